Context: an optimization exercise on an open-source flow, tuned for small area, a short achievable clock period and few clock cycles. The choices shown serve that exercise and are no tape-out recipe. At most, simulation tests tie the RTL to the original design; equivalence was not proved. Order is by start time. A run may have started before the one above it ended, and the first run may already hold edits. Some runs may be left out. An edit can pass the tests and still lose a function that they never use. Function not checked in runs 1 to 8, 11 to 15 and 19: the RTL went through the layout flow alone. Power figures rest on the tool's default switching activity, not on a simulated workload.

$ cat flow/run.sh
#!/bin/bash
# synth_recipe.tcl (not shown) runs the flow's synth.tcl, then flattens the netlist and writes it again
# the make line also repeats each setting of config.mk as NAME=value (left out here)
make -C /OpenROAD-flow-scripts/flow DESIGN_CONFIG=/design/flow/config.mk WORK_HOME=/design/flow/orfs CLKGATE_MAP_FILE= SYNTH_SCRIPT=/design/flow/synth_recipe.tcl finish
$ cat flow/config.mk
export PLATFORM = sky130hd
export DESIGN_NAME = corr_channel
export DESIGN_NICKNAME = corr_channel
export VERILOG_FILES = /design/flow/design.v
export SDC_FILE = /design/flow/constraint.sdc
export NUM_CORES = 4
export LEC_CHECK = 0
export CAP_MARGIN = 20
export CORE_MARGIN = 2
export CORE_UTILIZATION = 40
export PLACE_DENSITY = 0.6
export SLEW_MARGIN = 20
$ cat flow/constraint.sdc
create_clock -name core_clock -period 13.0 [get_ports {clk}]
set_input_delay 2.6000 -clock core_clock [delete_from_list [all_inputs] [get_ports {clk}]]
set_output_delay 2.6000 -clock core_clock [all_outputs]
set_load 0.01 [all_outputs]
$ cat flow/design.v
module corr_cos_sin (
    input  wire        [5:0] k,
    output reg  signed [6:0] wc,
    output reg  signed [6:0] ws
);
  always @(*) begin
    case (k)
      6'd0: begin wc = 7'sd63; ws = 7'sd0; end
      6'd1: begin wc = 7'sd63; ws = 7'sd6; end
      6'd2: begin wc = 7'sd62; ws = 7'sd12; end
      6'd3: begin wc = 7'sd60; ws = 7'sd18; end
      6'd4: begin wc = 7'sd58; ws = 7'sd24; end
      6'd5: begin wc = 7'sd56; ws = 7'sd30; end
      6'd6: begin wc = 7'sd52; ws = 7'sd35; end
      6'd7: begin wc = 7'sd49; ws = 7'sd40; end
      6'd8: begin wc = 7'sd45; ws = 7'sd45; end
      6'd9: begin wc = 7'sd40; ws = 7'sd49; end
      6'd10: begin wc = 7'sd35; ws = 7'sd52; end
      6'd11: begin wc = 7'sd30; ws = 7'sd56; end
      6'd12: begin wc = 7'sd24; ws = 7'sd58; end
      6'd13: begin wc = 7'sd18; ws = 7'sd60; end
      6'd14: begin wc = 7'sd12; ws = 7'sd62; end
      6'd15: begin wc = 7'sd6; ws = 7'sd63; end
      6'd16: begin wc = 7'sd0; ws = 7'sd63; end
      6'd17: begin wc = -7'sd6; ws = 7'sd63; end
      6'd18: begin wc = -7'sd12; ws = 7'sd62; end
      6'd19: begin wc = -7'sd18; ws = 7'sd60; end
      6'd20: begin wc = -7'sd24; ws = 7'sd58; end
      6'd21: begin wc = -7'sd30; ws = 7'sd56; end
      6'd22: begin wc = -7'sd35; ws = 7'sd52; end
      6'd23: begin wc = -7'sd40; ws = 7'sd49; end
      6'd24: begin wc = -7'sd45; ws = 7'sd45; end
      6'd25: begin wc = -7'sd49; ws = 7'sd40; end
      6'd26: begin wc = -7'sd52; ws = 7'sd35; end
      6'd27: begin wc = -7'sd56; ws = 7'sd30; end
      6'd28: begin wc = -7'sd58; ws = 7'sd24; end
      6'd29: begin wc = -7'sd60; ws = 7'sd18; end
      6'd30: begin wc = -7'sd62; ws = 7'sd12; end
      6'd31: begin wc = -7'sd63; ws = 7'sd6; end
      6'd32: begin wc = -7'sd63; ws = 7'sd0; end
      6'd33: begin wc = -7'sd63; ws = -7'sd6; end
      6'd34: begin wc = -7'sd62; ws = -7'sd12; end
      6'd35: begin wc = -7'sd60; ws = -7'sd18; end
      6'd36: begin wc = -7'sd58; ws = -7'sd24; end
      6'd37: begin wc = -7'sd56; ws = -7'sd30; end
      6'd38: begin wc = -7'sd52; ws = -7'sd35; end
      6'd39: begin wc = -7'sd49; ws = -7'sd40; end
      6'd40: begin wc = -7'sd45; ws = -7'sd45; end
      6'd41: begin wc = -7'sd40; ws = -7'sd49; end
      6'd42: begin wc = -7'sd35; ws = -7'sd52; end
      6'd43: begin wc = -7'sd30; ws = -7'sd56; end
      6'd44: begin wc = -7'sd24; ws = -7'sd58; end
      6'd45: begin wc = -7'sd18; ws = -7'sd60; end
      6'd46: begin wc = -7'sd12; ws = -7'sd62; end
      6'd47: begin wc = -7'sd6; ws = -7'sd63; end
      6'd48: begin wc = 7'sd0; ws = -7'sd63; end
      6'd49: begin wc = 7'sd6; ws = -7'sd63; end
      6'd50: begin wc = 7'sd12; ws = -7'sd62; end
      6'd51: begin wc = 7'sd18; ws = -7'sd60; end
      6'd52: begin wc = 7'sd24; ws = -7'sd58; end
      6'd53: begin wc = 7'sd30; ws = -7'sd56; end
      6'd54: begin wc = 7'sd35; ws = -7'sd52; end
      6'd55: begin wc = 7'sd40; ws = -7'sd49; end
      6'd56: begin wc = 7'sd45; ws = -7'sd45; end
      6'd57: begin wc = 7'sd49; ws = -7'sd40; end
      6'd58: begin wc = 7'sd52; ws = -7'sd35; end
      6'd59: begin wc = 7'sd56; ws = -7'sd30; end
      6'd60: begin wc = 7'sd58; ws = -7'sd24; end
      6'd61: begin wc = 7'sd60; ws = -7'sd18; end
      6'd62: begin wc = 7'sd62; ws = -7'sd12; end
      6'd63: begin wc = 7'sd63; ws = -7'sd6; end
      default: begin wc = 7'sd0; ws = 7'sd0; end
    endcase
  end
endmodule
module corr_acc (
    input  wire               clk,
    input  wire               clear,
    input  wire               en,
    input  wire               neg,
    input  wire signed [11:0] term,
    output reg  signed [31:0] acc,
    output wire               sat
);
  localparam signed [32:0] MAXV = 33'sd2147483647;
  localparam signed [32:0] MINV = -33'sd2147483647;
  wire signed [12:0] addend = neg ? -{term[11], term} : {term[11], term};
  wire signed [32:0] sum    = {acc[31], acc} + {{20{addend[12]}}, addend};
  assign sat = en && ((sum > MAXV) || (sum < MINV));
  always @(posedge clk) begin
    if (clear)
      acc <= 32'sd0;
    else if (en) begin
      if (sum > MAXV)
        acc <= MAXV[31:0];
      else if (sum < MINV)
        acc <= MINV[31:0];
      else
        acc <= sum[31:0];
    end
  end
endmodule
module corr_channel (
    input  wire        clk,
    input  wire        rst,
    input  wire        cfg_valid,
    output wire        cfg_ready,
    input  wire [35:0] cfg_fcw,
    input  wire [35:0] cfg_phi,
    input  wire [35:0] cfg_cfw,
    input  wire [35:0] cfg_frac,
    input  wire [3:0]  cfg_de,
    input  wire [3:0]  cfg_dv,
    input  wire [23:0] cfg_nsamp,
    input  wire        s_valid,
    output wire        s_ready,
    input  wire        s_x,
    input  wire [3:0]  s_i,
    input  wire [3:0]  s_q,
    input  wire        chip,
    output wire        chip_take,
    output wire        res_valid,
    output wire [31:0] res_ve_i,
    output wire [31:0] res_ve_q,
    output wire [31:0] res_e_i,
    output wire [31:0] res_e_q,
    output wire [31:0] res_p_i,
    output wire [31:0] res_p_q,
    output wire [31:0] res_l_i,
    output wire [31:0] res_l_q,
    output wire [31:0] res_vl_i,
    output wire [31:0] res_vl_q,
    output wire [23:0] res_used,
    output wire        res_range
);
  localparam [1:0] S_IDLE = 2'd0, S_FILL = 2'd1, S_RUN = 2'd2, S_DONE = 2'd3;
  reg [1:0]  state;
  reg [1:0]  fill_cnt;
  reg [35:0] fcw, cfw;
  reg [3:0]  de, dv;
  reg [35:0] phase;
  reg [35:0] frac;
  reg [23:0] remaining;
  reg [2:0]  window;      
  reg [23:0] used;
  reg        range;
  wire cfg_fire = (state == S_IDLE) && cfg_valid;
  wire s_fire   = (state == S_RUN) && s_valid;
  wire last     = (remaining == 24'd1);
  wire [9:0]  sat;           
  wire        any_sat = |sat;
  wire [36:0] frac_sum = {1'b0, frac} + {1'b0, cfw};
  wire        carry    = frac_sum[36];
  assign cfg_ready = (state == S_IDLE);
  assign s_ready   = (state == S_RUN);
  assign chip_take = (state == S_FILL) || (s_fire && carry && !last);
  assign res_valid = (state == S_DONE);
  always @(posedge clk) begin
    if (rst) begin
      state <= S_IDLE;
    end else begin
      case (state)
        S_IDLE: if (cfg_valid) begin
          state    <= S_FILL;
          fill_cnt <= 2'd0;
        end
        S_FILL: begin
          fill_cnt <= fill_cnt + 2'd1;
          if (fill_cnt == 2'd2) state <= S_RUN;
        end
        S_RUN:  if (s_valid && last) state <= S_DONE;
        S_DONE: state <= S_IDLE;
        default: state <= S_IDLE;
      endcase
    end
  end
  always @(posedge clk) begin
    if (cfg_fire) begin
      fcw       <= cfg_fcw;
      cfw       <= cfg_cfw;
      de        <= cfg_de;
      dv        <= cfg_dv;
      phase     <= cfg_phi;
      frac      <= cfg_frac;
      remaining <= cfg_nsamp;
      used      <= 24'd0;
      range     <= 1'b0;
    end else begin
      if (chip_take)
        window <= {window[1:0], chip};
      if (s_fire) begin
        phase     <= phase + fcw;
        frac      <= frac_sum[35:0];
        remaining <= remaining - 24'd1;
        if (!s_x) begin
          used <= used + 24'd1;
          if (any_sat) range <= 1'b1;
        end
      end
    end
  end
  wire signed [6:0] wc, ws;
  corr_cos_sin u_lut (.k(phase[35:30]), .wc(wc), .ws(ws));
  wire signed [4:0]  vi = {s_i, 1'b1};
  wire signed [4:0]  vq = {s_q, 1'b1};
  wire signed [11:0] re = vi * wc + vq * ws;
  wire signed [11:0] im = vq * wc - vi * ws;
  wire [3:0] fh = frac[35:32];
  wire c_m = window[2];
  wire c_0 = window[1];
  wire c_p = window[0];
  wire [4:0] fh_de = {1'b0, fh} + {1'b0, de};
  wire [4:0] fh_dv = {1'b0, fh} + {1'b0, dv};
  wire r_ve = (fh < dv) ? c_m : c_0;
  wire r_e  = (fh < de) ? c_m : c_0;
  wire r_p  = c_0;
  wire r_l  = fh_de[4] ? c_p : c_0;
  wire r_vl = fh_dv[4] ? c_p : c_0;
  wire acc_en = s_fire && !s_x;
  corr_acc u_ve_i (.clk(clk), .clear(cfg_fire), .en(acc_en), .neg(r_ve), .term(re), .acc(res_ve_i), .sat(sat[0]));
  corr_acc u_ve_q (.clk(clk), .clear(cfg_fire), .en(acc_en), .neg(r_ve), .term(im), .acc(res_ve_q), .sat(sat[1]));
  corr_acc u_e_i  (.clk(clk), .clear(cfg_fire), .en(acc_en), .neg(r_e),  .term(re), .acc(res_e_i),  .sat(sat[2]));
  corr_acc u_e_q  (.clk(clk), .clear(cfg_fire), .en(acc_en), .neg(r_e),  .term(im), .acc(res_e_q),  .sat(sat[3]));
  corr_acc u_p_i  (.clk(clk), .clear(cfg_fire), .en(acc_en), .neg(r_p),  .term(re), .acc(res_p_i),  .sat(sat[4]));
  corr_acc u_p_q  (.clk(clk), .clear(cfg_fire), .en(acc_en), .neg(r_p),  .term(im), .acc(res_p_q),  .sat(sat[5]));
  corr_acc u_l_i  (.clk(clk), .clear(cfg_fire), .en(acc_en), .neg(r_l),  .term(re), .acc(res_l_i),  .sat(sat[6]));
  corr_acc u_l_q  (.clk(clk), .clear(cfg_fire), .en(acc_en), .neg(r_l),  .term(im), .acc(res_l_q),  .sat(sat[7]));
  corr_acc u_vl_i (.clk(clk), .clear(cfg_fire), .en(acc_en), .neg(r_vl), .term(re), .acc(res_vl_i), .sat(sat[8]));
  corr_acc u_vl_q (.clk(clk), .clear(cfg_fire), .en(acc_en), .neg(r_vl), .term(im), .acc(res_vl_q), .sat(sat[9]));
  assign res_used  = used;
  assign res_range = range;
endmodule
==> results of run 1 <==
[cell usage in the layout (no fill, tap or decap), types with 121 or more instances in the layout]
| cell type | count |
|---|---|
| inv_1 | 346 |
| nor3_1 | 121 |
| fa_1 | 130 |
| a21o_1 | 178 |
| xor2_1 | 212 |
| ha_1 | 492 |
| buf_4 | 121 |
| nand2_1 | 494 |
| a21oi_1 | 676 |
| dfxtp_1 | 361 |
| o21ai_0 | 576 |
| nor2_1 | 544 |
| xnor2_1 | 241 |
| edfxtp_1 | 181 |
| clkdlybuf4s50_1 | 537 |
[layer usage]
metal | GRT usage | share of wire
met1 | 0.358 | 0.45
met2 | 0.435 | 0.45
met3 | 0.0462 | 0.062
met4 | 0.104 | 0.033
met5 | 0 | 0.00035
[stage by stage]
| step | cells | setup TNS (ns) |
|---|---|---|
| global placement | 8401 | -0.336 |
| global route | 8553 | 0 |
| CTS | 8533 | 0 |
| detailed placement | 8401 | -0.600 |
| finish | 8554 | 0 |
| floorplan | 6355 | 0 |
[sequential cells by signal, summed over array words and instances, names as in the netlist, 3 cells and up]
| name | cells |
|---|---|
| cfw | 36 |
| de | 4 |
| dv | 4 |
| fcw | 36 |
| frac | 36 |
| phase | 36 |
| remaining | 24 |
| u_e_i.acc | 32 |
| u_e_q.acc | 32 |
| u_l_i.acc | 32 |
| u_l_q.acc | 32 |
| u_p_i.acc | 32 |
| u_p_q.acc | 32 |
| u_ve_i.acc | 32 |
| u_ve_q.acc | 32 |
| u_vl_i.acc | 32 |
| u_vl_q.acc | 32 |
| used | 24 |
| wc | 7 |
| window | 3 |
| ws | 7 |
[cell type report]
type / count / area [um2] / area share
clock buffers: 97 / 2040 / 0.0333
multi-input cells: 5184 / 36100 / 0.591
repair buffers: 662 / 6360 / 0.104
flip-flops and latches: 542 / 12700 / 0.207
clock inverters: 35 / 480 / 0.00786
inverters: 351 / 1330 / 0.0217
well taps: 1662 / 2080 / 0.0340
diodes: 21 / 52.6 / 0.000860
[kinds of logic (layout without fill, tap and decap cells)]
kind of cell,count (synthesis),count (layout),synth area share
buffers and inverters,629,1145,0.0469
other,0,21,0
adder cells (fa/ha/maj),658,658,0.179
flip-flops,542,542,0.248
AND/OR/NAND/NOR,1894,1894,0.181
multiplexers,48,48,0.00978
AO/OA/AOI/OAI,2128,2128,0.257
XOR/XNOR,456,456,0.0783
[worst register-to-register path, delay by kind of cell, from the launching register on]
kind            cells  cell delay (ns)
compound gates     14             3.35
xor+xnor            1             0.30
fa+ha+maj           7             3.19
buf+inv             6             0.85
flops               1             0.60
mux                 1             0.53
simple gates        8             1.49
[worst paths after layout]
kind	end	cells after the start
setup / recovery	u_l_q.acc[1]$_SDFFE_PP0P_	38
hold / removal	used[5]$_SDFFE_PP0P_	2
setup reg to reg	u_l_q.acc[1]$_SDFFE_PP0P_	37
hold reg to reg	used[5]$_SDFFE_PP0P_	2
[repair_timing]
item,4_1_cts,5_1_grt
gates resized for setup,0,10
endpoints found under the hold margin,0,0
endpoints found under the setup margin,0,33
==> results.toml, run 1 <==
[setup_path]
worst_setup_path_end_kind = "flip-flop"
crit_arrival_ns = 12.96
r2r_start = "wc[1]$_DFF_P_"
crit_slowest_cell = "a2111oi_0"
cpMostUsedCell = "fa_1"
crit_required_ns = 13.54
crit_family = "adder cells"
rrSetupSlack_ns = 2.54
crit_start = "s_i[1]"
crit_type = "primary input to flip-flop"
path_max_fanout = 17
start_kind = "primary input"
cp_slowest_stage_delay_ns = 0.84
worst-path-buf-inv = 8

[yosys]
synth_cells = 6355
yosysMostFrequentCell = "a21oi_1"
synth_seq_cells = 542
ys_types = 98
seq_area_frac_synth = 0.248
yosysWarnings = 3
syn_area_per_cell_um2 = 8.03
ys_top_cells_by_area = "dfxtp_1 (14%), ha_1 (12%), edfxtp_1 (11%)"
synth-edff-count = 181
synth_fp_nets = 7167
dominantRegCellSynth = "dfxtp_1"
yosys-top-cells-count = "a21oi_1 (679), o21ai_0 (577), nor2_1 (546)"
yosys.area.top_type = "dfxtp_1"
synth_area_mm2 = 0.0510
synth_top_area_frac = 0.142
ys_async_sr_fraction = 0

[cts]
post_cts.repair.setup_buffers = 0
cts.sinks = 542
insertion_delay_ns = 0.74
cts_buffers = 73
clkTransAtPathRegs_ns = 0.06
cts_buffer_depth = 3
hold_buffers = 0
cts_root_buf = "clkbuf_16"
h-tree-depth = 3
cts_tree = "done"

[global_routing]
grt_use_total = 0.269
grt_overflow = 0
antenna_found_initial = 27
grt_pass1_vias = 47239
grt_max_degree = 128
grt_pass1_wl_mm = 279

[run]
max_cap_viol_count = 0

[timing]
finalCritPeriodShare = 0.955
skew_ns = 0.0454
rsz0062_at_grt = "no"
maxSlewViolCount = 0
finalHoldViolCount = 0
setup_ws_ns = 0.582
tightest_slew_ns = 1.06
fin_crit_ns = 12.42
relSlewSlack = 0.295
fin_hold_ws_ns = 0.504
timing.fmax_ghz = 0.0805
setup_viol = 0

[routing]
routedWlPerCell_um = 21.2
via_per_inst = 5.78
drt_iter0_markers = 3967
drtPass1Iterations = 6
routed_wl_mm = 181
drc = 0
postRouteAntennaNets = 0
via_count = 49425

[cells_and_area]
postLayoutCoreUtil = 0.481
fin_area_mm2 = 0.0611
fillCellCount = 12482
fin_nets = 7626
area_delta_synth_final_pct = 19.8
drive_above_1_share = 0.0544

[floorplan]
num_rows = 131
start_util = 0.402
core_mm2 = 0.127
ios = 539
die_h_um = 361
die-area_mm2 = 0.130
die_x_um = 361

[placed_design]
gp_congestion = 0.930
io_buffers = 538
hpwl_mm = 141
placed_cell_area_mm2 = 0.0585
dp_slack_ns = -0.379

[outcome]
outcome = "finished clean"

[worst_hold_path]
hp-class = "flip-flop to flip-flop"
min_from = "used[5]$_SDFFE_PP0P_"
Power of run 1 is not shown: default switching activity piles up to over one toggle a cycle in this logic, so the estimate is an artifact.
==> inputs of run 2 (changes only) <==
==> flow/design.v (replaced) <==
module corr_cos_sin (
    input  wire [3:0] m,
    output reg  [5:0] wc,
    output reg  [5:0] ws
);
  always @(*) begin
    case (m)
      4'd0:  begin wc = 6'd63; ws = 6'd0;  end
      4'd1:  begin wc = 6'd63; ws = 6'd6;  end
      4'd2:  begin wc = 6'd62; ws = 6'd12; end
      4'd3:  begin wc = 6'd60; ws = 6'd18; end
      4'd4:  begin wc = 6'd58; ws = 6'd24; end
      4'd5:  begin wc = 6'd56; ws = 6'd30; end
      4'd6:  begin wc = 6'd52; ws = 6'd35; end
      4'd7:  begin wc = 6'd49; ws = 6'd40; end
      4'd8:  begin wc = 6'd45; ws = 6'd45; end
      4'd9:  begin wc = 6'd40; ws = 6'd49; end
      4'd10: begin wc = 6'd35; ws = 6'd52; end
      4'd11: begin wc = 6'd30; ws = 6'd56; end
      4'd12: begin wc = 6'd24; ws = 6'd58; end
      4'd13: begin wc = 6'd18; ws = 6'd60; end
      4'd14: begin wc = 6'd12; ws = 6'd62; end
      default: begin wc = 6'd6; ws = 6'd63; end
    endcase
  end
endmodule
module corr_acc (
    input  wire        clk,
    input  wire        first,    
    input  wire        neg,
    input  wire [11:0] term,     
    output wire [31:0] acc,
    output wire        sat
);
  reg [11:0] lo;
  reg [19:0] hi;
  reg        pu, pd;             
  wire [11:0] lb  = first ? 12'd0 : lo;
  wire        pub = !first & pu;
  wire        pdb = !first & pd;
  wire [12:0] tx  = {term[11], term} ^ {13{neg}};
  wire [13:0] ls  = {2'b00, lb} + {tx[12], tx} + {13'd0, neg};
  wire        c_up = !ls[13] & ls[12];
  wire        c_dn = ls[13];
  wire        lzero = (ls == 14'd0);
  wire h_top = (hi[19:1] == 19'h3FFFF);
  wire h_bot = (hi[19:1] == 19'h40000);
  wire eq_max = !first & h_top & (hi[0] ? (!pu & !pd) : pu);
  wire eq_min = !first & h_bot & (hi[0] ? pd : (!pu & !pd));
  wire ovp = eq_max & c_up;
  wire ovn = eq_min & (c_dn | lzero);
  assign sat = ovp | ovn;
  always @(posedge clk) begin
    lo <= ovp ? 12'hFFF : ovn ? 12'h001 : ls[11:0];
    pu <= c_up & !eq_max;
    pd <= c_dn & !eq_min;
    hi <= first ? 20'd0 : hi + {{19{pd}}, pu | pd};
  end
  assign acc = {hi, lo};
endmodule
module corr_channel (
    input  wire        clk,
    input  wire        rst,
    input  wire        cfg_valid,
    output wire        cfg_ready,
    input  wire [35:0] cfg_fcw,
    input  wire [35:0] cfg_phi,
    input  wire [35:0] cfg_cfw,
    input  wire [35:0] cfg_frac,
    input  wire [3:0]  cfg_de,
    input  wire [3:0]  cfg_dv,
    input  wire [23:0] cfg_nsamp,
    input  wire        s_valid,
    output wire        s_ready,
    input  wire        s_x,
    input  wire [3:0]  s_i,
    input  wire [3:0]  s_q,
    input  wire        chip,
    output wire        chip_take,
    output wire        res_valid,
    output wire [31:0] res_ve_i,
    output wire [31:0] res_ve_q,
    output wire [31:0] res_e_i,
    output wire [31:0] res_e_q,
    output wire [31:0] res_p_i,
    output wire [31:0] res_p_q,
    output wire [31:0] res_l_i,
    output wire [31:0] res_l_q,
    output wire [31:0] res_vl_i,
    output wire [31:0] res_vl_q,
    output wire [23:0] res_used,
    output wire        res_range
);
  reg        rdy;         
  reg        wact;        
  reg        s_rdy;
  reg        si_v;        
  reg        si_x;
  reg  [3:0] si_i, si_q;
  reg [35:0] fcw, cfw, phase, frac;
  reg  [3:0] de, dv;
  reg [23:0] rem;         
  reg        rem1;        
  reg        first;
  reg  [6:0] q;
  reg  [2:0] occ;
  reg        take;
  wire s_fire = s_valid & s_rdy;
  wire nv     = si_v & wact;           
  wire lastn  = nv & rem1;
  wire [36:0] frac_sum = {1'b0, frac} + {1'b0, cfw};
  wire        carry    = frac_sum[36];
  wire        pop3     = lastn;
  wire        pop1     = nv & !rem1 & carry;
  wire [6:0] q_sh  = pop3 ? {3'b000, q[6:3]} : pop1 ? {1'b0, q[6:1]} : q;
  wire [2:0] occ_p = occ - (pop3 ? 3'd3 : pop1 ? 3'd1 : 3'd0);
  wire [2:0] occ_n = occ_p + {2'b00, take};
  reg  [6:0] q_n;
  integer j;
  always @(*) begin
    q_n = q_sh;
    for (j = 0; j < 7; j = j + 1)
      if (take && occ_p == j) q_n[j] = chip;
  end
  wire       wact_n = rdy ? cfg_valid : (wact & !lastn);
  wire       si_v_n = s_fire | (si_v & !nv);
  wire       rem2   = (rem == 24'd2);
  wire       rem1c  = rdy | (nv ? rem2 : rem1);      
  wire       nv_n   = si_v_n & wact_n;
  wire [3:0] occ_lb = {1'b0, occ} + {3'b000, take} - (nv ? (rem1 ? 4'd3 : 4'd1) : 4'd0);
  wire [3:0] need   = nv_n ? (rem1c ? 4'd6 : 4'd4) : 4'd3;
  wire       chip_ok = (occ_lb >= need);
  always @(posedge clk) begin
    if (rst) begin
      rdy   <= 1'b1;
      wact  <= 1'b0;
      s_rdy <= 1'b0;
      si_v  <= 1'b0;
      occ   <= 3'd0;
      take  <= 1'b0;
    end else begin
      rdy   <= rdy ? !cfg_valid : lastn;
      wact  <= wact_n;
      s_rdy <= (!si_v_n | wact_n) & chip_ok;
      si_v  <= si_v_n;
      occ   <= occ_n;
      take  <= (occ_n != 3'd7);
    end
  end
  always @(posedge clk) begin
    q <= q_n;
    if (s_rdy) begin
      si_x <= s_x;
      si_i <= s_i;
      si_q <= s_q;
    end
    if (rdy) begin
      fcw   <= cfg_fcw;
      cfw   <= cfg_cfw;
      de    <= cfg_de;
      dv    <= cfg_dv;
      phase <= cfg_phi;
      frac  <= cfg_frac;
      rem   <= cfg_nsamp;
      rem1  <= (cfg_nsamp == 24'd1);
      first <= 1'b1;
    end else if (nv) begin
      phase <= phase + fcw;
      frac  <= frac_sum[35:0];
      rem   <= rem - 24'd1;
      rem1  <= rem2;
      first <= 1'b0;
    end
  end
  wire [3:0] fh = frac[35:32];
  wire c_m = q[0];
  wire c_0 = q[1];
  wire c_p = q[2];
  wire [4:0] fh_de = {1'b0, fh} + {1'b0, de};
  wire [4:0] fh_dv = {1'b0, fh} + {1'b0, dv};
  wire [4:0] r_n;
  assign r_n[0] = (fh < dv) ? c_m : c_0;      
  assign r_n[1] = (fh < de) ? c_m : c_0;      
  assign r_n[2] = c_0;                        
  assign r_n[3] = fh_de[4] ? c_p : c_0;       
  assign r_n[4] = fh_dv[4] ? c_p : c_0;       
  wire [1:0] quad = phase[35:34];
  reg  [3:0] ci_n, cq_n;
  always @(*) begin
    case (quad)
      2'd0: begin ci_n = si_i;  cq_n = si_q;  end
      2'd1: begin ci_n = si_q;  cq_n = ~si_i; end
      2'd2: begin ci_n = ~si_i; cq_n = ~si_q; end
      default: begin ci_n = ~si_q; cq_n = si_i; end
    endcase
  end
  wire [5:0] wc_n, ws_n;
  corr_cos_sin u_lut (.m(phase[33:30]), .wc(wc_n), .ws(ws_n));
  reg        m_v, m_x, m_first, m_last;
  reg  [4:0] m_r;
  reg  [3:0] m_ci, m_cq;
  reg  [5:0] m_wc, m_ws;
  always @(posedge clk) begin
    if (rst) m_v <= 1'b0;
    else     m_v <= nv;
    m_x     <= si_x;
    m_first <= first;
    m_last  <= rem1;
    m_r     <= r_n;
    m_ci    <= ci_n;
    m_cq    <= cq_n;
    m_wc    <= wc_n;
    m_ws    <= ws_n;
  end
  wire signed [4:0]  vi = {m_ci, 1'b1};
  wire signed [4:0]  vq = {m_cq, 1'b1};
  wire signed [6:0]  wc = {1'b0, m_wc};
  wire signed [6:0]  ws = {1'b0, m_ws};
  wire signed [11:0] re = vi * wc + vq * ws;
  wire signed [11:0] im = vq * wc - vi * ws;
  wire               m_en = m_v & !m_x;
  reg        a_v, a_en, a_first, a_last;
  reg  [4:0] a_r;
  reg [11:0] a_re, a_im;
  always @(posedge clk) begin
    if (rst) begin
      a_v     <= 1'b0;
      a_en    <= 1'b0;
      a_first <= 1'b0;
      a_last  <= 1'b0;
    end else begin
      a_v     <= m_v;
      a_en    <= m_en;
      a_first <= m_v & m_first;
      a_last  <= m_v & m_last;
    end
    a_r  <= m_r;
    a_re <= m_en ? re : 12'd0;
    a_im <= m_en ? im : 12'd0;
  end
  wire [9:0] sat;
  corr_acc u_ve_i (.clk(clk), .first(a_first), .neg(a_r[0]), .term(a_re), .acc(res_ve_i), .sat(sat[0]));
  corr_acc u_ve_q (.clk(clk), .first(a_first), .neg(a_r[0]), .term(a_im), .acc(res_ve_q), .sat(sat[1]));
  corr_acc u_e_i  (.clk(clk), .first(a_first), .neg(a_r[1]), .term(a_re), .acc(res_e_i),  .sat(sat[2]));
  corr_acc u_e_q  (.clk(clk), .first(a_first), .neg(a_r[1]), .term(a_im), .acc(res_e_q),  .sat(sat[3]));
  corr_acc u_p_i  (.clk(clk), .first(a_first), .neg(a_r[2]), .term(a_re), .acc(res_p_i),  .sat(sat[4]));
  corr_acc u_p_q  (.clk(clk), .first(a_first), .neg(a_r[2]), .term(a_im), .acc(res_p_q),  .sat(sat[5]));
  corr_acc u_l_i  (.clk(clk), .first(a_first), .neg(a_r[3]), .term(a_re), .acc(res_l_i),  .sat(sat[6]));
  corr_acc u_l_q  (.clk(clk), .first(a_first), .neg(a_r[3]), .term(a_im), .acc(res_l_q),  .sat(sat[7]));
  corr_acc u_vl_i (.clk(clk), .first(a_first), .neg(a_r[4]), .term(a_re), .acc(res_vl_i), .sat(sat[8]));
  corr_acc u_vl_q (.clk(clk), .first(a_first), .neg(a_r[4]), .term(a_im), .acc(res_vl_q), .sat(sat[9]));
  reg [23:0] used;
  reg        range;
  reg        done1, done2;
  always @(posedge clk) begin
    used  <= (a_first ? 24'd0 : used) + {23'd0, a_en};
    range <= (a_first ? 1'b0 : range) | (|sat);
    if (rst) begin
      done1 <= 1'b0;
      done2 <= 1'b0;
    end else begin
      done1 <= a_v & a_last;      
      done2 <= done1;
    end
  end
  assign cfg_ready = rdy;
  assign s_ready   = s_rdy;
  assign chip_take = take;
  assign res_valid = done2;
  assign res_used  = used;
  assign res_range = range;
endmodule
==> run 2 against run 1 <==
- still clean
- non-clock buffer count down 103
- setup slack better by 7.4 ns
- clock-buffer cell count up 19
- highest routed layer unchanged
- largest cell class unchanged
- fmax up 150%
- register-to-register slack better by 5.4 ns
- sequential share of layout area up 5.4 points
- core utilization up 0.59 points
==> results.toml, run 2 <==
[setup_path]
crit_type = "flip-flop to flip-flop"
crit_family = "adder cells"
worst_setup_path_end_kind = "flip-flop"
crit_chain = "nand2_1 -> fa_1 -> inv_1 -> fa_1 -> fa_1 -> fa_1 -> inv_1 -> fa_1 -> inv_1 -> ha_1 -> a21oi_1 -> o21bai_1 -> a21oi_1 -> o21bai_1 -> a21oi_1 -> o21bai_1 -> a21oi_1 -> xnor2_1 -> nor2_1"
worst-path-buf-inv = 3
path_max_fanout = 12
start_kind = "flip-flop"
cpMostUsedCell = "fa_1"
cp_slowest_stage_delay_ns = 0.58
crit_arrival_ns = 5.56
crit_required_ns = 13.50
crit_slowest_cell = "dfxtp_1"

[yosys]
yosys.area_share.adder = 0.180
synth_fp_nets = 6012
seq_area_frac_synth = 0.316
yosysWarnings = 3
ys_types = 89
synth_seq_cells = 630
ys_top_cells_by_area = "dfxtp_1 (19%), ha_1 (13%), edfxtp_1 (13%)"
dominantRegCellSynth = "dfxtp_1"
synthXorXnorAreaFrac = 0.0864
yosys.area.top_type = "dfxtp_1"
yosys-mux-area-fraction = 0.0101
synth_compound_area_frac = 0.152
synth_comb_area_leader = "simple AND/OR/NAND/NOR gates"
synth_cells = 5225
ys_async_sr_fraction = 0
synth_area_mm2 = 0.0459
synth_top_area_frac = 0.191
yosys-top-cells-count = "ha_1 (488), nand2_1 (450), dfxtp_1 (438)"
syn_area_per_cell_um2 = 8.79
synth-edff-count = 192
yosysMostFrequentCell = "ha_1"
synth-simple-area-share = 0.217

[floorplan]
die-area_mm2 = 0.118
core_mm2 = 0.114
die_x_um = 343
num_rows = 124
ios = 539
die_h_um = 343
start_util = 0.402

[cts]
clkTransAtPathRegs_ns = 0.06
post_cts.repair.setup_buffers = 0
insertion_delay_ns = 0.66
cts.sinks = 630
cts_buffers = 81
cts_tree = "done"
cts_root_buf = "clkbuf_16"
cts_buffer_depth = 3
h-tree-depth = 3
cts_resized = 0
hold_buffers = 0

[timing]
skew_ns = 0.0307
timing.fmax_ghz = 0.197
setup_ws_ns = 7.94
fin_hold_ws_ns = 0.325
finalCritPeriodShare = 0.390
fin_crit_ns = 5.06
relSlewSlack = 0.295
rsz0062_at_grt = "no"
maxSlewViolCount = 0
tns_ns = 0
finalHoldViolCount = 0
setup_viol = 0
tightest_slew_ns = 1.05

[routing]
drtPass1Iterations = 5
drt_iter0_markers = 2146
postRouteAntennaNets = 0
via_per_inst = 5.42
drc = 0
routed_wl_mm = 138
routedWlPerCell_um = 18.9
via_count = 39550

[global_routing]
grt_overflow = 0
grt_use_total = 0.229
antenna_found_initial = 14
grt_pass1_vias = 38341
grt_pass1_wl_mm = 213
grt_use_met1 = 0.286
top_usage_layer = "met2"
use_met3 = 0.0530
grt_max_degree = 123
grt_util_met2 = 0.384

[cells_and_area]
fin_nets = 6510
layout.cells.most_common_list = "clkdlybuf4s50_1 (538), ha_1 (488), nand2_1 (449)"
finalNonFillerCells = 7303
area_delta_synth_final_pct = 21.1
fillCellCount = 11051
final_common_cell = "clkdlybuf4s50_1"
drive_above_1_share = 0.0413

[placed_design]
hpwl_mm = 108
place_inst = 7152
gp_congestion = 0.887
io_buffers = 538
dp_slack_ns = 7.92

[run]
max_cap_viol_count = 0

[worst_hold_path]
hp-class = "flip-flop to flip-flop"

[outcome]
outcome = "finished clean"
==> run 2: cell types whose count changed in the layout (fill, tap and decap cells not counted), moves of 73 or more <==
cell	before	now
buf_4	121	20
nor2_1	544	429
dfxtp_1	361	434
nor2b_1	75	200
a21oi_1	676	240
nor3_1	121	199
o21ai_0	576	274
==> run 2: final timing paths <==
check        depth (start not counted)  slack, ns             from             endpoint
max                                 19       7.94  m_cq[1]$_DFF_P_  a_im[11]$_SDFF_PN0_
min                                  0       0.33   m_r[4]$_DFF_P_       a_r[4]$_DFF_P_
max reg2reg                         19       7.94  m_cq[1]$_DFF_P_  a_im[11]$_SDFF_PN0_
min reg2reg                          0       0.33   m_r[4]$_DFF_P_       a_r[4]$_DFF_P_
==> run 2: final cells by class <==
type	count	area, um2	share of cell area
multi-input combinational	4139	29700	0.533
clock buffer	116	2380	0.0428
timing repair buffer	559	5560	0.0999
inverter	312	1170	0.0211
clock inverter	31	395	0.00711
sequential	630	14500	0.261
antenna	4	10.0	0.000180
tap	1512	1890	0.0340
==> run 2: worst register-to-register path, delay by kind of cell, from the launching register on <==
family,cells,cell delay [ns]
compound gates,7,1.07
xor+xnor,1,0.14
buf+inv,3,0.14
fa+ha+maj,6,2.82
simple gates,2,0.19
flops,1,0.58
==> run 2: cells by family (layout without fill, tap and decap cells) <==
kind of cell             after synthesis  count (layout)
buffers and inverters                456            1018
flip-flops                           630             630
XOR/XNOR                             449             449
multiplexers                          44              44
other                                  0               4
adder cells (fa/ha/maj)              597             597
AND/OR/NAND/NOR                     1980            1980
AO/OA/AOI/OAI                       1069            1069
==> run 2: layer usage <==
layer,wire length (um),part of all wire,vias up
li1,-,-,19637
met1,58400,0.42,18631
met2,64300,0.47,1030
met3,10300,0.075,232
met4,5100,0.037,20
met5,132,0.00095,-
==> run 2: per-stage QoR <==
stage / area, um2 / utilization
6_report: 55600 / 0.487
5_1_grt: 55600 / 0.487
4_1_cts: 55600 / 0.487
3_5_place_dp: 52800 / 0.463
3_3_place_gp: 52800 / 0.463
2_1_floorplan: 45900 / -
Power of run 2 is not shown: the default activity estimate is doubtful for this run.
==> inputs of run 3 (changes only) <==
--- a/flow/design.v
+++ b/flow/design.v
@@ -32,29 +32,35 @@
     output wire [31:0] acc,
     output wire        sat
 );
-  reg [11:0] lo;
-  reg [19:0] hi;
+  reg [10:0] lo;
+  reg [20:0] hi;
   reg        pu, pd;             
-  wire [11:0] lb  = first ? 12'd0 : lo;
-  wire        pub = !first & pu;
-  wire        pdb = !first & pd;
-  wire [12:0] tx  = {term[11], term} ^ {13{neg}};
-  wire [13:0] ls  = {2'b00, lb} + {tx[12], tx} + {13'd0, neg};
-  wire        c_up = !ls[13] & ls[12];
-  wire        c_dn = ls[13];
-  wire        lzero = (ls == 14'd0);
-  wire h_top = (hi[19:1] == 19'h3FFFF);
-  wire h_bot = (hi[19:1] == 19'h40000);
+  wire [12:0] tx   = {term[11], term} ^ {13{neg}};
+  wire [10:0] lb   = lo & {11{!first}};
+  wire [12:0] ls   = {2'b00, lb} + tx + {12'd0, neg};
+  wire        c_up = !ls[12] & ls[11];
+  wire        c_dn = ls[12];
+  wire        lzero = (ls == 13'd0);
+  wire [21:0] t;
+  assign t[0] = pu | pd;
+  genvar i;
+  generate
+    for (i = 0; i < 21; i = i + 1) begin : g_hi
+      assign t[i+1] = t[i] & (hi[i] ^ pd);
+    end
+  endgenerate
+  wire h_top  = (hi[20:1] == 20'h7FFFF);
+  wire h_bot  = (hi[20:1] == 20'h80000);
   wire eq_max = !first & h_top & (hi[0] ? (!pu & !pd) : pu);
   wire eq_min = !first & h_bot & (hi[0] ? pd : (!pu & !pd));
   wire ovp = eq_max & c_up;
   wire ovn = eq_min & (c_dn | lzero);
   assign sat = ovp | ovn;
   always @(posedge clk) begin
-    lo <= ovp ? 12'hFFF : ovn ? 12'h001 : ls[11:0];
+    lo <= ovp ? 11'h7FF : ovn ? 11'h001 : ls[10:0];
     pu <= c_up & !eq_max;
     pd <= c_dn & !eq_min;
-    hi <= first ? 20'd0 : hi + {{19{pd}}, pu | pd};
+    hi <= (hi ^ t[20:0]) & {21{!first}};
   end
   assign acc = {hi, lo};
 endmodule
@@ -105,11 +111,14 @@
   reg  [6:0] q;
   reg  [2:0] occ;
   reg        take;
+  reg        cfg_ready_q, s_ready_q, take_q;    
   wire s_fire = s_valid & s_rdy;
   wire nv     = si_v & wact;           
   wire lastn  = nv & rem1;
-  wire [36:0] frac_sum = {1'b0, frac} + {1'b0, cfw};
-  wire        carry    = frac_sum[36];
+  wire [35:0] frac_sum, phase_sum;
+  wire        carry, unused_co;
+  add_bk #(36) u_frac  (.a(frac),  .b(cfw), .ci(1'b0), .s(frac_sum),  .co(carry));
+  add_bk #(36) u_phase (.a(phase), .b(fcw), .ci(1'b0), .s(phase_sum), .co(unused_co));
   wire        pop3     = lastn;
   wire        pop1     = nv & !rem1 & carry;
   wire [6:0] q_sh  = pop3 ? {3'b000, q[6:3]} : pop1 ? {1'b0, q[6:1]} : q;
@@ -125,6 +134,14 @@
   wire       wact_n = rdy ? cfg_valid : (wact & !lastn);
   wire       si_v_n = s_fire | (si_v & !nv);
   wire       rem2   = (rem == 24'd2);
+  wire [24:0] rt;
+  assign rt[0] = 1'b1;
+  genvar gi;
+  generate
+    for (gi = 0; gi < 24; gi = gi + 1) begin : g_rem
+      assign rt[gi+1] = rt[gi] & !rem[gi];
+    end
+  endgenerate
   wire       rem1c  = rdy | (nv ? rem2 : rem1);      
   wire       nv_n   = si_v_n & wact_n;
   wire [3:0] occ_lb = {1'b0, occ} + {3'b000, take} - (nv ? (rem1 ? 4'd3 : 4'd1) : 4'd0);
@@ -138,6 +155,9 @@
       si_v  <= 1'b0;
       occ   <= 3'd0;
       take  <= 1'b0;
+      cfg_ready_q <= 1'b1;
+      s_ready_q   <= 1'b0;
+      take_q      <= 1'b0;
     end else begin
       rdy   <= rdy ? !cfg_valid : lastn;
       wact  <= wact_n;
@@ -145,6 +165,9 @@
       si_v  <= si_v_n;
       occ   <= occ_n;
       take  <= (occ_n != 3'd7);
+      cfg_ready_q <= rdy ? !cfg_valid : lastn;
+      s_ready_q   <= (!si_v_n | wact_n) & chip_ok;
+      take_q      <= (occ_n != 3'd7);
     end
   end
   always @(posedge clk) begin
@@ -165,9 +188,9 @@
       rem1  <= (cfg_nsamp == 24'd1);
       first <= 1'b1;
     end else if (nv) begin
-      phase <= phase + fcw;
-      frac  <= frac_sum[35:0];
-      rem   <= rem - 24'd1;
+      phase <= phase_sum;
+      frac  <= frac_sum;
+      rem   <= rem ^ rt[23:0];
       rem1  <= rem2;
       first <= 1'b0;
     end
@@ -252,8 +275,15 @@
   reg [23:0] used;
   reg        range;
   reg        done1, done2;
+  wire [24:0] ut;
+  assign ut[0] = a_en;
+  generate
+    for (gi = 0; gi < 24; gi = gi + 1) begin : g_used
+      assign ut[gi+1] = ut[gi] & used[gi];
+    end
+  endgenerate
   always @(posedge clk) begin
-    used  <= (a_first ? 24'd0 : used) + {23'd0, a_en};
+    used  <= a_first ? {23'd0, a_en} : used ^ ut[23:0];
     range <= (a_first ? 1'b0 : range) | (|sat);
     if (rst) begin
       done1 <= 1'b0;
@@ -263,10 +293,40 @@
       done2 <= done1;
     end
   end
-  assign cfg_ready = rdy;
-  assign s_ready   = s_rdy;
-  assign chip_take = take;
+  assign cfg_ready = cfg_ready_q;
+  assign s_ready   = s_ready_q;
+  assign chip_take = take_q;
   assign res_valid = done2;
   assign res_used  = used;
   assign res_range = range;
 endmodule
+module add_bk #(parameter N = 36) (
+    input  wire [N-1:0] a,
+    input  wire [N-1:0] b,
+    input  wire         ci,
+    output wire [N-1:0] s,
+    output wire         co
+);
+  localparam TOP = (N > 32) ? 64 : (N > 16) ? 32 : (N > 8) ? 16 : (N > 4) ? 8 : 4;
+  wire [N-1:0] p0 = a ^ b;
+  wire [N-1:0] g0 = a & b;
+  reg  [N-1:0] g, p;
+  integer l, i;
+  always @(*) begin
+    g = g0;
+    p = p0;
+    g[0] = g0[0] | (p0[0] & ci);
+    for (l = 1; l < TOP; l = l * 2)
+      for (i = 2 * l - 1; i < N; i = i + 2 * l) begin
+        g[i] = g[i] | (p[i] & g[i-l]);
+        p[i] = p[i] & p[i-l];
+      end
+    for (l = TOP / 2; l >= 1; l = l / 2)
+      for (i = 3 * l - 1; i < N; i = i + 2 * l) begin
+        g[i] = g[i] | (p[i] & g[i-l]);
+        p[i] = p[i] & p[i-l];
+      end
+  end
+  assign s  = p0 ^ {g[N-2:0], ci};
+  assign co = g[N-1];
+endmodule
==> run 3 against run 2 <==
- sequential share of layout area up 2.3 points
- hold slack improved by 0.0060 ns
- clock skew shrank 0.0035 ns
- cell area fell by 8.0%
- setup slack worse by 0.47 ns
- die area shrank 8.7%
- synthesized cell count shrank 10%
- fmax shrank 8.4%
==> results.toml, run 3 <==
[timing]
skew_ns = 0.0272
finalCritPeriodShare = 0.425
setup_viol = 0
timing.fmax_ghz = 0.181
rsz0062_at_grt = "no"
fin_crit_ns = 5.53
maxSlewViolCount = 0
tns_ns = 0
tightest_slew_ns = 1.06
relSlewSlack = 0.290
finalHoldViolCount = 0

[floorplan]
die_x_um = 328
ios = 539
num_rows = 118
die-area_mm2 = 0.107
core_mm2 = 0.104
die_h_um = 328
start_util = 0.404

[global_routing]
antenna_found_initial = 10
grt_max_degree = 124
grt_use_met1 = 0.274
use_met3 = 0.0495
grt_overflow = 0
grt_pass1_wl_mm = 184
grt_use_total = 0.214
top_usage_layer = "met2"
grt_pass1_vias = 33075
grt_util_met2 = 0.358

[setup_path]
worst-path-buf-inv = 2
crit_required_ns = 13.50
crit_chain = "buf_4 -> buf_12 -> nor2b_1 -> a21o_1 -> fa_1 -> a211oi_1 -> o21ai_0 -> a311o_1 -> xor2_1 -> nor4_1 -> a41oi_1 -> o2111ai_1 -> nor4b_1 -> nand2_1"
critPathCapture = "range$_DFF_P_"
crit_arrival_ns = 6.03
cp.depth = 14
cp_slowest_stage_delay_ns = 0.73
start_kind = "flip-flop"
rrSetupSlack_ns = 7.47
crit_type = "flip-flop to flip-flop"
crit_start = "a_first$_SDFF_PP0_"
crit_slowest_cell = "dfxtp_4"
worst_setup_path_end_kind = "flip-flop"
r2r_end = "range$_DFF_P_"
r2r_start = "a_first$_SDFF_PP0_"
path_max_fanout = 123
crit_family = "compound AO/OA/AOI/OAI gates"
ff2ff_path_depth = 14

[cts]
h-tree-depth = 3
insertion_delay_ns = 0.66
cts_buffer_depth = 3
post_cts.repair.setup_buffers = 0
cts.sinks = 630
cts_root_buf = "clkbuf_16"
cts_resized = 0
hold_buffers = 0
clkTransAtPathRegs_ns = 0.06
cts_tree = "done"
cts_buffers = 79

[routing]
drtPass1Iterations = 6
drc = 0
routedWlPerCell_um = 17.8
via_count = 34220
drt_iter0_markers = 2160
postRouteAntennaNets = 0
routed_wl_mm = 117
via_per_inst = 5.20

[cells_and_area]
area_delta_synth_final_pct = 22.2
fillCellCount = 9896
regArea_mm2 = 0.0145
multi_input_area_mm2 = 0.0256
fin_area_mm2 = 0.0512
fin_nets = 5772
final_common_cell = "clkdlybuf4s50_1"
layout.cells.most_common_list = "clkdlybuf4s50_1 (538), nand2_1 (511), nor2_1 (441)"
drive_above_1_share = 0.0495

[placed_design]
hpwl_mm = 89.1
io_buffers = 538
placed_cell_area_mm2 = 0.0484
gp_congestion = 0.931

[yosys]
yosys.area.top_type = "dfxtp_1"
ys_async_sr_fraction = 0
synth_cells = 4688
synth_top_area_frac = 0.209
ys_types = 111
dominantRegCellSynth = "dfxtp_1"
yosysWarnings = 4
ys_top_cells_by_area = "dfxtp_1 (21%), edfxtp_1 (14%), ha_1 (9.5%)"
syn_area_per_cell_um2 = 8.93
synth_fp_nets = 5328
synth_seq_cells = 630
seq_area_frac_synth = 0.347
yosys-top-cells-count = "nand2_1 (511), nor2_1 (441), dfxtp_1 (438)"
yosysMostFrequentCell = "nand2_1"
synth-edff-count = 192
synth_area_mm2 = 0.0419

[worst_hold_path]
min_from = "m_r[4]$_DFF_P_"
hp-class = "flip-flop to flip-flop"

[outcome]
outcome = "finished clean"

[run]
max_cap_viol_count = 0
-- run 3: worst min path at each step --
stage / endpoint / slack (ns) / cells after the start
floorplan: a_r[0]$_DFF_P_ / 0.31 / 0
global placement: a_r[0]$_DFF_P_ / 0.32 / 0
detailed placement: a_r[4]$_DFF_P_ / 0.32 / 0
CTS: a_r[4]$_DFF_P_ / 0.34 / 0
global route: a_r[4]$_DFF_P_ / 0.34 / 0
finish: a_r[4]$_DFF_P_ / 0.33 / 0
-- run 3: area by class of cell --
class / count / share of cell area
antenna: 7 / 0.000342
clock buffer: 105 / 0.0444
clock inverter: 36 / 0.00888
inverter: 265 / 0.0194
multi-input combinational: 3595 / 0.500
sequential: 630 / 0.284
tap: 1380 / 0.0338
timing repair buffer: 561 / 0.109
-- run 3: stage by stage --
stage | instances | utilization | hold slack [ns] | setup slack, ns
after floorplan | 4688 | - | 0.310 | 7.17
after global placement | 6431 | 0.467 | 0.316 | 7.56
after detailed placement | 6431 | 0.467 | 0.320 | 7.42
after CTS | 6572 | 0.493 | 0.336 | 7.40
after global routing | 6575 | 0.493 | 0.341 | 6.82
final | 6579 | 0.494 | 0.331 | 7.47
-- run 3: layer usage --
| metal | routed length, um | part of all wire |
|---|---|---|
| met5 | 80 | 0.00068 |
| met4 | 3510 | 0.030 |
| met3 | 7120 | 0.061 |
| met2 | 54500 | 0.47 |
| met1 | 51600 | 0.44 |
-- run 3: kinds of logic (layout without fill, tap and decap cells) --
| kind of cell | Yosys count | in the layout | share of synthesized area |
|---|---|---|---|
| flops | 630 | 630 | 0.347 |
| xor+xnor | 498 | 498 | 0.104 |
| mux | 67 | 67 | 0.0172 |
| compound gates | 790 | 790 | 0.119 |
| other cells | 0 | 7 | 0 |
| simple gates | 1790 | 1790 | 0.212 |
| fa+ha+maj | 450 | 450 | 0.158 |
| buf+inv | 463 | 967 | 0.0423 |
Power of run 3 is not shown: the default activity estimate is doubtful for this run.
==> inputs of run 4 (changes only) <==
==> flow/flow/run.sh (new file) <==
#!/bin/bash
# Standard layout, with plain buffers (buf_1) on the ports instead of the
# delay-cell buffers buffer_ports picks by default.
set -euo pipefail
export BUFFER_PORTS_ARGS="-buffer_cell sky130_fd_sc_hd__buf_1"
bash standard.sh finish > flow.log 2>&1
==> flow/standard.sh (new file) <==
#!/bin/bash
# synth_recipe.tcl (not shown) runs the flow's synth.tcl, then flattens the netlist and writes it again
# the make line also repeats each setting of config.mk as NAME=value (left out here)
make -C /OpenROAD-flow-scripts/flow DESIGN_CONFIG=/design/flow/config.mk WORK_HOME=/design/flow/orfs CLKGATE_MAP_FILE= SYNTH_SCRIPT=/design/flow/synth_recipe.tcl "${@:-finish}"
removed: flow/run.sh
==> run 4 against run 3 <==
- still clean
- global-route usage barely moved
- wire length barely moved
- fmax fell by 5.7%
- cell area fell by 6.6%
- hold slack got worse by 0.0039 ns
- first-iteration DRC count fell by 0.28%
- core utilization fell by 3.2 points
==> results.toml, run 4 <==
[routing]
drc = 0
routedWlPerCell_um = 17.7
routed_wl_mm = 117
drtPass1Iterations = 7
via_count = 34258
postRouteAntennaNets = 0
drt_iter0_markers = 2154
via_per_inst = 5.20

[floorplan]
die_h_um = 328
start_util = 0.404
core_mm2 = 0.104
die-area_mm2 = 0.107
num_rows = 118
die_x_um = 328
ios = 539

[timing]
finalCritPeriodShare = 0.451
tns_ns = 0
skew_ns = 0.0305
setup_viol = 0
relSlewSlack = 0.248
fin_hold_ws_ns = 0.327
finalHoldViolCount = 0
rsz0062_at_grt = "no"
timing.fmax_ghz = 0.170
maxSlewViolCount = 0
fin_crit_ns = 5.87
setup_ws_ns = 7.13
tightest_slew_ns = 1.11

[cts]
cts_resized = 0
post_cts.repair.setup_buffers = 0
cts_buffer_depth = 3
cts_buffers = 79
clkTransAtPathRegs_ns = 0.06
hold_buffers = 0
h-tree-depth = 3
cts_tree = "done"
cts.sinks = 630
cts_root_buf = "clkbuf_16"
insertion_delay_ns = 0.65

[yosys]
synth_cells = 4688
yosysMostFrequentCell = "nand2_1"
synth_fp_nets = 5328
ys_top_cells_by_area = "dfxtp_1 (21%), edfxtp_1 (14%), ha_1 (9.5%)"
seq_area_frac_synth = 0.347
synth-edff-count = 192
synth_seq_cells = 630
ys_async_sr_fraction = 0
ys_types = 111
yosys-top-cells-count = "nand2_1 (511), nor2_1 (441), dfxtp_1 (438)"
syn_area_per_cell_um2 = 8.93
yosys.area.top_type = "dfxtp_1"
dominantRegCellSynth = "dfxtp_1"
synth_area_mm2 = 0.0419
yosysWarnings = 4
synth_top_area_frac = 0.209

[setup_path]
crit_required_ns = 13.51
critPathCapture = "range$_DFF_P_"
worst_setup_path_end_kind = "flip-flop"
crit_start = "a_first$_SDFF_PP0_"
crit_type = "flip-flop to flip-flop"
r2r_end = "range$_DFF_P_"
start_kind = "flip-flop"
rrSetupSlack_ns = 7.13
r2r_start = "a_first$_SDFF_PP0_"
ff2ff_path_depth = 13
crit_arrival_ns = 6.38
path_max_fanout = 72

[global_routing]
grt_pass1_wl_mm = 183
grt_max_degree = 89
grt_pass1_vias = 32908
antenna_found_initial = 18
grt_use_total = 0.214
grt_overflow = 0

[placed_design]
hpwl_mm = 88.4
gp_congestion = 0.908
dp_slack_ns = 7.15
io_buffers = 538

[cells_and_area]
fin_nets = 5781
drive_above_1_share = 0.0505
layout.cells.most_common_list = "buf_1 (538), nand2_1 (511), nor2_1 (441)"
area_delta_synth_final_pct = 14.1
final_common_cell = "buf_1"

[worst_hold_path]
hp-class = "flip-flop to flip-flop"

[run]
max_cap_viol_count = 0

[outcome]
outcome = "finished clean"
run 4: logic make-up (layout without fill, tap and decap cells):
kind of cell | after synthesis | after routing | share of synthesized area
simple gates | 1790 | 1790 | 0.212
compound gates | 790 | 790 | 0.119
flops | 630 | 630 | 0.347
xor+xnor | 498 | 498 | 0.104
buf+inv | 463 | 979 | 0.0423
fa+ha+maj | 450 | 450 | 0.158
mux | 67 | 67 | 0.0172
other cells | 0 | 4 | 0
run 4: worst max-delay path: stages (launching register included):
cell	delay, ns
dfxtp_4	0.73
buf_4	0.60
buf_4	0.74
nor2b_1	0.12
ha_1	0.42
a21oi_1	0.47
and2_1	0.25
o211ai_1	0.10
a311oi_1	0.59
nor4_1	0.15
a311oi_2	0.34
o2111ai_1	0.40
nor4b_1	0.64
nand2_1	0.09
run 4: per-stage QoR:
| stage | instance area, um2 | util | std cells |
|---|---|---|---|
| floorplan | 41900 | - | 4688 |
| global placement | 45100 | 0.435 | 6440 |
| detailed placement | 45100 | 0.435 | 6440 |
| CTS | 47800 | 0.461 | 6584 |
| global route | 47800 | 0.461 | 6586 |
| finish | 47800 | 0.461 | 6588 |
run 4: worst min-delay path by stage:
stage                              start              to  slack [ns]  cells after the start
after floorplan           m_r[0]$_DFF_P_  a_r[0]$_DFF_P_        0.31                      0
after global placement    m_r[1]$_DFF_P_  a_r[1]$_DFF_P_        0.31                      0
after detailed placement  m_r[1]$_DFF_P_  a_r[1]$_DFF_P_        0.31                      0
after CTS                 m_r[1]$_DFF_P_  a_r[1]$_DFF_P_        0.33                      0
after global routing      m_r[1]$_DFF_P_  a_r[1]$_DFF_P_        0.33                      0
final                     m_r[1]$_DFF_P_  a_r[1]$_DFF_P_        0.33                      0
run 4: cell type report:
type	count	area, um2
antenna	4	10.0
clock buffer	110	2270
clock inverter	34	413
fill	10128	55900
inverter	265	995
multi-input combinational	3595	25600
sequential	630	14500
tap	1380	1730
timing repair buffer	570	2260
run 4: layer usage:
| metal | part of all wire | routed length (um) | global-route usage |
|---|---|---|---|
| met5 | 0.0013 | 154 | 0 |
| met4 | 0.036 | 4220 | 0.0758 |
| met3 | 0.061 | 7130 | 0.0458 |
| met2 | 0.46 | 53300 | 0.351 |
| met1 | 0.44 | 51900 | 0.277 |
Power of run 4 is not shown: the default activity estimate is doubtful for this run.
==> inputs of run 5 (changes only) <==
--- a/flow/design.v
+++ b/flow/design.v
@@ -26,7 +26,7 @@
 endmodule
 module corr_acc (
     input  wire        clk,
-    input  wire        first,    
+    input  wire        clear,
     input  wire        neg,
     input  wire [11:0] term,     
     output wire [31:0] acc,
@@ -36,8 +36,7 @@
   reg [20:0] hi;
   reg        pu, pd;             
   wire [12:0] tx   = {term[11], term} ^ {13{neg}};
-  wire [10:0] lb   = lo & {11{!first}};
-  wire [12:0] ls   = {2'b00, lb} + tx + {12'd0, neg};
+  wire [12:0] ls   = {2'b00, lo} + tx + {12'd0, neg};
   wire        c_up = !ls[12] & ls[11];
   wire        c_dn = ls[12];
   wire        lzero = (ls == 13'd0);
@@ -51,16 +50,23 @@
   endgenerate
   wire h_top  = (hi[20:1] == 20'h7FFFF);
   wire h_bot  = (hi[20:1] == 20'h80000);
-  wire eq_max = !first & h_top & (hi[0] ? (!pu & !pd) : pu);
-  wire eq_min = !first & h_bot & (hi[0] ? pd : (!pu & !pd));
+  wire eq_max = h_top & (hi[0] ? (!pu & !pd) : pu);
+  wire eq_min = h_bot & (hi[0] ? pd : (!pu & !pd));
   wire ovp = eq_max & c_up;
   wire ovn = eq_min & (c_dn | lzero);
   assign sat = ovp | ovn;
   always @(posedge clk) begin
-    lo <= ovp ? 11'h7FF : ovn ? 11'h001 : ls[10:0];
-    pu <= c_up & !eq_max;
-    pd <= c_dn & !eq_min;
-    hi <= (hi ^ t[20:0]) & {21{!first}};
+    if (clear) begin
+      lo <= 11'd0;
+      hi <= 21'd0;
+      pu <= 1'b0;
+      pd <= 1'b0;
+    end else begin
+      lo <= ovp ? 11'h7FF : ovn ? 11'h001 : ls[10:0];
+      pu <= c_up & !eq_max;
+      pd <= c_dn & !eq_min;
+      hi <= hi ^ t[20:0];
+    end
   end
   assign acc = {hi, lo};
 endmodule
@@ -107,13 +113,13 @@
   reg  [3:0] de, dv;
   reg [23:0] rem;         
   reg        rem1;        
-  reg        first;
+  reg        fresh;       
   reg  [6:0] q;
   reg  [2:0] occ;
   reg        take;
   reg        cfg_ready_q, s_ready_q, take_q;    
   wire s_fire = s_valid & s_rdy;
-  wire nv     = si_v & wact;           
+  wire nv     = si_v & wact & !fresh;  
   wire lastn  = nv & rem1;
   wire [35:0] frac_sum, phase_sum;
   wire        carry, unused_co;
@@ -143,7 +149,8 @@
     end
   endgenerate
   wire       rem1c  = rdy | (nv ? rem2 : rem1);      
-  wire       nv_n   = si_v_n & wact_n;
+  wire       fresh_n = rdy & cfg_valid;
+  wire       nv_n   = si_v_n & wact_n & !fresh_n;
   wire [3:0] occ_lb = {1'b0, occ} + {3'b000, take} - (nv ? (rem1 ? 4'd3 : 4'd1) : 4'd0);
   wire [3:0] need   = nv_n ? (rem1c ? 4'd6 : 4'd4) : 4'd3;
   wire       chip_ok = (occ_lb >= need);
@@ -155,18 +162,20 @@
       si_v  <= 1'b0;
       occ   <= 3'd0;
       take  <= 1'b0;
+      fresh <= 1'b0;
       cfg_ready_q <= 1'b1;
       s_ready_q   <= 1'b0;
       take_q      <= 1'b0;
     end else begin
       rdy   <= rdy ? !cfg_valid : lastn;
       wact  <= wact_n;
-      s_rdy <= (!si_v_n | wact_n) & chip_ok;
+      fresh <= fresh_n;
+      s_rdy <= (!si_v_n | (wact_n & !fresh_n)) & chip_ok;
       si_v  <= si_v_n;
       occ   <= occ_n;
       take  <= (occ_n != 3'd7);
       cfg_ready_q <= rdy ? !cfg_valid : lastn;
-      s_ready_q   <= (!si_v_n | wact_n) & chip_ok;
+      s_ready_q   <= (!si_v_n | (wact_n & !fresh_n)) & chip_ok;
       take_q      <= (occ_n != 3'd7);
     end
   end
@@ -186,13 +195,11 @@
       frac  <= cfg_frac;
       rem   <= cfg_nsamp;
       rem1  <= (cfg_nsamp == 24'd1);
-      first <= 1'b1;
     end else if (nv) begin
       phase <= phase_sum;
       frac  <= frac_sum;
       rem   <= rem ^ rt[23:0];
       rem1  <= rem2;
-      first <= 1'b0;
     end
   end
   wire [3:0] fh = frac[35:32];
@@ -219,42 +226,42 @@
   end
   wire [5:0] wc_n, ws_n;
   corr_cos_sin u_lut (.m(phase[33:30]), .wc(wc_n), .ws(ws_n));
-  reg        m_v, m_x, m_first, m_last;
-  reg  [4:0] m_r;
-  reg  [3:0] m_ci, m_cq;
-  reg  [5:0] m_wc, m_ws;
+  wire signed [4:0]  vi_n = {ci_n, 1'b1};
+  wire signed [4:0]  vq_n = {cq_n, 1'b1};
+  wire signed [6:0]  wc_s = {1'b0, wc_n};
+  wire signed [6:0]  ws_s = {1'b0, ws_n};
+  wire signed [10:0] p_ic = vi_n * wc_s;
+  wire signed [10:0] p_qs = vq_n * ws_s;
+  wire signed [10:0] p_qc = vq_n * wc_s;
+  wire signed [10:0] p_is = vi_n * ws_s;
+  reg         m_v, m_x, m_last;
+  reg   [4:0] m_r;
+  reg  [10:0] m_ic, m_qs, m_qc, m_is;
   always @(posedge clk) begin
     if (rst) m_v <= 1'b0;
     else     m_v <= nv;
-    m_x     <= si_x;
-    m_first <= first;
-    m_last  <= rem1;
-    m_r     <= r_n;
-    m_ci    <= ci_n;
-    m_cq    <= cq_n;
-    m_wc    <= wc_n;
-    m_ws    <= ws_n;
+    m_x    <= si_x;
+    m_last <= rem1;
+    m_r    <= r_n;
+    m_ic   <= p_ic;
+    m_qs   <= p_qs;
+    m_qc   <= p_qc;
+    m_is   <= p_is;
   end
-  wire signed [4:0]  vi = {m_ci, 1'b1};
-  wire signed [4:0]  vq = {m_cq, 1'b1};
-  wire signed [6:0]  wc = {1'b0, m_wc};
-  wire signed [6:0]  ws = {1'b0, m_ws};
-  wire signed [11:0] re = vi * wc + vq * ws;
-  wire signed [11:0] im = vq * wc - vi * ws;
-  wire               m_en = m_v & !m_x;
-  reg        a_v, a_en, a_first, a_last;
+  wire [11:0] re = {m_ic[10], m_ic} + {m_qs[10], m_qs};
+  wire [11:0] im = {m_qc[10], m_qc} - {m_is[10], m_is};
+  wire        m_en = m_v & !m_x;
+  reg        a_v, a_en, a_last;
   reg  [4:0] a_r;
   reg [11:0] a_re, a_im;
   always @(posedge clk) begin
     if (rst) begin
       a_v     <= 1'b0;
       a_en    <= 1'b0;
-      a_first <= 1'b0;
       a_last  <= 1'b0;
     end else begin
       a_v     <= m_v;
       a_en    <= m_en;
-      a_first <= m_v & m_first;
       a_last  <= m_v & m_last;
     end
     a_r  <= m_r;
@@ -262,19 +269,19 @@
     a_im <= m_en ? im : 12'd0;
   end
   wire [9:0] sat;
-  corr_acc u_ve_i (.clk(clk), .first(a_first), .neg(a_r[0]), .term(a_re), .acc(res_ve_i), .sat(sat[0]));
-  corr_acc u_ve_q (.clk(clk), .first(a_first), .neg(a_r[0]), .term(a_im), .acc(res_ve_q), .sat(sat[1]));
-  corr_acc u_e_i  (.clk(clk), .first(a_first), .neg(a_r[1]), .term(a_re), .acc(res_e_i),  .sat(sat[2]));
-  corr_acc u_e_q  (.clk(clk), .first(a_first), .neg(a_r[1]), .term(a_im), .acc(res_e_q),  .sat(sat[3]));
-  corr_acc u_p_i  (.clk(clk), .first(a_first), .neg(a_r[2]), .term(a_re), .acc(res_p_i),  .sat(sat[4]));
-  corr_acc u_p_q  (.clk(clk), .first(a_first), .neg(a_r[2]), .term(a_im), .acc(res_p_q),  .sat(sat[5]));
-  corr_acc u_l_i  (.clk(clk), .first(a_first), .neg(a_r[3]), .term(a_re), .acc(res_l_i),  .sat(sat[6]));
-  corr_acc u_l_q  (.clk(clk), .first(a_first), .neg(a_r[3]), .term(a_im), .acc(res_l_q),  .sat(sat[7]));
-  corr_acc u_vl_i (.clk(clk), .first(a_first), .neg(a_r[4]), .term(a_re), .acc(res_vl_i), .sat(sat[8]));
-  corr_acc u_vl_q (.clk(clk), .first(a_first), .neg(a_r[4]), .term(a_im), .acc(res_vl_q), .sat(sat[9]));
+  corr_acc u_ve_i (.clk(clk), .clear(clr), .neg(a_r[0]), .term(a_re), .acc(res_ve_i), .sat(sat[0]));
+  corr_acc u_ve_q (.clk(clk), .clear(clr), .neg(a_r[0]), .term(a_im), .acc(res_ve_q), .sat(sat[1]));
+  corr_acc u_e_i  (.clk(clk), .clear(clr), .neg(a_r[1]), .term(a_re), .acc(res_e_i),  .sat(sat[2]));
+  corr_acc u_e_q  (.clk(clk), .clear(clr), .neg(a_r[1]), .term(a_im), .acc(res_e_q),  .sat(sat[3]));
+  corr_acc u_p_i  (.clk(clk), .clear(clr), .neg(a_r[2]), .term(a_re), .acc(res_p_i),  .sat(sat[4]));
+  corr_acc u_p_q  (.clk(clk), .clear(clr), .neg(a_r[2]), .term(a_im), .acc(res_p_q),  .sat(sat[5]));
+  corr_acc u_l_i  (.clk(clk), .clear(clr), .neg(a_r[3]), .term(a_re), .acc(res_l_i),  .sat(sat[6]));
+  corr_acc u_l_q  (.clk(clk), .clear(clr), .neg(a_r[3]), .term(a_im), .acc(res_l_q),  .sat(sat[7]));
+  corr_acc u_vl_i (.clk(clk), .clear(clr), .neg(a_r[4]), .term(a_re), .acc(res_vl_i), .sat(sat[8]));
+  corr_acc u_vl_q (.clk(clk), .clear(clr), .neg(a_r[4]), .term(a_im), .acc(res_vl_q), .sat(sat[9]));
   reg [23:0] used;
-  reg        range;
-  reg        done1, done2;
+  reg        range, sat_q;
+  reg        done1, done2, clr;
   wire [24:0] ut;
   assign ut[0] = a_en;
   generate
@@ -283,14 +290,22 @@
     end
   endgenerate
   always @(posedge clk) begin
-    used  <= a_first ? {23'd0, a_en} : used ^ ut[23:0];
-    range <= (a_first ? 1'b0 : range) | (|sat);
+    sat_q <= |sat;
+    if (clr) begin
+      used  <= 24'd0;
+      range <= 1'b0;
+    end else begin
+      used  <= used ^ ut[23:0];
+      range <= range | sat_q;
+    end
     if (rst) begin
       done1 <= 1'b0;
       done2 <= 1'b0;
+      clr   <= 1'b1;
     end else begin
       done1 <= a_v & a_last;      
-      done2 <= done1;
+      done2 <= done1;             
+      clr   <= done1;
     end
   end
   assign cfg_ready = cfg_ready_q;
==> flow/run.sh (new file) <==
#!/bin/bash
# synth_recipe.tcl (not shown) runs the flow's synth.tcl, then flattens the netlist and writes it again
# the make line also repeats each setting of config.mk as NAME=value (left out here)
make -C /OpenROAD-flow-scripts/flow DESIGN_CONFIG=/design/flow/config.mk WORK_HOME=/design/flow/orfs CLKGATE_MAP_FILE= SYNTH_SCRIPT=/design/flow/synth_recipe.tcl finish
removed: flow/flow/run.sh
removed: flow/standard.sh
==> run 5 against run 4 <==
- sequential share of layout area down 0.62 points
- non-clock buffer count decreased by 6
- fmax is 7.3% higher
- sequential cell count rose by 34
- still clean
- cell area increased by 6.8%
- hold slack better by 0.0027 ns
- synthesized cell count shrank 1.0%
- final cell count down 0.85%
- setup slack improved by 0.40 ns
==> results.toml, run 5 <==
[outcome]
outcome = "finished clean"

[cells_and_area]
fillCellCount = 9730
regArea_mm2 = 0.0152
postLayoutCoreUtil = 0.493
fin_nets = 5721
drive_above_1_share = 0.0463
finalNonFillerCells = 6532
fin_area_mm2 = 0.0511
final_common_cell = "clkdlybuf4s50_1"
area_delta_synth_final_pct = 22.4
layout.cells.most_common_list = "clkdlybuf4s50_1 (538), nor2_1 (470), dfxtp_1 (470)"
multi_input_area_mm2 = 0.0248

[yosys]
synth_cells = 4639
ys_types = 83
ys_async_sr_fraction = 0
yosys-top-cells-count = "dfxtp_1 (472), nor2_1 (470), nand2_1 (461)"
dominantRegCellSynth = "dfxtp_1"
synth_area_mm2 = 0.0417
ys_top_cells_by_area = "dfxtp_1 (23%), edfxtp_1 (14%), ha_1 (11%)"
yosysMostFrequentCell = "dfxtp_1"
synth-edff-count = 192
synth_seq_cells = 664
seq_area_frac_synth = 0.365
yosys.area.top_type = "dfxtp_1"
yosysWarnings = 4
synth_fp_nets = 5285
syn_area_per_cell_um2 = 9.00
synth_top_area_frac = 0.226

[routing]
routedWlPerCell_um = 17.8
routed_wl_mm = 116
drc = 0
drtPass1Iterations = 5
drt_iter0_markers = 1853
via_per_inst = 5.10
postRouteAntennaNets = 0
via_count = 33298

[setup_path]
path_max_fanout = 7
crit_arrival_ns = 5.86
crit_required_ns = 13.40
cp_slowest_stage_delay_ns = 0.59
crit_slowest_cell = "or4_1"
crit_chain = "ha_1 -> fa_1 -> a211oi_1 -> o21ai_0 -> a31o_2 -> a31oi_1 -> o31ai_1 -> and4_1 -> o21ai_1 -> o21ai_0 -> a21oi_1 -> inv_1 -> ha_1 -> inv_1 -> fa_1 -> or4_1 -> nand2_1 -> o21ai_0"
crit_type = "flip-flop to flip-flop"
worst-path-buf-inv = 2
crit_family = "compound AO/OA/AOI/OAI gates"
cpMostUsedCell = "o21ai_0"
start_kind = "flip-flop"
worst_setup_path_end_kind = "flip-flop"

[timing]
setup_ws_ns = 7.53
setup_viol = 0
finalCritPeriodShare = 0.421
fin_hold_ws_ns = 0.330
finalHoldViolCount = 0
timing.fmax_ghz = 0.183
tightest_slew_ns = 1.09
skew_ns = 0.0184
relSlewSlack = 0.271
rsz0062_at_grt = "no"
tns_ns = 0
maxSlewViolCount = 0
fin_crit_ns = 5.47

[floorplan]
die-area_mm2 = 0.107
num_rows = 118
core_mm2 = 0.103
ios = 539
die_x_um = 327
start_util = 0.403
die_h_um = 327

[cts]
cts_buffer_depth = 3
insertion_delay_ns = 0.65
cts_buffers = 81
cts.sinks = 664
cts_root_buf = "clkbuf_16"
hold_buffers = 0
h-tree-depth = 3
cts_tree = "done"
cts_resized = 0
clkTransAtPathRegs_ns = 0.06
post_cts.repair.setup_buffers = 0

[global_routing]
grt_overflow = 0
grt_use_total = 0.214
grt_max_degree = 218
antenna_found_initial = 14
grt_pass1_vias = 32088
grt_pass1_wl_mm = 182

[placed_design]
dp_slack_ns = 7.52
gp_congestion = 0.910
hpwl_mm = 88.8
place_inst = 6372
placed_cell_area_mm2 = 0.0483
io_buffers = 538

[run]
max_cap_viol_count = 0

[power]
powerDensity_mw_per_mm2 = 250
power_mw = 12.8
peakVddDrop_mv = 0.231
p_leak_nw = 21.5

[worst_hold_path]
hp-class = "flip-flop to flip-flop"
run 5: cell types whose count changed in the layout (fill, tap and decap cells not counted), sizes merged, moves of 34 or more:
| cell | previous run | this run |
|---|---|---|
| buf | 570 | 26 |
| clkdlybuf4s50 | 0 | 538 |
| a21oi | 171 | 269 |
| nor2b | 164 | 69 |
| nand2 | 511 | 461 |
| xor2 | 287 | 325 |
| ha | 318 | 354 |
| dfxtp | 438 | 472 |
run 5: cells by family after synthesis:
group	Yosys count	share of synthesized area
AO/OA/AOI/OAI	819	0.119
XOR/XNOR	535	0.112
adder cells (fa/ha/maj)	456	0.155
buffers and inverters	470	0.0426
flip-flops	664	0.365
multiplexers	81	0.0206
AND/OR/NAND/NOR	1614	0.186
run 5: path summary, 6_finish.rpt:
path / slack, ns / start / cells past startpoint / to
worst min register to register: 0.33 / m_r[3]$_DFF_P_ / 0 / a_r[3]$_DFF_P_
worst min-delay path: 0.33 / m_r[3]$_DFF_P_ / 0 / a_r[3]$_DFF_P_
worst max register to register: 7.53 / cfw[0]$_DFFE_PP_ / 18 / q[1]$_DFFE_PP_
worst max-delay path: 7.53 / cfw[0]$_DFFE_PP_ / 18 / q[1]$_DFFE_PP_
run 5: final cells by class:
class | count | area share
antenna | 11 | 0.000539
clock buffer | 120 | 0.0457
clock inverter | 29 | 0.00843
inverter | 259 | 0.0191
multi-input combinational | 3505 | 0.485
sequential | 664 | 0.298
tap | 1380 | 0.0338
timing repair buffer | 564 | 0.110
run 5: where the power goes:
group / switching (mW) / leakage (nW) / internal [mW]
Clock: 0.957 / 1.34 / 1.41
Sequential: 0.483 / 5.81 / 2.69
Combinational: 3.88 / 14.3 / 3.35
Total: 5.32 / 21.5 / 7.45
run 5: layer usage:
layer	GRT usage	routed length, um
met4	0.0686	3330
met2	0.354	53900
met5	0	41
met3	0.0519	7600
met1	0.274	51300
==> inputs of run 6 (changes only) <==
==> flow/flow/run.sh (new file) <==
#!/bin/bash
# Standard layout, with plain buffers (buf_1) on the ports instead of the
# delay-cell buffers buffer_ports picks by default.
set -euo pipefail
export BUFFER_PORTS_ARGS="-buffer_cell sky130_fd_sc_hd__buf_1"
bash standard.sh finish > flow.log 2>&1
==> flow/standard.sh (new file) <==
#!/bin/bash
# synth_recipe.tcl (not shown) runs the flow's synth.tcl, then flattens the netlist and writes it again
# the make line also repeats each setting of config.mk as NAME=value (left out here)
make -C /OpenROAD-flow-scripts/flow DESIGN_CONFIG=/design/flow/config.mk WORK_HOME=/design/flow/orfs CLKGATE_MAP_FILE= SYNTH_SCRIPT=/design/flow/synth_recipe.tcl "${@:-finish}"
removed: flow/run.sh
==> run 6 against run 5 <==
- synthesized cell count unchanged
- fmax decreased by 0.15%
- register-to-register slack barely moved
- via count rose by 0.64%
- sequential cell count unchanged
- power shrank 2.5%
- wire length fell by 1.8%
- critical path type unchanged
- largest cell class unchanged
==> results.toml, run 6 <==
[outcome]
outcome = "finished clean"

[cells_and_area]
fin_nets = 5720
regArea_mm2 = 0.0152
area_delta_synth_final_pct = 14.2
layout.cells.most_common_list = "buf_1 (538), nor2_1 (470), dfxtp_1 (470)"
final_common_cell = "buf_1"
drive_above_1_share = 0.0461
postLayoutCoreUtil = 0.461
multi_input_area_mm2 = 0.0247
fillCellCount = 10097

[yosys]
yosys-top-cells-count = "dfxtp_1 (472), nor2_1 (470), nand2_1 (461)"
ys_types = 83
synth_area_mm2 = 0.0417
ys_top_cells_by_area = "dfxtp_1 (23%), edfxtp_1 (14%), ha_1 (11%)"
synth_seq_cells = 664
yosys.area.top_type = "dfxtp_1"
dominantRegCellSynth = "dfxtp_1"
synth_fp_nets = 5285
synth_top_area_frac = 0.226
ys_async_sr_fraction = 0
synth-edff-count = 192
seq_area_frac_synth = 0.365
synth_cells = 4639
syn_area_per_cell_um2 = 9.00
yosysMostFrequentCell = "dfxtp_1"
yosysWarnings = 4

[timing]
fin_crit_ns = 5.48
finalHoldViolCount = 0
rsz0062_at_grt = "no"
timing.fmax_ghz = 0.183
skew_ns = 0.0466
relSlewSlack = 0.290
setup_viol = 0
setup_ws_ns = 7.52
tns_ns = 0
fin_hold_ws_ns = 0.326
tightest_slew_ns = 1.06
maxSlewViolCount = 0
finalCritPeriodShare = 0.421

[floorplan]
core_mm2 = 0.103
die_h_um = 327
die_x_um = 327
start_util = 0.403
ios = 539
die-area_mm2 = 0.107
num_rows = 118

[routing]
via_per_inst = 5.13
via_count = 33511
postRouteAntennaNets = 0
drc = 0
routedWlPerCell_um = 17.5
drtPass1Iterations = 6
routed_wl_mm = 114
drt_iter0_markers = 2171

[cts]
clkTransAtPathRegs_ns = 0.06
h-tree-depth = 3
post_cts.repair.setup_buffers = 0
cts_root_buf = "clkbuf_16"
cts_resized = 0
cts_buffer_depth = 3
insertion_delay_ns = 0.69
cts.sinks = 664
hold_buffers = 0
cts_buffers = 84
cts_tree = "done"

[global_routing]
antenna_found_initial = 7
grt_overflow = 0
grt_pass1_vias = 31543
grt_max_degree = 186
grt_use_total = 0.209
grt_pass1_wl_mm = 178

[setup_path]
cp_slowest_stage_delay_ns = 0.60
cpMostUsedCell = "o21ai_0"
crit_chain = "ha_1 -> fa_1 -> a211oi_1 -> o21ai_0 -> a31o_2 -> a31oi_1 -> o31ai_1 -> and4_1 -> o21ai_1 -> o21ai_0 -> a21oi_1 -> inv_1 -> ha_1 -> inv_1 -> fa_1 -> or4_1 -> nand2_1 -> o21ai_0"
worst_setup_path_end_kind = "flip-flop"
start_kind = "flip-flop"
crit_type = "flip-flop to flip-flop"
crit_required_ns = 13.44
crit_slowest_cell = "or4_1"
path_max_fanout = 7
crit_arrival_ns = 5.91

[power]
switching_share = 0.429
switchingPower_mw = 5.34
internal_power_mw = 7.12
p_comb_frac = 0.557
peakVddDrop_mv = 0.288
powerDensity_mw_per_mm2 = 261
power_mw = 12.5
seq_power_share = 0.254
p_leak_nw = 20.2
pwr-share-clk = 0.188

[run]
max_cap_viol_count = 0

[placed_design]
io_buffers = 538
gp_congestion = 0.903
hpwl_mm = 86.3
dp_slack_ns = 7.54

[worst_hold_path]
hp-class = "flip-flop to flip-flop"
-- run 6: cell counts after synthesis --
Identical to the previous run, type by type.
-- run 6: path summary, 6_finish.rpt --
check,depth (start not counted),end,startpoint,slack (ns)
max reg2reg,18,q[1]$_DFFE_PP_,cfw[0]$_DFFE_PP_,7.52
min reg2reg,0,a_r[4]$_DFF_P_,m_r[4]$_DFF_P_,0.33
min,0,a_r[4]$_DFF_P_,m_r[4]$_DFF_P_,0.33
max,18,q[1]$_DFFE_PP_,cfw[0]$_DFFE_PP_,7.52
-- run 6: cell families (layout without fill, tap and decap cells) --
family / after synthesis / in the layout / synth area share
buf+inv: 470 / 972 / 0.0426
flops: 664 / 664 / 0.365
other cells: 0 / 7 / 0
xor+xnor: 535 / 535 / 0.112
mux: 81 / 81 / 0.0206
fa+ha+maj: 456 / 456 / 0.155
compound gates: 819 / 819 / 0.119
simple gates: 1614 / 1614 / 0.186
-- run 6: worst max-delay path, delay by kind of cell, from the launching register on --
family,cells,cell delay [ns]
AOI/OAI and AO/OA,9,2.35
adders and majority gates,4,1.36
and+or+nand+nor,3,0.94
DFF,1,0.38
buffers and inverters,2,0.19
-- run 6: layer usage --
| metal | part of all wire | track usage | vias to the layer above |
|---|---|---|---|
| li1 | - | - | 16891 |
| met1 | 0.46 | 0.277 | 15720 |
| met2 | 0.45 | 0.336 | 744 |
| met3 | 0.062 | 0.0483 | 156 |
| met4 | 0.031 | 0.0690 | 0 |
| met5 | 0 | 0 | - |
-- run 6: final cells by class --
type,count,area share
Multi-Input combinational cell,3505,0.519
Sequential cell,664,0.319
Clock buffer,110,0.0481
Timing Repair Buffer,560,0.0464
Tap cell,1380,0.0362
Inverter,259,0.0204
Clock inverter,43,0.0100
Antenna cell,7,0.000368
-- run 6: power groups by stage --
| stage | Combinational, mW | Clock [mW] | Sequential [mW] |
|---|---|---|---|
| after floorplan | 5.43 | 0 | 3.09 |
| after global placement | 6.83 | 0 | 3.20 |
| after detailed placement | 6.92 | 0 | 3.21 |
| after CTS | 6.99 | 2.41 | 3.17 |
| after global routing | 7.94 | 2.49 | 3.24 |
| final | 6.95 | 2.34 | 3.17 |
-- run 6: through the flow --
stage               instance area (um2)  cells
CTS                               47600   6521
detailed placement                44900   6368
floorplan                         41700   4639
global route                      47700   6528
global placement                  44900   6368
finish                            47700   6528
==> inputs of run 7 (changes only) <==
--- a/flow/design.v
+++ b/flow/design.v
@@ -1,28 +1,42 @@
 module corr_cos_sin (
     input  wire [3:0] m,
-    output reg  [5:0] wc,
-    output reg  [5:0] ws
+    output wire [5:0] wc,
+    output wire [5:0] ws
 );
-  always @(*) begin
-    case (m)
-      4'd0:  begin wc = 6'd63; ws = 6'd0;  end
-      4'd1:  begin wc = 6'd63; ws = 6'd6;  end
-      4'd2:  begin wc = 6'd62; ws = 6'd12; end
-      4'd3:  begin wc = 6'd60; ws = 6'd18; end
-      4'd4:  begin wc = 6'd58; ws = 6'd24; end
-      4'd5:  begin wc = 6'd56; ws = 6'd30; end
-      4'd6:  begin wc = 6'd52; ws = 6'd35; end
-      4'd7:  begin wc = 6'd49; ws = 6'd40; end
-      4'd8:  begin wc = 6'd45; ws = 6'd45; end
-      4'd9:  begin wc = 6'd40; ws = 6'd49; end
-      4'd10: begin wc = 6'd35; ws = 6'd52; end
-      4'd11: begin wc = 6'd30; ws = 6'd56; end
-      4'd12: begin wc = 6'd24; ws = 6'd58; end
-      4'd13: begin wc = 6'd18; ws = 6'd60; end
-      4'd14: begin wc = 6'd12; ws = 6'd62; end
-      default: begin wc = 6'd6; ws = 6'd63; end
-    endcase
-  end
+  assign wc =
+      (m == 4'd0) ? 6'd63 :
+      (m == 4'd1) ? 6'd63 :
+      (m == 4'd2) ? 6'd62 :
+      (m == 4'd3) ? 6'd60 :
+      (m == 4'd4) ? 6'd58 :
+      (m == 4'd5) ? 6'd56 :
+      (m == 4'd6) ? 6'd52 :
+      (m == 4'd7) ? 6'd49 :
+      (m == 4'd8) ? 6'd45 :
+      (m == 4'd9) ? 6'd40 :
+      (m == 4'd10) ? 6'd35 :
+      (m == 4'd11) ? 6'd30 :
+      (m == 4'd12) ? 6'd24 :
+      (m == 4'd13) ? 6'd18 :
+      (m == 4'd14) ? 6'd12 :
+      6'd6;
+  assign ws =
+      (m == 4'd0) ? 6'd0 :
+      (m == 4'd1) ? 6'd6 :
+      (m == 4'd2) ? 6'd12 :
+      (m == 4'd3) ? 6'd18 :
+      (m == 4'd4) ? 6'd24 :
+      (m == 4'd5) ? 6'd30 :
+      (m == 4'd6) ? 6'd35 :
+      (m == 4'd7) ? 6'd40 :
+      (m == 4'd8) ? 6'd45 :
+      (m == 4'd9) ? 6'd49 :
+      (m == 4'd10) ? 6'd52 :
+      (m == 4'd11) ? 6'd56 :
+      (m == 4'd12) ? 6'd58 :
+      (m == 4'd13) ? 6'd60 :
+      (m == 4'd14) ? 6'd62 :
+      6'd63;
 endmodule
 module corr_acc (
     input  wire        clk,
@@ -117,18 +131,19 @@
   reg  [6:0] q;
   reg  [2:0] occ;
   reg        take;
+  reg        pend;        
   reg        cfg_ready_q, s_ready_q, take_q;    
   wire s_fire = s_valid & s_rdy;
-  wire nv     = si_v & wact & !fresh;  
+  wire win_ok = (occ >= (pend ? 3'd4 : 3'd3));
+  wire nv     = si_v & wact & !fresh & win_ok;    
   wire lastn  = nv & rem1;
   wire [35:0] frac_sum, phase_sum;
   wire        carry, unused_co;
   add_bk #(36) u_frac  (.a(frac),  .b(cfw), .ci(1'b0), .s(frac_sum),  .co(carry));
   add_bk #(36) u_phase (.a(phase), .b(fcw), .ci(1'b0), .s(phase_sum), .co(unused_co));
-  wire        pop3     = lastn;
-  wire        pop1     = nv & !rem1 & carry;
-  wire [6:0] q_sh  = pop3 ? {3'b000, q[6:3]} : pop1 ? {1'b0, q[6:1]} : q;
-  wire [2:0] occ_p = occ - (pop3 ? 3'd3 : pop1 ? 3'd1 : 3'd0);
+  wire [6:0] q_p   = pend ? {1'b0, q[6:1]} : q;
+  wire [6:0] q_sh  = lastn ? {3'b000, q_p[6:3]} : q_p;
+  wire [2:0] occ_p = occ - {2'b00, pend} - (lastn ? 3'd3 : 3'd0);
   wire [2:0] occ_n = occ_p + {2'b00, take};
   reg  [6:0] q_n;
   integer j;
@@ -148,12 +163,8 @@
       assign rt[gi+1] = rt[gi] & !rem[gi];
     end
   endgenerate
-  wire       rem1c  = rdy | (nv ? rem2 : rem1);      
   wire       fresh_n = rdy & cfg_valid;
-  wire       nv_n   = si_v_n & wact_n & !fresh_n;
-  wire [3:0] occ_lb = {1'b0, occ} + {3'b000, take} - (nv ? (rem1 ? 4'd3 : 4'd1) : 4'd0);
-  wire [3:0] need   = nv_n ? (rem1c ? 4'd6 : 4'd4) : 4'd3;
-  wire       chip_ok = (occ_lb >= need);
+  wire       free_n  = !si_v_n | (wact_n & !fresh_n & (occ_n >= 3'd4));
   always @(posedge clk) begin
     if (rst) begin
       rdy   <= 1'b1;
@@ -162,6 +173,7 @@
       si_v  <= 1'b0;
       occ   <= 3'd0;
       take  <= 1'b0;
+      pend  <= 1'b0;
       fresh <= 1'b0;
       cfg_ready_q <= 1'b1;
       s_ready_q   <= 1'b0;
@@ -170,12 +182,13 @@
       rdy   <= rdy ? !cfg_valid : lastn;
       wact  <= wact_n;
       fresh <= fresh_n;
-      s_rdy <= (!si_v_n | (wact_n & !fresh_n)) & chip_ok;
+      s_rdy <= free_n;
+      pend  <= nv & !rem1 & carry;
       si_v  <= si_v_n;
       occ   <= occ_n;
       take  <= (occ_n != 3'd7);
       cfg_ready_q <= rdy ? !cfg_valid : lastn;
-      s_ready_q   <= (!si_v_n | (wact_n & !fresh_n)) & chip_ok;
+      s_ready_q   <= free_n;
       take_q      <= (occ_n != 3'd7);
     end
   end
@@ -203,9 +216,9 @@
     end
   end
   wire [3:0] fh = frac[35:32];
-  wire c_m = q[0];
-  wire c_0 = q[1];
-  wire c_p = q[2];
+  wire c_m = pend ? q[1] : q[0];
+  wire c_0 = pend ? q[2] : q[1];
+  wire c_p = pend ? q[3] : q[2];
   wire [4:0] fh_de = {1'b0, fh} + {1'b0, de};
   wire [4:0] fh_dv = {1'b0, fh} + {1'b0, dv};
   wire [4:0] r_n;
==> run 7 against run 6 <==
- setup slack gained 0.21 ns
- synthesized area shrank 2.3%
- register-to-register slack gained 0.21 ns
- hold slack is essentially flat
- sequential share of layout area grew 0.17 points
- fmax grew 3.9%
- sequential cell count shrank 11
- synthesized cell count shrank 4.1%
- via count shrank 2.4%
- non-clock buffer count shrank 4
- first-iteration DRC count shrank 0.69%
- clock-buffer cell count grew 1
- critical endpoint is now m_qs[10]$_DFF_P_
- largest power group unchanged
- highest routed layer is now met5
==> results.toml, run 7 <==
[cells_and_area]
finalNonFillerCells = 6350
regArea_mm2 = 0.0150
layout.cells.most_common_list = "buf_1 (538), dfxtp_1 (460), nor2_1 (455)"
multi_input_area_mm2 = 0.0242
final_common_cell = "buf_1"
fillCellCount = 9848
drive_above_1_share = 0.0487
area_delta_synth_final_pct = 14.4
fin_nets = 5543

[floorplan]
die_h_um = 323
die-area_mm2 = 0.104
core_mm2 = 0.101
die_x_um = 323
num_rows = 117
ios = 539
start_util = 0.402

[routing]
via_per_inst = 5.15
via_count = 32694
drtPass1Iterations = 5
drt_iter0_markers = 2156
routedWlPerCell_um = 17.2
postRouteAntennaNets = 0
drc = 0
routed_wl_mm = 109

[yosys]
yosys-top-cells-count = "dfxtp_1 (464), nor2_1 (455), nand2_1 (368)"
synth_fp_nets = 5082
synth_area_mm2 = 0.0408
dominantRegCellSynth = "dfxtp_1"
ys_types = 86
yosys.area.top_type = "dfxtp_1"
seq_area_frac_synth = 0.367
synth-edff-count = 189
syn_area_per_cell_um2 = 9.16
synth_seq_cells = 653
synth_cells = 4448
synth_top_area_frac = 0.228
yosysWarnings = 3
ys_top_cells_by_area = "dfxtp_1 (23%), edfxtp_1 (14%), ha_1 (10%)"
ys_async_sr_fraction = 0
yosysMostFrequentCell = "dfxtp_1"

[cts]
cts.sinks = 653
hold_buffers = 0
post_cts.repair.setup_buffers = 0
insertion_delay_ns = 0.66
cts_buffer_depth = 3
cts_resized = 0
cts_root_buf = "clkbuf_16"
clkTransAtPathRegs_ns = 0.06
h-tree-depth = 3
cts_tree = "done"
cts_buffers = 78

[power]
power_mw = 11.4
p_leak_nw = 19.5
powerDensity_mw_per_mm2 = 244
peakVddDrop_mv = 0.178

[setup_path]
crit_arrival_ns = 5.79
rrSetupSlack_ns = 7.73
start_kind = "flip-flop"
worst_setup_path_end_kind = "flip-flop"
path_max_fanout = 10
crit_required_ns = 13.52
crit_type = "flip-flop to flip-flop"

[placed_design]
io_buffers = 538
gp_congestion = 0.896
hpwl_mm = 82.1
place_inst = 6197

[worst_hold_path]
hp-class = "flip-flop to flip-flop"

[timing]
fin_hold_ws_ns = 0.326
finalCritPeriodShare = 0.405
tightest_slew_ns = 1.23
rsz0062_at_grt = "no"
tns_ns = 0
fin_crit_ns = 5.27
skew_ns = 0.0296
relSlewSlack = 0.180
timing.fmax_ghz = 0.190
maxSlewViolCount = 0
finalHoldViolCount = 0
setup_viol = 0

[outcome]
outcome = "finished clean"

[global_routing]
grt_use_total = 0.204
antenna_found_initial = 15
grt_pass1_wl_mm = 170
grt_max_degree = 199
grt_overflow = 0
grt_pass1_vias = 30766

[run]
max_cap_viol_count = 0
-- run 7: cell types whose count changed after synthesis, moves of 15 or more --
cell / delta
nand2_1: -93
or4_1: -16
or3_1: +27
and2_1: -54
inv_1: -30
and3_1: +17
clkbuf_1: -42
mux2_2: +18
o21ai_0: -25
a21oi_1: +17
xnor2_1: +31
nor2_1: -15
xor2_1: -49
-- run 7: kinds of logic (layout without fill, tap and decap cells) --
| kind of cell | count (synthesis) | after routing | share of synthesized area |
|---|---|---|---|
| AOI/OAI and AO/OA | 851 | 851 | 0.129 |
| adders and majority gates | 444 | 444 | 0.155 |
| and+or+nand+nor | 1488 | 1488 | 0.177 |
| other | 0 | 11 | 0 |
| DFF | 653 | 653 | 0.367 |
| xor gates and xnor gates | 517 | 517 | 0.111 |
| buffers and inverters | 409 | 932 | 0.0384 |
| muxes | 86 | 86 | 0.0230 |
-- run 7: where the power goes --
part | switching [mW] | internal, mW
clock network | 0.938 | 1.30
registers | 0.390 | 2.59
logic | 3.41 | 2.73
-- run 7: final timing paths --
check / from / to / depth (start not counted)
max reg2reg: phase[34]$_DFFE_PP_ / m_qs[10]$_DFF_P_ / 15
min reg2reg: m_r[4]$_DFF_P_ / a_r[4]$_DFF_P_ / 0
max: phase[34]$_DFFE_PP_ / m_qs[10]$_DFF_P_ / 15
min: m_r[4]$_DFF_P_ / a_r[4]$_DFF_P_ / 0
-- run 7: area by class of cell --
cell class / count / share of cell area
well taps: 1368 / 0.0367
diodes: 11 / 0.000590
flip-flops and latches: 653 / 0.321
repair buffers: 556 / 0.0467
multi-input cells: 3386 / 0.520
clock buffers: 111 / 0.0484
inverters: 234 / 0.0188
clock inverters: 31 / 0.00802
-- run 7: worst max-delay path: stages (launching register included) --
cell and delay (ns):
edfxtp_1 0.65, mux2i_1 0.16, xnor2_1 0.71, clkinv_1 0.60
fa_1 0.61, fa_1 0.50, fa_1 0.53, inv_1 0.05
ha_1 0.26, a21o_1 0.17, a21oi_1 0.22, o21bai_1 0.09
a21oi_1 0.23, o21bai_1 0.09, a21oi_1 0.17, xnor2_1 0.09
-- run 7: per-stage QoR --
step           cell area [um2]  worst slack, ns  utilization
5_1_grt                  46600             7.39        0.460
4_1_cts                  46600             7.75        0.459
2_1_floorplan            40800             7.35            -
3_3_place_gp             44000             7.93        0.434
3_5_place_dp             44000             7.76        0.434
6_report                 46600             7.73        0.460
-- run 7: metal layers --
layer  up-vias  GRT usage  share of wire
met5         -          0        0.00037
met4         6     0.0714          0.031
met3       165     0.0500          0.071
met2       758      0.337           0.46
met1     15289      0.260           0.43
li1      16476          -              -
==> inputs of run 8 (changes only) <==
==> flow/run.sh (new file) <==
#!/bin/bash
# synth_recipe.tcl (not shown) runs the flow's synth.tcl, then flattens the netlist and writes it again
# the make line also repeats each setting of config.mk as NAME=value (left out here)
make -C /OpenROAD-flow-scripts/flow DESIGN_CONFIG=/design/flow/config.mk WORK_HOME=/design/flow/orfs CLKGATE_MAP_FILE= SYNTH_SCRIPT=/design/flow/synth_recipe.tcl finish
removed: flow/flow/run.sh
removed: flow/standard.sh
==> run 8 against run 7 <==
- final cell count is essentially flat
- sequential cell count stayed put
- fmax shrank 0.80%
- non-clock buffer count is 5 higher
- critical path type unchanged
- largest power group unchanged
- highest routed layer unchanged
==> results.toml, run 8 <==
[yosys]
ys_async_sr_fraction = 0
yosysWarnings = 3
dominantRegCellSynth = "dfxtp_1"
ys_types = 86
yosys-top-cells-count = "dfxtp_1 (464), nor2_1 (455), nand2_1 (368)"
yosys.area.top_type = "dfxtp_1"
synth_seq_cells = 653
synth_cells = 4448
seq_area_frac_synth = 0.367
synth_fp_nets = 5082
syn_area_per_cell_um2 = 9.16
synth-edff-count = 189
ys_top_cells_by_area = "dfxtp_1 (23%), edfxtp_1 (14%), ha_1 (10%)"
synth_area_mm2 = 0.0408
synth_top_area_frac = 0.228
yosysMostFrequentCell = "dfxtp_1"

[setup_path]
worst-path-buf-inv = 2
crit_type = "flip-flop to flip-flop"
crit_required_ns = 13.53
crit_chain = "mux2i_1 -> xnor2_1 -> clkinv_1 -> fa_1 -> fa_1 -> fa_1 -> inv_1 -> ha_1 -> a21o_1 -> a21oi_1 -> o21bai_1 -> a21oi_1 -> o21bai_1 -> a21oi_1 -> xnor2_1"
crit_family = "adder cells"
rrSetupSlack_ns = 7.69
worst_setup_path_end_kind = "flip-flop"
r2r_end = "m_qc[10]$_DFF_P_"
crit_start = "phase[34]$_DFFE_PP_"
path_max_fanout = 10
crit_slowest_cell = "xnor2_1"
crit_arrival_ns = 5.84
cp_slowest_stage_delay_ns = 0.71
ff2ff_path_depth = 15
r2r_start = "phase[34]$_DFFE_PP_"
start_kind = "flip-flop"

[timing]
fin_crit_ns = 5.31
setup_viol = 0
finalCritPeriodShare = 0.409
rsz0062_at_grt = "no"
skew_ns = 0.0239
fin_hold_ws_ns = 0.313
maxSlewViolCount = 0
tns_ns = 0
relSlewSlack = 0.342
finalHoldViolCount = 0
tightest_slew_ns = 0.986
timing.fmax_ghz = 0.188

[cts]
h-tree-depth = 3
insertion_delay_ns = 0.66
hold_buffers = 0
cts_resized = 0
cts_buffers = 79
cts_buffer_depth = 3
post_cts.repair.setup_buffers = 0
cts_root_buf = "clkbuf_16"
clkTransAtPathRegs_ns = 0.06
cts_tree = "done"
cts.sinks = 653

[worst_hold_path]
min_from = "m_r[3]$_DFF_P_"
hold_depth = 0
hold_end = "a_r[3]$_DFF_P_"
hp-class = "flip-flop to flip-flop"

[placed_design]
place_inst = 6201
io_buffers = 538
gp_congestion = 0.899
hpwl_mm = 84.9

[cells_and_area]
layout.cells.most_common_list = "clkdlybuf4s50_1 (538), dfxtp_1 (461), nor2_1 (455)"
fillCellCount = 9628
fin_nets = 5549
postLayoutCoreUtil = 0.493
final_common_cell = "clkdlybuf4s50_1"
finalNonFillerCells = 6354
area_delta_synth_final_pct = 22.7
drive_above_1_share = 0.0500

[power]
power_mw = 11.7
peakVddDrop_mv = 0.193
p_leak_nw = 20.9
powerDensity_mw_per_mm2 = 233

[floorplan]
ios = 539
start_util = 0.402
die-area_mm2 = 0.104
die_x_um = 323
num_rows = 117
die_h_um = 323
core_mm2 = 0.101

[global_routing]
grt_overflow = 0
grt_max_degree = 88
grt_use_total = 0.209
antenna_found_initial = 10
grt_pass1_wl_mm = 174
grt_pass1_vias = 31376

[routing]
drt_iter0_markers = 1815
via_count = 32796
via_per_inst = 5.16
routedWlPerCell_um = 17.5
postRouteAntennaNets = 0
drc = 0
routed_wl_mm = 111
drtPass1Iterations = 8

[run]
max_cap_viol_count = 0

[outcome]
outcome = "finished clean"
run 8: cells by family after synthesis:
kind of cell | count (synthesis) | share of synthesized area
simple gates | 1488 | 0.177
compound gates | 851 | 0.129
flops | 653 | 0.367
xor+xnor | 517 | 0.111
fa+ha+maj | 444 | 0.155
buf+inv | 409 | 0.0384
mux | 86 | 0.0230
run 8: final cells by class:
class,count,area (um2),share of cell area
multi-input combinational,3386,24200,0.485
sequential,653,15000,0.299
timing repair buffer,561,5560,0.111
clock buffer,113,2310,0.0461
antenna,6,15.0,0.000300
tap,1368,1710,0.0342
clock inverter,33,343,0.00685
inverter,234,878,0.0176
run 8: metal layers:
layer | global-route usage | share of wire | vias to the layer above
li1 | - | - | 16491
met1 | 0.263 | 0.44 | 15348
met2 | 0.348 | 0.47 | 766
met3 | 0.0545 | 0.066 | 183
met4 | 0.0697 | 0.031 | 8
met5 | 0 | 0.00056 | -
run 8: through the flow:
| step | instance area, um2 | setup slack (ns) |
|---|---|---|
| floorplan | 40800 | 7.35 |
| global placement | 47400 | 7.90 |
| detailed placement | 47400 | 7.76 |
| CTS | 50000 | 7.75 |
| global route | 50000 | 7.39 |
| finish | 50000 | 7.69 |
run 8: worst max-delay path by stage:
stage / end / slack (ns) / cells past startpoint
floorplan: frac[0]$_DFFE_PP_ / 7.35 / 3
global placement: m_qc[10]$_DFF_P_ / 7.90 / 15
detailed placement: m_qc[10]$_DFF_P_ / 7.76 / 15
CTS: m_qc[10]$_DFF_P_ / 7.75 / 15
global route: m_qc[10]$_DFF_P_ / 7.39 / 15
finish: m_qc[10]$_DFF_P_ / 7.69 / 15
run 8: report_power, final:
| group | leakage, nW | switching, mW | internal [mW] |
|---|---|---|---|
| Clock | 1.32 | 0.916 | 1.34 |
| Sequential | 5.71 | 0.395 | 2.59 |
| Combinational | 13.9 | 3.43 | 3.00 |
| Total | 20.9 | 4.74 | 6.93 |
==> inputs of run 9 (changes only) <==
--- a/flow/design.v
+++ b/flow/design.v
@@ -122,7 +122,8 @@
   reg        s_rdy;
   reg        si_v;        
   reg        si_x;
-  reg  [3:0] si_i, si_q;
+  reg        si_si, si_sq;    
+  reg  [2:0] si_ui, si_uq;    
   reg [35:0] fcw, cfw, phase, frac;
   reg  [3:0] de, dv;
   reg [23:0] rem;         
@@ -195,9 +196,11 @@
   always @(posedge clk) begin
     q <= q_n;
     if (s_rdy) begin
-      si_x <= s_x;
-      si_i <= s_i;
-      si_q <= s_q;
+      si_x  <= s_x;
+      si_si <= s_i[3];
+      si_sq <= s_q[3];
+      si_ui <= s_i[2:0] ^ {3{s_i[3]}};
+      si_uq <= s_q[2:0] ^ {3{s_q[3]}};
     end
     if (rdy) begin
       fcw   <= cfg_fcw;
@@ -228,44 +231,40 @@
   assign r_n[3] = fh_de[4] ? c_p : c_0;       
   assign r_n[4] = fh_dv[4] ? c_p : c_0;       
   wire [1:0] quad = phase[35:34];
-  reg  [3:0] ci_n, cq_n;
-  always @(*) begin
-    case (quad)
-      2'd0: begin ci_n = si_i;  cq_n = si_q;  end
-      2'd1: begin ci_n = si_q;  cq_n = ~si_i; end
-      2'd2: begin ci_n = ~si_i; cq_n = ~si_q; end
-      default: begin ci_n = ~si_q; cq_n = si_i; end
-    endcase
-  end
+  wire [2:0] ui_n = quad[0] ? si_uq : si_ui;
+  wire [2:0] uq_n = quad[0] ? si_ui : si_uq;
+  wire       ni_n = (quad[0] ? si_sq : si_si) ^ quad[1];
+  wire       nq_n = (quad[0] ? si_si : si_sq) ^ quad[1] ^ quad[0];
   wire [5:0] wc_n, ws_n;
   corr_cos_sin u_lut (.m(phase[33:30]), .wc(wc_n), .ws(ws_n));
-  wire signed [4:0]  vi_n = {ci_n, 1'b1};
-  wire signed [4:0]  vq_n = {cq_n, 1'b1};
-  wire signed [6:0]  wc_s = {1'b0, wc_n};
-  wire signed [6:0]  ws_s = {1'b0, ws_n};
-  wire signed [10:0] p_ic = vi_n * wc_s;
-  wire signed [10:0] p_qs = vq_n * ws_s;
-  wire signed [10:0] p_qc = vq_n * wc_s;
-  wire signed [10:0] p_is = vi_n * ws_s;
-  reg         m_v, m_x, m_last;
-  reg   [4:0] m_r;
-  reg  [10:0] m_ic, m_qs, m_qc, m_is;
+  wire [3:0] mi_n = {ui_n, 1'b1};
+  wire [3:0] mq_n = {uq_n, 1'b1};
+  wire [9:0] p1_n = mi_n * wc_n;
+  wire [9:0] p2_n = mq_n * ws_n;
+  wire [9:0] p3_n = mq_n * wc_n;
+  wire [9:0] p4_n = mi_n * ws_n;
+  reg        m_v, m_x, m_last, m_ni, m_nq;
+  reg  [4:0] m_r;
+  reg  [9:0] m_p1, m_p2, m_p3, m_p4;
   always @(posedge clk) begin
     if (rst) m_v <= 1'b0;
     else     m_v <= nv;
     m_x    <= si_x;
     m_last <= rem1;
     m_r    <= r_n;
-    m_ic   <= p_ic;
-    m_qs   <= p_qs;
-    m_qc   <= p_qc;
-    m_is   <= p_is;
-  end
-  wire [11:0] re = {m_ic[10], m_ic} + {m_qs[10], m_qs};
-  wire [11:0] im = {m_qc[10], m_qc} - {m_is[10], m_is};
+    m_ni   <= ni_n;
+    m_nq   <= nq_n;
+    m_p1   <= p1_n;
+    m_p2   <= p2_n;
+    m_p3   <= p3_n;
+    m_p4   <= p4_n;
+  end
+  wire        opp  = m_ni ^ m_nq;
+  wire [11:0] re = {2'b00, m_p1} + (opp ? -{2'b00, m_p2} : {2'b00, m_p2});
+  wire [11:0] im = {2'b00, m_p3} + (opp ? {2'b00, m_p4} : -{2'b00, m_p4});
   wire        m_en = m_v & !m_x;
   reg        a_v, a_en, a_last;
-  reg  [4:0] a_r;
+  reg  [4:0] a_ni, a_nq;
   reg [11:0] a_re, a_im;
   always @(posedge clk) begin
     if (rst) begin
@@ -277,21 +276,22 @@
       a_en    <= m_en;
       a_last  <= m_v & m_last;
     end
-    a_r  <= m_r;
+    a_ni <= m_r ^ {5{m_ni}};
+    a_nq <= m_r ^ {5{m_nq}};
     a_re <= m_en ? re : 12'd0;
     a_im <= m_en ? im : 12'd0;
   end
   wire [9:0] sat;
-  corr_acc u_ve_i (.clk(clk), .clear(clr), .neg(a_r[0]), .term(a_re), .acc(res_ve_i), .sat(sat[0]));
-  corr_acc u_ve_q (.clk(clk), .clear(clr), .neg(a_r[0]), .term(a_im), .acc(res_ve_q), .sat(sat[1]));
-  corr_acc u_e_i  (.clk(clk), .clear(clr), .neg(a_r[1]), .term(a_re), .acc(res_e_i),  .sat(sat[2]));
-  corr_acc u_e_q  (.clk(clk), .clear(clr), .neg(a_r[1]), .term(a_im), .acc(res_e_q),  .sat(sat[3]));
-  corr_acc u_p_i  (.clk(clk), .clear(clr), .neg(a_r[2]), .term(a_re), .acc(res_p_i),  .sat(sat[4]));
-  corr_acc u_p_q  (.clk(clk), .clear(clr), .neg(a_r[2]), .term(a_im), .acc(res_p_q),  .sat(sat[5]));
-  corr_acc u_l_i  (.clk(clk), .clear(clr), .neg(a_r[3]), .term(a_re), .acc(res_l_i),  .sat(sat[6]));
-  corr_acc u_l_q  (.clk(clk), .clear(clr), .neg(a_r[3]), .term(a_im), .acc(res_l_q),  .sat(sat[7]));
-  corr_acc u_vl_i (.clk(clk), .clear(clr), .neg(a_r[4]), .term(a_re), .acc(res_vl_i), .sat(sat[8]));
-  corr_acc u_vl_q (.clk(clk), .clear(clr), .neg(a_r[4]), .term(a_im), .acc(res_vl_q), .sat(sat[9]));
+  corr_acc u_ve_i (.clk(clk), .clear(clr), .neg(a_ni[0]), .term(a_re), .acc(res_ve_i), .sat(sat[0]));
+  corr_acc u_ve_q (.clk(clk), .clear(clr), .neg(a_nq[0]), .term(a_im), .acc(res_ve_q), .sat(sat[1]));
+  corr_acc u_e_i  (.clk(clk), .clear(clr), .neg(a_ni[1]), .term(a_re), .acc(res_e_i),  .sat(sat[2]));
+  corr_acc u_e_q  (.clk(clk), .clear(clr), .neg(a_nq[1]), .term(a_im), .acc(res_e_q),  .sat(sat[3]));
+  corr_acc u_p_i  (.clk(clk), .clear(clr), .neg(a_ni[2]), .term(a_re), .acc(res_p_i),  .sat(sat[4]));
+  corr_acc u_p_q  (.clk(clk), .clear(clr), .neg(a_nq[2]), .term(a_im), .acc(res_p_q),  .sat(sat[5]));
+  corr_acc u_l_i  (.clk(clk), .clear(clr), .neg(a_ni[3]), .term(a_re), .acc(res_l_i),  .sat(sat[6]));
+  corr_acc u_l_q  (.clk(clk), .clear(clr), .neg(a_nq[3]), .term(a_im), .acc(res_l_q),  .sat(sat[7]));
+  corr_acc u_vl_i (.clk(clk), .clear(clr), .neg(a_ni[4]), .term(a_re), .acc(res_vl_i), .sat(sat[8]));
+  corr_acc u_vl_q (.clk(clk), .clear(clr), .neg(a_nq[4]), .term(a_im), .acc(res_vl_q), .sat(sat[9]));
   reg [23:0] used;
   reg        range, sat_q;
   reg        done1, done2, clr;
==> flow/flow/run.sh (new file) <==
#!/bin/bash
# Standard layout, with plain buffers (buf_1) on the ports instead of the
# delay-cell buffers buffer_ports picks by default.
set -euo pipefail
export BUFFER_PORTS_ARGS="-buffer_cell sky130_fd_sc_hd__buf_1"
bash standard.sh finish > flow.log 2>&1
==> flow/standard.sh (new file) <==
#!/bin/bash
# synth_recipe.tcl (not shown) runs the flow's synth.tcl, then flattens the netlist and writes it again
# the make line also repeats each setting of config.mk as NAME=value (left out here)
make -C /OpenROAD-flow-scripts/flow DESIGN_CONFIG=/design/flow/config.mk WORK_HOME=/design/flow/orfs CLKGATE_MAP_FILE= SYNTH_SCRIPT=/design/flow/synth_recipe.tcl "${@:-finish}"
removed: flow/run.sh
==> run 9 against run 8 <==
- setup slack gained 0.40 ns
- clock skew shrank 0.0024 ns
- wire length shrank 4.4%
- final cell count shrank 2.7%
- still clean
- critical path depth grew 10
- die area shrank 1.9%
- global-route usage shrank 0.57 points
- first-iteration DRC count shrank 5.1%
- critical endpoint is now rem[23]$_DFFE_PP_
- via count shrank 2.2%
- register-to-register slack gained 0.40 ns
- sequential power grew 4%
==> results.toml, run 9 <==
[outcome]
outcome = "finished clean"

[cts]
h-tree-depth = 3
post_cts.repair.setup_buffers = 0
insertion_delay_ns = 0.64
cts_resized = 0
clkTransAtPathRegs_ns = 0.06
cts_buffer_depth = 3
cts_buffers = 82
cts_tree = "done"
hold_buffers = 0
cts.sinks = 656
cts_root_buf = "clkbuf_16"

[placed_design]
placed_cell_area_mm2 = 0.0431
place_inst = 6028
io_buffers = 538
hpwl_mm = 81.0
gp_congestion = 0.882

[setup_path]
worst-path-buf-inv = 1
cp_slowest_stage_delay_ns = 0.36
path_max_fanout = 2
crit_type = "flip-flop to flip-flop"
start_kind = "flip-flop"
crit_family = "adder cells"
crit_arrival_ns = 5.26
worst_setup_path_end_kind = "flip-flop"
cpMostUsedCell = "ha_1"
crit_required_ns = 13.35
crit_slowest_cell = "edfxtp_1"

[yosys]
syn_area_per_cell_um2 = 9.18
yosys.area.top_type = "dfxtp_1"
synth_cells = 4357
ys_async_sr_fraction = 0
yosysWarnings = 3
ys_types = 83
seq_area_frac_synth = 0.376
synth_area_mm2 = 0.0400
synth_fp_nets = 4938
ys_top_cells_by_area = "dfxtp_1 (23%), edfxtp_1 (14%), ha_1 (9.7%)"
synth-edff-count = 189
dominantRegCellSynth = "dfxtp_1"
synth_top_area_frac = 0.234
yosys-top-cells-count = "nor2_1 (474), dfxtp_1 (467), nand2_1 (337)"
yosysMostFrequentCell = "nor2_1"
synth_seq_cells = 656

[global_routing]
grt_use_total = 0.204
grt_max_degree = 99
grt_overflow = 0
grt_pass1_vias = 30363
grt_pass1_wl_mm = 167
antenna_found_initial = 7

[floorplan]
core_mm2 = 0.0987
ios = 539
die-area_mm2 = 0.102
die_h_um = 320
die_x_um = 320
num_rows = 115
start_util = 0.405

[cells_and_area]
final_common_cell = "buf_1"
fin_nets = 5406
postLayoutCoreUtil = 0.464
finalNonFillerCells = 6181
layout.cells.most_common_list = "buf_1 (538), nor2_1 (474), dfxtp_1 (464)"
fin_area_mm2 = 0.0458
area_delta_synth_final_pct = 14.6
drive_above_1_share = 0.0516

[timing]
tightest_slew_ns = 1.08
skew_ns = 0.0215
fin_crit_ns = 4.92
setup_viol = 0
tns_ns = 0
maxSlewViolCount = 0
timing.fmax_ghz = 0.203
finalHoldViolCount = 0
fin_hold_ws_ns = 0.357
rsz0062_at_grt = "no"
relSlewSlack = 0.277
finalCritPeriodShare = 0.378

[routing]
drtPass1Iterations = 5
postRouteAntennaNets = 0
routed_wl_mm = 107
drc = 0
via_per_inst = 5.19
drt_iter0_markers = 1722
via_count = 32061
routedWlPerCell_um = 17.2

[run]
max_cap_viol_count = 0

[power]
powerDensity_mw_per_mm2 = 250
peakVddDrop_mv = 0.122
p_leak_nw = 18.9

[worst_hold_path]
hp-class = "flip-flop to flip-flop"
[run 9: changes by cell type in the layout (fill, tap and decap cells not counted), sizes merged, moves of 31 or more]
| cell | change |
|---|---|
| buf | +537 |
| o21ai | +47 |
| inv | -56 |
| ha | -33 |
| a21oi | -46 |
| nand2 | -31 |
| clkdlybuf4s50 | -538 |
| xor2 | +35 |
[run 9: path summary, 6_finish.rpt]
path                                        from                 to  slack, ns  cells after the start
worst max-delay path            rem[0]$_DFFE_PP_  rem[23]$_DFFE_PP_       8.08                     25
worst min register to register    si_x$_DFFE_PP_        m_x$_DFF_P_       0.36                      0
worst min-delay path              si_x$_DFFE_PP_        m_x$_DFF_P_       0.36                      0
worst max register to register  rem[0]$_DFFE_PP_  rem[23]$_DFFE_PP_       8.08                     25
[run 9: cell type report]
cell class | instances | area (um2)
Multi-Input combinational cell | 3351 | 23600
Sequential cell | 656 | 15000
Inverter | 174 | 653
Clock buffer | 109 | 2270
Timing Repair Buffer | 560 | 2180
Fill cell | 9529 | 52900
Clock inverter | 38 | 438
Tap cell | 1287 | 1610
Antenna cell | 6 | 15.0
[run 9: metrics by stage]
| stage | setup slack, ns | total power, mW |
|---|---|---|
| 2_1_floorplan | 7.17 | 7.80 |
| 3_3_place_gp | 8.15 | 9.11 |
| 3_5_place_dp | 8.11 | 9.17 |
| 4_1_cts | 8.08 | 11.6 |
| 5_1_grt | 7.78 | 12.5 |
| 6_report | 8.08 | 11.5 |
[run 9: per-layer routing]
metal  wire, um  GRT usage  vias to the layer above
met1      47400      0.261                    14895
met2      49100      0.338                      740
met5         27          0                        -
met3       6820     0.0492                      161
li1           -          -                    16261
met4       3150     0.0635                        4
[run 9: cell families after synthesis]
logic type / share of synthesized area
AOI/OAI and AO/OA: 0.128
xor gates and xnor gates: 0.120
adders and majority gates: 0.138
buffers and inverters: 0.0332
DFF: 0.376
muxes: 0.0239
and+or+nand+nor: 0.182
[run 9: power by group]
part	switching (mW)	total, mW	internal [mW]
logic	3.38	6.03	2.66
registers	0.510	3.12	2.61
clock network	0.914	2.32	1.40
Testbench counts for the RTL of run 9, summed over its fixed seeds: cycles 122,042.
==> inputs of run 10 (changes only) <==
==> flow/flow/run.sh (replaced) <==
#!/bin/bash
# Standard layout with plain buffers (buf_1) on the ports, and timing repair
# aimed well below the 13 ns constraint (setup margin), so that the resizer
# shortens the paths that set the achieved period.
set -euo pipefail
export BUFFER_PORTS_ARGS="-buffer_cell sky130_fd_sc_hd__buf_1"
export SETUP_SLACK_MARGIN=8.8
bash standard.sh finish > flow.log 2>&1
==> run 10 against run 9 <==
- setup slack improved by 0.66 ns
- clock power rose by 2%
- critical path depth stayed put
- via count rose by 0.47%
==> results.toml, run 10 <==
[outcome]
outcome = "finished clean"

[yosys]
dominantRegCellSynth = "dfxtp_1"
ys_top_cells_by_area = "dfxtp_1 (23%), edfxtp_1 (14%), ha_1 (9.7%)"
synth_top_area_frac = 0.234
yosysWarnings = 3
yosysMostFrequentCell = "nor2_1"
synth_fp_nets = 4938
syn_area_per_cell_um2 = 9.18
ys_types = 83
seq_area_frac_synth = 0.376
synth_seq_cells = 656
yosys.area.top_type = "dfxtp_1"
ys_async_sr_fraction = 0
synth_area_mm2 = 0.0400
yosys-top-cells-count = "nor2_1 (474), dfxtp_1 (467), nand2_1 (337)"
synth_cells = 4357
synth-edff-count = 189

[cts]
clkTransAtPathRegs_ns = 0.06
cts.sinks = 656
h-tree-depth = 3
cts_buffers = 80
cts_buffer_depth = 3
cts_root_buf = "clkbuf_16"
cts_tree = "done"
insertion_delay_ns = 0.65

[placed_design]
dp_slack_ns = 8.51
io_buffers = 538
hpwl_mm = 79.9
gp_congestion = 0.905

[timing]
tns_ns = 0
maxSlewViolCount = 0
finalCritPeriodShare = 0.327
skew_ns = 0.0271
finalHoldViolCount = 0
tightest_slew_ns = 1.06
setup_ws_ns = 8.74
fin_hold_ws_ns = 0.365
fin_crit_ns = 4.26
relSlewSlack = 0.288
rsz0062_at_grt = "yes"
setup_viol = 0
timing.fmax_ghz = 0.235

[run]
max_cap_viol_count = 0

[setup_path]
critPathCapture = "rem[23]$_DFFE_PP_"
ff2ff_path_depth = 25
cpMostUsedCell = "ha_4"
cp_slowest_stage_delay_ns = 0.36
crit_type = "flip-flop to flip-flop"
rrSetupSlack_ns = 8.74
crit_required_ns = 13.39
path_max_fanout = 2
crit_slowest_cell = "edfxtp_1"
worst_setup_path_end_kind = "flip-flop"
r2r_start = "rem[0]$_DFFE_PP_"
r2r_end = "rem[23]$_DFFE_PP_"
crit_start = "rem[0]$_DFFE_PP_"
start_kind = "flip-flop"
crit_arrival_ns = 4.65

[power]
switching_share = 0.419
p_comb_frac = 0.524
pwr-share-clk = 0.204
switchingPower_mw = 4.86
peakVddDrop_mv = 0.126
seq_power_share = 0.271
powerDensity_mw_per_mm2 = 248
internal_power_mw = 6.75
p_leak_nw = 19.0

[global_routing]
grt_max_degree = 94
grt_use_total = 0.205
grt_overflow = 0
grt_pass1_wl_mm = 169
antenna_found_initial = 5
grt_pass1_vias = 30799

[floorplan]
core_mm2 = 0.0987
die_x_um = 320
start_util = 0.405
num_rows = 115
die-area_mm2 = 0.102
ios = 539
die_h_um = 320

[worst_hold_path]
hp-class = "flip-flop to flip-flop"
hold_depth = 0
min_from = "si_x$_DFFE_PP_"

[routing]
via_count = 32211
via_per_inst = 5.20
drt_iter0_markers = 1746
routedWlPerCell_um = 17.2
drc = 0
routed_wl_mm = 107
drtPass1Iterations = 5
postRouteAntennaNets = 0

[cells_and_area]
fillCellCount = 9567
layout.cells.most_common_list = "buf_1 (538), nor2_1 (474), dfxtp_1 (461)"
area_delta_synth_final_pct = 17.1
fin_nets = 5424
final_common_cell = "buf_1"
drive_above_1_share = 0.0725
postLayoutCoreUtil = 0.474
-- run 10: per-stage QoR --
step	instance area [um2]	power, mW	cells
6_report	46800	11.6	6197
2_1_floorplan	40400	7.80	4357
4_1_cts	46500	11.7	6177
5_1_grt	46800	12.7	6197
3_3_place_gp	43500	9.12	6023
3_5_place_dp	43500	9.18	6023
-- run 10: layer usage --
layer | vias to the layer above | part of all wire | routed length, um | GRT usage
li1 | 16274 | - | - | -
met1 | 15038 | 0.44 | 47000 | 0.264
met2 | 733 | 0.47 | 49800 | 0.342
met3 | 162 | 0.061 | 6520 | 0.0448
met4 | 4 | 0.030 | 3230 | 0.0629
met5 | - | 0.00022 | 23 | 0
-- run 10: power groups by stage --
stage	Sequential [mW]	Clock, mW	Combinational [mW]
after floorplan	3.03	0	4.78
after global placement	3.19	0	5.93
after detailed placement	3.21	0	5.97
after CTS	3.16	2.44	6.04
after global routing	3.22	2.53	6.92
final	3.15	2.37	6.09
-- run 10: cell type report --
cell class	count	area (um2)	share of cell area
sequential	656	15000	0.321
multi-input combinational	3351	24400	0.520
clock inverter	40	502	0.0107
timing repair buffer	580	2360	0.0504
tap	1287	1610	0.0344
inverter	174	662	0.0141
clock buffer	106	2270	0.0485
antenna	3	7.51	0.000160
-- run 10: critical path: cells and delay by family, from the launching register on --
kind	cells	cell delay [ns]
xor+xnor	1	0.11
fa+ha+maj	22	3.36
compound gates	1	0.07
buf+inv	1	0.06
flops	1	0.36
-- run 10: kinds of logic (layout without fill, tap and decap cells) --
group | after synthesis | after routing | share of synthesized area
adder cells (fa/ha/maj) | 391 | 391 | 0.138
multiplexers | 88 | 88 | 0.0239
buffers and inverters | 350 | 900 | 0.0332
XOR/XNOR | 546 | 546 | 0.120
AND/OR/NAND/NOR | 1492 | 1492 | 0.182
other | 0 | 3 | 0
AO/OA/AOI/OAI | 834 | 834 | 0.128
flip-flops | 656 | 656 | 0.376
-- run 10: what timing repair did --
item,in CTS,in global routing
resized for setup,29,25
gates cloned,0,0
hold buffers,0,0
endpoints found under the hold margin,0,0
pin swaps,5,1
endpoints found under the setup margin,18,35
setup buffers,8,17
-- run 10: how the worst min path moves through the flow --
stage	endpoint	slack, ns
finish	m_x$_DFF_P_	0.37
global route	m_x$_DFF_P_	0.37
CTS	m_x$_DFF_P_	0.37
detailed placement	m_x$_DFF_P_	0.35
global placement	m_x$_DFF_P_	0.33
floorplan	m_x$_DFF_P_	0.32
==> inputs of run 11 (changes only) <==
--- a/flow/design.v
+++ b/flow/design.v
@@ -156,12 +156,12 @@
   wire       wact_n = rdy ? cfg_valid : (wact & !lastn);
   wire       si_v_n = s_fire | (si_v & !nv);
   wire       rem2   = (rem == 24'd2);
-  wire [24:0] rt;
+  wire [23:0] rt;
   assign rt[0] = 1'b1;
   genvar gi;
   generate
-    for (gi = 0; gi < 24; gi = gi + 1) begin : g_rem
-      assign rt[gi+1] = rt[gi] & !rem[gi];
+    for (gi = 1; gi < 24; gi = gi + 1) begin : g_rem
+      assign rt[gi] = ~|rem[gi-1:0];
     end
   endgenerate
   wire       fresh_n = rdy & cfg_valid;
@@ -295,11 +295,11 @@
   reg [23:0] used;
   reg        range, sat_q;
   reg        done1, done2, clr;
-  wire [24:0] ut;
+  wire [23:0] ut;
   assign ut[0] = a_en;
   generate
-    for (gi = 0; gi < 24; gi = gi + 1) begin : g_used
-      assign ut[gi+1] = ut[gi] & used[gi];
+    for (gi = 1; gi < 24; gi = gi + 1) begin : g_used
+      assign ut[gi] = a_en & (&used[gi-1:0]);
     end
   endgenerate
   always @(posedge clk) begin
--- a/flow/flow/run.sh
+++ b/flow/flow/run.sh
@@ -4,5 +4,5 @@
 # shortens the paths that set the achieved period.
 set -euo pipefail
 export BUFFER_PORTS_ARGS="-buffer_cell sky130_fd_sc_hd__buf_1"
-export SETUP_SLACK_MARGIN=8.8
+export SETUP_SLACK_MARGIN=9.2
 bash standard.sh finish > flow.log 2>&1
==> run 11 against run 10 <==
- still clean
- critical endpoint is now frac[34]$_DFFE_PP_
- setup slack better by 0.43 ns
- register-to-register slack better by 0.43 ns
- synthesized cell count up 2.5%
- critical path type unchanged
- fmax up 11%
- combinational power up 14%
- synthesized area up 0.50%
- clock-buffer cell count up 10
- final cell count up 5.0%
- sequential power about the same
- power up 7.0%
==> results.toml, run 11 <==
[cells_and_area]
fin_area_mm2 = 0.0504
fillCellCount = 9312
layout.cells.most_common_list = "nor2_1 (494), nand2_1 (402), xor2_1 (324)"
final_common_cell = "nor2_1"
area_delta_synth_final_pct = 25.5
drive_above_1_share = 0.240
fin_nets = 5684

[timing]
timing.fmax_ghz = 0.262
relSlewSlack = 0.321
setup_viol = 0
fin_hold_ws_ns = 0.352
skew_ns = 0.0403
rsz0062_at_grt = "yes"
tns_ns = 0
finalHoldViolCount = 0
maxSlewViolCount = 0
setup_ws_ns = 9.18
finalCritPeriodShare = 0.294
tightest_slew_ns = 1.02
fin_crit_ns = 3.82

[yosys]
synth_comb_area_leader = "simple AND/OR/NAND/NOR gates"
ys_types = 80
synth-edff-count = 189
syn_area_per_cell_um2 = 8.99
synth_seq_cells = 656
seq_area_frac_synth = 0.374
synth_cells = 4467
synth_fp_nets = 5009
synth_area_mm2 = 0.0402
synth-simple-area-share = 0.191
yosys.area_share.adder = 0.125
yosysWarnings = 3
ys_top_cells_by_area = "dfxtp_1 (23%), edfxtp_1 (14%), ha_1 (8.4%)"
synthXorXnorAreaFrac = 0.125
synth_compound_area_frac = 0.130
ys_async_sr_fraction = 0
yosys-top-cells-count = "nor2_1 (499), dfxtp_1 (467), nand2_1 (409)"
synth_top_area_frac = 0.233
yosys-mux-area-fraction = 0.0238
yosysMostFrequentCell = "nor2_1"
yosys.area.top_type = "dfxtp_1"
dominantRegCellSynth = "dfxtp_1"

[cts]
cts_buffers = 81
cts_root_buf = "clkbuf_16"
cts_buffer_depth = 3
cts_tree = "done"
clkTransAtPathRegs_ns = 0.06
insertion_delay_ns = 0.65
cts.sinks = 656
h-tree-depth = 3
hold_buffers = 0

[setup_path]
path_max_fanout = 2
start_kind = "flip-flop"
r2r_end = "frac[34]$_DFFE_PP_"
rrSetupSlack_ns = 9.18
crit_required_ns = 13.36
crit_arrival_ns = 4.18
crit_type = "flip-flop to flip-flop"
r2r_start = "cfw[0]$_DFFE_PP_"
worst_setup_path_end_kind = "flip-flop"
ff2ff_path_depth = 14

[global_routing]
grt_overflow = 0
grt_pass1_wl_mm = 176
grt_pass1_vias = 32434
grt_use_total = 0.212
antenna_found_initial = 8
grt_max_degree = 223

[floorplan]
die-area_mm2 = 0.103
num_rows = 116
die_x_um = 321
ios = 539
die_h_um = 321
core_mm2 = 0.0999
start_util = 0.402

[worst_hold_path]
hp-class = "flip-flop to flip-flop"
min_from = "si_x$_DFFE_PP_"
hold_depth = 0
hold_end = "m_x$_DFF_P_"

[placed_design]
placed_cell_area_mm2 = 0.0433
gp_congestion = 0.901
io_buffers = 538
dp_slack_ns = 8.18
hpwl_mm = 83.0

[power]
power_mw = 12.4
p_leak_nw = 21.5
peakVddDrop_mv = 0.119
powerDensity_mw_per_mm2 = 246

[routing]
via_per_inst = 5.26
drtPass1Iterations = 5
drc = 0
postRouteAntennaNets = 0
drt_iter0_markers = 1956
routed-wl-met3_mm = 7.68
routed_wl_mm = 114
wirelength_met1_mm = 48.4
dr_wl_met2_mm = 53.8
via_count = 34208
routedWlPerCell_um = 17.5
topRoutingLayerUsed = "met5"

[run]
max_cap_viol_count = 0

[outcome]
outcome = "finished clean"
==> run 11: metrics by stage <==
| stage | std cells | utilization |
|---|---|---|
| after floorplan | 4467 | - |
| after global placement | 6133 | 0.434 |
| after detailed placement | 6133 | 0.434 |
| after CTS | 6453 | 0.495 |
| after global routing | 6507 | 0.505 |
| final | 6508 | 0.505 |
==> run 11: worst max-delay path by stage <==
stage	start	end	slack [ns]	cells past startpoint
floorplan	phase[32]$_DFFE_PP_	m_p3[9]$_DFF_P_	9.20	16
global placement	a_re[0]$_SDFF_PN0_	sat_q$_DFF_P_	8.24	13
detailed placement	a_re[0]$_SDFF_PN0_	sat_q$_DFF_P_	8.18	13
CTS	cfw[0]$_DFFE_PP_	frac[34]$_DFFE_PP_	9.14	14
global route	phase[31]$_DFFE_PP_	m_p1[9]$_DFF_P_	8.99	17
finish	cfw[0]$_DFFE_PP_	frac[34]$_DFFE_PP_	9.18	14
==> run 11: logic make-up after synthesis <==
group	Yosys count
and+or+nand+nor	1598
DFF	656
xor gates and xnor gates	573
AOI/OAI and AO/OA	862
muxes	89
buffers and inverters	337
adders and majority gates	352
==> run 11: layout make-up <==
cell class,count,area [um2],share of cell area
antenna,1,2.50,0.0000496
clock buffer,116,2390,0.0475
clock inverter,34,349,0.00692
inverter,150,572,0.0113
multi-input combinational,3474,24500,0.485
sequential,656,16000,0.317
tap,1298,1620,0.0322
timing repair buffer,779,5050,0.100
==> run 11: repair_timing <==
action / in CTS / in global routing
setup buffers: 170 / 53
pin swaps: 22 / 46
gates resized for setup: 1041 / 179
endpoints found under the hold margin: 0 / 0
setup endpoints to repair: 458 / 226
==> run 11: report_power, final <==
part	internal (mW)	switching, mW	total [mW]	leakage [nW]
clock network	1.40	0.931	2.33	1.35
registers	2.66	0.474	3.13	5.94
logic	3.21	3.74	6.95	14.2
total	7.27	5.15	12.4	21.5
==> run 11: metal layers <==
layer  global-route usage  vias up
met5                    0        -
met3               0.0464      198
met4               0.0695        8
li1                     -    17030
met1                0.266    16074
met2                0.361      898
==> run 11: worst max-delay path, cell delays in order (launching register included) <==
cell and delay, ns:
edfxtp_1 0.36, ha_2 0.20, inv_2 0.05, fa_2 0.19
nor2b_1 0.05, o31a_1 0.28, o21a_1 0.21, o41a_1 0.42
a32oi_2 0.22, nand2_2 0.11, o31ai_4 0.27, o21ai_2 0.09
o41a_1 0.42, fa_2 0.41, mux2_2 0.27
==> inputs of run 12 (changes only) <==
--- a/flow/config.mk
+++ b/flow/config.mk
@@ -8,5 +8,8 @@
 export CAP_MARGIN = 20
 export CORE_MARGIN = 2
 export CORE_UTILIZATION = 40
+export CTS_BUF_LIST = sky130_fd_sc_hd__clkbuf_8
+export CTS_CLUSTER_DIAMETER = 60
+export CTS_CLUSTER_SIZE = 30
 export PLACE_DENSITY = 0.6
 export SLEW_MARGIN = 20
==> run 12 against run 11 <==
- still clean
- hold slack better by 0.034 ns
- clock skew is 0.014 ns higher
- sequential share of layout area is 1.2 points lower
- power is 2.3% lower
- non-clock buffer count is 195 higher
- combinational power is 4.0% higher
- clock power is 24% lower
- fmax is 1.7% lower
- via count is 2.4% higher
- critical endpoint is now res_vl_q[4]
==> results.toml, run 12 <==
[yosys]
synth_compound_area_frac = 0.130
yosysMostFrequentCell = "nor2_1"
ys_top_cells_by_area = "dfxtp_1 (23%), edfxtp_1 (14%), ha_1 (8.4%)"
synth_area_mm2 = 0.0402
synth_top_area_frac = 0.233
synth_cells = 4467
yosys-top-cells-count = "nor2_1 (499), dfxtp_1 (467), nand2_1 (409)"
synthXorXnorAreaFrac = 0.125
yosysWarnings = 3
yosys-mux-area-fraction = 0.0238
seq_area_frac_synth = 0.374
syn_area_per_cell_um2 = 8.99
ys_async_sr_fraction = 0
synth_comb_area_leader = "simple AND/OR/NAND/NOR gates"
ys_types = 80
yosys.area_share.adder = 0.125
synth-simple-area-share = 0.191
synth_seq_cells = 656
dominantRegCellSynth = "dfxtp_1"
yosys.area.top_type = "dfxtp_1"
synth-edff-count = 189
synth_fp_nets = 5009

[cts]
hold_buffers = 0
cts_buffers = 80
insertion_delay_ns = 0.76
cts_tree = "done"
clkTransAtPathRegs_ns = 0.09
cts.sinks = 656
h-tree-depth = 3
cts_root_buf = "clkbuf_8"
cts_buffer_depth = 3

[power]
peakVddDrop_mv = 0.115
p_leak_nw = 22.4
powerDensity_mw_per_mm2 = 231
power_mw = 12.1

[run]
max_cap_viol_count = 0

[timing]
tightest_slew_ns = 1.26
setup_viol = 0
tns_ns = 0
finalCritPeriodShare = 0.299
finalHoldViolCount = 0
setup_ws_ns = 9.11
fin_hold_ws_ns = 0.385
relSlewSlack = 0.163
maxSlewViolCount = 0
fin_crit_ns = 3.89
rsz0062_at_grt = "yes"
skew_ns = 0.0545
timing.fmax_ghz = 0.257

[routing]
via_count = 35044
routedWlPerCell_um = 17.4
postRouteAntennaNets = 0
drtPass1Iterations = 5
drt_iter0_markers = 2073
routed_wl_mm = 116
via_per_inst = 5.23
drc = 0

[cells_and_area]
finalNonFillerCells = 6702
drive_above_1_share = 0.276
postLayoutCoreUtil = 0.526
final_common_cell = "nor2_1"
fin_nets = 5878
area_delta_synth_final_pct = 30.7
fin_area_mm2 = 0.0525
layout.cells.most_common_list = "nor2_1 (493), buf_4 (427), nand2_1 (404)"
fillCellCount = 9011

[setup_path]
worst_setup_path_end_kind = "primary output"
ff2ff_path_depth = 16
r2r_start = "phase[32]$_DFFE_PP_"
crit_chain = "buf_6"
crit_arrival_ns = 1.29
r2r_end = "m_p3[9]$_DFF_P_"
rrSetupSlack_ns = 9.18
crit_slowest_cell = "dfxtp_4"
worst-path-buf-inv = 1
cp_slowest_stage_delay_ns = 0.43
crit_family = "flip-flops"
crit_required_ns = 10.40
path_max_fanout = 2
start_kind = "flip-flop"
crit_type = "flip-flop to primary output"

[global_routing]
use_met3 = 0.0479
grt_pass1_wl_mm = 181
antenna_found_initial = 6
top_usage_layer = "met2"
grt_use_total = 0.218
grt_pass1_vias = 33853
grt_util_met2 = 0.379
grt_overflow = 0
grt_use_met1 = 0.267
grt_max_degree = 223

[placed_design]
io_buffers = 538
gp_congestion = 0.901
hpwl_mm = 83.0
placed_cell_area_mm2 = 0.0433
dp_slack_ns = 8.18
place_inst = 6133

[floorplan]
die-area_mm2 = 0.103
core_mm2 = 0.0999
start_util = 0.402
die_x_um = 321
ios = 539
die_h_um = 321
num_rows = 116

[worst_hold_path]
min_from = "si_x$_DFFE_PP_"
hold_depth = 0
hp-class = "flip-flop to flip-flop"
hold_end = "m_x$_DFF_P_"

[outcome]
outcome = "finished clean"
-- run 12: cell counts after synthesis --
Identical to the previous run, type by type.
-- run 12: cell families (layout without fill, tap and decap cells) --
family / count (synthesis) / after routing
xor gates and xnor gates: 573 / 573
adders and majority gates: 352 / 352
DFF: 656 / 656
muxes: 89 / 89
and+or+nand+nor: 1598 / 1598
AOI/OAI and AO/OA: 862 / 862
buffers and inverters: 337 / 1273
other: 0 / 1
-- run 12: area by class of cell --
type                            count  area [um2]  area share
Clock inverter                     62         716      0.0136
Tap cell                         1298        1620      0.0309
Multi-Input combinational cell   3474       24400       0.465
Antenna cell                        1        2.50   0.0000477
Sequential cell                   656       16000       0.305
Inverter                          150         574      0.0109
Timing Repair Buffer              974        7970       0.152
Clock buffer                       87        1200      0.0228
-- run 12: where the power goes --
group / internal [mW] / switching [mW]
Combinational: 3.43 / 3.80
Clock: 0.837 / 0.938
Sequential: 2.67 / 0.463
Total: 6.93 / 5.20
-- run 12: metal layers --
metal | routed length, um | vias to the layer above | share of wire
li1 | - | 17407 | -
met1 | 49000 | 16592 | 0.42
met2 | 56400 | 859 | 0.48
met3 | 7710 | 178 | 0.066
met4 | 3250 | 8 | 0.028
met5 | 52 | - | 0.00045
-- run 12: repair_timing --
item	4_1_cts	5_1_grt
pin swaps	36	54
gates resized for setup	1435	90
endpoints found under the setup margin	465	474
gates cloned	0	0
setup buffers	361	58
-- run 12: how the worst max path moves through the flow --
| stage | cells after the start | start | to |
|---|---|---|---|
| 5_1_grt | 18 | phase[32]$_DFFE_PP_ | m_p1[9]$_DFF_P_ |
| 3_5_place_dp | 13 | a_re[0]$_SDFF_PN0_ | sat_q$_DFF_P_ |
| 2_1_floorplan | 16 | phase[32]$_DFFE_PP_ | m_p3[9]$_DFF_P_ |
| 6_report | 1 | u_vl_q.lo[4]$_SDFF_PP0_ | res_vl_q[4] |
| 4_1_cts | 1 | u_vl_q.lo[5]$_SDFF_PP0_ | res_vl_q[5] |
| 3_3_place_gp | 13 | a_re[0]$_SDFF_PN0_ | sat_q$_DFF_P_ |
==> inputs of run 13 (changes only) <==
--- a/flow/design.v
+++ b/flow/design.v
@@ -231,21 +231,19 @@
   assign r_n[3] = fh_de[4] ? c_p : c_0;       
   assign r_n[4] = fh_dv[4] ? c_p : c_0;       
   wire [1:0] quad = phase[35:34];
-  wire [2:0] ui_n = quad[0] ? si_uq : si_ui;
-  wire [2:0] uq_n = quad[0] ? si_ui : si_uq;
   wire       ni_n = (quad[0] ? si_sq : si_si) ^ quad[1];
   wire       nq_n = (quad[0] ? si_si : si_sq) ^ quad[1] ^ quad[0];
   wire [5:0] wc_n, ws_n;
   corr_cos_sin u_lut (.m(phase[33:30]), .wc(wc_n), .ws(ws_n));
-  wire [3:0] mi_n = {ui_n, 1'b1};
-  wire [3:0] mq_n = {uq_n, 1'b1};
-  wire [9:0] p1_n = mi_n * wc_n;
-  wire [9:0] p2_n = mq_n * ws_n;
-  wire [9:0] p3_n = mq_n * wc_n;
-  wire [9:0] p4_n = mi_n * ws_n;
-  reg        m_v, m_x, m_last, m_ni, m_nq;
+  wire [3:0] mi_n = {si_ui, 1'b1};
+  wire [3:0] mq_n = {si_uq, 1'b1};
+  wire [9:0] pa_n = mi_n * wc_n;    
+  wire [9:0] pb_n = mq_n * ws_n;    
+  wire [9:0] pc_n = mq_n * wc_n;    
+  wire [9:0] pd_n = mi_n * ws_n;    
+  reg        m_v, m_x, m_last, m_ni, m_nq, m_sw;
   reg  [4:0] m_r;
-  reg  [9:0] m_p1, m_p2, m_p3, m_p4;
+  reg  [9:0] m_pa, m_pb, m_pc, m_pd;
   always @(posedge clk) begin
     if (rst) m_v <= 1'b0;
     else     m_v <= nv;
@@ -254,14 +252,18 @@
     m_r    <= r_n;
     m_ni   <= ni_n;
     m_nq   <= nq_n;
-    m_p1   <= p1_n;
-    m_p2   <= p2_n;
-    m_p3   <= p3_n;
-    m_p4   <= p4_n;
+    m_sw   <= quad[0];
+    m_pa   <= pa_n;
+    m_pb   <= pb_n;
+    m_pc   <= pc_n;
+    m_pd   <= pd_n;
   end
-  wire        opp  = m_ni ^ m_nq;
-  wire [11:0] re = {2'b00, m_p1} + (opp ? -{2'b00, m_p2} : {2'b00, m_p2});
-  wire [11:0] im = {2'b00, m_p3} + (opp ? {2'b00, m_p4} : -{2'b00, m_p4});
+  wire        opp = m_ni ^ m_nq;
+  wire        s_b = opp ^ m_sw;
+  wire [11:0] u_s = {2'b00, m_pa} + (s_b ? -{2'b00, m_pb} : {2'b00, m_pb});
+  wire [11:0] v_s = {2'b00, m_pc} + (s_b ? {2'b00, m_pd} : -{2'b00, m_pd});
+  wire [11:0] re = m_sw ? v_s : u_s;
+  wire [11:0] im = m_sw ? u_s : v_s;
   wire        m_en = m_v & !m_x;
   reg        a_v, a_en, a_last;
   reg  [4:0] a_ni, a_nq;
--- a/flow/config.mk
+++ b/flow/config.mk
@@ -8,8 +8,5 @@
 export CAP_MARGIN = 20
 export CORE_MARGIN = 2
 export CORE_UTILIZATION = 40
-export CTS_BUF_LIST = sky130_fd_sc_hd__clkbuf_8
-export CTS_CLUSTER_DIAMETER = 60
-export CTS_CLUSTER_SIZE = 30
 export PLACE_DENSITY = 0.6
 export SLEW_MARGIN = 20
==> run 13 against run 12 <==
- non-clock buffer count fell by 172
- first-iteration DRC count fell by 0.68%
- still clean on timing, DRC and antenna
- sequential cell count rose by 1
- setup slack got worse by 0.14 ns
==> results.toml, run 13 <==
[outcome]
outcome = "finished clean"

[setup_path]
cpMostUsedCell = "fa_2"
cp_slowest_stage_delay_ns = 0.41
crit_arrival_ns = 4.42
start_kind = "flip-flop"
path_max_fanout = 2
crit_chain = "ha_2 -> inv_2 -> fa_2 -> nor2b_4 -> o31a_1 -> o21a_1 -> o211ai_1 -> o22ai_2 -> a311oi_2 -> o21ai_2 -> a221oi_2 -> o21ai_1 -> a311o_1 -> fa_2 -> mux2_2"
crit_required_ns = 13.38
worst_setup_path_end_kind = "flip-flop"
crit_type = "flip-flop to flip-flop"
crit_slowest_cell = "fa_2"

[yosys]
dominantRegCellSynth = "dfxtp_1"
yosys-mux-area-fraction = 0.0224
synth_seq_cells = 657
ys_async_sr_fraction = 0
yosysMostFrequentCell = "dfxtp_1"
synth-edff-count = 189
synth_comb_area_leader = "simple AND/OR/NAND/NOR gates"
synth_area_mm2 = 0.0400
synth_top_area_frac = 0.234
yosys.area.top_type = "dfxtp_1"
seq_area_frac_synth = 0.376
ys_types = 92
synth_compound_area_frac = 0.126
synth_fp_nets = 4933
synth_cells = 4391
synthXorXnorAreaFrac = 0.127
yosys-top-cells-count = "dfxtp_1 (468), nand2_1 (443), nor2_1 (442)"
synth-simple-area-share = 0.192
ys_top_cells_by_area = "dfxtp_1 (23%), edfxtp_1 (14%), ha_1 (8.4%)"
yosys.area_share.adder = 0.126
yosysWarnings = 3
syn_area_per_cell_um2 = 9.10

[global_routing]
grt_use_met1 = 0.273
antenna_found_initial = 10
use_met3 = 0.0459
grt_overflow = 0
grt_use_total = 0.217
grt_util_met2 = 0.368
grt_pass1_vias = 32458
top_usage_layer = "met2"
grt_pass1_wl_mm = 178
grt_max_degree = 159

[floorplan]
num_rows = 115
die_h_um = 320
core_mm2 = 0.0987
ios = 539
die_x_um = 320
start_util = 0.405
die-area_mm2 = 0.102

[run]
max_cap_viol_count = 0

[cells_and_area]
fin_nets = 5642
drive_above_1_share = 0.254
finalNonFillerCells = 6461
fillCellCount = 9177
multi_input_area_mm2 = 0.0245
area_delta_synth_final_pct = 26.9
regArea_mm2 = 0.0160
layout.cells.most_common_list = "nor2_1 (438), nand2_1 (432), buf_4 (336)"
final_common_cell = "nor2_1"

[routing]
drt_iter0_markers = 2059
via_count = 33864
routed_wl_mm = 115
routedWlPerCell_um = 17.8
via_per_inst = 5.24
drc = 0
drtPass1Iterations = 5
postRouteAntennaNets = 0

[timing]
skew_ns = 0.0341
finalCritPeriodShare = 0.310
tightest_slew_ns = 1.18
maxSlewViolCount = 0
tns_ns = 0
relSlewSlack = 0.209
fin_crit_ns = 4.03
setup_viol = 0
rsz0062_at_grt = "yes"
finalHoldViolCount = 0
timing.fmax_ghz = 0.248

[placed_design]
place_inst = 6050
hpwl_mm = 83.0
io_buffers = 538
gp_congestion = 0.891

[cts]
cts_root_buf = "clkbuf_16"
h-tree-depth = 3
clkTransAtPathRegs_ns = 0.06
insertion_delay_ns = 0.66
cts_buffer_depth = 3
hold_buffers = 0
cts_tree = "done"
cts.sinks = 657
cts_buffers = 81

[power]
internal_power_mw = 7.25
seq_power_share = 0.255
switchingPower_mw = 5.29
pwr-share-clk = 0.185
p_leak_nw = 21.8
p_comb_frac = 0.560
switching_share = 0.422
peakVddDrop_mv = 0.168
powerDensity_mw_per_mm2 = 247

[worst_hold_path]
hp-class = "flip-flop to flip-flop"
run 13: cell types whose count changed in the layout (fill, tap and decap cells not counted), moves of 37 or more:
cell	previous run	this run
buf_4	427	336
and2_1	13	68
a21oi_1	251	214
clkbuf_16	0	82
clkbuf_8	87	16
buf_2	0	156
buf_6	355	115
nor2_1	493	438
run 13: per-stage QoR:
stage                     hold WS, ns  area (um2)  worst slack (ns)  power, mW  utilization
final                           0.341       50700              8.97       12.5        0.514
after global routing            0.353       50700              8.81       13.6        0.514
after CTS                       0.342       49300              9.04       12.1        0.500
after detailed placement        0.329       43100              8.55       9.33        0.436
after global placement          0.336       43100              8.70       9.26        0.436
after floorplan                 0.323       40000              9.22       7.85            -
run 13: critical path, delay by kind of cell, from the launching register on:
kind | cells | cell delay [ns]
simple gates | 1 | 0.04
buf+inv | 1 | 0.05
flops | 1 | 0.37
fa+ha+maj | 3 | 0.81
mux | 1 | 0.26
compound gates | 9 | 2.23
run 13: path summary, 6_finish.rpt:
path                            slack (ns)  depth (start not counted)        startpoint            endpoint
worst max-delay path                  8.97                         15  cfw[0]$_DFFE_PP_  frac[34]$_DFFE_PP_
worst min-delay path                  0.34                          0    si_x$_DFFE_PP_         m_x$_DFF_P_
worst max register to register        8.97                         15  cfw[0]$_DFFE_PP_  frac[34]$_DFFE_PP_
worst min register to register        0.34                          0    si_x$_DFFE_PP_         m_x$_DFF_P_
run 13: cell type report:
type	count	area share
multi-input combinational	3422	0.482
sequential	657	0.316
timing repair buffer	802	0.106
clock buffer	115	0.0462
tap	1287	0.0317
inverter	136	0.0102
clock inverter	33	0.00725
antenna	9	0.000444
run 13: repair_timing:
item	in CTS	in global routing
gates resized for setup	1110	216
setup buffers	168	84
pin swaps	27	68
gates cloned	0	2
endpoints found under the setup margin	498	253
run 13: kinds of logic (layout without fill, tap and decap cells):
group / count (synthesis) / after routing
flip-flops: 657 / 657
multiplexers: 82 / 82
buffers and inverters: 313 / 1086
other: 0 / 9
adder cells (fa/ha/maj): 352 / 352
AO/OA/AOI/OAI: 815 / 816
XOR/XNOR: 582 / 582
AND/OR/NAND/NOR: 1590 / 1590
run 13: routing by layer:
layer | part of all wire | wire length [um] | vias to the layer above
li1 | - | - | 16840
met1 | 0.43 | 49900 | 16016
met2 | 0.48 | 55000 | 809
met3 | 0.056 | 6410 | 193
met4 | 0.034 | 3950 | 6
met5 | 0.00035 | 40 | -
run 13: power groups by stage:
stage	Sequential (mW)	Combinational, mW	Clock, mW
floorplan	3.04	4.81	0
global placement	3.24	6.02	0
detailed placement	3.25	6.08	0
CTS	3.20	6.58	2.38
global route	3.27	7.84	2.46
finish	3.20	7.02	2.32
==> inputs of run 14 (changes only) <==
--- a/flow/flow/run.sh
+++ b/flow/flow/run.sh
@@ -4,5 +4,5 @@
 # shortens the paths that set the achieved period.
 set -euo pipefail
 export BUFFER_PORTS_ARGS="-buffer_cell sky130_fd_sc_hd__buf_1"
-export SETUP_SLACK_MARGIN=9.2
+export SETUP_SLACK_MARGIN=8.9
 bash standard.sh finish > flow.log 2>&1
==> run 14 against run 13 <==
- clock-buffer cell count decreased by 1
- via count shrank 3.8%
- sequential cell count did not move
- sequential share of layout area is 0.98 points higher
- clock power down 3%
- global-route usage fell by 0.85 points
- sequential power about the same
==> results.toml, run 14 <==
[outcome]
outcome = "finished clean"

[yosys]
ys_types = 92
synth_seq_cells = 657
synth-edff-count = 189
synth_cells = 4391
ys_async_sr_fraction = 0
yosysMostFrequentCell = "dfxtp_1"
yosysWarnings = 3
synth_fp_nets = 4933
dominantRegCellSynth = "dfxtp_1"
yosys.area.top_type = "dfxtp_1"
synth_area_mm2 = 0.0400
seq_area_frac_synth = 0.376
ys_top_cells_by_area = "dfxtp_1 (23%), edfxtp_1 (14%), ha_1 (8.4%)"
syn_area_per_cell_um2 = 9.10
yosys-top-cells-count = "dfxtp_1 (468), nand2_1 (443), nor2_1 (442)"
synth_top_area_frac = 0.234

[timing]
relSlewSlack = 0.319
tns_ns = 0
skew_ns = 0.0398
setup_viol = 0
rsz0062_at_grt = "yes"
setup_ws_ns = 8.94
finalCritPeriodShare = 0.312
maxSlewViolCount = 0
finalHoldViolCount = 0
fin_crit_ns = 4.06
timing.fmax_ghz = 0.246
tightest_slew_ns = 1.02

[worst_hold_path]
hold_depth = 0
min_from = "si_x$_DFFE_PP_"
hold_end = "m_x$_DFF_P_"
hp-class = "flip-flop to flip-flop"

[setup_path]
crit_family = "flip-flops"
r2r_end = "frac[34]$_DFFE_PP_"
start_kind = "flip-flop"
crit_slowest_cell = "dfxtp_1"
worst-path-buf-inv = 1
path_max_fanout = 2
ff2ff_path_depth = 13
crit_arrival_ns = 1.46
rrSetupSlack_ns = 8.96
cp_slowest_stage_delay_ns = 0.45
crit_required_ns = 10.40
worst_setup_path_end_kind = "primary output"
r2r_start = "frac[10]$_DFFE_PP_"
crit_chain = "buf_1"
crit_type = "flip-flop to primary output"

[floorplan]
die-area_mm2 = 0.102
die_h_um = 320
start_util = 0.405
num_rows = 115
ios = 539
core_mm2 = 0.0987
die_x_um = 320

[cells_and_area]
fin_nets = 5435
area_delta_synth_final_pct = 15.8
layout.cells.most_common_list = "buf_1 (535), dfxtp_1 (452), nor2_1 (441), nand2_1 (441), xor2_1 (323)"
drive_above_1_share = 0.0688
final_common_cell = "buf_1"

[power]
seq_power_share = 0.272
peakVddDrop_mv = 0.167
pwr-share-clk = 0.192
p_comb_frac = 0.536
p_leak_nw = 18.8
switching_share = 0.432
switchingPower_mw = 5.05
powerDensity_mw_per_mm2 = 253
internal_power_mw = 6.65

[global_routing]
grt_pass1_vias = 30802
grt_max_degree = 179
top_usage_layer = "met2"
grt_use_total = 0.208
grt_util_met2 = 0.343
use_met3 = 0.0426
grt_pass1_wl_mm = 171
grt_use_met1 = 0.272
grt_overflow = 0
antenna_found_initial = 11

[placed_design]
hpwl_mm = 82.3
gp_congestion = 0.918
dp_slack_ns = 8.43
io_buffers = 538

[cts]
cts_root_buf = "clkbuf_16"
cts_tree = "done"
cts_buffer_depth = 3
cts.sinks = 657
cts_buffers = 81
h-tree-depth = 3
clkTransAtPathRegs_ns = 0.06
insertion_delay_ns = 0.66

[routing]
routed_wl_mm = 110
drc = 0
routedWlPerCell_um = 17.6
via_count = 32590
via_per_inst = 5.22
drtPass1Iterations = 5
postRouteAntennaNets = 0
drt_iter0_markers = 1744

[run]
max_cap_viol_count = 0
-- run 14: how the worst max path moves through the flow --
stage / slack, ns / depth (start not counted) / from / to
finish: 8.94 / 1 / u_e_q.lo[4]$_SDFF_PP0_ / res_e_q[4]
global route: 8.77 / 13 / a_re[0]$_SDFF_PN0_ / sat_q$_DFF_P_
CTS: 8.90 / 11 / a_nq[2]$_DFF_P_ / u_p_q.lo[10]$_SDFF_PP0_
detailed placement: 8.43 / 15 / pend$_SDFF_PP0_ / q[2]$_DFFE_PP_
global placement: 8.63 / 12 / a_re[0]$_SDFF_PN0_ / sat_q$_DFF_P_
floorplan: 8.90 / 17 / pend$_SDFF_PP0_ / q[2]$_DFFE_PP_
-- run 14: area by class of cell --
cell class / count / area, um2
repair buffers: 596 / 2510
clock buffers: 114 / 2300
fillers: 9471 / 52400
well taps: 1287 / 1610
flip-flops and latches: 657 / 15100
inverters: 136 / 519
multi-input cells: 3421 / 24000
clock inverters: 29 / 307
diodes: 5 / 12.5
-- run 14: logic make-up after synthesis --
| kind of cell | Yosys count | synth area share |
|---|---|---|
| flops | 657 | 0.376 |
| mux | 82 | 0.0224 |
| compound gates | 815 | 0.126 |
| simple gates | 1590 | 0.192 |
| buf+inv | 313 | 0.0296 |
| xor+xnor | 582 | 0.127 |
| fa+ha+maj | 352 | 0.126 |
-- run 14: timing repair --
item	4_1_cts	5_1_grt
gates resized for setup	25	44
hold buffers	0	0
pin swaps	4	16
setup buffers	7	35
endpoints found under the setup margin	94	105
-- run 14: per-stage QoR --
step	power (mW)	std cells	utilization	cell area, um2	hold slack [ns]
floorplan	7.85	4391	-	40000	0.323
global placement	9.26	6055	0.437	43100	0.334
detailed placement	9.32	6055	0.437	43100	0.336
CTS	11.7	6205	0.465	45900	0.350
global route	12.8	6244	0.469	46300	0.373
finish	11.7	6245	0.469	46300	0.345
-- run 14: power by group through the flow --
| stage | Combinational [mW] | Sequential (mW) | Clock [mW] |
|---|---|---|---|
| 2_1_floorplan | 4.81 | 3.04 | 0 |
| 3_3_place_gp | 6.04 | 3.22 | 0 |
| 3_5_place_dp | 6.09 | 3.23 | 0 |
| 4_1_cts | 6.17 | 3.19 | 2.31 |
| 5_1_grt | 7.10 | 3.25 | 2.40 |
| 6_report | 6.28 | 3.18 | 2.24 |
-- run 14: routing by layer --
| metal | vias up | wire [um] |
|---|---|---|
| met1 | 15265 | 49200 |
| met2 | 745 | 50800 |
| met3 | 167 | 6670 |
| li1 | 16403 | - |
| met4 | 10 | 3270 |
| met5 | - | 69 |
==> inputs of run 15 (changes only) <==
--- a/flow/flow/run.sh
+++ b/flow/flow/run.sh
@@ -4,5 +4,5 @@
 # shortens the paths that set the achieved period.
 set -euo pipefail
 export BUFFER_PORTS_ARGS="-buffer_cell sky130_fd_sc_hd__buf_1"
-export SETUP_SLACK_MARGIN=8.9
+export SETUP_SLACK_MARGIN=9.2
 bash standard.sh finish > flow.log 2>&1
--- a/flow/config.mk
+++ b/flow/config.mk
@@ -7,6 +7,6 @@
 export LEC_CHECK = 0
 export CAP_MARGIN = 20
 export CORE_MARGIN = 2
-export CORE_UTILIZATION = 40
-export PLACE_DENSITY = 0.6
+export CORE_UTILIZATION = 60
+export PLACE_DENSITY = 0.7
 export SLEW_MARGIN = 20
==> run 15 against run 14 <==
- synthesized cell count stayed put
- clock skew is 0.018 ns lower
- critical path type is now flip-flop to flip-flop
- critical path depth is 12 higher
- hold slack better by 0.061 ns
==> results.toml, run 15 <==
[yosys]
ys_types = 92
synth_cells = 4391
ys_async_sr_fraction = 0
synth-edff-count = 189
synth_seq_cells = 657
synth_top_area_frac = 0.234
ys_top_cells_by_area = "dfxtp_1 (23%), edfxtp_1 (14%), ha_1 (8.4%)"
yosys-top-cells-count = "dfxtp_1 (468), nand2_1 (443), nor2_1 (442)"
yosys.area.top_type = "dfxtp_1"
yosysWarnings = 3
synth_fp_nets = 4933
seq_area_frac_synth = 0.376
syn_area_per_cell_um2 = 9.10
yosysMostFrequentCell = "dfxtp_1"
synth_area_mm2 = 0.0400
dominantRegCellSynth = "dfxtp_1"

[cts]
insertion_delay_ns = 0.63
cts_buffers = 75
cts_tree = "done"
cts.sinks = 657
clkTransAtPathRegs_ns = 0.06
hold_buffers = 0
h-tree-depth = 3
cts_root_buf = "clkbuf_16"
cts_buffer_depth = 3

[power]
peakVddDrop_mv = 0.191
power_mw = 12.0
powerDensity_mw_per_mm2 = 252
p_leak_nw = 20.5

[routing]
drt_iter0_markers = 2208
drtPass1Iterations = 6
topRoutingLayerUsed = "met5"
routed_wl_mm = 106
drc = 0
routedWlPerCell_um = 18.1
via_count = 33220
via_per_inst = 5.66
routed-wl-met3_mm = 7.30
postRouteAntennaNets = 0
wirelength_met1_mm = 43.9
dr_wl_met2_mm = 50.6

[floorplan]
start_util = 0.607
core_mm2 = 0.0659
ios = 539
num_rows = 94
die-area_mm2 = 0.0687
die_x_um = 262
die_h_um = 262

[placed_design]
gp_congestion = 0.933
hpwl_mm = 77.8
io_buffers = 538

[cells_and_area]
fin_nets = 5479
drive_above_1_share = 0.205
final_common_cell = "nor2_1"
postLayoutCoreUtil = 0.725
area_delta_synth_final_pct = 19.4
layout.cells.most_common_list = "nor2_1 (435), nand2_1 (433), xor2_1 (323)"

[global_routing]
grt_pass1_vias = 30940
grt_max_degree = 96
grt_use_total = 0.299
grt_pass1_wl_mm = 164
grt_overflow = 0
antenna_found_initial = 18

[setup_path]
crit_required_ns = 13.36
crit_type = "flip-flop to flip-flop"
worst_setup_path_end_kind = "flip-flop"
start_kind = "flip-flop"
path_max_fanout = 2
crit_arrival_ns = 4.33

[worst_hold_path]
hp-class = "flip-flop to flip-flop"

[timing]
finalCritPeriodShare = 0.305
skew_ns = 0.0218
relSlewSlack = 0.127
tightest_slew_ns = 1.30
tns_ns = 0
timing.fmax_ghz = 0.252
maxSlewViolCount = 0
fin_crit_ns = 3.97
rsz0062_at_grt = "yes"
setup_viol = 0
finalHoldViolCount = 0

[outcome]
outcome = "finished clean"

[run]
max_cap_viol_count = 0
-- run 15: changes by cell type in the layout (fill, tap and decap cells not counted), moves of 10 or more --
cell / before / now
a21oi_1: 235 / 218
a21oi_2: 1 / 19
buf_1: 535 / 230
buf_2: 3 / 167
buf_4: 54 / 160
buf_6: 1 / 11
clkbuf_2: 0 / 73
dfxtp_1: 452 / 200
dfxtp_2: 12 / 142
dfxtp_4: 4 / 126
fa_1: 81 / 67
fa_2: 1 / 15
o21ai_0: 249 / 233
o21ai_1: 5 / 19
-- run 15: metal layers --
metal  track usage  up-vias
met1         0.371    15581
li1              -    16521
met3        0.0701      212
met2         0.502      894
met4         0.119       12
met5             0        -
-- run 15: kinds of logic (layout without fill, tap and decap cells) --
family	Yosys count	in the layout	share of synthesized area
compound gates	815	816	0.126
xor+xnor	582	582	0.127
fa+ha+maj	352	352	0.126
buf+inv	313	916	0.0296
flops	657	657	0.376
mux	82	82	0.0224
other cells	0	13	0
simple gates	1590	1590	0.192
-- run 15: area by class of cell --
class	instances	area (um2)
fillers	5106	18100
inverters	136	515
well taps	864	1080
clock buffers	110	2160
clock inverters	25	300
repair buffers	645	3440
flip-flops and latches	657	15700
diodes	13	32.5
multi-input cells	3422	24500
-- run 15: report_power, final --
part	leakage [nW]	internal, mW	switching (mW)
registers	5.90	2.64	0.575
clock network	1.21	1.27	0.860
logic	13.3	2.99	3.68
total	20.5	6.91	5.12
-- run 15: timing repair --
item | 4_1_cts | 5_1_grt
pin swaps | 26 | 82
gates cloned | 0 | 1
endpoints found under the setup margin | 457 | 333
resized for setup | 589 | 364
setup buffers | 42 | 55
-- run 15: worst max-delay path, stage by stage (launching register included) --
cell	delay, ns
edfxtp_1	0.40
ha_1	0.32
and4_1	0.24
a221oi_2	0.23
o21ai_1	0.13
o211ai_1	0.29
o22ai_1	0.14
a311oi_2	0.36
o21ai_2	0.12
a221oi_2	0.33
o21ai_2	0.10
a311o_1	0.36
fa_2	0.42
mux2_2	0.27
-- run 15: worst paths after layout --
kind,from,end,slack [ns],cells past startpoint
worst max-delay path,frac[10]$_DFFE_PP_,frac[34]$_DFFE_PP_,9.03,13
worst min-delay path,si_x$_DFFE_PP_,m_x$_DFF_P_,0.41,0
worst max register to register,frac[10]$_DFFE_PP_,frac[34]$_DFFE_PP_,9.03,13
worst min register to register,si_x$_DFFE_PP_,m_x$_DFF_P_,0.41,0
-- run 15: metrics by stage --
stage / std cells / cell area, um2 / hold slack [ns] / setup WS [ns]
after global routing: 5868 / 47700 / 0.402 / 8.90
after global placement: 5626 / 42500 / 0.382 / 8.63
final: 5872 / 47700 / 0.405 / 9.03
after CTS: 5803 / 46300 / 0.395 / 9.03
after floorplan: 4391 / 40000 / 0.323 / 9.22
after detailed placement: 5626 / 42500 / 0.380 / 8.60
==> inputs of run 16 (changes only) <==
--- a/flow/design.v
+++ b/flow/design.v
@@ -130,29 +130,25 @@
   reg        rem1;        
   reg        fresh;       
   reg  [6:0] q;
-  reg  [2:0] occ;
+  reg  [6:0] qv;          
   reg        take;
   reg        pend;        
   reg        cfg_ready_q, s_ready_q, take_q;    
   wire s_fire = s_valid & s_rdy;
-  wire win_ok = (occ >= (pend ? 3'd4 : 3'd3));
+  wire win_ok = pend ? qv[3] : qv[2];
   wire nv     = si_v & wact & !fresh & win_ok;    
   wire lastn  = nv & rem1;
   wire [35:0] frac_sum, phase_sum;
   wire        carry, unused_co;
-  add_bk #(36) u_frac  (.a(frac),  .b(cfw), .ci(1'b0), .s(frac_sum),  .co(carry));
-  add_bk #(36) u_phase (.a(phase), .b(fcw), .ci(1'b0), .s(phase_sum), .co(unused_co));
+  assign {carry, frac_sum}      = {1'b0, frac} + {1'b0, cfw};
+  assign {unused_co, phase_sum} = {1'b0, phase} + {1'b0, fcw};
   wire [6:0] q_p   = pend ? {1'b0, q[6:1]} : q;
+  wire [6:0] qv_p  = pend ? {1'b0, qv[6:1]} : qv;
   wire [6:0] q_sh  = lastn ? {3'b000, q_p[6:3]} : q_p;
-  wire [2:0] occ_p = occ - {2'b00, pend} - (lastn ? 3'd3 : 3'd0);
-  wire [2:0] occ_n = occ_p + {2'b00, take};
-  reg  [6:0] q_n;
-  integer j;
-  always @(*) begin
-    q_n = q_sh;
-    for (j = 0; j < 7; j = j + 1)
-      if (take && occ_p == j) q_n[j] = chip;
-  end
+  wire [6:0] qv_sh = lastn ? {3'b000, qv_p[6:3]} : qv_p;
+  wire [6:0] put   = {7{take}} & ~qv_sh & {qv_sh[5:0], 1'b1};    
+  wire [6:0] q_n   = (q_sh & ~put) | ({7{chip}} & put);
+  wire [6:0] qv_n  = qv_sh | put;
   wire       wact_n = rdy ? cfg_valid : (wact & !lastn);
   wire       si_v_n = s_fire | (si_v & !nv);
   wire       rem2   = (rem == 24'd2);
@@ -165,14 +161,14 @@
     end
   endgenerate
   wire       fresh_n = rdy & cfg_valid;
-  wire       free_n  = !si_v_n | (wact_n & !fresh_n & (occ_n >= 3'd4));
+  wire       free_n  = !si_v_n | (wact_n & !fresh_n & qv_n[3]);
   always @(posedge clk) begin
     if (rst) begin
       rdy   <= 1'b1;
       wact  <= 1'b0;
       s_rdy <= 1'b0;
       si_v  <= 1'b0;
-      occ   <= 3'd0;
+      qv    <= 7'd0;
       take  <= 1'b0;
       pend  <= 1'b0;
       fresh <= 1'b0;
@@ -186,11 +182,11 @@
       s_rdy <= free_n;
       pend  <= nv & !rem1 & carry;
       si_v  <= si_v_n;
-      occ   <= occ_n;
-      take  <= (occ_n != 3'd7);
+      qv    <= qv_n;
+      take  <= !qv_n[6];
       cfg_ready_q <= rdy ? !cfg_valid : lastn;
       s_ready_q   <= free_n;
-      take_q      <= (occ_n != 3'd7);
+      take_q      <= !qv_n[6];
     end
   end
   always @(posedge clk) begin
--- a/flow/flow/run.sh
+++ b/flow/flow/run.sh
@@ -4,5 +4,5 @@
 # shortens the paths that set the achieved period.
 set -euo pipefail
 export BUFFER_PORTS_ARGS="-buffer_cell sky130_fd_sc_hd__buf_1"
-export SETUP_SLACK_MARGIN=9.2
+export SETUP_SLACK_MARGIN=8.9
 bash standard.sh finish > flow.log 2>&1
==> run 16 against run 15 <==
- still clean
- combinational power is 2% lower
- power is 2.2% lower
- setup slack worse by 0.037 ns
- sequential share of layout area is 0.31 points lower
- core utilization is 3.7 points lower
- global-route usage is 0.074 points higher
- clock skew hardly changed
- final cell count is 3.8% higher
- critical path type is now flip-flop to primary output
==> results.toml, run 16 <==
[outcome]
outcome = "finished clean"

[setup_path]
crit_type = "flip-flop to primary output"
path_max_fanout = 33
crit_family = "flip-flops"
ff2ff_path_depth = 13
crit_arrival_ns = 1.40
crit_slowest_cell = "dfxtp_4"
cp_slowest_stage_delay_ns = 0.58
start_kind = "flip-flop"
worst-path-buf-inv = 1
crit_chain = "buf_1"
crit_required_ns = 10.40
cp.depth = 1
worst_setup_path_end_kind = "primary output"

[cts]
h-tree-depth = 3
cts.sinks = 661
cts_tree = "done"
clkTransAtPathRegs_ns = 0.06
insertion_delay_ns = 0.63
cts_buffers = 75
hold_buffers = 0
cts_root_buf = "clkbuf_16"
cts_buffer_depth = 3

[floorplan]
ios = 539
num_rows = 95
core_mm2 = 0.0675
start_util = 0.609
die_h_um = 266
die-area_mm2 = 0.0706
die_x_um = 266

[timing]
setup_viol = 0
rsz0062_at_grt = "yes"
skew_ns = 0.0215
timing.fmax_ghz = 0.250
tns_ns = 0
maxSlewViolCount = 0
tightest_slew_ns = 1.43
finalCritPeriodShare = 0.308
fin_hold_ws_ns = 0.375
fin_crit_ns = 4.00
relSlewSlack = 0.0435
finalHoldViolCount = 0

[yosys]
ys_async_sr_fraction = 0
ys_types = 95
yosysMostFrequentCell = "nor2_1"
synth_seq_cells = 661
synth-edff-count = 186
synth_area_mm2 = 0.0411
yosys-top-cells-count = "nor2_1 (480), dfxtp_1 (475), nand2_1 (449)"
dominantRegCellSynth = "dfxtp_1"
yosysWarnings = 2
ys_top_cells_by_area = "dfxtp_1 (23%), edfxtp_1 (14%), ha_1 (8.1%)"
syn_area_per_cell_um2 = 8.75
yosys.area.top_type = "dfxtp_1"
synth_cells = 4698
synth_fp_nets = 5201
seq_area_frac_synth = 0.367
synth_top_area_frac = 0.231

[cells_and_area]
multi_input_area_mm2 = 0.0248
regArea_mm2 = 0.0151
fin_nets = 5657
drive_above_1_share = 0.0487
layout.cells.most_common_list = "buf_1 (538), nor2_1 (479), dfxtp_1 (459)"
fin_area_mm2 = 0.0464
final_common_cell = "buf_1"
area_delta_synth_final_pct = 12.9
postLayoutCoreUtil = 0.687
fillCellCount = 5775
finalNonFillerCells = 6098

[global_routing]
grt_max_degree = 225
grt_overflow = 0
grt_use_total = 0.299
antenna_found_initial = 19
grt_pass1_vias = 32486
grt_pass1_wl_mm = 171

[routing]
via_per_inst = 5.73
routed_wl_mm = 109
drt_iter0_markers = 2415
postRouteAntennaNets = 0
routedWlPerCell_um = 17.9
drc = 0
drtPass1Iterations = 5
topRoutingLayerUsed = "met5"
routed-wl-met3_mm = 7.26
via_count = 34916
wirelength_met1_mm = 46.2
dr_wl_met2_mm = 50.2

[worst_hold_path]
hold_depth = 0
hp-class = "flip-flop to flip-flop"

[power]
powerDensity_mw_per_mm2 = 253
p_leak_nw = 18.9
peakVddDrop_mv = 0.185

[run]
max_cap_viol_count = 0

[placed_design]
io_buffers = 538
placed_cell_area_mm2 = 0.0436
place_inst = 5927
gp_congestion = 0.949
hpwl_mm = 81.6
## run 16: cell types whose count changed after synthesis, sizes merged, moves of 16 or more
cell / change
xor2: +16
fa: -36
mux2: -32
nor2: +37
o21ai: +71
inv: +23
nor3: +28
a21oi: +61
a211oi: +20
## run 16: logic make-up (layout without fill, tap and decap cells)
group | Yosys count | count (layout) | share of synthesized area
AOI/OAI and AO/OA | 1031 | 1031 | 0.154
xor gates and xnor gates | 595 | 595 | 0.127
adders and majority gates | 313 | 313 | 0.104
buffers and inverters | 355 | 871 | 0.0328
DFF | 661 | 661 | 0.367
muxes | 64 | 64 | 0.0168
other | 0 | 11 | 0
and+or+nand+nor | 1679 | 1679 | 0.199
## run 16: repair_timing
action                     CTS  global route
pin swaps                    0             5
setup buffers                3            17
cloned                       0             1
setup endpoints to repair   13            51
resized for setup           11            35
## run 16: per-stage QoR
step                      worst slack [ns]  power, mW
after floorplan                       9.10       8.04
after CTS                             8.92       11.7
after detailed placement              8.69       9.51
final                                 9.00       11.8
after global placement                8.87       9.45
after global routing                  8.78       12.7
## run 16: final timing paths
path / from / endpoint / slack, ns
setup / recovery: cfg_ready_q$_SDFF_PP1_ / cfg_ready / 9.00
hold / removal: si_x$_DFFE_PP_ / m_x$_DFF_P_ / 0.38
setup reg to reg: a_re[0]$_SDFF_PN0_ / sat_q$_DFF_P_ / 9.04
hold reg to reg: si_x$_DFFE_PP_ / m_x$_DFF_P_ / 0.38
## run 16: power breakdown
part / internal (mW) / total [mW] / switching [mW] / leakage (nW)
Clock: 1.22 / 2.09 / 0.874 / 1.19
Combinational: 2.81 / 6.53 / 3.71 / 11.9
Sequential: 2.62 / 3.14 / 0.526 / 5.78
## run 16: layout make-up
type	instances	area share
antenna	11	0.000593
clock buffer	110	0.0466
clock inverter	27	0.00534
inverter	159	0.0129
multi-input combinational	3682	0.534
sequential	661	0.326
tap	873	0.0235
timing repair buffer	575	0.0510
## run 16: per-layer routing
layer	up-vias	GRT usage
met5	-	0
met3	254	0.0657
met4	18	0.137
met1	16171	0.378
met2	966	0.491
li1	17507	-
Testbench counts for the RTL of run 16, summed over its fixed seeds: cycles 122,042.
==> inputs of run 17 (changes only) <==
--- a/flow/config.mk
+++ b/flow/config.mk
@@ -7,6 +7,6 @@
 export LEC_CHECK = 0
 export CAP_MARGIN = 20
 export CORE_MARGIN = 2
-export CORE_UTILIZATION = 60
-export PLACE_DENSITY = 0.7
+export CORE_UTILIZATION = 40
+export PLACE_DENSITY = 0.6
 export SLEW_MARGIN = 20
==> run 17 against run 16 <==
- via count down 0.21%
- setup slack worse by 0.033 ns
- critical endpoint is now res_p_q[0]
- non-clock buffer count up 6
- highest routed layer unchanged
- still clean
- final cell count up 8.4%
- first-iteration DRC count down 15%
==> results.toml, run 17 <==
[yosys]
ys_types = 95
synth_fp_nets = 5201
synth_area_mm2 = 0.0411
synth-edff-count = 186
yosysMostFrequentCell = "nor2_1"
synth_top_area_frac = 0.231
ys_async_sr_fraction = 0
dominantRegCellSynth = "dfxtp_1"
syn_area_per_cell_um2 = 8.75
seq_area_frac_synth = 0.367
synth_seq_cells = 661
yosysWarnings = 2
yosys-top-cells-count = "nor2_1 (480), dfxtp_1 (475), nand2_1 (449)"
ys_top_cells_by_area = "dfxtp_1 (23%), edfxtp_1 (14%), ha_1 (8.1%)"
yosys.area.top_type = "dfxtp_1"
synth_cells = 4698

[power]
powerDensity_mw_per_mm2 = 253
p_leak_nw = 19.1
peakVddDrop_mv = 0.138

[routing]
routedWlPerCell_um = 17.9
drt_iter0_markers = 2059
via_count = 34844
routed_wl_mm = 118
postRouteAntennaNets = 0
drc = 0
via_per_inst = 5.27
drtPass1Iterations = 5

[cells_and_area]
fin_nets = 5669
layout.cells.most_common_list = "buf_1 (527), nor2_1 (479), dfxtp_1 (455)"
drive_above_1_share = 0.0571
final_common_cell = "buf_1"
regArea_mm2 = 0.0151
multi_input_area_mm2 = 0.0248
area_delta_synth_final_pct = 15.2
fillCellCount = 10084

[setup_path]
worst-path-buf-inv = 1
crit_family = "flip-flops"
path_max_fanout = 3
crit_type = "flip-flop to primary output"
worst_setup_path_end_kind = "primary output"
rrSetupSlack_ns = 9.10
crit_slowest_cell = "dfxtp_1"
cp_slowest_stage_delay_ns = 0.47
crit_arrival_ns = 1.44
start_kind = "flip-flop"
crit_required_ns = 10.40
crit_chain = "buf_2"

[cts]
h-tree-depth = 3
cts.sinks = 661
hold_buffers = 0
cts_buffers = 81
cts_tree = "done"
clkTransAtPathRegs_ns = 0.07
insertion_delay_ns = 0.68
cts_buffer_depth = 3
cts_root_buf = "clkbuf_16"

[timing]
finalHoldViolCount = 0
finalCritPeriodShare = 0.311
skew_ns = 0.0250
tightest_slew_ns = 1.02
timing.fmax_ghz = 0.248
fin_hold_ws_ns = 0.347
rsz0062_at_grt = "yes"
setup_viol = 0
maxSlewViolCount = 0
relSlewSlack = 0.313
tns_ns = 0
fin_crit_ns = 4.04

[floorplan]
ios = 539
die_x_um = 325
die_h_um = 325
core_mm2 = 0.102
num_rows = 117
start_util = 0.403
die-area_mm2 = 0.105

[placed_design]
io_buffers = 538
gp_congestion = 0.899
hpwl_mm = 89.0

[global_routing]
grt_pass1_wl_mm = 184
grt_pass1_vias = 32892
antenna_found_initial = 13
grt_max_degree = 99
grt_use_total = 0.217
grt_overflow = 0

[worst_hold_path]
hp-class = "flip-flop to flip-flop"

[run]
max_cap_viol_count = 0

[outcome]
outcome = "finished clean"
[run 17: area by class of cell]
class                   count  share of cell area
clock inverters            43             0.00854
well taps                1368              0.0362
clock buffers             108              0.0480
multi-input cells        3682               0.524
inverters                 159              0.0126
repair buffers            581              0.0503
diodes                      8            0.000423
flip-flops and latches    661               0.320
[run 17: timing repair]
item / 4_1_cts / 5_1_grt
endpoints found under the setup margin: 34 / 77
setup buffers: 3 / 23
resized for setup: 13 / 53
pin swaps: 0 / 7
[run 17: cells by family (layout without fill, tap and decap cells)]
group | Yosys count | after routing | share of synthesized area
AND/OR/NAND/NOR | 1679 | 1679 | 0.199
multiplexers | 64 | 64 | 0.0168
AO/OA/AOI/OAI | 1031 | 1031 | 0.154
buffers and inverters | 355 | 891 | 0.0328
adder cells (fa/ha/maj) | 313 | 313 | 0.104
other | 0 | 8 | 0
flip-flops | 661 | 661 | 0.367
XOR/XNOR | 595 | 595 | 0.127
[run 17: per-stage QoR]
stage / instance area (um2) / power (mW) / std cells / utilization / setup slack [ns]
floorplan: 41100 / 8.04 / 4698 / - / 9.10
global placement: 44200 / 9.51 / 6425 / 0.434 / 8.62
detailed placement: 44200 / 9.58 / 6425 / 0.434 / 8.57
CTS: 47000 / 12.0 / 6579 / 0.461 / 8.77
global route: 47300 / 13.0 / 6610 / 0.465 / 8.81
finish: 47300 / 12.0 / 6610 / 0.465 / 8.96
[run 17: per-layer routing]
layer / part of all wire / GRT usage / wire [um] / vias to the layer above
met5: 0.00025 / 0 / 30 / -
met4: 0.035 / 0.0794 / 4120 / 6
met2: 0.46 / 0.355 / 54400 / 864
li1: - / - / - / 17550
met1: 0.44 / 0.282 / 52700 / 16209
met3: 0.061 / 0.0460 / 7210 / 215
[run 17: path summary, 6_finish.rpt]
path | from | end | cells after the start
worst max-delay path | u_p_q.lo[0]$_SDFF_PP0_ | res_p_q[0] | 1
worst min-delay path | si_x$_DFFE_PP_ | m_x$_DFF_P_ | 0
worst max register to register | a_re[0]$_SDFF_PN0_ | sat_q$_DFF_P_ | 13
worst min register to register | si_x$_DFFE_PP_ | m_x$_DFF_P_ | 0
[run 17: power by group]
group	internal, mW	total, mW	switching, mW	leakage (nW)
logic	2.81	6.57	3.76	11.9
registers	2.62	3.13	0.515	5.78
clock network	1.32	2.29	0.968	1.34
total	6.75	12.0	5.24	19.1
==> inputs of run 18 (changes only) <==
--- a/flow/config.mk
+++ b/flow/config.mk
@@ -7,6 +7,7 @@
 export LEC_CHECK = 0
 export CAP_MARGIN = 20
 export CORE_MARGIN = 2
-export CORE_UTILIZATION = 40
-export PLACE_DENSITY = 0.6
+export CORE_UTILIZATION = 60
+export CTS_BUF_LIST = sky130_fd_sc_hd__clkbuf_8
+export PLACE_DENSITY = 0.7
 export SLEW_MARGIN = 20
==> run 18 against run 17 <==
- the layout now fails its checks (slew limit)
- final cell count fell by 6.7%
- register-to-register slack got worse by 0.05 ns
- global-route usage up 8.3 points
- synthesized cell count is the same
- hold slack gained 0.0041 ns
- largest cell class unchanged
- highest routed layer unchanged
==> results.toml, run 18 <==
[outcome]
outcome = "finished with violations"
so.violations = "slew limit"

[setup_path]
path_max_fanout = 8
cp_slowest_stage_delay_ns = 0.49
crit_required_ns = 10.40
crit_start = "u_p_i.hi[0]$_SDFF_PP0_"
r2r_end = "sat_q$_DFF_P_"
crit_arrival_ns = 1.44
crit_slowest_cell = "dfxtp_1"
start_kind = "flip-flop"
crit_family = "flip-flops"
rrSetupSlack_ns = 9.05
ff2ff_path_depth = 13
worst_setup_path_end_kind = "primary output"
crit_chain = "buf_2"
r2r_start = "a_re[0]$_SDFF_PN0_"
crit_type = "flip-flop to primary output"
cp.depth = 1
worst-path-buf-inv = 1
critPathCapture = "res_p_i[11]"

[yosys]
yosysWarnings = 2
yosys-top-cells-count = "nor2_1 (480), dfxtp_1 (475), nand2_1 (449)"
ys_async_sr_fraction = 0
ys_types = 95
syn_area_per_cell_um2 = 8.75
synth_top_area_frac = 0.231
yosys.area.top_type = "dfxtp_1"
synth_cells = 4698
synth_area_mm2 = 0.0411
ys_top_cells_by_area = "dfxtp_1 (23%), edfxtp_1 (14%), ha_1 (8.1%)"
dominantRegCellSynth = "dfxtp_1"
yosysMostFrequentCell = "nor2_1"
synth_fp_nets = 5201
synth-edff-count = 186
seq_area_frac_synth = 0.367
synth_seq_cells = 661

[routing]
drtPass1Iterations = 7
postRouteAntennaNets = 0
wirelength_met1_mm = 46.5
routed_wl_mm = 110
drc = 0
dr_wl_met2_mm = 50.5
via_per_inst = 5.70
via_count = 35180
drt_iter0_markers = 2334
routed-wl-met3_mm = 7.15
routedWlPerCell_um = 17.8
topRoutingLayerUsed = "met5"

[cells_and_area]
fillCellCount = 5786
final_common_cell = "buf_1"
finalNonFillerCells = 6167
regArea_mm2 = 0.0152
fin_nets = 5696
multi_input_area_mm2 = 0.0248
drive_above_1_share = 0.0664
area_delta_synth_final_pct = 13.2
layout.cells.most_common_list = "buf_1 (528), nor2_1 (479), nand2_1 (448)"

[placed_design]
io_buffers = 538
place_inst = 5927
gp_congestion = 0.949
hpwl_mm = 81.6

[floorplan]
num_rows = 95
die_x_um = 266
die_h_um = 266
die-area_mm2 = 0.0706
start_util = 0.609
core_mm2 = 0.0675
ios = 539

[cts]
insertion_delay_ns = 0.74
clkTransAtPathRegs_ns = 0.06
cts_root_buf = "clkbuf_8"
cts_tree = "done"
cts.sinks = 661
cts_buffer_depth = 3
h-tree-depth = 3
cts_buffers = 112

[global_routing]
grt_max_degree = 225
grt_pass1_vias = 32673
grt_overflow = 0
antenna_found_initial = 19
grt_pass1_wl_mm = 171
grt_use_total = 0.300

[timing]
tightest_slew_ns = 1.50
finalCritPeriodShare = 0.311
skew_ns = 0.0391
timing.fmax_ghz = 0.248
rsz0062_at_grt = "yes"
tns_ns = 0
fin_hold_ws_ns = 0.352
maxSlewViolCount = 7
fin_crit_ns = 4.04
setup_viol = 0
relSlewSlack = -0.00151
finalHoldViolCount = 0

[power]
p_leak_nw = 19.1
peakVddDrop_mv = 0.187
powerDensity_mw_per_mm2 = 252

[run]
max_cap_viol_count = 0

[worst_hold_path]
hold_depth = 0
hp-class = "flip-flop to flip-flop"
run 18: cell counts after synthesis:
No cell type changed its count.
run 18: worst min-delay path by stage:
stage | startpoint | end
finish | si_x$_DFFE_PP_ | m_x$_DFF_P_
global placement | si_x$_DFFE_PP_ | m_x$_DFF_P_
global route | si_x$_DFFE_PP_ | m_x$_DFF_P_
floorplan | si_x$_DFFE_PP_ | m_x$_DFF_P_
detailed placement | si_x$_DFFE_PP_ | m_x$_DFF_P_
CTS | si_x$_DFFE_PP_ | m_x$_DFF_P_
run 18: per-layer routing:
layer | vias up | track usage
li1 | 17614 | -
met1 | 16289 | 0.376
met2 | 967 | 0.491
met3 | 290 | 0.0652
met4 | 20 | 0.147
met5 | - | 0
run 18: through the flow:
stage / area, um2 / power (mW) / util / worst slack (ns)
after floorplan: 41100 / 8.04 / - / 9.10
after global placement: 43600 / 9.45 / 0.646 / 8.87
after detailed placement: 43600 / 9.51 / 0.646 / 8.69
after CTS: 46100 / 11.6 / 0.683 / 8.90
after global routing: 46500 / 12.7 / 0.689 / 8.82
final: 46500 / 11.7 / 0.689 / 8.96
run 18: layout make-up:
cell class	instances	area share
Inverter	159	0.0129
Sequential cell	661	0.326
Tap cell	873	0.0235
Multi-Input combinational cell	3682	0.533
Antenna cell	11	0.000592
Timing Repair Buffer	577	0.0514
Clock inverter	65	0.0114
Clock buffer	139	0.0411
run 18: where the power goes:
part	leakage, nW	switching, mW	internal (mW)
sequential	5.79	0.533	2.62
combinational	11.9	3.70	2.82
clock	1.37	0.900	1.13
total	19.1	5.14	6.56
run 18: repair_timing:
action | in CTS | in global routing
gates cloned | 0 | 1
setup buffers | 4 | 19
pin swaps | 0 | 4
resized for setup | 27 | 52
hold buffers | 0 | 0
endpoints found under the setup margin | 28 | 67
run 18: cells by family (layout without fill, tap and decap cells):
logic type | count (synthesis) | after routing | synth area share
AOI/OAI and AO/OA | 1031 | 1031 | 0.154
xor gates and xnor gates | 595 | 595 | 0.127
adders and majority gates | 313 | 313 | 0.104
buffers and inverters | 355 | 940 | 0.0328
DFF | 661 | 661 | 0.367
muxes | 64 | 64 | 0.0168
other | 0 | 11 | 0
and+or+nand+nor | 1679 | 1679 | 0.199
==> inputs of run 19 (changes only) <==
--- a/flow/design.v
+++ b/flow/design.v
@@ -50,7 +50,10 @@
   reg [20:0] hi;
   reg        pu, pd;             
   wire [12:0] tx   = {term[11], term} ^ {13{neg}};
-  wire [12:0] ls   = {2'b00, lo} + tx + {12'd0, neg};
+  wire [10:0] lsum;
+  wire        lco;
+  add_sk #(11) u_add (.a(lo), .b(tx[10:0]), .ci(neg), .s(lsum), .co(lco));
+  wire [12:0] ls   = {tx[12] & !lco, tx[12] ^ lco, lsum};
   wire        c_up = !ls[12] & ls[11];
   wire        c_dn = ls[12];
   wire        lzero = (ls == 13'd0);
@@ -76,7 +79,7 @@
       pu <= 1'b0;
       pd <= 1'b0;
     end else begin
-      lo <= ovp ? 11'h7FF : ovn ? 11'h001 : ls[10:0];
+      lo <= {{10{ovp}} | (ls[10:1] & ~{10{eq_min & c_dn}}), ovp | ovn | ls[0]};
       pu <= c_up & !eq_max;
       pd <= c_dn & !eq_min;
       hi <= hi ^ t[20:0];
@@ -84,6 +87,31 @@
   end
   assign acc = {hi, lo};
 endmodule
+module add_sk #(parameter N = 11) (
+    input  wire [N-1:0] a,
+    input  wire [N-1:0] b,
+    input  wire         ci,
+    output wire [N-1:0] s,
+    output wire         co
+);
+  wire [N-1:0] p0 = a ^ b;
+  wire [N-1:0] g0 = a & b;
+  reg  [N-1:0] g, p;
+  integer l, i;
+  always @(*) begin
+    g = g0;
+    p = p0;
+    g[0] = g0[0] | (p0[0] & ci);
+    for (l = 1; l < N; l = l * 2)
+      for (i = 0; i < N; i = i + 1)
+        if ((i / l) % 2 == 1) begin
+          g[i] = g[i] | (p[i] & g[(i / l) * l - 1]);
+          p[i] = p[i] & p[(i / l) * l - 1];
+        end
+  end
+  assign s  = p0 ^ {g[N-2:0], ci};
+  assign co = g[N-1];
+endmodule
 module corr_channel (
     input  wire        clk,
     input  wire        rst,
@@ -140,8 +168,8 @@
   wire lastn  = nv & rem1;
   wire [35:0] frac_sum, phase_sum;
   wire        carry, unused_co;
-  assign {carry, frac_sum}      = {1'b0, frac} + {1'b0, cfw};
-  assign {unused_co, phase_sum} = {1'b0, phase} + {1'b0, fcw};
+  assign {carry, frac_sum} = {1'b0, frac} + {1'b0, cfw};
+  add_sk #(36) u_phase (.a(phase), .b(fcw & {36{nv}}), .ci(1'b0), .s(phase_sum), .co(unused_co));
   wire [6:0] q_p   = pend ? {1'b0, q[6:1]} : q;
   wire [6:0] qv_p  = pend ? {1'b0, qv[6:1]} : qv;
   wire [6:0] q_sh  = lastn ? {3'b000, q_p[6:3]} : q_p;
@@ -153,11 +181,11 @@
   wire       si_v_n = s_fire | (si_v & !nv);
   wire       rem2   = (rem == 24'd2);
   wire [23:0] rt;
-  assign rt[0] = 1'b1;
+  assign rt[0] = nv;
   genvar gi;
   generate
     for (gi = 1; gi < 24; gi = gi + 1) begin : g_rem
-      assign rt[gi] = ~|rem[gi-1:0];
+      assign rt[gi] = nv & ~|rem[gi-1:0];
     end
   endgenerate
   wire       fresh_n = rdy & cfg_valid;
@@ -207,11 +235,13 @@
       frac  <= cfg_frac;
       rem   <= cfg_nsamp;
       rem1  <= (cfg_nsamp == 24'd1);
-    end else if (nv) begin
+    end else begin
       phase <= phase_sum;
-      frac  <= frac_sum;
       rem   <= rem ^ rt[23:0];
-      rem1  <= rem2;
+      if (nv) begin
+        frac <= frac_sum;
+        rem1 <= rem2;
+      end
     end
   end
   wire [3:0] fh = frac[35:32];
@@ -291,7 +321,8 @@
   corr_acc u_vl_i (.clk(clk), .clear(clr), .neg(a_ni[4]), .term(a_re), .acc(res_vl_i), .sat(sat[8]));
   corr_acc u_vl_q (.clk(clk), .clear(clr), .neg(a_nq[4]), .term(a_im), .acc(res_vl_q), .sat(sat[9]));
   reg [23:0] used;
-  reg        range, sat_q;
+  reg        range;
+  reg  [9:0] sat_q;
   reg        done1, done2, clr;
   wire [23:0] ut;
   assign ut[0] = a_en;
@@ -301,13 +332,13 @@
     end
   endgenerate
   always @(posedge clk) begin
-    sat_q <= |sat;
+    sat_q <= sat;
     if (clr) begin
       used  <= 24'd0;
       range <= 1'b0;
     end else begin
       used  <= used ^ ut[23:0];
-      range <= range | sat_q;
+      range <= range | (|sat_q);
     end
     if (rst) begin
       done1 <= 1'b0;
@@ -326,33 +357,3 @@
   assign res_used  = used;
   assign res_range = range;
 endmodule
-module add_bk #(parameter N = 36) (
-    input  wire [N-1:0] a,
-    input  wire [N-1:0] b,
-    input  wire         ci,
-    output wire [N-1:0] s,
-    output wire         co
-);
-  localparam TOP = (N > 32) ? 64 : (N > 16) ? 32 : (N > 8) ? 16 : (N > 4) ? 8 : 4;
-  wire [N-1:0] p0 = a ^ b;
-  wire [N-1:0] g0 = a & b;
-  reg  [N-1:0] g, p;
-  integer l, i;
-  always @(*) begin
-    g = g0;
-    p = p0;
-    g[0] = g0[0] | (p0[0] & ci);
-    for (l = 1; l < TOP; l = l * 2)
-      for (i = 2 * l - 1; i < N; i = i + 2 * l) begin
-        g[i] = g[i] | (p[i] & g[i-l]);
-        p[i] = p[i] & p[i-l];
-      end
-    for (l = TOP / 2; l >= 1; l = l / 2)
-      for (i = 3 * l - 1; i < N; i = i + 2 * l) begin
-        g[i] = g[i] | (p[i] & g[i-l]);
-        p[i] = p[i] & p[i-l];
-      end
-  end
-  assign s  = p0 ^ {g[N-2:0], ci};
-  assign co = g[N-1];
-endmodule
--- a/flow/config.mk
+++ b/flow/config.mk
@@ -8,6 +8,5 @@
 export CAP_MARGIN = 20
 export CORE_MARGIN = 2
 export CORE_UTILIZATION = 60
-export CTS_BUF_LIST = sky130_fd_sc_hd__clkbuf_8
 export PLACE_DENSITY = 0.7
 export SLEW_MARGIN = 20
==> run 19 against run 18 <==
- now clean on timing, DRC and antenna
- combinational power is 16% lower
- hold slack worse by 0.0049 ns
- sequential cell count is 9 higher
- clock power is about 10% higher
- setup slack worse by 0.14 ns
- critical path depth is 17 higher
- critical path type is now flip-flop to flip-flop
- largest cell class unchanged
- largest power group unchanged
==> results.toml, run 19 <==
[floorplan]
num_rows = 94
die_x_um = 262
core_mm2 = 0.0657
ios = 539
start_util = 0.606
die-area_mm2 = 0.0684
die_h_um = 262

[cts]
hold_buffers = 0
cts_buffers = 75
insertion_delay_ns = 0.62
cts_root_buf = "clkbuf_16"
clkTransAtPathRegs_ns = 0.06
cts_tree = "done"
cts_buffer_depth = 3
cts.sinks = 670
h-tree-depth = 3

[timing]
timing.fmax_ghz = 0.240
tns_ns = 0
skew_ns = 0.0263
finalCritPeriodShare = 0.321
maxSlewViolCount = 0
relSlewSlack = 0.249
tightest_slew_ns = 1.13
fin_hold_ws_ns = 0.347
fin_crit_ns = 4.17
setup_ws_ns = 8.83
rsz0062_at_grt = "yes"
finalHoldViolCount = 0
setup_viol = 0

[power]
powerDensity_mw_per_mm2 = 236
power_mw = 10.8
p_leak_nw = 19.1
peakVddDrop_mv = 0.111

[yosys]
synth_seq_cells = 670
ys_top_cells_by_area = "dfxtp_1 (27%), edfxtp_1 (9.5%), ha_1 (8.5%)"
ys_types = 86
yosysWarnings = 4
synth-edff-count = 126
syn_area_per_cell_um2 = 8.79
synth_top_area_frac = 0.274
ys_async_sr_fraction = 0
yosys-top-cells-count = "dfxtp_1 (544), nand2_1 (517), nor2_1 (430)"
synth_fp_nets = 5072
yosys.area.top_type = "dfxtp_1"
yosysMostFrequentCell = "dfxtp_1"
dominantRegCellSynth = "dfxtp_1"
synth_area_mm2 = 0.0398
synth_cells = 4530
seq_area_frac_synth = 0.369

[cells_and_area]
fin_nets = 5554
drive_above_1_share = 0.0736
finalNonFillerCells = 5940
postLayoutCoreUtil = 0.699
fillCellCount = 5382
area_delta_synth_final_pct = 15.5
fin_area_mm2 = 0.0460
layout.cells.most_common_list = "buf_1 (537), dfxtp_1 (519), nand2_1 (508)"
final_common_cell = "buf_1"

[global_routing]
grt_use_total = 0.287
grt_max_degree = 208
grt_pass1_wl_mm = 158
grt_pass1_vias = 30588
grt_overflow = 0
antenna_found_initial = 12

[placed_design]
hpwl_mm = 73.9
dp_slack_ns = 8.05
place_inst = 5731
gp_congestion = 0.895
placed_cell_area_mm2 = 0.0424
io_buffers = 538

[setup_path]
worst_setup_path_end_kind = "flip-flop"
start_kind = "flip-flop"
crit_start = "a_re[0]$_SDFF_PN0_"
path_max_fanout = 5
r2r_start = "a_re[0]$_SDFF_PN0_"
crit_required_ns = 13.51
crit_type = "flip-flop to flip-flop"
crit_arrival_ns = 4.69

[routing]
drt_iter0_markers = 2151
drtPass1Iterations = 5
via_count = 33130
routedWlPerCell_um = 17.1
drc = 0
postRouteAntennaNets = 0
via_per_inst = 5.58
routed_wl_mm = 102

[outcome]
outcome = "finished clean"

[worst_hold_path]
min_from = "si_x$_DFFE_PP_"
hp-class = "flip-flop to flip-flop"

[run]
max_cap_viol_count = 0
run 19: changes by cell type after synthesis, moves of 50 or more:
cell / previous run / this run
nor3_1: 136 / 83
nand2_1: 449 / 517
nor2_1: 480 / 430
dfxtp_1: 475 / 544
edfxtp_1: 186 / 126
o21ai_0: 307 / 187
run 19: logic make-up after synthesis:
kind of cell    after synthesis  synth area share
simple gates               1637             0.200
xor+xnor                    553             0.122
buf+inv                     378            0.0357
compound gates              877             0.131
mux                          63            0.0173
flops                       670             0.369
fa+ha+maj                   352             0.126
run 19: worst max-delay path, stage by stage, from the launching register on:
cell and delay (ns):
dfxtp_4 0.40, buf_4 0.14, mux2_4 0.30, fa_2 0.36
a21o_1 0.20, a21oi_2 0.13, o21bai_1 0.08, a21o_1 0.17
a21o_1 0.19, a21o_1 0.20, a41oi_2 0.16, nand2b_1 0.11
ha_1 0.30, nand2_1 0.06, or4_4 0.41, or4_4 0.43
a211oi_2 0.15, o21ai_1 0.09, a31oi_1 0.21
run 19: timing repair:
item | 4_1_cts | 5_1_grt
setup buffers | 47 | 19
endpoints found under the setup margin | 73 | 66
pin swaps | 25 | 40
cloned | 1 | 1
resized for setup | 47 | 63
run 19: report_power, final:
group	total (mW)	internal (mW)	switching (mW)	leakage (nW)
Clock	2.24	1.36	0.877	1.29
Sequential	3.13	2.59	0.548	5.75
Combinational	5.46	2.45	3.01	12.0
Total	10.8	6.40	4.44	19.1
run 19: worst paths after layout:
kind	cells after the start	slack, ns	endpoint
worst max-delay path	18	8.83	u_l_q.lo[0]$_SDFF_PP0_
worst min-delay path	0	0.35	m_x$_DFF_P_
worst max register to register	18	8.83	u_l_q.lo[0]$_SDFF_PP0_
worst min register to register	0	0.35	m_x$_DFF_P_
run 19: area by class of cell:
class	count	area, um2	share of cell area
Antenna cell	6	15.0	0.000327
Clock buffer	105	2230	0.0486
Clock inverter	30	385	0.00838
Inverter	159	601	0.0131
Multi-Input combinational cell	3482	24200	0.526
Sequential cell	670	14700	0.320
Tap cell	864	1080	0.0235
Timing Repair Buffer	624	2760	0.0600
run 19: layer usage:
layer / GRT usage / part of all wire
met1: 0.358 / 0.42
met2: 0.486 / 0.48
met3: 0.0606 / 0.064
met4: 0.113 / 0.042
met5: 0 / 0.00084
==> inputs of run 20 (changes only) <==
==> flow/design.v: back to that of run 16 <==
--- a/flow/flow/run.sh
+++ b/flow/flow/run.sh
@@ -4,5 +4,5 @@
 # shortens the paths that set the achieved period.
 set -euo pipefail
 export BUFFER_PORTS_ARGS="-buffer_cell sky130_fd_sc_hd__buf_1"
-export SETUP_SLACK_MARGIN=8.9
+export SETUP_SLACK_MARGIN=8.6
 bash standard.sh finish > flow.log 2>&1
==> run 20 against run 19 <==
- now fails the layout checks on slew limit
- non-clock buffer count is 68 lower
- hold slack better by 0.027 ns
- synthesized cell count is 3.7% higher
- synthesized area is 3.2% higher
- clock skew is 0.0054 ns lower
- via count is 5.2% higher
- sequential share of layout area is 0.70 points higher
- register-to-register slack better by 0.02 ns
- clock power is 7% lower
- sequential power hardly changed
==> results.toml, run 20 <==
[cts]
cts_tree = "done"
cts.sinks = 661
insertion_delay_ns = 0.63
cts_buffers = 75
cts_buffer_depth = 3
h-tree-depth = 3
hold_buffers = 0
cts_root_buf = "clkbuf_16"
clkTransAtPathRegs_ns = 0.06

[yosys]
dominantRegCellSynth = "dfxtp_1"
syn_area_per_cell_um2 = 8.75
synth_seq_cells = 661
yosysMostFrequentCell = "nor2_1"
ys_types = 95
seq_area_frac_synth = 0.367
synth_cells = 4698
synth_top_area_frac = 0.231
yosysWarnings = 2
yosys-top-cells-count = "nor2_1 (480), dfxtp_1 (475), nand2_1 (449)"
synth_fp_nets = 5201
synth_area_mm2 = 0.0411
synth-edff-count = 186
ys_top_cells_by_area = "dfxtp_1 (23%), edfxtp_1 (14%), ha_1 (8.1%)"
ys_async_sr_fraction = 0
yosys.area.top_type = "dfxtp_1"

[global_routing]
grt_pass1_vias = 32455
grt_pass1_wl_mm = 171
grt_overflow = 0
grt_max_degree = 225
antenna_found_initial = 19
grt_use_total = 0.299

[cells_and_area]
fin_nets = 5638
multi_input_area_mm2 = 0.0247
final_common_cell = "buf_1"
layout.cells.most_common_list = "buf_1 (538), nor2_1 (480), dfxtp_1 (473)"
regArea_mm2 = 0.0151
finalNonFillerCells = 6079
drive_above_1_share = 0.0397
fillCellCount = 5797
area_delta_synth_final_pct = 12.2

[setup_path]
rrSetupSlack_ns = 8.84
path_max_fanout = 13
crit_family = "compound AO/OA/AOI/OAI gates"
cp_slowest_stage_delay_ns = 0.74
crit_required_ns = 13.49
crit_arrival_ns = 4.65
crit_chain = "xor2_1 -> ha_1 -> and3_1 -> a211oi_1 -> o21ai_1 -> a311o_1 -> xor2_1 -> nor4_1 -> nand4_1 -> o311a_1 -> nand2_1 -> or4_1"
crit_type = "flip-flop to flip-flop"
cpMostUsedCell = "xor2_1"
worst_setup_path_end_kind = "flip-flop"
worst-path-buf-inv = 0
start_kind = "flip-flop"
crit_slowest_cell = "dfxtp_1"

[timing]
relSlewSlack = -0.0395
tns_ns = 0
tightest_slew_ns = 1.56
finalHoldViolCount = 0
setup_viol = 0
maxSlewViolCount = 58
skew_ns = 0.0209
fin_crit_ns = 4.16
setup_ws_ns = 8.84
rsz0062_at_grt = "yes"
fin_hold_ws_ns = 0.374
finalCritPeriodShare = 0.320
timing.fmax_ghz = 0.240

[run]
max_cap_viol_count = 0

[power]
powerDensity_mw_per_mm2 = 253
p_leak_nw = 18.7
peakVddDrop_mv = 0.188

[floorplan]
die-area_mm2 = 0.0706
start_util = 0.609
ios = 539
core_mm2 = 0.0675
die_x_um = 266
die_h_um = 266
num_rows = 95

[placed_design]
dp_slack_ns = 8.69
gp_congestion = 0.949
hpwl_mm = 81.6
io_buffers = 538
place_inst = 5927

[worst_hold_path]
hp-class = "flip-flop to flip-flop"

[outcome]
outcome = "finished with violations"
so.violations = "slew limit"

[routing]
via_count = 34842
via_per_inst = 5.73
postRouteAntennaNets = 0
routed_wl_mm = 108
drt_iter0_markers = 2316
routedWlPerCell_um = 17.8
drc = 0
drtPass1Iterations = 6
[run 20: cell types whose count changed in the layout (fill, tap and decap cells not counted), sizes merged, moves of 15 or more]
cell    previous run  this run
and2             101        72
nand3             56        76
fa                81        46
a21oi            345       298
xnor2            224       254
dfxtp            544       475
nor3              85       136
nand2            518       449
edfxtp           126       186
o21ai            234       332
nor2             431       480
buf              621       556
nand2b            74        59
[run 20: cells by family (layout without fill, tap and decap cells)]
| logic type | after synthesis | after routing | synth area share |
|---|---|---|---|
| AOI/OAI and AO/OA | 1031 | 1031 | 0.154 |
| xor gates and xnor gates | 595 | 595 | 0.127 |
| adders and majority gates | 313 | 313 | 0.104 |
| buffers and inverters | 355 | 852 | 0.0328 |
| DFF | 661 | 661 | 0.367 |
| muxes | 64 | 64 | 0.0168 |
| other | 0 | 11 | 0 |
| and+or+nand+nor | 1679 | 1679 | 0.199 |
[run 20: where the power goes]
part	leakage, nW	internal [mW]	switching, mW
registers	5.78	2.61	0.528
clock network	1.19	1.22	0.874
logic	11.8	2.77	3.68
total	18.7	6.60	5.09
[run 20: routing by layer]
metal / up-vias / share of wire / GRT usage
met3: 252 / 0.065 / 0.0660
met4: 18 / 0.049 / 0.137
met5: - / 0.00099 / 0
li1: 17459 / - / -
met1: 16162 / 0.42 / 0.378
met2: 951 / 0.46 / 0.490
[run 20: worst paths after layout]
| path | startpoint | endpoint | cells after the start |
|---|---|---|---|
| max | a_nq[3]$_DFF_P_ | sat_q$_DFF_P_ | 12 |
| min | si_x$_DFFE_PP_ | m_x$_DFF_P_ | 0 |
| max reg2reg | a_nq[3]$_DFF_P_ | sat_q$_DFF_P_ | 12 |
| min reg2reg | si_x$_DFFE_PP_ | m_x$_DFF_P_ | 0 |
[run 20: area by class of cell]
class	count	area share
timing repair buffer	556	0.0477
tap	873	0.0237
inverter	159	0.0130
multi-input combinational	3682	0.535
clock buffer	110	0.0468
clock inverter	27	0.00537
sequential	661	0.327
antenna	11	0.000597
[run 20: through the flow]
stage | total power, mW | util | instance area, um2
after CTS | 11.7 | 0.681 | 46000
after detailed placement | 9.51 | 0.646 | 43600
after global routing | 12.6 | 0.683 | 46100
final | 11.7 | 0.683 | 46100
after floorplan | 8.04 | - | 41100
after global placement | 9.45 | 0.646 | 43600
[run 20: timing repair]
item	4_1_cts	5_1_grt
resized for setup	0	8
setup buffers	0	2
endpoints found under the hold margin	0	0
endpoints found under the setup margin	0	12
Testbench counts for the RTL of run 20, summed over its fixed seeds: cycles 122,042.
==> inputs of run 21 (changes only) <==
--- a/flow/flow/run.sh
+++ b/flow/flow/run.sh
@@ -4,5 +4,5 @@
 # shortens the paths that set the achieved period.
 set -euo pipefail
 export BUFFER_PORTS_ARGS="-buffer_cell sky130_fd_sc_hd__buf_1"
-export SETUP_SLACK_MARGIN=8.6
+export SETUP_SLACK_MARGIN=8.9
 bash standard.sh finish > flow.log 2>&1
--- a/flow/config.mk
+++ b/flow/config.mk
@@ -8,5 +8,7 @@
 export CAP_MARGIN = 20
 export CORE_MARGIN = 2
 export CORE_UTILIZATION = 60
+export CTS_CLUSTER_DIAMETER = 60
+export CTS_CLUSTER_SIZE = 25
 export PLACE_DENSITY = 0.7
 export SLEW_MARGIN = 20
==> run 21 against run 20 <==
- still fails the layout checks on slew limit
- synthesized area unchanged
- clock skew increased by 0.011 ns
- setup slack improved by 0.14 ns
- hold slack got worse by 0.013 ns
- combinational power increased by 1%
- non-clock buffer count increased by 22
- power decreased by 1.8%
==> results.toml, run 21 <==
[worst_hold_path]
hp-class = "flip-flop to flip-flop"

[timing]
maxSlewViolCount = 61
rsz0062_at_grt = "yes"
fin_hold_ws_ns = 0.360
finalHoldViolCount = 0
fin_crit_ns = 4.02
tns_ns = 0
tightest_slew_ns = 1.58
timing.fmax_ghz = 0.249
skew_ns = 0.0317
setup_viol = 0
finalCritPeriodShare = 0.309
relSlewSlack = -0.0503

[yosys]
synth_compound_area_frac = 0.154
syn_area_per_cell_um2 = 8.75
yosys.area_share.adder = 0.104
synth-simple-area-share = 0.199
yosys-mux-area-fraction = 0.0168
synth_area_mm2 = 0.0411
ys_types = 95
seq_area_frac_synth = 0.367
synth_seq_cells = 661
synth_top_area_frac = 0.231
synth_comb_area_leader = "simple AND/OR/NAND/NOR gates"
yosys-top-cells-count = "nor2_1 (480), dfxtp_1 (475), nand2_1 (449)"
ys_async_sr_fraction = 0
yosysWarnings = 2
synth-edff-count = 186
synth_cells = 4698
ys_top_cells_by_area = "dfxtp_1 (23%), edfxtp_1 (14%), ha_1 (8.1%)"
synth_fp_nets = 5201
yosys.area.top_type = "dfxtp_1"
dominantRegCellSynth = "dfxtp_1"
synthXorXnorAreaFrac = 0.127
yosysMostFrequentCell = "nor2_1"

[cells_and_area]
regArea_mm2 = 0.0151
layout.cells.most_common_list = "buf_1 (538), nor2_1 (479), dfxtp_1 (457)"
finalNonFillerCells = 6065
area_delta_synth_final_pct = 11.8
fin_nets = 5640
drive_above_1_share = 0.0465
final_common_cell = "buf_1"
fillCellCount = 5816
fin_area_mm2 = 0.0460
multi_input_area_mm2 = 0.0248

[routing]
postRouteAntennaNets = 0
routed_wl_mm = 109
drc = 0
drt_iter0_markers = 2482
via_count = 34818
drtPass1Iterations = 6
via_per_inst = 5.74
routedWlPerCell_um = 18.0

[setup_path]
rrSetupSlack_ns = 9.04
crit_family = "flip-flops"
crit_required_ns = 10.40
crit_chain = "buf_1"
worst_setup_path_end_kind = "primary output"
cp_slowest_stage_delay_ns = 0.48
path_max_fanout = 8
worst-path-buf-inv = 1
crit_slowest_cell = "dfxtp_1"
crit_arrival_ns = 1.42
start_kind = "flip-flop"
crit_type = "flip-flop to primary output"

[global_routing]
grt_use_met1 = 0.376
grt_util_met2 = 0.495
grt_pass1_vias = 32206
top_usage_layer = "met2"
grt_use_total = 0.297
grt_max_degree = 225
grt_pass1_wl_mm = 169
use_met3 = 0.0584
antenna_found_initial = 20
grt_overflow = 0

[floorplan]
core_mm2 = 0.0675
num_rows = 95
die_h_um = 266
die-area_mm2 = 0.0706
die_x_um = 266
ios = 539
start_util = 0.609

[cts]
cts.sinks = 661
insertion_delay_ns = 0.64
clkTransAtPathRegs_ns = 0.09
cts_buffers = 55
cts_tree = "done"
cts_root_buf = "clkbuf_16"
h-tree-depth = 2
cts_buffer_depth = 3

[outcome]
so.violations = "slew limit"
outcome = "finished with violations"

[placed_design]
placed_cell_area_mm2 = 0.0436
io_buffers = 538
gp_congestion = 0.949
place_inst = 5927
hpwl_mm = 81.6

[power]
power_mw = 11.5
powerDensity_mw_per_mm2 = 250
p_leak_nw = 18.6
peakVddDrop_mv = 0.206

[run]
max_cap_viol_count = 0
[run 21: cell types whose count changed in the layout (fill, tap and decap cells not counted), moves of 3 or more]
cell and delta:
buf_4 +19, clkbuf_16 -17, dfxtp_1 -16, clkbuf_1 -15
dfxtp_2 +14, clkbuf_8 -9, inv_6 +4, inv_8 +4
clkinv_2 -3, inv_12 +3
[run 21: worst register-to-register path, stage by stage, from the launching register on]
cell and delay (ns):
dfxtp_4 0.41, buf_12 0.15, mux2_4 0.33, fa_1 0.47, a211oi_2 0.26, o21ai_1 0.11
o311a_1 0.15, o21bai_1 0.20, a211oi_1 0.09, mux2_1 0.29, a22o_1 0.21, nor2b_1 0.19
or4_1 0.54, or4_1 0.41
[run 21: logic make-up (layout without fill, tap and decap cells)]
| group | count (synthesis) | after routing |
|---|---|---|
| adders and majority gates | 313 | 313 |
| and+or+nand+nor | 1679 | 1679 |
| buffers and inverters | 355 | 839 |
| DFF | 661 | 661 |
| xor gates and xnor gates | 595 | 595 |
| other | 0 | 10 |
| AOI/OAI and AO/OA | 1031 | 1031 |
| muxes | 64 | 64 |
[run 21: repair_timing]
| action | CTS | global route |
|---|---|---|
| cloned | 0 | 2 |
| hold buffers | 0 | 0 |
| setup endpoints to repair | 13 | 51 |
| gates resized for setup | 12 | 38 |
| pin swaps | 0 | 5 |
| setup buffers | 3 | 19 |
[run 21: final timing paths]
kind / start / endpoint / cells after the start
setup / recovery: u_p_i.hi[7]$_SDFF_PP0_ / res_p_i[18] / 1
hold / removal: si_x$_DFFE_PP_ / m_x$_DFF_P_ / 0
setup reg to reg: a_re[0]$_SDFF_PN0_ / sat_q$_DFF_P_ / 13
hold reg to reg: si_x$_DFFE_PP_ / m_x$_DFF_P_ / 0
[run 21: per-layer routing]
layer	vias up	share of wire	wire length [um]
met5	-	0.0011	122
met2	917	0.46	50600
li1	17471	-	-
met3	227	0.065	7050
met1	16183	0.42	46200
met4	20	0.046	4990
[run 21: cell type report]
class / instances / area share
Tap cell: 873 / 0.0238
Timing Repair Buffer: 578 / 0.0523
Sequential cell: 661 / 0.329
Inverter: 159 / 0.0130
Clock inverter: 35 / 0.00887
Antenna cell: 10 / 0.000544
Clock buffer: 67 / 0.0327
Multi-Input combinational cell: 3682 / 0.540
[run 21: metrics by stage]
| stage | utilization | setup WS [ns] |
|---|---|---|
| after detailed placement | 0.646 | 8.69 |
| after global routing | 0.681 | 8.84 |
| after global placement | 0.646 | 8.87 |
| after CTS | 0.675 | 8.91 |
| after floorplan | - | 9.10 |
| final | 0.681 | 8.98 |
[run 21: power by group]
group	internal [mW]	switching, mW	leakage, nW	total (mW)
combinational	2.82	3.72	11.9	6.54
sequential	2.61	0.528	5.78	3.14
clock	0.938	0.855	0.946	1.79
==> inputs of run 22 (changes only) <==
--- a/flow/config.mk
+++ b/flow/config.mk
@@ -7,8 +7,8 @@
 export LEC_CHECK = 0
 export CAP_MARGIN = 20
 export CORE_MARGIN = 2
-export CORE_UTILIZATION = 60
-export CTS_CLUSTER_DIAMETER = 60
-export CTS_CLUSTER_SIZE = 25
+export CORE_UTILIZATION = 55
+export CTS_CLUSTER_DIAMETER = 80
+export CTS_CLUSTER_SIZE = 34
 export PLACE_DENSITY = 0.7
-export SLEW_MARGIN = 20
+export SLEW_MARGIN = 30
==> run 22 against run 21 <==
- now clean on timing, DRC and antenna
- synthesized area unchanged
- non-clock buffer count decreased by 8
- core utilization decreased by 6.4 points
- cell area decreased by 0.50%
- sequential cell count unchanged
- synthesized cell count unchanged
- clock-buffer cell count decreased by 23
- clock skew increased by 0.0021 ns
- largest power group unchanged
==> results.toml, run 22 <==
[timing]
rsz0062_at_grt = "yes"
finalCritPeriodShare = 0.309
skew_ns = 0.0338
tns_ns = 0
tightest_slew_ns = 0.976
relSlewSlack = 0.345
finalHoldViolCount = 0
timing.fmax_ghz = 0.249
fin_crit_ns = 4.01
setup_viol = 0
maxSlewViolCount = 0

[cells_and_area]
final_common_cell = "buf_1"
area_delta_synth_final_pct = 11.3
finalNonFillerCells = 6130
layout.cells.most_common_list = "buf_1 (538), nor2_1 (479), dfxtp_1 (452)"
fin_nets = 5617
fin_area_mm2 = 0.0457
drive_above_1_share = 0.0439

[cts]
cts.sinks = 661
h-tree-depth = 2
hold_buffers = 0
clkTransAtPathRegs_ns = 0.11
cts_root_buf = "clkbuf_16"
cts_buffer_depth = 3
cts_buffers = 40
cts_tree = "done"
insertion_delay_ns = 0.63

[setup_path]
crit_arrival_ns = 1.41
crit_chain = "buf_1"
crit_type = "flip-flop to primary output"
r2r_start = "a_re[0]$_SDFF_PN0_"
rrSetupSlack_ns = 9.08
crit_slowest_cell = "dfxtp_1"
start_kind = "flip-flop"
r2r_end = "sat_q$_DFF_P_"
path_max_fanout = 8
cp_slowest_stage_delay_ns = 0.51
worst-path-buf-inv = 1
ff2ff_path_depth = 13
crit_required_ns = 10.40
crit_family = "flip-flops"
worst_setup_path_end_kind = "primary output"

[outcome]
outcome = "finished clean"

[placed_design]
gp_congestion = 0.936
io_buffers = 538
placed_cell_area_mm2 = 0.0437
place_inst = 6023
hpwl_mm = 83.8

[worst_hold_path]
hold_end = "m_x$_DFF_P_"
hold_depth = 0
hp-class = "flip-flop to flip-flop"
min_from = "si_x$_DFFE_PP_"

[floorplan]
ios = 539
num_rows = 100
start_util = 0.554
core_mm2 = 0.0742
die_x_um = 277
die-area_mm2 = 0.0769
die_h_um = 277

[yosys]
ys_types = 95
yosys.area.top_type = "dfxtp_1"
synth_area_mm2 = 0.0411
synth_top_area_frac = 0.231
synth_fp_nets = 5201
yosysWarnings = 2
ys_top_cells_by_area = "dfxtp_1 (23%), edfxtp_1 (14%), ha_1 (8.1%)"
synth_seq_cells = 661
seq_area_frac_synth = 0.367
synth-edff-count = 186
synth_cells = 4698
dominantRegCellSynth = "dfxtp_1"
yosys-top-cells-count = "nor2_1 (480), dfxtp_1 (475), nand2_1 (449)"
syn_area_per_cell_um2 = 8.75
ys_async_sr_fraction = 0
yosysMostFrequentCell = "nor2_1"

[power]
peakVddDrop_mv = 0.166
powerDensity_mw_per_mm2 = 245
p_leak_nw = 18.4

[global_routing]
grt_overflow = 0
grt_use_total = 0.278
grt_max_degree = 197
grt_pass1_vias = 32131
grt_pass1_wl_mm = 173
antenna_found_initial = 23

[run]
max_cap_viol_count = 0

[routing]
routed_wl_mm = 111
postRouteAntennaNets = 0
drc = 0
drt_iter0_markers = 2096
drtPass1Iterations = 5
via_count = 34779
routedWlPerCell_um = 18.1
via_per_inst = 5.67
==> run 22: final cells by class <==
| cell class | instances | area, um2 |
|---|---|---|
| fill | 6614 | 28500 |
| clock inverter | 30 | 463 |
| clock buffer | 44 | 1080 |
| antenna | 15 | 37.5 |
| multi-input combinational | 3682 | 24800 |
| inverter | 159 | 598 |
| sequential | 661 | 15100 |
| timing repair buffer | 570 | 2370 |
| tap | 969 | 1210 |
==> run 22: kinds of logic (layout without fill, tap and decap cells) <==
family,Yosys count,after routing,share of synthesized area
AO/OA/AOI/OAI,1031,1031,0.154
AND/OR/NAND/NOR,1679,1679,0.199
buffers and inverters,355,803,0.0328
multiplexers,64,64,0.0168
adder cells (fa/ha/maj),313,313,0.104
other,0,15,0
XOR/XNOR,595,595,0.127
flip-flops,661,661,0.367
==> run 22: repair_timing <==
action	CTS	global route
resized for setup	12	40
pin swaps	1	3
setup buffers	1	14
cloned	1	0
endpoints found under the setup margin	13	63
==> run 22: per-layer routing <==
| layer | up-vias | track usage | share of wire |
|---|---|---|---|
| met4 | 14 | 0.145 | 0.053 |
| met3 | 231 | 0.0573 | 0.066 |
| met2 | 909 | 0.448 | 0.45 |
| met1 | 16228 | 0.352 | 0.43 |
| met5 | - | 0 | 0.00090 |
| li1 | 17397 | - | - |
==> run 22: worst max path at each step <==
stage                                      start                  end  cells past startpoint
after CTS                    phase[32]$_DFFE_PP_      m_pa[9]$_DFF_P_                     15
after global routing         phase[30]$_DFFE_PP_      m_pb[9]$_DFF_P_                     17
after global placement              m_sw$_DFF_P_  a_re[11]$_SDFF_PN0_                     14
final                     u_e_i.hi[7]$_SDFF_PP0_          res_e_i[18]                      1
after floorplan           cfg_ready_q$_SDFF_PP1_    frac[0]$_DFFE_PP_                      4
after detailed placement            m_sw$_DFF_P_  a_re[11]$_SDFF_PN0_                     14
==> run 22: report_power, final <==
part / leakage [nW] / internal (mW) / switching (mW)
Combinational: 11.9 / 2.80 / 3.67
Clock: 0.738 / 0.691 / 0.855
Sequential: 5.78 / 2.61 / 0.578
Total: 18.4 / 6.11 / 5.11
==> run 22: metrics by stage <==
step / setup slack, ns / hold slack, ns / total power, mW / util
after floorplan: 9.10 / 0.323 / 8.04 / -
after global routing: 8.84 / 0.407 / 12.2 / 0.616
after CTS: 8.88 / 0.404 / 11.1 / 0.611
after detailed placement: 8.69 / 0.386 / 9.52 / 0.589
final: 8.99 / 0.407 / 11.2 / 0.616
after global placement: 8.80 / 0.391 / 9.43 / 0.589
==> inputs of run 23 (changes only) <==
--- a/flow/config.mk
+++ b/flow/config.mk
@@ -8,7 +8,7 @@
 export CAP_MARGIN = 20
 export CORE_MARGIN = 2
 export CORE_UTILIZATION = 55
-export CTS_CLUSTER_DIAMETER = 80
-export CTS_CLUSTER_SIZE = 34
+export CTS_CLUSTER_DIAMETER = 70
+export CTS_CLUSTER_SIZE = 30
 export PLACE_DENSITY = 0.7
 export SLEW_MARGIN = 30
==> run 23 against run 22 <==
- clock power increased by 5%
- largest power group unchanged
- cell area rose by 0.26%
- synthesized area is the same
- clock skew fell by 0.0038 ns
==> results.toml, run 23 <==
[floorplan]
die_h_um = 277
die-area_mm2 = 0.0769
start_util = 0.554
ios = 539
num_rows = 100
die_x_um = 277
core_mm2 = 0.0742

[timing]
rsz0062_at_grt = "yes"
skew_ns = 0.0300
tns_ns = 0
finalCritPeriodShare = 0.308
timing.fmax_ghz = 0.250
maxSlewViolCount = 0
fin_crit_ns = 4.01
relSlewSlack = 0.342
setup_viol = 0
finalHoldViolCount = 0
tightest_slew_ns = 0.981

[run]
max_cap_viol_count = 0

[routing]
drc = 0
postRouteAntennaNets = 0
routed_wl_mm = 111
via_count = 34767
drt_iter0_markers = 2082
routedWlPerCell_um = 18.0
drtPass1Iterations = 6
via_per_inst = 5.66

[yosys]
seq_area_frac_synth = 0.367
yosysWarnings = 2
synth_top_area_frac = 0.231
yosysMostFrequentCell = "nor2_1"
synth_fp_nets = 5201
ys_types = 95
synth_cells = 4698
synth-edff-count = 186
yosys.area.top_type = "dfxtp_1"
synth_area_mm2 = 0.0411
synth_seq_cells = 661
ys_async_sr_fraction = 0
dominantRegCellSynth = "dfxtp_1"
ys_top_cells_by_area = "dfxtp_1 (23%), edfxtp_1 (14%), ha_1 (8.1%)"
yosys-top-cells-count = "nor2_1 (480), dfxtp_1 (475), nand2_1 (449)"
syn_area_per_cell_um2 = 8.75

[cells_and_area]
drive_above_1_share = 0.0459
fin_nets = 5626
final_common_cell = "buf_1"
area_delta_synth_final_pct = 11.6
postLayoutCoreUtil = 0.618
layout.cells.most_common_list = "buf_1 (538), nor2_1 (479), dfxtp_1 (452)"

[cts]
cts_tree = "done"
cts_root_buf = "clkbuf_16"
cts_buffer_depth = 3
cts.sinks = 661
hold_buffers = 0
insertion_delay_ns = 0.62
clkTransAtPathRegs_ns = 0.10
cts_buffers = 47
h-tree-depth = 2

[outcome]
outcome = "finished clean"

[setup_path]
start_kind = "flip-flop"
crit_type = "flip-flop to primary output"
crit_required_ns = 10.40
worst_setup_path_end_kind = "primary output"
worst-path-buf-inv = 1
crit_chain = "buf_1"
crit_arrival_ns = 1.41
path_max_fanout = 8
cp_slowest_stage_delay_ns = 0.49
crit_slowest_cell = "dfxtp_1"
crit_family = "flip-flops"

[placed_design]
io_buffers = 538
gp_congestion = 0.936
hpwl_mm = 83.8

[global_routing]
grt_use_total = 0.278
grt_overflow = 0
antenna_found_initial = 22
grt_pass1_vias = 32296
grt_pass1_wl_mm = 173
grt_max_degree = 197

[power]
p_leak_nw = 18.5
powerDensity_mw_per_mm2 = 246
peakVddDrop_mv = 0.171

[worst_hold_path]
hp-class = "flip-flop to flip-flop"
## run 23: path summary, 6_finish.rpt
path                          startpoint             to  slack, ns  depth (start not counted)
setup / recovery  u_p_i.hi[1]$_SDFF_PP0_    res_p_i[12]       8.99                          1
hold reg to reg           si_x$_DFFE_PP_    m_x$_DFF_P_       0.42                          0
hold / removal            si_x$_DFFE_PP_    m_x$_DFF_P_       0.42                          0
setup reg to reg      a_re[0]$_SDFF_PN0_  sat_q$_DFF_P_       9.07                         13
## run 23: logic make-up (layout without fill, tap and decap cells)
family,Yosys count,after routing,synth area share
AO/OA/AOI/OAI,1031,1031,0.154
XOR/XNOR,595,595,0.127
adder cells (fa/ha/maj),313,313,0.104
buffers and inverters,355,817,0.0328
flip-flops,661,661,0.367
multiplexers,64,64,0.0168
other,0,14,0
AND/OR/NAND/NOR,1679,1679,0.199
## run 23: cell type report
cell class / instances / area, um2
Fill cell: 6592 / 28300
Multi-Input combinational cell: 3682 / 24800
Sequential cell: 661 / 15100
Timing Repair Buffer: 572 / 2380
Clock buffer: 54 / 1250
Tap cell: 969 / 1210
Inverter: 159 / 598
Clock inverter: 32 / 392
Antenna cell: 14 / 35.0
## run 23: power by group
| group | switching (mW) | internal (mW) |
|---|---|---|
| combinational | 3.66 | 2.80 |
| clock | 0.827 | 0.788 |
| sequential | 0.578 | 2.61 |
## run 23: stage by stage
step / hold WS (ns) / instances / cell area [um2] / total power [mW] / setup slack (ns)
2_1_floorplan: 0.323 / 4698 / 41100 / 8.04 / 9.10
4_1_cts: 0.417 / 6111 / 45500 / 11.2 / 8.89
3_3_place_gp: 0.391 / 6023 / 43700 / 9.43 / 8.80
5_1_grt: 0.423 / 6141 / 45800 / 12.2 / 8.84
6_report: 0.417 / 6143 / 45800 / 11.3 / 8.99
3_5_place_dp: 0.386 / 6023 / 43700 / 9.52 / 8.69
## run 23: timing repair
action / in CTS / in global routing
endpoints found under the setup margin: 13 / 60
cloned: 1 / 0
pin swaps: 1 / 4
setup buffers: 1 / 16
resized for setup: 14 / 39
endpoints found under the hold margin: 0 / 0
## run 23: metal layers
metal / GRT usage / vias up / part of all wire
met4: 0.140 / 14 / 0.051
met5: 0 / - / 0.00087
li1: - / 17424 / -
met3: 0.0614 / 232 / 0.067
met1: 0.350 / 16221 / 0.43
met2: 0.449 / 876 / 0.45

## re-timing with driven ports
Ports are ideal in the flow. The routed layouts listed here were re-timed in OpenROAD. Step 1: set_driving_cell puts a clkbuf_16 on clk and a buf_2 on each other input, an assumption about the parent block. Step 2 moves the port delays by t, midway between the first and last clock arrival at a register: inputs arrive t later, outputs are due t later. That takes back most of the time a late clock gives input paths. Slacks: ideal ports / drivers / drivers and shift; pairs: ideal ports / drivers.
| run | shift t [ns] | setup WS [ns] | clock arrival spread, ns | worst register clock-pin slew, ns | pins driven straight from the clock port |
|---|---|---|---|---|---|
| run 1 | 0.799 | 0.582 / 0.624 / -0.175 | 0.048 / 0.048 | 0.07 / 0.07 | 1 |
| run 2 | 0.718 | 7.935 / 7.935 / 7.935 | 0.037 / 0.036 | 0.06 / 0.06 | 1 |
| run 3 | 0.710 | 7.469 / 7.469 / 7.469 | 0.029 / 0.029 | 0.07 / 0.07 | 1 |
| run 4 | 0.702 | 7.134 / 7.134 / 7.134 | 0.039 / 0.039 | 0.07 / 0.07 | 1 |
| run 5 | 0.719 | 7.532 / 7.532 / 7.532 | 0.024 / 0.024 | 0.07 / 0.07 | 1 |
| run 6 | 0.731 | 7.524 / 7.524 / 7.524 | 0.047 / 0.046 | 0.07 / 0.07 | 1 |
| run 7 | 0.712 | 7.730 / 7.730 / 7.730 | 0.032 / 0.032 | 0.06 / 0.06 | 1 |
| run 8 | 0.719 | 7.687 / 7.687 / 7.687 | 0.026 / 0.026 | 0.06 / 0.06 | 1 |
| run 9 | 0.705 | 8.084 / 8.084 / 8.084 | 0.025 / 0.026 | 0.06 / 0.06 | 1 |
| run 10 | 0.703 | 8.744 / 8.744 / 8.744 | 0.029 / 0.028 | 0.06 / 0.06 | 1 |
| run 11 | 0.695 | 9.179 / 9.163 / 9.107 | 0.045 / 0.045 | 0.07 / 0.07 | 1 |
| run 12 | 0.793 | 9.112 / 9.047 / 9.078 | 0.055 / 0.055 | 0.11 / 0.11 | 1 |
| run 13 | 0.712 | 8.967 / 8.967 / 8.967 | 0.037 / 0.038 | 0.06 / 0.06 | 1 |
| run 14 | 0.710 | 8.939 / 8.873 / 8.959 | 0.040 / 0.039 | 0.06 / 0.06 | 1 |
| run 15 | 0.686 | 9.032 / 9.032 / 9.032 | 0.025 / 0.025 | 0.06 / 0.06 | 1 |
| run 16 | 0.683 | 8.996 / 8.927 / 9.040 | 0.024 / 0.024 | 0.06 / 0.06 | 1 |
| run 17 | 0.728 | 8.962 / 8.896 / 9.095 | 0.032 / 0.033 | 0.07 / 0.07 | 1 |
| run 18 | 0.790 | 8.962 / 8.897 / 9.049 | 0.040 / 0.039 | 0.07 / 0.07 | 1 |
| run 19 | 0.668 | 8.826 / 8.826 / 8.826 | 0.028 / 0.028 | 0.06 / 0.06 | 1 |
| run 20 | 0.684 | 8.842 / 8.806 / 8.842 | 0.024 / 0.025 | 0.06 / 0.06 | 1 |
| run 21 | 0.691 | 8.979 / 8.911 / 9.036 | 0.035 / 0.034 | 0.09 / 0.09 | 1 |
| run 22 | 0.683 | 8.988 / 8.918 / 9.079 | 0.035 / 0.036 | 0.12 / 0.12 | 1 |
| run 23 | 0.673 | 8.992 / 8.924 / 9.071 | 0.033 / 0.032 | 0.10 / 0.10 | 1 |
With both steps, setup timing fails in run 1, where it was met with ideal ports. For run 1, which loses most, drivers alone change the setup slack by +0.042 ns; drivers and shift together by -0.757 ns.
